Background: an optimization exercise with open tools, aiming at small area, a short achievable clock period and few clock cycles per item. Do not read the settings as production practice. Where RTL was checked, it was by simulation tests only, not by an equivalence proof against the original. The runs stand in the order in which they began. Some may have run side by side, so a run need not build on the results above it, and the first need not be the original design. The series may have gaps, and a smaller design here may also do less where the tests do not look. Function not checked in runs 2, 6, 8, 9 and 11: the RTL went through the layout flow alone. No activity file was given, so power comes from the tool's default toggle rates.

$ cat design/flow/config.mk
export PLATFORM = sky130hd
export DESIGN_NAME = la_combine
export DESIGN_NICKNAME = la_combine
export VERILOG_FILES = /design/flow/design.v
export SDC_FILE = /design/flow/constraint.sdc
export NUM_CORES = 4
export LEC_CHECK = 0
export CAP_MARGIN = 20
export CORE_MARGIN = 2
export CORE_UTILIZATION = 20
export PLACE_DENSITY = 0.3
export SLEW_MARGIN = 20
$ cat design/flow/constraint.sdc
create_clock -name core_clock -period 24.0 [get_ports {clk}]
set_input_delay 4.8000 -clock core_clock [delete_from_list [all_inputs] [get_ports {clk}]]
set_output_delay 4.8000 -clock core_clock [all_outputs]
set_load 0.01 [all_outputs]
$ cat design/flow/design.v
module la_combine (
    input  wire        clk,
    input  wire        rst,         
    input  wire        in_valid,
    output wire        in_ready,
    input  wire [31:0] in_data,     
    input  wire        in_last,     
    input  wire [7:0]  in_anchor,   
    input  wire [1:0]  in_rnd,      
    input  wire [31:0] in_draw,     
    output reg         out_valid,
    input  wire        out_ready,
    output reg  [31:0] out_data,    
    output reg  [4:0]  out_flags,   
    output reg         out_range    
);
    localparam S_LO  = 2'd0;    
    localparam S_HI  = 2'd1;    
    localparam S_FIN = 2'd2;    
    localparam S_OUT = 2'd3;    
    reg [1:0]   state;
    reg [127:0] acc;
    reg [63:0]  add_hi;         
    reg         carry;          
    reg         last_r;
    reg         st_nan, st_pinf, st_ninf, st_range, st_inexact;
    reg signed [7:0] anchor_r;
    reg [1:0]   rnd_r;
    reg [31:0]  draw_r;
    assign in_ready = (state == S_LO);
    wire accept = in_valid && in_ready;
    wire        p_sign = in_data[31];
    wire [7:0]  p_exp  = in_data[30:23];
    wire [22:0] p_man  = in_data[22:0];
    wire signed [7:0] p_anchor = in_anchor;
    wire p_is_nan  = (p_exp == 8'hFF) && (p_man != 23'd0);
    wire p_is_inf  = (p_exp == 8'hFF) && (p_man == 23'd0);
    wire [23:0] p_sig = {p_exp != 8'd0, p_man};
    wire [8:0]  p_eff_exp = (p_exp == 8'd0) ? 9'd1 : {1'b0, p_exp};
    wire signed [10:0] p_lead = $signed({3'b000, p_exp}) - 11'sd175;
    wire p_out_of_range = !p_is_nan && !p_is_inf && (p_exp != 8'd0) &&
                          (p_lead >= $signed({{3{p_anchor[7]}}, p_anchor}));
    wire p_finite_ok = !p_is_nan && !p_is_inf && !p_out_of_range;
    wire signed [10:0] p_sh = $signed({2'b00, p_eff_exp}) - 11'sd86 -
                              $signed({{3{p_anchor[7]}}, p_anchor});
    reg [127:0] p_mag;
    reg         p_inexact;
    reg [23:0]  p_q;
    reg [23:0]  p_rem;
    reg [23:0]  p_half;
    integer     p_n;
    always @* begin
        p_mag     = 128'd0;
        p_inexact = 1'b0;
        p_q       = 24'd0;
        p_rem     = 24'd0;
        p_half    = 24'd0;
        p_n       = 0;
        if (p_sh >= 0) begin
            p_mag = {104'd0, p_sig} << p_sh;
        end else begin
            p_n = -p_sh;
            if (p_n >= 25) begin
                p_mag     = 128'd0;
                p_inexact = (p_sig != 24'd0);
            end else begin
                p_q    = p_sig >> p_n;
                p_rem  = p_sig & ((24'd1 << p_n) - 24'd1);
                p_half = 24'd1 << (p_n - 1);
                p_inexact = (p_rem != 24'd0);
                if ((p_rem > p_half) || ((p_rem == p_half) && p_q[0]))
                    p_q = p_q + 24'd1;
                p_mag = {104'd0, p_q};
            end
        end
    end
    wire [127:0] p_fixed = !p_finite_ok ? 128'd0 :
                           (p_sign ? (~p_mag + 128'd1) : p_mag);
    wire [64:0] lo_sum = {1'b0, acc[63:0]} + {1'b0, p_fixed[63:0]};
    wire         f_sign = acc[127];
    wire [127:0] f_mag  = f_sign ? (~acc + 128'd1) : acc;
    reg [7:0] f_lead;              
    integer   i;
    always @* begin
        f_lead = 8'd0;
        for (i = 0; i < 128; i = i + 1)
            if (f_mag[i]) f_lead = i[7:0];
    end
    wire signed [10:0] f_bexp = $signed({3'b000, f_lead}) +
                                $signed({{3{anchor_r[7]}}, anchor_r}) + 11'sd63;
    wire f_normal = (f_bexp >= 11'sd1);
    wire signed [10:0] f_k = f_normal ? ($signed({3'b000, f_lead}) - 11'sd23)
                                      : (-($signed({{3{anchor_r[7]}}, anchor_r}) + 11'sd85));
    reg [127:0] f_kept;
    reg [127:0] f_lost;
    reg [127:0] f_half;
    reg [31:0]  f_d;
    reg [127:0] f_top;
    reg [32:0]  f_sum;
    reg [31:0]  f_r;
    reg         f_up;
    integer     f_n;
    integer     f_m;
    always @* begin
        f_kept = 128'd0;
        f_lost = 128'd0;
        f_half = 128'd0;
        f_d    = 32'd0;
        f_top  = 128'd0;
        f_r    = 32'd0;
        f_sum  = 33'd0;
        f_up   = 1'b0;
        f_n    = 0;
        f_m    = 0;
        if (f_k <= 0) begin
            f_kept = f_mag << (-f_k);
        end else begin
            f_n    = f_k;
            f_kept = f_mag >> f_n;
            f_lost = f_mag & ((128'd1 << f_n) - 128'd1);
            f_half = 128'd1 << (f_n - 1);
            case (rnd_r)
                2'd0: f_up = (f_lost > f_half) || ((f_lost == f_half) && f_kept[0]);
                2'd2: begin
                    f_m = (f_n > 32) ? 32 : f_n;
                    f_top = (f_n > 32) ? (f_lost >> (f_n - 32)) : f_lost;
                    f_d = f_top[31:0];
                    f_r = draw_r >> (32 - f_m);
                    f_sum = {1'b0, f_d} + {1'b0, f_r};
                    f_up = (f_sum >= (33'd1 << f_m));
                end
                default: f_up = 1'b0;
            endcase
        end
    end
    wire [39:0] f_enc = (f_normal ? ({29'd0, f_bexp} - 40'd1) << 23 : 40'd0) +
                        f_kept[39:0] + {39'd0, f_up};
    wire f_zero     = (acc == 128'd0);
    wire f_overflow = !f_zero && (f_enc >= 40'h7F800000);
    wire f_round_inexact = !f_zero && (f_lost != 128'd0);
    wire f_tiny     = !f_zero && (f_enc < 40'h00800000);
    reg [31:0] fin_data;
    reg [4:0]  fin_flags;
    reg        fin_range;
    always @* begin
        fin_data  = 32'd0;
        fin_flags = 5'd0;
        fin_range = 1'b0;
        if (st_nan || (st_pinf && st_ninf)) begin
            fin_data     = 32'h7FC00000;
            fin_flags[4] = 1'b1;
        end else if (st_pinf) begin
            fin_data = 32'h7F800000;
        end else if (st_ninf) begin
            fin_data = 32'hFF800000;
        end else if (st_range) begin
            fin_data     = 32'h7FC00000;
            fin_flags[4] = 1'b1;
            fin_range    = 1'b1;
        end else if (f_zero) begin
            fin_data     = 32'h00000000;
            fin_flags[0] = st_inexact;
        end else if (f_overflow) begin
            fin_data     = (rnd_r == 2'd1) ? {f_sign, 31'h7F7FFFFF} : {f_sign, 31'h7F800000};
            fin_flags[2] = 1'b1;
            fin_flags[0] = 1'b1;
        end else begin
            fin_data     = {f_sign, f_enc[30:0]};
            fin_flags[1] = f_tiny && f_round_inexact;
            fin_flags[0] = st_inexact || f_round_inexact;
        end
    end
    always @(posedge clk) begin
        if (rst) begin
            state      <= S_LO;
            acc        <= 128'd0;
            add_hi     <= 64'd0;
            carry      <= 1'b0;
            last_r     <= 1'b0;
            st_nan     <= 1'b0;
            st_pinf    <= 1'b0;
            st_ninf    <= 1'b0;
            st_range   <= 1'b0;
            st_inexact <= 1'b0;
            anchor_r   <= 8'd0;
            rnd_r      <= 2'd0;
            draw_r     <= 32'd0;
            out_valid  <= 1'b0;
            out_data   <= 32'd0;
            out_flags  <= 5'd0;
            out_range  <= 1'b0;
        end else begin
            case (state)
                S_LO: if (accept) begin
                    acc[63:0] <= lo_sum[63:0];
                    carry     <= lo_sum[64];
                    add_hi    <= p_fixed[127:64];
                    last_r    <= in_last;
                    anchor_r  <= in_anchor;
                    rnd_r     <= in_rnd;
                    draw_r    <= in_draw;
                    st_nan    <= st_nan  | p_is_nan;
                    st_pinf   <= st_pinf | (p_is_inf & ~p_sign);
                    st_ninf   <= st_ninf | (p_is_inf &  p_sign);
                    st_range  <= st_range | p_out_of_range;
                    st_inexact <= st_inexact | (p_finite_ok & p_inexact);
                    state     <= S_HI;
                end
                S_HI: begin
                    acc[127:64] <= acc[127:64] + add_hi + {63'd0, carry};
                    state       <= last_r ? S_FIN : S_LO;
                end
                S_FIN: begin
                    out_valid <= 1'b1;
                    out_data  <= fin_data;
                    out_flags <= fin_flags;
                    out_range <= fin_range;
                    state     <= S_OUT;
                end
                S_OUT: if (out_ready) begin
                    out_valid  <= 1'b0;
                    acc        <= 128'd0;
                    st_nan     <= 1'b0;
                    st_pinf    <= 1'b0;
                    st_ninf    <= 1'b0;
                    st_range   <= 1'b0;
                    st_inexact <= 1'b0;
                    state      <= S_LO;
                end
            endcase
        end
    end
endmodule
$ cat design/flow/run.sh
#!/bin/bash
# synth_recipe.tcl (not shown) runs the flow's synth.tcl, then flattens the netlist and writes it again
# the make line also repeats each setting of config.mk as NAME=value (left out here)
make -C /OpenROAD-flow-scripts/flow DESIGN_CONFIG=/design/flow/config.mk WORK_HOME=/design/flow/orfs CLKGATE_MAP_FILE= SYNTH_SCRIPT=/design/flow/synth_recipe.tcl finish
==> impl_metrics.env, run 1 <==
export IMPL_yosys_top_cells_count="nand2_1, nor2_1, o21ai_0"
export IMPL_cp_slowest_cell="or4_1"
export IMPL_post_synth_num_cell_types=111
export IMPL_rrSetupSlack_ns=1.45
export IMPL_dp_hpwl_mm=386
export IMPL_hp_class="reg2reg"
export IMPL_syn_to_final_growth_pct=22.4
export IMPL_synth_area_leaders="dfxtp_1, ha_1, nand2_1, nor2_1, o21ai_0"
export IMPL_nets=11300
export IMPL_die_area_um2=337000
export IMPL_synthCells=10200
export IMPL_fillCellCount=37400
export IMPL_ctsHoldBuffers=0
export IMPL_critPathLaunchType="register"
export IMPL_maxSlewHeadroom=0.132
export IMPL_cts_max_level=2
export IMPL_cts_sinks=281
export IMPL_ys_flop_type="dfxtp_1"
export IMPL_drtAntennaViolNets=0
export IMPL_critPathMaxStageDelay_ns=0.75
export IMPL_outcome="finished clean"
export IMPL_async_flop_share=0
export IMPL_coreArea_um2=331000
export IMPL_initial_utilization=0.201
export IMPL_grt_util_all_layers=0.265
export IMPL_row_count=211
export IMPL_drt_pass1_iterations=8
export IMPL_synth_edf_count=0
export IMPL_drt_iter0_drc=7894
export IMPL_endpoint_kind="register"
export IMPL_min_period_ns=22.55
export IMPL_grt_pass1_vias=81500
export IMPL_arrival_ns=23.11
export IMPL_numCtsBuffers=40
export IMPL_io_buffers=117
export IMPL_ys_seq_area_frac=0.0847
export IMPL_clkTransAtPathRegs_ns=0.06
export IMPL_drive_gt1_frac=0.151
export IMPL_hold_ws_ns=0.450
export IMPL_synth_area_per_cell_um2=6.49
export IMPL_die_w_um=580
export IMPL_die_y_um=580
export IMPL_synth_top_area_frac=0.0847
export IMPL_synth_most_common_cell="nand2_1"
export IMPL_via_per_inst=5.57
export IMPL_ios=119
export IMPL_tritoncts="built"
export IMPL_syn_area_um2=66400
export IMPL_grt_max_degree=119
export IMPL_wirelength_mm=467
export IMPL_yosysTopAreaCell="dfxtp_1"
export IMPL_fin_crit_sh=0.939
export IMPL_grt_ovfl_total=0
export IMPL_final_max_slew_violation_count=0
export IMPL_drcViolationCount=0
export IMPL_wl_per_cell_um=30.7
export IMPL_antenna_found_initial=27
export IMPL_finalSetupViolations=0
export IMPL_regArea_um2=5630
export IMPL_clockBufferDepth=3
export IMPL_cpMostUsedCell="a21oi_1"
export IMPL_grt_first_pass_wirelength_mm=650
export IMPL_finalClockSkew_ns=0.0665
export IMPL_crit_fanout=14
export IMPL_ys_ff_latch=281
export IMPL_rsz0062_at_grt="false"
export IMPL_maxCapViolCount=0
export IMPL_path_class="reg2reg"
export IMPL_clock_latency_ns=0.68
export IMPL_finalHoldViolations=0
export IMPL_gp_congestion=1.01
export IMPL_multi_input_area_um2=57700
export IMPL_tightest_slew_ns=1.29
export IMPL_ys_warn_count=1
export IMPL_max_freq_mhz=44.4
export IMPL_cp_required_ns=24.56
export IMPL_cts_root_buf="clkbuf_16"
export IMPL_dr_total_vias=84600
## critical path: cells and delay by family (launching register included)
family	cells	cell delay, ns
compound gates	48	9.71
simple gates	29	6.08
buf+inv	20	3.26
fa+ha+maj	8	2.06
mux	3	0.76
flops	1	0.33
xor+xnor	2	0.24
## per-layer routing
metal	global-route usage	vias to the layer above	wire length (um)
li1	-	39300	-
met1	0.333	41400	199000
met2	0.432	3142	211000
met3	0.0287	743	22700
met4	0.167	4	34800
met5	0	-	23
## registers in the layout (all words and copies together), names as in the netlist, named ones only
register	count
st_ninf	1
out_data	32
state	1
out_range	1
out_flags	4
st_pinf	1
acc	128
st_inexact	1
last_r	1
rnd_r	2
st_nan	1
st_range	1
anchor_r	8
out_valid	1
draw_r	32
add_hi	64
carry	1
## timing repair
item,CTS,global route
gates resized for setup,0,27
setup buffers,0,5
setup endpoints to repair,0,34
## logic make-up (layout without fill, tap and decap cells)
logic type | after synthesis | count (layout) | synth area share
and+or+nand+nor | 4293 | 4293 | 0.306
AOI/OAI and AO/OA | 3239 | 3239 | 0.320
buffers and inverters | 970 | 1557 | 0.0572
muxes | 524 | 524 | 0.0861
xor gates and xnor gates | 481 | 481 | 0.0634
adders and majority gates | 436 | 436 | 0.0828
DFF | 281 | 281 | 0.0847
other | 2 | 18 | 0.000113
## stage by stage
| step | utilization | setup WS (ns) | area (um^2) | cells | setup TNS, ns |
|---|---|---|---|---|---|
| CTS | 0.245 | 0.553 | 81000 | 15200 | 0 |
| global placement | 0.241 | -1.29 | 79500 | 15100 | -40.59 |
| global route | 0.246 | 0.0120 | 81300 | 15200 | 0 |
| detailed placement | 0.241 | 0.773 | 79600 | 15100 | 0 |
| floorplan | - | 2.00 | 66400 | 10200 | 0 |
| finish | 0.246 | 1.45 | 81300 | 15200 | 0 |
## final cells by class
cell class	count	area share
clock inverter	18	0.00419
inverter	197	0.00928
timing repair buffer	1289	0.126
multi-input combinational	8984	0.710
clock buffer	53	0.0138
sequential	281	0.0693
antenna	7	0.000216
tap	4366	0.0672
## path summary, 6_finish.rpt
kind	end	from	cells after the start
max	out_data[9]	acc[6]	110
min	out_data[5]	out_data[5]	2
max reg2reg	out_data[9]	acc[6]	110
min reg2reg	out_data[5]	out_data[5]	2
## cells in the final DEF (no fill, tap or decap), types with 140 or more instances in the layout
cell	count
xnor2_1	290
ha_1	428
o211ai_1	223
nor4_1	143
a22oi_1	155
inv_1	189
o21ai_0	784
nor2_1	1103
dfxtp_1	280
nand2_1	1355
a211oi_1	140
nor3_1	328
buf_4	1149
nand3_1	342
nand4_1	189
xor2_1	170
mux2i_1	393
a21oi_1	722
Testbench counts, summed over its fixed seeds: cycles 8,730, partials 3,885.
Power of run 1 is left out: the tool's default activity adds up to more than one toggle a clock period on the data nets, which glitch-free logic cannot reach.
==> inputs of run 2 (changes only) <==
==> design/flow/design.v (replaced) <==
module la_combine (
    input  wire        clk,
    input  wire        rst,         
    input  wire        in_valid,
    output wire        in_ready,
    input  wire [31:0] in_data,     
    input  wire        in_last,     
    input  wire [7:0]  in_anchor,   
    input  wire [1:0]  in_rnd,      
    input  wire [31:0] in_draw,     
    output reg         out_valid,
    input  wire        out_ready,
    output reg  [31:0] out_data,    
    output reg  [4:0]  out_flags,   
    output reg         out_range    
);
    reg  r_v, r_last;           
    reg  a_busy;                
    reg  a_done;                
    reg  f_v;                   
    reg  rdy;
    wire o_free  = !out_valid || out_ready;
    wire f_adv   = f_v && o_free;
    wire f_free  = !f_v || o_free;
    wire a_adv   = a_done && f_free;
    wire r_adv   = r_v && rdy;
    wire accept  = in_valid && rdy;
    assign in_ready = rdy;
    wire a_done_n = (a_done && !a_adv) || (r_adv && r_last);
    wire f_v_n    = a_adv || (f_v && !f_adv);
    wire o_v_n    = f_adv || (out_valid && !out_ready);
    always @(posedge clk) begin
        if (rst) begin
            r_v       <= 1'b0;
            a_busy    <= 1'b0;
            a_done    <= 1'b0;
            f_v       <= 1'b0;
            out_valid <= 1'b0;
            rdy       <= 1'b1;
        end else begin
            r_v       <= accept || (r_v && !r_adv);
            if (r_adv) a_busy <= !r_last;
            a_done    <= a_done_n;
            f_v       <= f_v_n;
            out_valid <= o_v_n;
            rdy       <= !(a_done_n && f_v_n && o_v_n);
        end
    end
    wire        p_sign = in_data[31];
    wire [7:0]  p_exp  = in_data[30:23];
    wire [22:0] p_man  = in_data[22:0];
    wire signed [9:0] p_anc = {{2{in_anchor[7]}}, in_anchor};
    wire p_nan  = (p_exp == 8'hFF) && (p_man != 23'd0);
    wire p_inf  = (p_exp == 8'hFF) && (p_man == 23'd0);
    wire [23:0] p_sig = {p_exp != 8'd0, p_man};
    wire signed [9:0] p_eexp = (p_exp == 8'd0) ? 10'sd1 : $signed({2'b00, p_exp});
    wire p_range = !p_nan && !p_inf && (p_exp != 8'd0) &&
                   ($signed({2'b00, p_exp}) - 10'sd175 >= p_anc);
    wire p_ok = !p_nan && !p_inf && !p_range;
    wire signed [9:0] p_pos = p_eexp - 10'sd61 - p_anc;
    wire p_under = p_pos < 0;
    reg [23:0] r_sig;
    reg [6:0]  r_pos;
    reg        r_sign, r_nan, r_pinf, r_ninf, r_range, r_tinyx;
    reg [7:0]  r_anc;
    reg [1:0]  r_rnd;
    reg [31:0] r_draw;
    always @(posedge clk) begin
        if (accept) begin
            r_last  <= in_last;
            r_sig   <= (p_ok && !p_under) ? p_sig : 24'd0;
            r_pos   <= p_pos[6:0];
            r_sign  <= p_sign;
            r_nan   <= p_nan;
            r_pinf  <= p_inf && !p_sign;
            r_ninf  <= p_inf && p_sign;
            r_range <= p_range;
            r_tinyx <= p_ok && p_under && (p_sig != 24'd0);
            r_anc   <= in_anchor;
            r_rnd   <= in_rnd;
            r_draw  <= in_draw;
        end
    end
    wire [23:0]  x_sig = r_adv ? r_sig : 24'd0;
    wire         x_sgn = r_adv && r_sign;
    wire [137:0] x_ext = {114'd0, x_sig} << r_pos;
    wire [112:0] x_q   = x_ext[137:25];
    wire         x_g   = x_ext[24];
    wire         x_s   = |x_ext[23:0];
    wire         x_up  = x_g && (x_s || x_q[0]);
    wire         x_inx = x_g || x_s || r_tinyx;
    wire [127:0] x_add = {15'd0, x_q} ^ {128{x_sgn}};
    wire         x_cin = x_sgn ^ x_up;
    reg [127:0] acc;
    reg         a_nan, a_pinf, a_ninf, a_range, a_inx;
    reg [7:0]   a_anc;
    reg [1:0]   a_rnd;
    reg [31:0]  a_draw;
    wire [127:0] acc_base = (!a_busy && r_adv) ? 128'd0 : acc;
    always @(posedge clk)
        acc <= acc_base + x_add + {127'd0, x_cin};
    always @(posedge clk) begin
        if (r_adv) begin
            a_nan   <= (a_busy & a_nan)   | r_nan;
            a_pinf  <= (a_busy & a_pinf)  | r_pinf;
            a_ninf  <= (a_busy & a_ninf)  | r_ninf;
            a_range <= (a_busy & a_range) | r_range;
            a_inx   <= (a_busy & a_inx)   | x_inx;
            a_anc   <= r_anc;
            a_rnd   <= r_rnd;
            a_draw  <= r_draw;
        end
    end
    wire         g_s = acc[127];
    wire [126:0] g_z = acc[126:0] ^ acc[127:1];
    wire [6:0] g_lz;  wire g_lzv;
    wire [6:0] g_tz;  wire g_tzv;
    prio_tree #(.HIGH(1)) u_lz (.v({1'b0, g_z}), .idx(g_lz), .any(g_lzv));
    prio_tree #(.HIGH(0)) u_tz (.v(acc),         .idx(g_tz), .any(g_tzv));
    wire signed [9:0] g_anc   = {{2{a_anc[7]}}, a_anc};
    wire signed [9:0] g_tsub1 = -g_anc - 10'sd61;           
    wire        [7:0] g_ly1   = g_lzv ? {1'b0, g_lz} + 8'd1 : 8'd0;
    wire        [6:0] g_t1    = ($signed({2'b00, g_ly1}) > g_tsub1) ? g_ly1[6:0]
                                                                      : g_tsub1[6:0];
    wire [183:0] g_sh0 = {acc, 56'd0};
    wire [119:0] g_sh6 = g_t1[6] ? g_sh0[183:64] : g_sh0[119:0];
    wire [87:0]  g_sh5 = g_t1[5] ? g_sh6[119:32] : g_sh6[87:0];
    wire [71:0]  g_sh4 = g_t1[4] ? g_sh5[87:16]  : g_sh5[71:0];
    wire [63:0]  g_sh3 = g_t1[3] ? g_sh4[71:8]   : g_sh4[63:0];
    wire [59:0]  g_sh2 = g_t1[2] ? g_sh3[63:4]   : g_sh3[59:0];
    wire [57:0]  g_sh1 = g_t1[1] ? g_sh2[59:2]   : g_sh2[57:0];
    wire [56:0]  g_sh  = g_t1[0] ? g_sh1[57:1]   : g_sh1[56:0];
    wire [56:0]  g_yw  = g_sh ^ {57{g_s}};
    wire         g_stx  = g_tzv && ({1'b0, g_tz} + 8'd57 <= {1'b0, g_t1});
    wire signed [9:0] g_e = $signed({3'b000, g_t1}) + g_anc + 10'sd61;
    wire         g_zero = !g_tzv;
    reg [56:0] f_w;
    reg        f_stx, f_s, f_zero;
    reg [9:0]  f_e;             
    reg        f_nan, f_pinf, f_ninf, f_range, f_inx;
    reg [1:0]  f_rnd;
    reg [31:0] f_draw;
    always @(posedge clk) begin
        if (a_adv) begin
            f_w     <= g_yw;
            f_stx   <= g_stx;
            f_s     <= g_s;
            f_zero  <= g_zero;
            f_e     <= g_e;
            f_nan   <= a_nan;
            f_pinf  <= a_pinf;
            f_ninf  <= a_ninf;
            f_range <= a_range;
            f_inx   <= a_inx;
            f_rnd   <= a_rnd;
            f_draw  <= a_draw;
        end
    end
    wire [56:0] h_wm  = f_w + {56'd0, f_s && !f_stx};
    wire        h_p2  = h_wm[56];       
    wire [55:0] h_w   = h_p2 ? {1'b1, 55'd0} : h_wm[55:0];
    wire [9:0]  h_e   = h_p2 ? f_e + 10'd1 : f_e;
    wire [23:0] h_kept = h_w[55:32];
    wire [31:0] h_d    = h_w[31:0];
    wire [32:0] h_sr   = {1'b0, h_d} + {1'b0, f_draw};
    reg         h_up;
    always @* begin
        case (f_rnd)
            2'd0:    h_up = h_d[31] && ((|h_d[30:0]) || f_stx || h_kept[0]);
            2'd2:    h_up = h_sr[32];
            default: h_up = 1'b0;
        endcase
    end
    wire [32:0] h_enc = {h_e[8:0], 23'd0} + {9'd0, h_kept} + {32'd0, h_up};
    wire        h_rinx = (h_d != 32'd0) || f_stx;
    wire        h_ovf  = h_enc >= 33'h07F800000;
    wire        h_tiny = h_enc < 33'h000800000;
    reg [31:0] h_data;
    reg [4:0]  h_flags;
    reg        h_range;
    always @* begin
        h_data  = 32'd0;
        h_flags = 5'd0;
        h_range = 1'b0;
        if (f_nan || (f_pinf && f_ninf)) begin
            h_data     = 32'h7FC00000;
            h_flags[4] = 1'b1;
        end else if (f_pinf) begin
            h_data = 32'h7F800000;
        end else if (f_ninf) begin
            h_data = 32'hFF800000;
        end else if (f_range) begin
            h_data     = 32'h7FC00000;
            h_flags[4] = 1'b1;
            h_range    = 1'b1;
        end else if (f_zero) begin
            h_data     = 32'h00000000;
            h_flags[0] = f_inx;
        end else if (h_ovf) begin
            h_data     = (f_rnd == 2'd1) ? {f_s, 31'h7F7FFFFF} : {f_s, 31'h7F800000};
            h_flags[2] = 1'b1;
            h_flags[0] = 1'b1;
        end else begin
            h_data     = {f_s, h_enc[30:0]};
            h_flags[1] = h_tiny && h_rinx;
            h_flags[0] = f_inx || h_rinx;
        end
    end
    always @(posedge clk) begin
        if (f_adv) begin
            out_data  <= h_data;
            out_flags <= h_flags;
            out_range <= h_range;
        end
    end
endmodule
module prio_tree #(parameter HIGH = 1) (
    input  wire [127:0] v,
    output wire [6:0]   idx,
    output wire         any
);
    genvar l, k;
    generate
        for (l = 0; l <= 7; l = l + 1) begin : lv
            wire [(128 >> l) - 1:0]     a;
            wire [(128 >> l) * 8 - 1:0] ix;
            if (l == 0) begin : b
                assign a  = v;
                assign ix = {(128 * 8){1'b0}};
            end else begin : n
                for (k = 0; k < (128 >> l); k = k + 1) begin : e
                    wire ah = lv[l-1].a[2*k+1];
                    wire al = lv[l-1].a[2*k];
                    wire [7:0] ih = lv[l-1].ix[(2*k+1)*8 +: 8];
                    wire [7:0] il = lv[l-1].ix[(2*k)*8 +: 8];
                    wire pick_h = HIGH ? ah : !al;
                    assign a[k] = ah | al;
                    assign ix[k*8 +: 8] = pick_h ? (ih | (8'd1 << (l-1))) : il;
                end
            end
        end
    endgenerate
    assign idx = lv[7].ix[6:0];
    assign any = lv[7].a[0];
endmodule
==> impl_metrics.env, run 2 <==
export IMPL_hp_class="reg2reg"
export IMPL_syn_area_um2=41300
export IMPL_post_synth_num_cell_types=114
export IMPL_endpoint_kind="register"
export IMPL_cp_required_ns=24.41
export IMPL_yosys_top_cells_count="nand2_1, nor2_1, a21oi_1"
export IMPL_initial_utilization=0.202
export IMPL_ctsHoldBuffers=0
export IMPL_die_y_um=459
export IMPL_die_area_um2=210000
export IMPL_arrival_ns=11.76
export IMPL_nets=5406
export IMPL_die_w_um=459
export IMPL_drive_gt1_frac=0.0674
export IMPL_grt_pass1_vias=39800
export IMPL_ys_ff_latch=406
export IMPL_setup_tns_final_ns=0
export IMPL_outcome="finished clean"
export IMPL_yosysTopAreaCell="edfxtp_1"
export IMPL_coreArea_um2=205000
export IMPL_maxCapViolCount=0
export IMPL_dr_total_vias=39700
export IMPL_utilization=0.232
export IMPL_path_class="reg2reg"
export IMPL_numCtsBuffers=59
export IMPL_row_count=166
export IMPL_cts_sinks=406
export IMPL_cts_max_level=2
export IMPL_hold_ws_ns=0.412
export IMPL_grt_max_degree=66
export IMPL_top_regs="acc x128, f_w x57"
export IMPL_ys_flop_type="edfxtp_1"
export IMPL_grt_first_pass_wirelength_mm=306
export IMPL_cts_resized=0
export IMPL_synth_top_area_frac=0.198
export IMPL_drcViolationCount=0
export IMPL_maxSlewHeadroom=0.173
export IMPL_post_cts_buffers=0
export IMPL_final_common_cell="nand2_1"
export IMPL_synth_edf_count=272
export IMPL_max_freq_mhz=88.1
export IMPL_final_cell_mix="nand2_1, nor2_1, a21oi_1"
export IMPL_tightest_slew_ns=1.23
export IMPL_syn_to_final_growth_pct=14.9
export IMPL_finalSetupViolations=0
export IMPL_async_flop_share=0
export IMPL_final_max_slew_violation_count=0
export IMPL_largest_register_ffs=128
export IMPL_crit_family="simple AND/OR/NAND/NOR gates"
export IMPL_synth_most_common_cell="nand2_1"
export IMPL_drt_iter0_drc=3228
export IMPL_drt_pass1_iterations=6
export IMPL_grt_ovfl_total=0
export IMPL_ys_warn_count=1
export IMPL_clock_latency_ns=0.73
export IMPL_wirelength_mm=217
export IMPL_ios=119
export IMPL_cts_root_buf="clkbuf_16"
export IMPL_io_buffers=117
export IMPL_critPathLaunchType="register"
export IMPL_drtAntennaViolNets=0
export IMPL_antenna_found_initial=11
export IMPL_regMostFlops="acc"
export IMPL_gp_congestion=0.964
export IMPL_clkTransAtPathRegs_ns=0.06
export IMPL_min_period_ns=11.35
export IMPL_fillCellCount=22600
export IMPL_synthCells=5053
export IMPL_finalClockSkew_ns=0.0487
export IMPL_cp_slowest_cell="mux2i_1"
export IMPL_fin_crit_sh=0.473
export IMPL_crit_fanout=48
export IMPL_tritoncts="built"
export IMPL_clockBufferDepth=3
export IMPL_dp_hpwl_mm=177
export IMPL_crit_buf_inv=6
export IMPL_via_per_inst=5.10
export IMPL_synth_area_leaders="edfxtp_1, ha_1, xnor2_1, dfxtp_1, a21oi_1"
export IMPL_grt_util_all_layers=0.201
export IMPL_critPathMaxStageDelay_ns=0.84
export IMPL_rsz0062_at_grt="false"
export IMPL_finalHoldViolations=0
export IMPL_ys_seq_area_frac=0.262
export IMPL_wl_per_cell_um=27.9
export IMPL_synth_area_per_cell_um2=8.18
## run 2: logic make-up after synthesis
logic type | after synthesis | synth area share
AO/OA/AOI/OAI | 1405 | 0.229
XOR/XNOR | 466 | 0.0987
buffers and inverters | 567 | 0.0557
other | 1 | 0.0000907
flip-flops | 406 | 0.262
AND/OR/NAND/NOR | 1713 | 0.213
multiplexers | 210 | 0.0541
adder cells (fa/ha/maj) | 285 | 0.0869
## run 2: worst register-to-register path, delay by kind of cell (launching register included)
kind | cells | cell delay, ns
AOI/OAI and AO/OA | 10 | 2.54
adders and majority gates | 3 | 1.07
buffers and inverters | 6 | 2.14
DFF | 1 | 0.31
muxes | 2 | 1.24
and+or+nand+nor | 10 | 3.77
## run 2: through the flow
stage / instances / setup slack [ns] / instance area (um^2)
floorplan: 5054 / 13.58 / 41300
global placement: 7668 / 12.71 / 45500
detailed placement: 7669 / 12.88 / 45600
CTS: 7778 / 12.83 / 47500
global route: 7780 / 12.30 / 47500
finish: 7781 / 12.65 / 47500
## run 2: routing by layer
metal / routed length (um) / global-route usage / part of all wire / vias up
li1: - / - / - / 18800
met3: 8950 / 0.0219 / 0.041 / 336
met2: 102000 / 0.337 / 0.47 / 1170
met4: 11600 / 0.0950 / 0.053 / 2
met1: 94900 / 0.256 / 0.44 / 19400
met5: 20 / 0 / 0.000092 / -
## run 2: layout make-up
type,instances,area (um^2),area share
sequential,406,10900,0.228
antenna,2,5.00,0.000105
tap,2688,3360,0.0708
clock inverter,35,328,0.00690
clock buffer,74,1600,0.0338
inverter,266,1000,0.0211
multi-input combinational,4081,28300,0.596
timing repair buffer,229,2020,0.0425
## run 2: final timing paths
kind,to,from,slack [ns],cells after the start
worst max-delay path,f_w[39],acc[127],12.65,31
worst min-delay path,f_draw[30],a_draw[30],0.41,0
worst max register to register,f_w[39],acc[127],12.65,31
worst min register to register,f_draw[30],a_draw[30],0.41,0
Power of run 2 is not shown: the default activity estimate is doubtful for this run.
==> inputs of run 3 (changes only) <==
--- a/design/flow/design.v
+++ b/design/flow/design.v
@@ -25,3 +25,3 @@
     wire a_adv   = a_done && f_free;
-    wire r_adv   = r_v && rdy;
+    wire r_adv   = r_v && !(a_done && !f_free);
     wire accept  = in_valid && rdy;
@@ -83,5 +83,3 @@
     end
-    wire [23:0]  x_sig = r_adv ? r_sig : 24'd0;
-    wire         x_sgn = r_adv && r_sign;
-    wire [137:0] x_ext = {114'd0, x_sig} << r_pos;
+    wire [137:0] x_ext = {114'd0, r_sig} << r_pos;
     wire [112:0] x_q   = x_ext[137:25];
@@ -91,4 +89,4 @@
     wire         x_inx = x_g || x_s || r_tinyx;
-    wire [127:0] x_add = {15'd0, x_q} ^ {128{x_sgn}};
-    wire         x_cin = x_sgn ^ x_up;
+    wire [127:0] x_add = {15'd0, x_q} ^ {128{r_sign}};
+    wire         x_cin = r_sign ^ x_up;
     reg [127:0] acc;
@@ -98,7 +96,6 @@
     reg [31:0]  a_draw;
-    wire [127:0] acc_base = (!a_busy && r_adv) ? 128'd0 : acc;
-    always @(posedge clk)
-        acc <= acc_base + x_add + {127'd0, x_cin};
+    wire [127:0] acc_base = a_busy ? acc : 128'd0;
     always @(posedge clk) begin
         if (r_adv) begin
+            acc     <= acc_base + x_add + {127'd0, x_cin};
             a_nan   <= (a_busy & a_nan)   | r_nan;
@@ -114,24 +111,20 @@
     wire         g_s = acc[127];
-    wire [126:0] g_z = acc[126:0] ^ acc[127:1];
-    wire [6:0] g_lz;  wire g_lzv;
-    wire [6:0] g_tz;  wire g_tzv;
-    prio_tree #(.HIGH(1)) u_lz (.v({1'b0, g_z}), .idx(g_lz), .any(g_lzv));
-    prio_tree #(.HIGH(0)) u_tz (.v(acc),         .idx(g_tz), .any(g_tzv));
-    wire signed [9:0] g_anc   = {{2{a_anc[7]}}, a_anc};
-    wire signed [9:0] g_tsub1 = -g_anc - 10'sd61;           
-    wire        [7:0] g_ly1   = g_lzv ? {1'b0, g_lz} + 8'd1 : 8'd0;
-    wire        [6:0] g_t1    = ($signed({2'b00, g_ly1}) > g_tsub1) ? g_ly1[6:0]
-                                                                      : g_tsub1[6:0];
-    wire [183:0] g_sh0 = {acc, 56'd0};
-    wire [119:0] g_sh6 = g_t1[6] ? g_sh0[183:64] : g_sh0[119:0];
-    wire [87:0]  g_sh5 = g_t1[5] ? g_sh6[119:32] : g_sh6[87:0];
-    wire [71:0]  g_sh4 = g_t1[4] ? g_sh5[87:16]  : g_sh5[71:0];
-    wire [63:0]  g_sh3 = g_t1[3] ? g_sh4[71:8]   : g_sh4[63:0];
-    wire [59:0]  g_sh2 = g_t1[2] ? g_sh3[63:4]   : g_sh3[59:0];
-    wire [57:0]  g_sh1 = g_t1[1] ? g_sh2[59:2]   : g_sh2[57:0];
-    wire [56:0]  g_sh  = g_t1[0] ? g_sh1[57:1]   : g_sh1[56:0];
-    wire [56:0]  g_yw  = g_sh ^ {57{g_s}};
-    wire         g_stx  = g_tzv && ({1'b0, g_tz} + 8'd57 <= {1'b0, g_t1});
-    wire signed [9:0] g_e = $signed({3'b000, g_t1}) + g_anc + 10'sd61;
-    wire         g_zero = !g_tzv;
+    wire [127:0] g_y = acc ^ {128{g_s}};
+    reg [7:0] g_lead;           
+    integer   i;
+    always @* begin
+        g_lead = 8'hFF;
+        for (i = 0; i < 128; i = i + 1)
+            if (g_y[i]) g_lead = i[7:0];
+    end
+    wire signed [9:0] g_anc  = {{2{a_anc[7]}}, a_anc};
+    wire signed [9:0] g_tsub = -g_anc - 10'sd62;
+    wire signed [9:0] g_ly   = {{2{g_lead[7]}}, g_lead};
+    wire signed [9:0] g_tm   = (g_ly > g_tsub) ? g_ly : g_tsub;
+    wire [7:0]        g_t1   = g_tm[7:0] + 8'd1;            
+    wire [183:0]      g_yw   = {g_y, {56{g_s}}} >> g_t1[6:0];
+    wire [127:0]      g_mask = ~({128{1'b1}} << g_t1[6:0]) >> 56;
+    wire              g_stx  = |(acc & g_mask);
+    wire signed [9:0] g_e    = $signed({2'b00, g_t1}) + g_anc + 10'sd61;
+    wire              g_zero = (acc == 128'd0);
     reg [56:0] f_w;
@@ -144,3 +137,3 @@
         if (a_adv) begin
-            f_w     <= g_yw;
+            f_w     <= g_yw[56:0];
             f_stx   <= g_stx;
@@ -216,30 +209 @@
 endmodule
-module prio_tree #(parameter HIGH = 1) (
-    input  wire [127:0] v,
-    output wire [6:0]   idx,
-    output wire         any
-);
-    genvar l, k;
-    generate
-        for (l = 0; l <= 7; l = l + 1) begin : lv
-            wire [(128 >> l) - 1:0]     a;
-            wire [(128 >> l) * 8 - 1:0] ix;
-            if (l == 0) begin : b
-                assign a  = v;
-                assign ix = {(128 * 8){1'b0}};
-            end else begin : n
-                for (k = 0; k < (128 >> l); k = k + 1) begin : e
-                    wire ah = lv[l-1].a[2*k+1];
-                    wire al = lv[l-1].a[2*k];
-                    wire [7:0] ih = lv[l-1].ix[(2*k+1)*8 +: 8];
-                    wire [7:0] il = lv[l-1].ix[(2*k)*8 +: 8];
-                    wire pick_h = HIGH ? ah : !al;
-                    assign a[k] = ah | al;
-                    assign ix[k*8 +: 8] = pick_h ? (ih | (8'd1 << (l-1))) : il;
-                end
-            end
-        end
-    endgenerate
-    assign idx = lv[7].ix[6:0];
-    assign any = lv[7].a[0];
-endmodule
==> impl_metrics.env, run 3 <==
export IMPL_drcViolationCount=0
export IMPL_synth_edf_count=400
export IMPL_ctsHoldBuffers=0
export IMPL_wl_per_cell_um=27.9
export IMPL_ys_ff_latch=406
export IMPL_drtAntennaViolNets=0
export IMPL_final_cell_mix="nand2_1, edfxtp_1, nor2_1"
export IMPL_fin_crit_sh=0.455
export IMPL_grt_max_degree=70
export IMPL_holdPathEnd="a_draw[21]"
export IMPL_maxCapViolCount=0
export IMPL_numCtsBuffers=57
export IMPL_tritoncts="built"
export IMPL_max_freq_mhz=91.6
export IMPL_synth_area_leaders="edfxtp_1, xnor2_1, mux2i_1, ha_1, mux4_2"
export IMPL_antenna_found_initial=18
export IMPL_outcome="finished clean"
export IMPL_setup_tns_final_ns=0
export IMPL_initial_utilization=0.201
export IMPL_drt_pass1_iterations=6
export IMPL_grt_pass1_vias=42500
export IMPL_wirelength_mm=231
export IMPL_final_max_slew_violation_count=0
export IMPL_drt_iter0_drc=3481
export IMPL_rsz0062_at_grt="false"
export IMPL_die_y_um=481
export IMPL_grt_first_pass_wirelength_mm=327
export IMPL_worst_slack_ns=13.08
export IMPL_min_period_ns=10.92
export IMPL_nets=5512
export IMPL_gp_congestion=0.940
export IMPL_synth_area_per_cell_um2=8.49
export IMPL_io_buffers=117
export IMPL_critPathMaxStageDelay_ns=0.98
export IMPL_critPathLaunchType="register"
export IMPL_finalClockSkew_ns=0.0411
export IMPL_maxSlewHeadroom=0.247
export IMPL_cts_max_level=2
export IMPL_min_from="r_draw[21]"
export IMPL_finalSetupViolations=0
export IMPL_rrSetupSlack_ns=13.08
export IMPL_hp_class="reg2reg"
export IMPL_endpoint_kind="register"
export IMPL_via_per_inst=5.14
export IMPL_synth_top_area_frac=0.264
export IMPL_finalPower_w=0.00403
export IMPL_power_density_nw_per_um2=78.1
export IMPL_post_cts_buffers=0
export IMPL_cts_sinks=406
export IMPL_synth_most_common_cell="nand2_1"
export IMPL_hold_ws_ns=0.415
export IMPL_post_synth_num_cell_types=99
export IMPL_yosys_top_cells_count="nand2_1, edfxtp_1, nor2_1"
export IMPL_grt_util_all_layers=0.194
export IMPL_top_regs="acc x128, f_w x57"
export IMPL_dp_hpwl_mm=180
export IMPL_async_flop_share=0
export IMPL_place_ws_ns=13.05
export IMPL_cts_root_buf="clkbuf_16"
export IMPL_grt_ovfl_total=0
export IMPL_syn_to_final_growth_pct=13.3
export IMPL_path_class="reg2reg"
export IMPL_largest_register_ffs=128
export IMPL_cts_resized=0
export IMPL_ys_seq_area_frac=0.266
export IMPL_row_count=175
export IMPL_coreArea_um2=227000
export IMPL_clock_latency_ns=0.71
export IMPL_ios=119
export IMPL_arrival_ns=11.37
export IMPL_ys_flop_type="edfxtp_1"
export IMPL_rr_worst_depth=28
export IMPL_clkTransAtPathRegs_ns=0.08
export IMPL_die_w_um=481
export IMPL_drive_gt1_frac=0.0805
export IMPL_cpMostUsedCell="buf_4"
export IMPL_ys_warn_count=1
export IMPL_worst_ir_drop_vdd_mv=0.0589
export IMPL_r2r_end="f_stx"
export IMPL_synthCells=5363
export IMPL_min_path_cells=0
export IMPL_finalHoldViolations=0
export IMPL_tightest_slew_ns=1.13
export IMPL_cp_slowest_cell="edfxtp_1"
export IMPL_clockBufferDepth=3
export IMPL_final_common_cell="nand2_1"
export IMPL_dr_total_vias=42600
export IMPL_regMostFlops="acc"
export IMPL_r2r_start="acc[127]"
export IMPL_crit_fanout=69
export IMPL_yosysTopAreaCell="edfxtp_1"
export IMPL_cp_required_ns=24.45
export IMPL_syn_area_um2=45500
export IMPL_p_leak_nw=18.8
export IMPL_die_area_um2=231000
run 3: changes by cell type after synthesis, sizes merged, moves of 38 or more:
cell / delta
mux2i: +114
mux4: +81
nand4: -59
nand2b: +56
inv: -147
ha: -70
clkbuf: +112
nand2: +107
dfxtp: -128
nor3: -56
o31ai: -81
o22ai: +38
edfxtp: +128
run 3: logic make-up (layout without fill, tap and decap cells):
family / Yosys count / in the layout / synth area share
other: 1 / 3 / 0.0000824
and+or+nand+nor: 1849 / 1849 / 0.204
adders and majority gates: 216 / 216 / 0.0599
muxes: 416 / 416 / 0.117
DFF: 406 / 406 / 0.266
xor gates and xnor gates: 502 / 502 / 0.0966
buffers and inverters: 550 / 451 / 0.0483
AOI/OAI and AO/OA: 1423 / 1423 / 0.207
run 3: worst max-delay path by stage:
stage                         start         to  slack, ns  depth (start not counted)
after floorplan           out_ready  f_draw[0]      10.43                          3
after global placement     acc[127]      f_stx      12.89                         26
after detailed placement   acc[127]      f_stx      13.05                         28
after CTS                  acc[127]      f_stx      13.01                         28
after global routing       acc[127]      f_stx      12.08                         28
final                      acc[127]      f_stx      13.08                         28
run 3: metrics by stage:
step	utilization	std cells	cell area (um^2)
6_report	0.227	8275	51600
5_1_grt	0.227	8273	51600
4_1_cts	0.227	8273	51600
3_5_place_dp	0.219	8169	49700
3_3_place_gp	0.219	8168	49700
2_1_floorplan	-	5363	45500
run 3: layout make-up:
cell class                 instances  area [um^2]
antenna                            2         5.00
clock buffer                      69         1470
clock inverter                    35          387
fill                           25100       175000
inverter                         115          434
multi-input combinational       4407        31400
sequential                       406        12100
tap                             3009         3760
timing repair buffer             232         2030
run 3: power breakdown:
part           switching [W]  internal [W]  total [W]
Sequential          0.000111      0.000870   0.000981
Clock               0.000379      0.000502   0.000881
Combinational        0.00143      0.000741    0.00217
run 3: critical path: cells and delay by family (launching register included):
family | cells | cell delay (ns)
fa+ha+maj | 2 | 0.43
buf+inv | 5 | 2.96
flops | 1 | 0.98
compound gates | 13 | 4.52
simple gates | 7 | 1.49
xor+xnor | 1 | 0.13
run 3: per-layer routing:
layer	part of all wire	GRT usage	vias to the layer above
met1	0.43	0.248	21200
met2	0.48	0.329	1331
met3	0.041	0.0201	348
met4	0.047	0.0812	6
met5	0.00017	0	-
li1	-	-	19700
Testbench counts for the RTL of run 3, summed over its fixed seeds: cycles 3,917, partials 3,885.
==> inputs of run 4 (changes only) <==
--- a/design/flow/design.v
+++ b/design/flow/design.v
@@ -20,3 +20,3 @@
     reg  f_v;                   
-    reg  rdy;
+    reg  rdy;                   
     wire o_free  = !out_valid || out_ready;
@@ -25,3 +25,3 @@
     wire a_adv   = a_done && f_free;
-    wire r_adv   = r_v && !(a_done && !f_free);
+    wire r_adv   = r_v && rdy;
     wire accept  = in_valid && rdy;
@@ -63,2 +63,3 @@
     reg [6:0]  r_pos;
+    reg        r_use;           
     reg        r_sign, r_nan, r_pinf, r_ninf, r_range, r_tinyx;
@@ -70,4 +71,5 @@
             r_last  <= in_last;
-            r_sig   <= (p_ok && !p_under) ? p_sig : 24'd0;
+            r_sig   <= p_sig;
             r_pos   <= p_pos[6:0];
+            r_use   <= p_ok && !p_under;
             r_sign  <= p_sign;
@@ -83,3 +85,6 @@
     end
-    wire [137:0] x_ext = {114'd0, r_sig} << r_pos;
+    wire         x_on  = r_adv && r_use;
+    wire [23:0]  x_sig = x_on ? r_sig : 24'd0;
+    wire         x_sgn = x_on && r_sign;
+    wire [137:0] x_ext = {114'd0, x_sig} << r_pos;
     wire [112:0] x_q   = x_ext[137:25];
@@ -89,4 +94,4 @@
     wire         x_inx = x_g || x_s || r_tinyx;
-    wire [127:0] x_add = {15'd0, x_q} ^ {128{r_sign}};
-    wire         x_cin = r_sign ^ x_up;
+    wire [127:0] x_add = {15'd0, x_q} ^ {128{x_sgn}};
+    wire         x_cin = x_sgn ^ x_up;
     reg [127:0] acc;
@@ -96,6 +101,7 @@
     reg [31:0]  a_draw;
-    wire [127:0] acc_base = a_busy ? acc : 128'd0;
+    wire [127:0] acc_base = (!a_busy && r_adv) ? 128'd0 : acc;
+    always @(posedge clk)
+        acc <= acc_base + x_add + {127'd0, x_cin};
     always @(posedge clk) begin
         if (r_adv) begin
-            acc     <= acc_base + x_add + {127'd0, x_cin};
             a_nan   <= (a_busy & a_nan)   | r_nan;
@@ -111,23 +117,25 @@
     wire         g_s = acc[127];
-    wire [127:0] g_y = acc ^ {128{g_s}};
-    reg [7:0] g_lead;           
-    integer   i;
-    always @* begin
-        g_lead = 8'hFF;
-        for (i = 0; i < 128; i = i + 1)
-            if (g_y[i]) g_lead = i[7:0];
-    end
+    wire [126:0] g_z = acc[126:0] ^ acc[127:1];
     wire signed [9:0] g_anc  = {{2{a_anc[7]}}, a_anc};
     wire signed [9:0] g_tsub = -g_anc - 10'sd62;
-    wire signed [9:0] g_ly   = {{2{g_lead[7]}}, g_lead};
-    wire signed [9:0] g_tm   = (g_ly > g_tsub) ? g_ly : g_tsub;
-    wire [7:0]        g_t1   = g_tm[7:0] + 8'd1;            
-    wire [183:0]      g_yw   = {g_y, {56{g_s}}} >> g_t1[6:0];
-    wire [127:0]      g_mask = ~({128{1'b1}} << g_t1[6:0]) >> 56;
-    wire              g_stx  = |(acc & g_mask);
-    wire signed [9:0] g_e    = $signed({2'b00, g_t1}) + g_anc + 10'sd61;
-    wire              g_zero = (acc == 128'd0);
-    reg [56:0] f_w;
+    wire [126:0] g_sub = (g_tsub >= 0) ? (127'd1 << g_tsub[6:0]) : 127'd0;
+    wire [6:0] g_t1;  wire g_t1v;
+    wire [6:0] g_tz;  wire g_tzv;
+    prio_tree #(.HIGH(1)) u_lz (.v({g_z | g_sub, 1'b1}), .idx(g_t1), .any(g_t1v));
+    prio_tree #(.HIGH(0)) u_tz (.v(acc),                 .idx(g_tz), .any(g_tzv));
+    wire [183:0] g_sh0 = {acc, 56'd0};
+    wire [119:0] g_sh6 = g_t1[6] ? g_sh0[183:64] : g_sh0[119:0];
+    wire [87:0]  g_sh5 = g_t1[5] ? g_sh6[119:32] : g_sh6[87:0];
+    wire [71:0]  g_sh4 = g_t1[4] ? g_sh5[87:16]  : g_sh5[71:0];
+    wire [63:0]  g_sh3 = g_t1[3] ? g_sh4[71:8]   : g_sh4[63:0];
+    wire [59:0]  g_sh2 = g_t1[2] ? g_sh3[63:4]   : g_sh3[59:0];
+    wire [57:0]  g_sh1 = g_t1[1] ? g_sh2[59:2]   : g_sh2[57:0];
+    wire [56:0]  g_sh  = g_t1[0] ? g_sh1[57:1]   : g_sh1[56:0];
+    wire [56:0]  g_yw  = g_sh ^ {57{g_s}};
+    wire         g_stx  = g_tzv && ({1'b0, g_tz} + 8'd57 <= {1'b0, g_t1});
+    wire signed [10:0] g_e = $signed({4'b0000, g_t1}) + $signed({{3{a_anc[7]}}, a_anc}) + 11'sd61;
+    wire         g_zero = !g_tzv;
+    reg [55:0] f_w;             
     reg        f_stx, f_s, f_zero;
-    reg [9:0]  f_e;             
+    reg signed [10:0] f_e;
     reg        f_nan, f_pinf, f_ninf, f_range, f_inx;
@@ -137,3 +145,3 @@
         if (a_adv) begin
-            f_w     <= g_yw[56:0];
+            f_w     <= g_yw[55:0];
             f_stx   <= g_stx;
@@ -151,9 +159,12 @@
     end
-    wire [56:0] h_wm  = f_w + {56'd0, f_s && !f_stx};
-    wire        h_p2  = h_wm[56];       
-    wire [55:0] h_w   = h_p2 ? {1'b1, 55'd0} : h_wm[55:0];
-    wire [9:0]  h_e   = h_p2 ? f_e + 10'd1 : f_e;
-    wire [23:0] h_kept = h_w[55:32];
-    wire [31:0] h_d    = h_w[31:0];
-    wire [32:0] h_sr   = {1'b0, h_d} + {1'b0, f_draw};
+    wire [23:0] h_kept = f_w[55:32];
+    wire [31:0] h_d    = f_w[31:0];
+    wire        h_c    = f_s && !f_stx;
+    wire        h_dnz  = |h_d;
+    wire        h_dlo  = |h_d[30:0];
+    wire        h_dones = &h_d;
+    wire        h_cd   = h_c && h_dones;       
+    wire        h_gt   = h_c ? h_d[31] : (h_d[31] && (h_dlo || f_stx));
+    wire        h_eq   = h_c ? (!h_d[31] && &h_d[30:0]) : (h_d[31] && !h_dlo && !f_stx);
+    wire [32:0] h_sr   = {1'b0, h_d} + {1'b0, f_draw} + {32'd0, h_c};
     reg         h_up;
@@ -161,3 +172,3 @@
         case (f_rnd)
-            2'd0:    h_up = h_d[31] && ((|h_d[30:0]) || f_stx || h_kept[0]);
+            2'd0:    h_up = h_gt || (h_eq && h_kept[0]);
             2'd2:    h_up = h_sr[32];
@@ -166,6 +177,7 @@
     end
-    wire [32:0] h_enc = {h_e[8:0], 23'd0} + {9'd0, h_kept} + {32'd0, h_up};
-    wire        h_rinx = (h_d != 32'd0) || f_stx;
-    wire        h_ovf  = h_enc >= 33'h07F800000;
-    wire        h_tiny = h_enc < 33'h000800000;
+    wire        h_inc  = h_cd || h_up;
+    wire [33:0] h_enc  = {f_e, 23'd0} + {10'd0, h_kept} + {33'd0, h_inc};
+    wire        h_rinx = h_c ? !h_dones : (h_dnz || f_stx);
+    wire        h_ovf  = h_enc >= 34'h07F800000;
+    wire        h_tiny = h_enc < 34'h000800000;
     reg [31:0] h_data;
@@ -209 +221,30 @@
 endmodule
+module prio_tree #(parameter HIGH = 1) (
+    input  wire [127:0] v,
+    output wire [6:0]   idx,
+    output wire         any
+);
+    genvar l, k;
+    generate
+        for (l = 0; l <= 7; l = l + 1) begin : lv
+            wire [(128 >> l) - 1:0]     a;
+            wire [(128 >> l) * 8 - 1:0] ix;
+            if (l == 0) begin : b
+                assign a  = v;
+                assign ix = {(128 * 8){1'b0}};
+            end else begin : n
+                for (k = 0; k < (128 >> l); k = k + 1) begin : e
+                    wire ah = lv[l-1].a[2*k+1];
+                    wire al = lv[l-1].a[2*k];
+                    wire [7:0] ih = lv[l-1].ix[(2*k+1)*8 +: 8];
+                    wire [7:0] il = lv[l-1].ix[(2*k)*8 +: 8];
+                    wire pick_h = HIGH ? ah : !al;
+                    assign a[k] = ah | al;
+                    assign ix[k*8 +: 8] = pick_h ? (ih | (8'd1 << (l-1))) : il;
+                end
+            end
+        end
+    endgenerate
+    assign idx = lv[7].ix[6:0];
+    assign any = lv[7].a[0];
+endmodule
==> impl_metrics.env, run 4 <==
export IMPL_outcome="finished clean"
export IMPL_nets=4794
export IMPL_dr_total_vias=34400
export IMPL_synth_top_area_frac=0.216
export IMPL_synth_area_mux_share=0.0658
export IMPL_setup_tns_final_ns=0
export IMPL_p_comb_frac=0.572
export IMPL_regMostFlops="acc"
export IMPL_switching_share=0.496
export IMPL_drt_iter0_drc=2353
export IMPL_final_cell_mix="nand2_1, a21oi_1, xnor2_1"
export IMPL_synth_most_common_cell="nand2_1"
export IMPL_grt_util_all_layers=0.175
export IMPL_antenna_found_initial=8
export IMPL_worst_ir_drop_vdd_mv=0.0674
export IMPL_cts_root_buf="clkbuf_16"
export IMPL_drt_pass1_iterations=6
export IMPL_critPathLaunchType="register"
export IMPL_via_per_inst=4.92
export IMPL_dp_hpwl_mm=140
export IMPL_post_synth_num_cell_types=103
export IMPL_die_w_um=439
export IMPL_power_density_nw_per_um2=113
export IMPL_yosys_top_cells_count="nand2_1, a21oi_1, xnor2_1"
export IMPL_top_regs="acc x128, f_w x56"
export IMPL_synth_comb_area_leader="compound AO/OA/AOI/OAI gates"
export IMPL_max_freq_mhz=110
export IMPL_async_flop_share=0
export IMPL_synth_compound_area_frac=0.226
export IMPL_row_count=159
export IMPL_largest_register_ffs=128
export IMPL_tightest_slew_ns=1.08
export IMPL_initial_utilization=0.202
export IMPL_synth_xor_area_frac=0.0966
export IMPL_cp_required_ns=24.59
export IMPL_crit_fanout=50
export IMPL_clkTransAtPathRegs_ns=0.06
export IMPL_drtAntennaViolNets=0
export IMPL_yosys_area_share_adder=0.0911
export IMPL_ys_warn_count=1
export IMPL_yosysTopAreaCell="edfxtp_1"
export IMPL_path_depth=29
export IMPL_clockBufferDepth=3
export IMPL_pwr_share_clk=0.182
export IMPL_wirelength_mm=174
export IMPL_rsz0062_at_grt="false"
export IMPL_maxCapViolCount=0
export IMPL_min_period_ns=9.12
export IMPL_p_sw_w=0.00245
export IMPL_seqPwrFrac=0.246
export IMPL_post_cts_buffers=0
export IMPL_cts_sinks=407
export IMPL_place_ws_ns=14.90
export IMPL_final_max_slew_violation_count=0
export IMPL_ys_seq_area_frac=0.287
export IMPL_finalSetupViolations=0
export IMPL_finalClockSkew_ns=0.0569
export IMPL_min_from="r_draw[15]"
export IMPL_drive_gt1_frac=0.0652
export IMPL_synth_area_leaders="edfxtp_1, ha_1, dfxtp_1, xnor2_1, mux2i_1"
export IMPL_grt_first_pass_wirelength_mm=249
export IMPL_drcViolationCount=0
export IMPL_synthCells=4470
export IMPL_grt_max_degree=69
export IMPL_fin_crit_sh=0.380
export IMPL_wl_per_cell_um=24.9
export IMPL_r2r_start="rdy"
export IMPL_p_int_w=0.00249
export IMPL_critPathMaxStageDelay_ns=0.64
export IMPL_maxSlewHeadroom=0.256
export IMPL_crit_family="compound AO/OA/AOI/OAI gates"
export IMPL_synth_edf_count=273
export IMPL_grt_pass1_vias=34300
export IMPL_worst_slack_ns=14.88
export IMPL_path_class="reg2reg"
export IMPL_tritoncts="built"
export IMPL_ios=119
export IMPL_finalHoldViolations=0
export IMPL_arrival_ns=9.71
export IMPL_clock_latency_ns=0.72
export IMPL_crit_buf_inv=3
export IMPL_min_path_cells=0
export IMPL_hp_class="reg2reg"
export IMPL_cts_resized=0
export IMPL_syn_to_final_growth_pct=15.2
export IMPL_die_area_um2=193000
export IMPL_cp_slowest_cell="nand2_1"
export IMPL_endpoint_kind="register"
export IMPL_p_leak_nw=16.3
export IMPL_die_y_um=439
export IMPL_ys_ff_latch=407
export IMPL_grt_ovfl_total=0
export IMPL_cts_max_level=2
export IMPL_ys_flop_type="edfxtp_1"
export IMPL_numCtsBuffers=57
export IMPL_startpoint="rdy"
export IMPL_ctsHoldBuffers=0
export IMPL_io_buffers=117
export IMPL_yosys_area_share_simple=0.180
export IMPL_syn_area_um2=37900
export IMPL_final_common_cell="nand2_1"
export IMPL_rr_worst_depth=29
export IMPL_coreArea_um2=188000
export IMPL_synth_area_per_cell_um2=8.48
export IMPL_gp_congestion=0.898
==> run 4: final timing paths <==
path | to | slack [ns]
hold reg to reg | a_draw[15] | 0.41
hold / removal | a_draw[15] | 0.41
setup / recovery | acc[120] | 14.88
setup reg to reg | acc[120] | 14.88
==> run 4: logic make-up after synthesis <==
family                   Yosys count
AO/OA/AOI/OAI                   1274
multiplexers                     236
flip-flops                       407
other                              1
adder cells (fa/ha/maj)          274
buffers and inverters            516
AND/OR/NAND/NOR                 1344
XOR/XNOR                         418
==> run 4: stage by stage <==
step | hold WS [ns] | utilization | area [um^2] | std cells | power [W]
global placement | 0.401 | 0.222 | 41700 | 6878 | 0.00407
detailed placement | 0.405 | 0.222 | 41700 | 6878 | 0.00404
CTS | 0.419 | 0.232 | 43700 | 6986 | 0.00498
finish | 0.415 | 0.232 | 43700 | 6992 | 0.00495
global route | 0.421 | 0.232 | 43700 | 6986 | 0.00527
floorplan | 0.400 | - | 37900 | 4470 | 0.00300
==> run 4: routing by layer <==
metal | up-vias | global-route usage | share of wire
met5 | - | 0 | 0
met4 | 0 | 0.0540 | 0.032
met3 | 198 | 0.0166 | 0.039
met2 | 885 | 0.285 | 0.46
met1 | 16800 | 0.242 | 0.47
li1 | 16500 | - | -
==> run 4: layout make-up <==
cell class / instances / area, um^2
fill: 20800 / 144000
tap: 2495 / 3120
timing repair buffer: 189 / 1710
clock inverter: 38 / 437
antenna: 6 / 15.0
multi-input combinational: 3547 / 25100
inverter: 240 / 906
sequential: 407 / 10900
clock buffer: 70 / 1520
==> run 4: power groups by stage <==
stage	registers [W]	logic [W]	clock network, W
floorplan	0.00102	0.00199	0
global placement	0.00123	0.00284	0
detailed placement	0.00123	0.00281	0
CTS	0.00121	0.00283	0.000937
global route	0.00122	0.00309	0.000959
finish	0.00122	0.00283	0.000899
Testbench counts for the RTL of run 4, summed over its fixed seeds: cycles 3,917, partials 3,885.
==> inputs of run 5 (changes only) <==
==> design/flow/flow/run.sh (new file) <==
#!/bin/bash
# Standard ORFS layout, with repair_timing aiming at extra setup slack so
# that gates on the critical paths are sized for a shorter cycle than the
# clock's period (the clock and constraints are unchanged).
cp standard.sh standard_copy.txt
export SETUP_SLACK_MARGIN=${FLOW_MARGIN:-16}
bash standard.sh > standard.log 2>&1
==> design/flow/standard.sh (new file) <==
#!/bin/bash
# synth_recipe.tcl (not shown) runs the flow's synth.tcl, then flattens the netlist and writes it again
# the make line also repeats each setting of config.mk as NAME=value (left out here)
make -C /OpenROAD-flow-scripts/flow DESIGN_CONFIG=/design/flow/config.mk WORK_HOME=/design/flow/orfs CLKGATE_MAP_FILE= SYNTH_SCRIPT=/design/flow/synth_recipe.tcl "${@:-finish}"
removed: design/flow/run.sh
==> impl_metrics.env, run 5 <==
export IMPL_regArea_um2=10900
export IMPL_placed_cell_area_um2=41700
export IMPL_cts_max_level=2
export IMPL_min_from="a_draw[9]"
export IMPL_p_leak_nw=16.3
export IMPL_drt_pass1_iterations=6
export IMPL_clkTransAtPathRegs_ns=0.06
export IMPL_r2r_start="r_pos[1]"
export IMPL_critPathMaxStageDelay_ns=0.56
export IMPL_busiest_layer="met2"
export IMPL_io_buffers=117
export IMPL_power_density_nw_per_um2=113
export IMPL_clock_latency_ns=0.72
export IMPL_endpoint_kind="register"
export IMPL_tightest_slew_ns=1.15
export IMPL_maxCapViolCount=0
export IMPL_via_per_inst=4.91
export IMPL_largest_register_ffs=128
export IMPL_cts_root_buf="clkbuf_16"
export IMPL_numCtsBuffers=55
export IMPL_finalHoldViolations=0
export IMPL_worst_ir_drop_vdd_mv=0.0520
export IMPL_top_regs="acc x128, f_w x56"
export IMPL_crit_fanout=8
export IMPL_row_count=159
export IMPL_ios=119
export IMPL_synth_top_area_frac=0.216
export IMPL_ys_seq_area_frac=0.287
export IMPL_die_area_um2=193000
export IMPL_finalSetupViolations=0
export IMPL_grt_util_all_layers=0.175
export IMPL_min_period_ns=7.62
export IMPL_antenna_found_initial=5
export IMPL_syn_to_final_growth_pct=15.5
export IMPL_place_ws_ns=14.80
export IMPL_ys_flop_type="edfxtp_1"
export IMPL_hp_class="reg2reg"
export IMPL_setup_tns_final_ns=0
export IMPL_coreArea_um2=188000
export IMPL_synth_edf_count=273
export IMPL_startpoint="in_data[27]"
export IMPL_grt_pass1_vias=34100
export IMPL_ys_ff_latch=407
export IMPL_finalClockSkew_ns=0.0750
export IMPL_cts_sinks=407
export IMPL_critPathLaunchType="input port"
export IMPL_cp_required_ns=24.54
export IMPL_fin_crit_sh=0.317
export IMPL_ys_warn_count=1
export IMPL_arrival_ns=8.15
export IMPL_maxSlewHeadroom=0.224
export IMPL_regMostFlops="acc"
export IMPL_clockBufferDepth=3
export IMPL_outcome="finished clean"
export IMPL_initial_utilization=0.202
export IMPL_finalPower_w=0.00493
export IMPL_nets=4810
export IMPL_multi_input_area_um2=25200
export IMPL_final_cell_mix="nand2_1, a21oi_1, xnor2_1"
export IMPL_finalInstanceArea_um2=43800
export IMPL_crit_buf_inv=3
export IMPL_cp_cell_sequence="clkdlybuf4s50_1 > nor4_1 > nand3_1 > nand2_1 > inv_1 > ha_1 > inv_1 > ha_1 > a21o_1 > a21o_1 > a21oi_1 > o21bai_1 > a21oi_1 > nor2b_1 > o21ai_0 > nand3_1 > o21ai_0 > nor3b_1"
export IMPL_die_y_um=439
export IMPL_utilization=0.233
export IMPL_yosysTopAreaCell="edfxtp_1"
export IMPL_post_synth_num_cell_types=103
export IMPL_synth_most_common_cell="nand2_1"
export IMPL_async_flop_share=0
export IMPL_crit_family="simple AND/OR/NAND/NOR gates"
export IMPL_synth_area_leaders="edfxtp_1, ha_1, dfxtp_1, xnor2_1, mux2i_1"
export IMPL_gp_congestion=0.884
export IMPL_yosys_top_cells_count="nand2_1, a21oi_1, xnor2_1"
export IMPL_final_max_slew_violation_count=0
export IMPL_wirelength_mm=175
export IMPL_syn_area_um2=37900
export IMPL_grt_ovfl_total=0
export IMPL_drtAntennaViolNets=0
export IMPL_tritoncts="built"
export IMPL_dp_hpwl_mm=140
export IMPL_use_met2=0.285
export IMPL_grtUsageMet1=0.242
export IMPL_grt_max_degree=76
export IMPL_dr_total_vias=34400
export IMPL_wl_per_cell_um=25.0
export IMPL_ctsHoldBuffers=0
export IMPL_cp_slowest_cell="clkdlybuf4s50_1"
export IMPL_rsz0062_at_grt="false"
export IMPL_fillCellCount=20900
export IMPL_synth_area_per_cell_um2=8.48
export IMPL_path_class="in2reg"
export IMPL_worst_slack_ns=16.38
export IMPL_die_w_um=439
export IMPL_use_met3=0.0187
export IMPL_synthCells=4470
export IMPL_grt_first_pass_wirelength_mm=250
export IMPL_drive_gt1_frac=0.0710
export IMPL_final_common_cell="nand2_1"
export IMPL_drcViolationCount=0
export IMPL_max_freq_mhz=131
export IMPL_drt_iter0_drc=2420
==> run 5: cell types whose count changed in the layout (fill, tap and decap cells not counted), sizes merged <==
cell and change:
clkinv -6, diode -3, clkinvlp +3, buf +17
clkbuf +3, bufinv -1, inv -3
==> run 5: area by class of cell <==
| class | instances | area share |
|---|---|---|
| Antenna cell | 3 | 0.000171 |
| Tap cell | 2495 | 0.0713 |
| Sequential cell | 407 | 0.248 |
| Inverter | 240 | 0.0209 |
| Clock inverter | 30 | 0.00845 |
| Multi-Input combinational cell | 3547 | 0.574 |
| Timing Repair Buffer | 206 | 0.0422 |
| Timing Repair inverter | 1 | 0.000114 |
| Clock buffer | 73 | 0.0341 |
==> run 5: worst register-to-register path, delay by kind of cell (launching register included) <==
family / cells / cell delay (ns)
adders and majority gates: 2 / 0.89
xor gates and xnor gates: 2 / 0.27
DFF: 1 / 0.35
buffers and inverters: 4 / 0.99
muxes: 1 / 0.39
AOI/OAI and AO/OA: 17 / 3.96
and+or+nand+nor: 3 / 0.54
==> run 5: path summary, 6_finish.rpt <==
path,end,slack (ns),cells after the start
max,r_tinyx,16.38,18
min,f_draw[9],0.41,0
max reg2reg,acc[120],16.55,29
min reg2reg,f_draw[9],0.41,0
==> run 5: power by group <==
part | leakage, nW | switching, W | internal, W
clock | 0.901 | 0.000363 | 0.000504
combinational | 11.7 | 0.00179 | 0.00107
sequential | 3.68 | 0.000295 | 0.000908
==> run 5: per-stage QoR <==
stage	hold WS, ns	std cells
CTS	0.417	6985
floorplan	0.400	4470
global route	0.422	6999
detailed placement	0.405	6881
global placement	0.401	6881
finish	0.414	7002
==> run 5: cells by family (layout without fill, tap and decap cells) <==
family,after synthesis,in the layout,synth area share
AOI/OAI and AO/OA,1274,1274,0.226
xor gates and xnor gates,418,418,0.0966
adders and majority gates,274,274,0.0911
buffers and inverters,516,550,0.0538
DFF,407,407,0.287
muxes,236,236,0.0658
other,1,4,0.0000989
and+or+nand+nor,1344,1344,0.180
==> run 5: repair_timing <==
| action | 4_1_cts | 5_1_grt |
|---|---|---|
| resized for setup | 8 | 14 |
| setup buffers | 1 | 13 |
| endpoints found under the setup margin | 55 | 34 |
| pin swaps | 0 | 0 |
| cloned | 0 | 1 |
==> run 5: layer usage <==
layer	wire length (um)	part of all wire	up-vias
met5	28	0.00016	-
met1	82800	0.47	16900
met3	6570	0.038	219
met4	5820	0.033	4
met2	79800	0.46	772
li1	-	-	16500
==> inputs of run 6 (changes only) <==
--- a/design/flow/design.v
+++ b/design/flow/design.v
@@ -21,2 +21,3 @@
     reg  rdy;                   
+    reg  m_wp;                  
     wire o_free  = !out_valid || out_ready;
@@ -31,2 +32,6 @@
     wire o_v_n    = f_adv || (out_valid && !out_ready);
+    wire r_v_n    = accept || (r_v && !r_adv);
+    wire r_last_n = accept ? in_last : r_last;
+    wire [1:0] live_n = {1'b0, r_v_n && r_last_n} + {1'b0, a_done_n} + {1'b0, f_v_n};
+    wire meta_full_n = (live_n == 2'd2) && !(f_v_n && !o_v_n);
     always @(posedge clk) begin
@@ -39,4 +44,5 @@
             rdy       <= 1'b1;
+            m_wp      <= 1'b0;
         end else begin
-            r_v       <= accept || (r_v && !r_adv);
+            r_v       <= r_v_n;
             if (r_adv) a_busy <= !r_last;
@@ -45,3 +51,4 @@
             out_valid <= o_v_n;
-            rdy       <= !(a_done_n && f_v_n && o_v_n);
+            rdy       <= !(a_done_n && f_v_n && o_v_n) && !meta_full_n;
+            if (accept && in_last) m_wp <= !m_wp;
         end
@@ -64,6 +71,4 @@
     reg        r_use;           
-    reg        r_sign, r_nan, r_pinf, r_ninf, r_range, r_tinyx;
-    reg [7:0]  r_anc;
-    reg [1:0]  r_rnd;
-    reg [31:0] r_draw;
+    reg        r_sign, r_nan, r_inf, r_range, r_tinyx;
+    reg        r_tag;           
     always @(posedge clk) begin
@@ -76,9 +81,13 @@
             r_nan   <= p_nan;
-            r_pinf  <= p_inf && !p_sign;
-            r_ninf  <= p_inf && p_sign;
+            r_inf   <= p_inf;
             r_range <= p_range;
             r_tinyx <= p_ok && p_under && (p_sig != 24'd0);
-            r_anc   <= in_anchor;
-            r_rnd   <= in_rnd;
-            r_draw  <= in_draw;
+            r_tag   <= m_wp;
+        end
+    end
+    reg [41:0] m0, m1;          
+    always @(posedge clk) begin
+        if (accept && in_last) begin
+            if (m_wp) m1 <= {in_anchor, in_rnd, in_draw};
+            else      m0 <= {in_anchor, in_rnd, in_draw};
         end
@@ -98,5 +107,3 @@
     reg         a_nan, a_pinf, a_ninf, a_range, a_inx;
-    reg [7:0]   a_anc;
-    reg [1:0]   a_rnd;
-    reg [31:0]  a_draw;
+    reg         a_tag;
     wire [127:0] acc_base = (!a_busy && r_adv) ? 128'd0 : acc;
@@ -107,9 +114,7 @@
             a_nan   <= (a_busy & a_nan)   | r_nan;
-            a_pinf  <= (a_busy & a_pinf)  | r_pinf;
-            a_ninf  <= (a_busy & a_ninf)  | r_ninf;
+            a_pinf  <= (a_busy & a_pinf)  | (r_inf & !r_sign);
+            a_ninf  <= (a_busy & a_ninf)  | (r_inf & r_sign);
             a_range <= (a_busy & a_range) | r_range;
             a_inx   <= (a_busy & a_inx)   | x_inx;
-            a_anc   <= r_anc;
-            a_rnd   <= r_rnd;
-            a_draw  <= r_draw;
+            a_tag   <= r_tag;
         end
@@ -118,2 +123,3 @@
     wire [126:0] g_z = acc[126:0] ^ acc[127:1];
+    wire [7:0]        a_anc  = a_tag ? m1[41:34] : m0[41:34];
     wire signed [9:0] g_anc  = {{2{a_anc[7]}}, a_anc};
@@ -122,5 +128,3 @@
     wire [6:0] g_t1;  wire g_t1v;
-    wire [6:0] g_tz;  wire g_tzv;
     prio_tree #(.HIGH(1)) u_lz (.v({g_z | g_sub, 1'b1}), .idx(g_t1), .any(g_t1v));
-    prio_tree #(.HIGH(0)) u_tz (.v(acc),                 .idx(g_tz), .any(g_tzv));
     wire [183:0] g_sh0 = {acc, 56'd0};
@@ -134,5 +138,8 @@
     wire [56:0]  g_yw  = g_sh ^ {57{g_s}};
-    wire         g_stx  = g_tzv && ({1'b0, g_tz} + 8'd57 <= {1'b0, g_t1});
+    wire         g_stx = (g_t1[6] && |acc[7:0])     || (g_t1[5] && |g_sh6[31:0]) ||
+                         (g_t1[4] && |g_sh5[15:0])  || (g_t1[3] && |g_sh4[7:0])  ||
+                         (g_t1[2] && |g_sh3[3:0])   || (g_t1[1] && |g_sh2[1:0])  ||
+                         (g_t1[0] && g_sh1[0]);
     wire signed [10:0] g_e = $signed({4'b0000, g_t1}) + $signed({{3{a_anc[7]}}, a_anc}) + 11'sd61;
-    wire         g_zero = !g_tzv;
+    wire         g_zero = (acc == 128'd0);
     reg [55:0] f_w;             
@@ -141,4 +148,3 @@
     reg        f_nan, f_pinf, f_ninf, f_range, f_inx;
-    reg [1:0]  f_rnd;
-    reg [31:0] f_draw;
+    reg        f_tag;
     always @(posedge clk) begin
@@ -155,6 +161,7 @@
             f_inx   <= a_inx;
-            f_rnd   <= a_rnd;
-            f_draw  <= a_draw;
-        end
-    end
+            f_tag   <= a_tag;
+        end
+    end
+    wire [1:0]  f_rnd  = f_tag ? m1[33:32] : m0[33:32];
+    wire [31:0] f_draw = f_tag ? m1[31:0]  : m0[31:0];
     wire [23:0] h_kept = f_w[55:32];
--- a/design/flow/flow/run.sh
+++ b/design/flow/flow/run.sh
@@ -5,3 +5,3 @@
 cp standard.sh standard_copy.txt
-export SETUP_SLACK_MARGIN=${FLOW_MARGIN:-16}
+export SETUP_SLACK_MARGIN=${FLOW_MARGIN:-17.5}
 bash standard.sh > standard.log 2>&1
==> impl_metrics.env, run 6 <==
export IMPL_syn_area_um2=37700
export IMPL_finalSetupViolations=0
export IMPL_ys_flop_type="edfxtp_1"
export IMPL_post_synth_num_cell_types=105
export IMPL_ctsHoldBuffers=0
export IMPL_ys_ff_latch=376
export IMPL_grt_first_pass_wirelength_mm=272
export IMPL_cts_max_level=2
export IMPL_yosys_area_share_simple=0.190
export IMPL_synth_edf_count=240
export IMPL_syn_to_final_growth_pct=22.6
export IMPL_endpoint_kind="register"
export IMPL_yosysTopAreaCell="edfxtp_1"
export IMPL_grt_max_degree=91
export IMPL_row_count=159
export IMPL_yosys_area_share_adder=0.0894
export IMPL_numCtsBuffers=53
export IMPL_hold_ws_ns=0.454
export IMPL_io_buffers=117
export IMPL_cp_required_ns=24.40
export IMPL_placed_cell_area_um2=41700
export IMPL_use_met2=0.319
export IMPL_coreArea_um2=187000
export IMPL_grt_pass1_vias=37100
export IMPL_critPathMaxStageDelay_ns=0.25
export IMPL_synth_area_per_cell_um2=8.17
export IMPL_drtAntennaViolNets=0
export IMPL_r2r_end="acc[112]"
export IMPL_finalClockSkew_ns=0.0266
export IMPL_min_period_ns=6.78
export IMPL_switching_share=0.514
export IMPL_synth_area_mux_share=0.0757
export IMPL_p_sw_w=0.00292
export IMPL_crit_family="buffers and inverters"
export IMPL_power_density_nw_per_um2=123
export IMPL_ys_warn_count=1
export IMPL_drive_gt1_frac=0.140
export IMPL_gp_congestion=0.913
export IMPL_via_per_inst=5.01
export IMPL_grt_util_all_layers=0.193
export IMPL_p_leak_nw=16.9
export IMPL_worst_ir_drop_vdd_mv=0.0710
export IMPL_drt_iter0_drc=2992
export IMPL_cpMostUsedCell="buf_4"
export IMPL_largest_register_ffs=128
export IMPL_r2r_start="r_pos[0]"
export IMPL_grtUsageMet1=0.256
export IMPL_worst_slack_ns=17.22
export IMPL_cts_root_buf="clkbuf_16"
export IMPL_drcViolationCount=0
export IMPL_async_flop_share=0
export IMPL_final_cell_mix="nand2_1, a21oi_1, nor2_1"
export IMPL_clock_latency_ns=0.67
export IMPL_antenna_found_initial=11
export IMPL_die_area_um2=192000
export IMPL_cts_sinks=376
export IMPL_rsz0062_at_grt="true"
export IMPL_rr_worst_depth=30
export IMPL_dp_hpwl_mm=151
export IMPL_cp_cell_sequence="buf_12 > clkinv_8 > ha_4 > nor4b_4 > nand2_2 > nand2_2 > inv_2 > ha_4 > inv_2 > ha_4 > a21oi_2 > o21ai_2 > a21oi_2 > o21bai_1 > buf_4 > buf_4 > buf_4 > buf_4 > xor2_2"
export IMPL_tightest_slew_ns=1.09
export IMPL_finalPower_w=0.00567
export IMPL_min_path_cells=0
export IMPL_regMostFlops="acc"
export IMPL_yosys_top_cells_count="nand2_1, a21oi_1, nor2_1"
export IMPL_die_y_um=438
export IMPL_arrival_ns=7.18
export IMPL_maxCapViolCount=0
export IMPL_crit_fanout=5
export IMPL_synth_xor_area_frac=0.0942
export IMPL_initial_utilization=0.201
export IMPL_seqPwrFrac=0.205
export IMPL_tritoncts="built"
export IMPL_max_freq_mhz=147
export IMPL_synth_most_common_cell="nand2_1"
export IMPL_nets=5073
export IMPL_finalHoldViolations=0
export IMPL_place_ws_ns=15.36
export IMPL_fin_crit_sh=0.283
export IMPL_outcome="finished clean"
export IMPL_path_class="in2reg"
export IMPL_wirelength_mm=191
export IMPL_p_int_w=0.00275
export IMPL_hp_class="reg2reg"
export IMPL_wl_per_cell_um=26.3
export IMPL_setup_tns_final_ns=0
export IMPL_maxSlewHeadroom=0.264
export IMPL_ios=119
export IMPL_clkTransAtPathRegs_ns=0.06
export IMPL_drt_pass1_iterations=7
export IMPL_finalInstanceArea_um2=46200
export IMPL_final_common_cell="nand2_1"
export IMPL_synthCells=4611
export IMPL_clockBufferDepth=3
export IMPL_p_comb_frac=0.646
export IMPL_synth_area_leaders="edfxtp_1, ha_1, dfxtp_1, xnor2_1, mux2i_1"
export IMPL_dr_total_vias=36400
export IMPL_holdPathEnd="a_tag"
export IMPL_ys_seq_area_frac=0.264
export IMPL_busiest_layer="met2"
export IMPL_final_max_slew_violation_count=0
export IMPL_top_regs="acc x128, f_w x56"
export IMPL_synth_compound_area_frac=0.233
export IMPL_die_w_um=438
export IMPL_use_met3=0.0218
export IMPL_rrSetupSlack_ns=17.55
export IMPL_cp_slowest_cell="ha_4"
export IMPL_critPathLaunchType="input port"
export IMPL_synth_comb_area_leader="compound AO/OA/AOI/OAI gates"
export IMPL_min_from="r_tag"
export IMPL_pwr_share_clk=0.149
export IMPL_crit_buf_inv=8
export IMPL_synth_top_area_frac=0.191
export IMPL_grt_ovfl_total=0
[run 6: cell type report]
cell class	instances	area, um^2
Antenna cell	4	10.0
Clock buffer	73	1530
Clock inverter	24	303
Fill cell	20700	141000
Inverter	244	976
Multi-Input combinational cell	3719	27100
Sequential cell	376	9950
Tap cell	2495	3120
Timing Repair Buffer	333	3170
Timing Repair inverter	1	7.51
[run 6: power by group through the flow]
| stage | sequential, W | clock [W] | combinational [W] |
|---|---|---|---|
| 4_1_cts | 0.00116 | 0.000875 | 0.00361 |
| 5_1_grt | 0.00117 | 0.000893 | 0.00395 |
| 3_3_place_gp | 0.00117 | 0 | 0.00357 |
| 6_report | 0.00116 | 0.000843 | 0.00366 |
| 2_1_floorplan | 0.00101 | 0 | 0.00234 |
| 3_5_place_dp | 0.00117 | 0 | 0.00352 |
[run 6: layer usage]
metal	vias to the layer above	routed length (um)
li1	17300	-
met1	17900	87200
met2	948	88200
met3	257	7440
met4	2	7930
met5	-	13
[run 6: logic make-up after synthesis]
family,after synthesis
AO/OA/AOI/OAI,1333
XOR/XNOR,405
adder cells (fa/ha/maj),266
buffers and inverters,519
flip-flops,376
multiplexers,272
other,1
AND/OR/NAND/NOR,1439
[run 6: worst max path at each step]
stage,from,end,slack (ns),cells past startpoint
2_1_floorplan,in_data[29],r_tinyx,16.75,18
3_3_place_gp,r_pos[0],acc[100],15.44,27
3_5_place_dp,rdy,acc[100],15.36,28
4_1_cts,in_data[23],r_tinyx,17.24,20
5_1_grt,in_data[24],r_tinyx,16.99,20
6_report,in_data[24],r_pos[5],17.22,19
[run 6: through the flow]
step / utilization / std cells
floorplan: - / 4611
global placement: 0.222 / 7036
detailed placement: 0.222 / 7036
CTS: 0.241 / 7226
global route: 0.246 / 7267
finish: 0.246 / 7269
[run 6: repair_timing]
action	in CTS	in global routing
setup buffers	85	36
endpoints found under the setup margin	251	93
pin swaps	61	61
resized for setup	266	155
gates cloned	8	2
==> inputs of run 7 (changes only) <==
--- a/design/flow/design.v
+++ b/design/flow/design.v
@@ -59,10 +59,10 @@
     wire signed [9:0] p_anc = {{2{in_anchor[7]}}, in_anchor};
+    wire p_zexp = (p_exp == 8'd0);
     wire p_nan  = (p_exp == 8'hFF) && (p_man != 23'd0);
     wire p_inf  = (p_exp == 8'hFF) && (p_man == 23'd0);
-    wire [23:0] p_sig = {p_exp != 8'd0, p_man};
-    wire signed [9:0] p_eexp = (p_exp == 8'd0) ? 10'sd1 : $signed({2'b00, p_exp});
-    wire p_range = !p_nan && !p_inf && (p_exp != 8'd0) &&
-                   ($signed({2'b00, p_exp}) - 10'sd175 >= p_anc);
-    wire p_ok = !p_nan && !p_inf && !p_range;
-    wire signed [9:0] p_pos = p_eexp - 10'sd61 - p_anc;
+    wire [23:0] p_sig = {!p_zexp, p_man};
+    wire p_range = ($signed({2'b00, p_exp}) - 10'sd175 >= p_anc);
+    wire signed [9:0] p_pos_n = $signed({2'b00, p_exp}) - 10'sd61 - p_anc;
+    wire signed [9:0] p_pos_s = -10'sd60 - p_anc;
+    wire signed [9:0] p_pos   = p_zexp ? p_pos_s : p_pos_n;
     wire p_under = p_pos < 0;
@@ -71,3 +71,3 @@
     reg        r_use;           
-    reg        r_sign, r_nan, r_inf, r_range, r_tinyx;
+    reg        r_sign, r_nan, r_inf, r_range, r_under;
     reg        r_tag;           
@@ -78,3 +78,3 @@
             r_pos   <= p_pos[6:0];
-            r_use   <= p_ok && !p_under;
+            r_use   <= !(p_nan || p_inf || p_range || p_under);
             r_sign  <= p_sign;
@@ -83,3 +83,3 @@
             r_range <= p_range;
-            r_tinyx <= p_ok && p_under && (p_sig != 24'd0);
+            r_under <= p_under;
             r_tag   <= m_wp;
@@ -102,3 +102,3 @@
     wire         x_up  = x_g && (x_s || x_q[0]);
-    wire         x_inx = x_g || x_s || r_tinyx;
+    wire         x_inx = x_g || x_s || (r_under && (r_sig != 24'd0));
     wire [127:0] x_add = {15'd0, x_q} ^ {128{x_sgn}};
==> design/flow/flow/run.sh (replaced) <==
#!/bin/bash
# Standard ORFS layout with two changes to how it is made (clock and
# constraints unchanged):
#  - repair_timing aims at extra setup slack, so gates on the critical
#    paths are sized for a shorter cycle than the clock's period;
#  - every port still gets a buffer, but a plain buf_2 instead of the
#    delay buffer buffer_ports picks by default.
cp standard.sh standard_copy.txt
export SETUP_SLACK_MARGIN=${FLOW_MARGIN:-17.5}
export BUFFER_PORTS_ARGS="-buffer_cell sky130_fd_sc_hd__buf_2"
bash standard.sh > standard.log 2>&1
==> impl_metrics.env, run 7 <==
export IMPL_fin_crit_sh=0.273
export IMPL_grt_max_degree=81
export IMPL_maxCapViolCount=0
export IMPL_finalClockSkew_ns=0.0208
export IMPL_nets=4685
export IMPL_busiest_layer="met2"
export IMPL_initial_utilization=0.201
export IMPL_via_per_inst=5.00
export IMPL_setup_tns_final_ns=0
export IMPL_grt_ovfl_total=0
export IMPL_coreArea_um2=181000
export IMPL_tritoncts="built"
export IMPL_grtUsageMet1=0.250
export IMPL_power_density_nw_per_um2=116
export IMPL_maxSlewHeadroom=0.312
export IMPL_dr_total_vias=33800
export IMPL_min_period_ns=6.56
export IMPL_wl_per_cell_um=25.4
export IMPL_io_buffers=117
export IMPL_drcViolationCount=0
export IMPL_die_area_um2=186000
export IMPL_ys_ff_latch=376
export IMPL_hp_class="reg2reg"
export IMPL_ys_warn_count=1
export IMPL_numCtsBuffers=55
export IMPL_cts_sinks=376
export IMPL_max_freq_mhz=152
export IMPL_finalSetupViolations=0
export IMPL_cts_root_buf="clkbuf_16"
export IMPL_synth_top_area_frac=0.198
export IMPL_final_cell_mix="nand2_1, xnor2_1, a21oi_1"
export IMPL_grt_util_all_layers=0.179
export IMPL_synthCells=4258
export IMPL_critPathLaunchType="input port"
export IMPL_post_synth_num_cell_types=109
export IMPL_die_w_um=431
export IMPL_use_met3=0.0223
export IMPL_ctsHoldBuffers=0
export IMPL_die_y_um=431
export IMPL_synth_most_common_cell="nand2_1"
export IMPL_top_regs="acc x128, f_w x56"
export IMPL_antenna_found_initial=12
export IMPL_cp_required_ns=24.46
export IMPL_clkTransAtPathRegs_ns=0.06
export IMPL_rsz0062_at_grt="true"
export IMPL_syn_to_final_growth_pct=19.7
export IMPL_regMostFlops="acc"
export IMPL_yosys_top_cells_count="nand2_1, xnor2_1, a21oi_1"
export IMPL_ys_flop_type="edfxtp_1"
export IMPL_drtAntennaViolNets=0
export IMPL_yosysTopAreaCell="edfxtp_1"
export IMPL_final_max_slew_violation_count=0
export IMPL_largest_register_ffs=128
export IMPL_fillCellCount=19800
export IMPL_p_leak_nw=16.9
export IMPL_crit_fanout=42
export IMPL_synth_area_leaders="edfxtp_1, ha_1, dfxtp_1, mux2i_1, xnor2_1"
export IMPL_row_count=156
export IMPL_grt_first_pass_wirelength_mm=247
export IMPL_cts_max_level=2
export IMPL_endpoint_kind="register"
export IMPL_drt_pass1_iterations=8
export IMPL_worst_ir_drop_vdd_mv=0.0573
export IMPL_tightest_slew_ns=1.03
export IMPL_syn_area_um2=36400
export IMPL_synth_edf_count=240
export IMPL_final_common_cell="nand2_1"
export IMPL_outcome="finished clean"
export IMPL_path_class="in2reg"
export IMPL_grt_pass1_vias=33400
export IMPL_clock_latency_ns=0.68
export IMPL_use_met2=0.287
export IMPL_synth_area_per_cell_um2=8.56
export IMPL_finalHoldViolations=0
export IMPL_wirelength_mm=171
export IMPL_ios=119
export IMPL_dp_hpwl_mm=138
export IMPL_drt_iter0_drc=2800
export IMPL_drive_gt1_frac=0.163
export IMPL_finalPower_w=0.00505
export IMPL_gp_congestion=0.950
export IMPL_clockBufferDepth=3
export IMPL_arrival_ns=7.01
export IMPL_ys_seq_area_frac=0.273
export IMPL_async_flop_share=0
==> run 7: cell count changes in the layout (fill, tap and decap cells not counted), sizes merged, moves of 43 or more <==
| cell | delta |
|---|---|
| nand2 | -43 |
| clkdlybuf4s50 | -103 |
| a21oi | -76 |
| o21ai | -62 |
| nor3 | -49 |
| mux2i | +65 |
==> run 7: worst max-delay path, cell delays in order <==
cell     delay (ns)
buf_2          0.08
and2_4         0.49
nand2_1        0.31
a21o_1         0.34
fa_1           0.52
inv_1          0.04
o22ai_1        0.15
nand2_1        0.26
==> run 7: what timing repair did <==
action                     CTS  global route
setup buffers               34            38
gates resized for setup    200           155
pin swaps                   41            42
gates cloned                 4             1
setup endpoints to repair  192           114
==> run 7: cell type report <==
class                      instances  area, um^2  area share
multi-input combinational       3410       25900       0.593
sequential                       376        9940       0.228
tap                             2370        2970      0.0680
timing repair buffer             260        1900      0.0435
clock buffer                      68        1460      0.0334
inverter                         236         981      0.0225
clock inverter                    34         490      0.0112
timing repair inverter             2        15.0    0.000344
antenna                            3        7.51    0.000172
==> run 7: where the power goes <==
part / switching (W) / internal, W / total, W
clock: 0.000344 / 0.000540 / 0.000884
sequential: 0.000300 / 0.000887 / 0.00119
combinational: 0.00181 / 0.00117 / 0.00298
==> run 7: metal layers <==
layer,vias up,routed length (um)
met1,16600,81100
met5,-,20
met2,978,76700
met3,228,7940
li1,16000,-
met4,2,5700
==> run 7: logic make-up after synthesis <==
| family | synth area share |
|---|---|
| simple gates | 0.171 |
| compound gates | 0.205 |
| buf+inv | 0.0546 |
| xor+xnor | 0.100 |
| flops | 0.273 |
| mux | 0.105 |
| fa+ha+maj | 0.0920 |
| other cells | 0.000103 |
==> run 7: worst paths after layout <==
kind / cells past startpoint / endpoint / slack [ns] / start
worst min register to register: 0 / a_tag / 0.42 / r_tag
worst min-delay path: 0 / a_tag / 0.42 / r_tag
worst max register to register: 31 / acc[126] / 17.46 / r_pos[0]
worst max-delay path: 8 / rdy / 17.44 / in_valid
==> run 7: metrics by stage <==
step	cell area, um^2	setup WS (ns)	utilization	std cells	hold WS, ns
floorplan	36500	17.29	-	4258	0.400
global placement	39500	15.20	0.218	6576	0.420
detailed placement	39500	15.05	0.218	6577	0.412
CTS	42600	17.44	0.235	6717	0.422
global route	43600	17.21	0.241	6756	0.452
finish	43600	17.44	0.241	6759	0.423
Testbench counts for the RTL of run 7, summed over its fixed seeds: cycles 3,925, partials 3,885.
==> inputs of run 8 (changes only) <==
--- a/design/flow/design.v
+++ b/design/flow/design.v
@@ -87,7 +87,8 @@
     end
-    reg [41:0] m0, m1;          
+    wire signed [8:0] p_b = {in_anchor[7], in_anchor} + 9'sd61;
+    reg [42:0] m0, m1;          
     always @(posedge clk) begin
         if (accept && in_last) begin
-            if (m_wp) m1 <= {in_anchor, in_rnd, in_draw};
-            else      m0 <= {in_anchor, in_rnd, in_draw};
+            if (m_wp) m1 <= {p_b, in_rnd, in_draw};
+            else      m0 <= {p_b, in_rnd, in_draw};
         end
@@ -123,6 +124,5 @@
     wire [126:0] g_z = acc[126:0] ^ acc[127:1];
-    wire [7:0]        a_anc  = a_tag ? m1[41:34] : m0[41:34];
-    wire signed [9:0] g_anc  = {{2{a_anc[7]}}, a_anc};
-    wire signed [9:0] g_tsub = -g_anc - 10'sd62;
-    wire [126:0] g_sub = (g_tsub >= 0) ? (127'd1 << g_tsub[6:0]) : 127'd0;
+    wire [8:0]   a_b   = a_tag ? m1[42:34] : m0[42:34];
+    wire [6:0]   g_tsub = ~a_b[6:0];
+    wire [126:0] g_sub = a_b[8] ? (127'd1 << g_tsub) : 127'd0;
     wire [6:0] g_t1;  wire g_t1v;
@@ -142,3 +142,3 @@
                          (g_t1[0] && g_sh1[0]);
-    wire signed [10:0] g_e = $signed({4'b0000, g_t1}) + $signed({{3{a_anc[7]}}, a_anc}) + 11'sd61;
+    wire signed [10:0] g_e = $signed({4'b0000, g_t1}) + $signed({{2{a_b[8]}}, a_b});
     wire         g_zero = (acc == 128'd0);
@@ -164,3 +164,3 @@
     end
-    wire [1:0]  f_rnd  = f_tag ? m1[33:32] : m0[33:32];
+    wire [1:0]  f_rnd  = f_tag ? m1[33:32] : m0[33:32];   
     wire [31:0] f_draw = f_tag ? m1[31:0]  : m0[31:0];
--- a/design/flow/config.mk
+++ b/design/flow/config.mk
@@ -7,6 +7,8 @@
 export LEC_CHECK = 0
-export CAP_MARGIN = 20
+export CAP_MARGIN = 30
 export CORE_MARGIN = 2
-export CORE_UTILIZATION = 20
-export PLACE_DENSITY = 0.3
-export SLEW_MARGIN = 20
+export CORE_UTILIZATION = 45
+export CTS_BUF_LIST = sky130_fd_sc_hd__clkbuf_8
+export CTS_CLUSTER_SIZE = 30
+export PLACE_DENSITY = 0.55
+export SLEW_MARGIN = 30
==> impl_metrics.env, run 8 <==
export IMPL_async_flop_share=0
export IMPL_cp_slowest_cell="fa_2"
export IMPL_grtUsageMet1=0.421
export IMPL_ios=119
export IMPL_power_density_nw_per_um2=119
export IMPL_synthCells=4369
export IMPL_grt_util_all_layers=0.344
export IMPL_synth_area_per_cell_um2=8.57
export IMPL_setup_tns_final_ns=0
export IMPL_initial_utilization=0.455
export IMPL_grt_max_degree=81
export IMPL_dp_hpwl_mm=117
export IMPL_ys_flop_type="edfxtp_1"
export IMPL_outcome="finished clean"
export IMPL_wirelength_mm=152
export IMPL_arrival_ns=7.09
export IMPL_tritoncts="built"
export IMPL_crit_fanout=8
export IMPL_min_period_ns=6.48
export IMPL_synth_edf_count=242
export IMPL_path_class="reg2reg"
export IMPL_grt_pass1_vias=33600
export IMPL_die_w_um=292
export IMPL_ys_warn_count=1
export IMPL_die_area_um2=85500
export IMPL_nets=4764
export IMPL_regMostFlops="acc"
export IMPL_gp_congestion=1.09
export IMPL_coreArea_um2=82200
export IMPL_utilization=0.508
export IMPL_cpMostUsedCell="buf_4"
export IMPL_clockBufferDepth=3
export IMPL_syn_to_final_growth_pct=11.7
export IMPL_fin_crit_sh=0.270
export IMPL_yosysTopAreaCell="edfxtp_1"
export IMPL_ys_ff_latch=378
export IMPL_ctsHoldBuffers=0
export IMPL_hp_class="reg2reg"
export IMPL_syn_area_um2=37400
export IMPL_clkTransAtPathRegs_ns=0.06
export IMPL_wl_per_cell_um=27.3
export IMPL_via_per_inst=6.35
export IMPL_dr_total_vias=35300
export IMPL_drt_pass1_iterations=9
export IMPL_largest_register_ffs=128
export IMPL_synth_top_area_frac=0.194
export IMPL_finalHoldViolations=0
export IMPL_post_synth_num_cell_types=119
export IMPL_use_met3=0.0611
export IMPL_busiest_layer="met2"
export IMPL_cts_root_buf="clkbuf_8"
export IMPL_final_max_slew_violation_count=0
export IMPL_use_met2=0.545
export IMPL_drtAntennaViolNets=0
export IMPL_maxSlewHeadroom=0.355
export IMPL_drt_iter0_drc=3456
export IMPL_cp_required_ns=24.61
export IMPL_critPathLaunchType="register"
export IMPL_cts_sinks=378
export IMPL_numCtsBuffers=73
export IMPL_die_y_um=292
export IMPL_worst_ir_drop_vdd_mv=0.0793
export IMPL_tightest_slew_ns=0.965
export IMPL_drive_gt1_frac=0.162
export IMPL_grt_ovfl_total=0
export IMPL_final_common_cell="nand2_1"
export IMPL_finalSetupViolations=0
export IMPL_critPathMaxStageDelay_ns=0.39
export IMPL_final_cell_mix="nand2_1, xnor2_1, ha_1"
export IMPL_synth_area_leaders="edfxtp_1, ha_1, dfxtp_1, xnor2_1, mux2i_1"
export IMPL_ys_seq_area_frac=0.267
export IMPL_drcViolationCount=0
export IMPL_top_regs="acc x128, f_w x56"
export IMPL_maxCapViolCount=0
export IMPL_max_freq_mhz=154
export IMPL_clock_latency_ns=0.73
export IMPL_grt_first_pass_wirelength_mm=219
export IMPL_antenna_found_initial=8
export IMPL_rsz0062_at_grt="true"
export IMPL_yosys_top_cells_count="nand2_1, xnor2_1, a21oi_1"
export IMPL_io_buffers=117
export IMPL_cts_max_level=3
export IMPL_hold_ws_ns=0.425
export IMPL_finalClockSkew_ns=0.0487
export IMPL_synth_most_common_cell="nand2_1"
export IMPL_p_leak_nw=16.7
export IMPL_endpoint_kind="register"
export IMPL_row_count=105
export IMPL_fillCellCount=8043
run 8: cell count changes in the layout (fill, tap and decap cells not counted), sizes merged, moves of 18 or more:
cell / delta
a211oi: -20
a41o: +19
a21o: -22
nor4: -18
a31oi: +33
mux2: +22
nand4: +26
a41oi: +28
mux2i: -50
and2: +27
a22oi: +34
a21oi: -21
run 8: routing by layer:
metal,wire length (um),share of wire
met1,61000,0.40
met4,12700,0.084
met2,67100,0.44
met5,137,0.00090
met3,10900,0.072
run 8: final cells by class:
cell class	count	area (um^2)	area share
multi-input combinational	3488	26400	0.630
sequential	378	9990	0.239
timing repair buffer	268	1910	0.0457
tap	1070	1340	0.0320
clock buffer	79	1090	0.0260
inverter	218	857	0.0205
clock inverter	53	269	0.00643
antenna	3	7.51	0.000180
run 8: timing repair:
item                                    4_1_cts  5_1_grt
pin swaps                                    38       64
endpoints found under the setup margin      144       92
resized for setup                           140      127
cloned                                        3        3
setup buffers                                47       30
endpoints found under the hold margin         0        0
run 8: final timing paths:
kind              startpoint       end  slack [ns]  depth (start not counted)
setup / recovery    r_pos[0]  acc[126]       17.52                         32
hold reg to reg        r_tag     a_tag        0.42                          0
hold / removal         r_tag     a_tag        0.42                          0
setup reg to reg    r_pos[0]  acc[126]       17.52                         32
run 8: logic make-up after synthesis:
kind of cell	Yosys count	share of synthesized area
compound gates	1217	0.220
xor+xnor	422	0.0988
fa+ha+maj	258	0.0873
buf+inv	503	0.0591
flops	378	0.267
mux	323	0.0919
other cells	1	0.000100
simple gates	1267	0.176
run 8: metrics by stage:
stage | setup slack (ns) | instance area (um^2) | power [W] | cells
global placement | 14.78 | 38600 | 0.00420 | 5337
global route | 17.33 | 41800 | 0.00526 | 5555
floorplan | 17.30 | 37500 | 0.00329 | 4369
finish | 17.52 | 41800 | 0.00498 | 5557
CTS | 17.50 | 41000 | 0.00485 | 5520
detailed placement | 14.62 | 38600 | 0.00418 | 5338
run 8: report_power, final:
group	internal [W]	switching (W)	leakage, nW	total (W)
Clock	0.000315	0.000301	0.793	0.000617
Combinational	0.00128	0.00186	12.6	0.00313
Sequential	0.000903	0.000328	3.35	0.00123
Total	0.00250	0.00249	16.7	0.00498
run 8: worst max-delay path, delay by kind of cell, from the launching register on:
family                   cells  cell delay, ns
AO/OA/AOI/OAI               17            2.98
buffers and inverters        7            1.01
adder cells (fa/ha/maj)      2            0.78
AND/OR/NAND/NOR              3            0.62
flip-flops                   1            0.37
multiplexers                 1            0.31
XOR/XNOR                     2            0.25
==> inputs of run 9 (changes only) <==
==> design/flow/flow/run.sh (replaced) <==
#!/bin/bash
# Standard ORFS layout with two changes to how it is made (clock and
# constraints unchanged):
#  - repair_timing aims at extra setup slack, so gates on the critical
#    paths are sized for a shorter cycle than the clock's period;
#  - every port still gets a buffer, but a plain buf_1 instead of the
#    delay buffer buffer_ports picks by default.
cp standard.sh standard_copy.txt
export SETUP_SLACK_MARGIN=${FLOW_MARGIN:-17.5}
export BUFFER_PORTS_ARGS="-buffer_cell sky130_fd_sc_hd__buf_1"
bash standard.sh > standard.log 2>&1
--- a/design/flow/config.mk
+++ b/design/flow/config.mk
@@ -9,6 +9,6 @@
 export CORE_MARGIN = 2
-export CORE_UTILIZATION = 45
+export CORE_UTILIZATION = 55
 export CTS_BUF_LIST = sky130_fd_sc_hd__clkbuf_8
 export CTS_CLUSTER_SIZE = 30
-export PLACE_DENSITY = 0.55
+export PLACE_DENSITY = 0.65
 export SLEW_MARGIN = 30
==> impl_metrics.env, run 9 <==
export IMPL_outcome="finished clean"
export IMPL_ios=119
export IMPL_synth_area_mux_share=0.0919
export IMPL_max_freq_mhz=157
export IMPL_post_synth_num_cell_types=119
export IMPL_syn_area_um2=37400
export IMPL_endpoint_kind="register"
export IMPL_switching_share=0.496
export IMPL_synth_compound_area_frac=0.220
export IMPL_fin_crit_sh=0.265
export IMPL_rr_worst_depth=19
export IMPL_via_per_inst=6.67
export IMPL_cts_max_level=3
export IMPL_final_common_cell="nand2_1"
export IMPL_cp_required_ns=24.42
export IMPL_drive_gt1_frac=0.133
export IMPL_critPathLaunchType="register"
export IMPL_cp_cell_sequence="buf_4 > nor3b_1 > or2_1 > buf_4 > a41oi_1 > and4_1 > nand4_1 > or2_2 > buf_6 > buf_6 > nor2_2 > buf_4 > a222oi_1 > mux2i_1 > mux2i_1 > mux2i_1 > a221o_1 > a211o_1 > xnor2_1"
export IMPL_dr_total_vias=35600
export IMPL_yosys_area_share_simple=0.176
export IMPL_p_comb_frac=0.622
export IMPL_power_density_nw_per_um2=120
export IMPL_syn_to_final_growth_pct=10.3
export IMPL_antenna_found_initial=8
export IMPL_grt_util_all_layers=0.398
export IMPL_largest_register_ffs=128
export IMPL_tritoncts="built"
export IMPL_critPathMaxStageDelay_ns=0.73
export IMPL_grt_ovfl_total=0
export IMPL_top_regs="acc x128, f_w x56"
export IMPL_finalClockSkew_ns=0.0546
export IMPL_yosys_area_share_adder=0.0873
export IMPL_synth_top_area_frac=0.194
export IMPL_finalHoldViolations=0
export IMPL_p_leak_nw=16.3
export IMPL_synth_area_per_cell_um2=8.57
export IMPL_holdPathEnd="a_tag"
export IMPL_die_y_um=265
export IMPL_fillCellCount=6133
export IMPL_r2r_start="a_tag"
export IMPL_worst_ir_drop_vdd_mv=0.0816
export IMPL_regMostFlops="acc"
export IMPL_async_flop_share=0
export IMPL_seqPwrFrac=0.251
export IMPL_drt_iter0_drc=4384
export IMPL_path_class="reg2reg"
export IMPL_yosysTopAreaCell="edfxtp_1"
export IMPL_numCtsBuffers=72
export IMPL_placed_cell_area_um2=38200
export IMPL_r2r_end="f_w[50]"
export IMPL_wl_per_cell_um=26.9
export IMPL_synth_comb_area_leader="compound AO/OA/AOI/OAI gates"
export IMPL_cts_sinks=378
export IMPL_startpoint="a_tag"
export IMPL_die_w_um=265
export IMPL_synth_edf_count=242
export IMPL_final_max_slew_violation_count=0
export IMPL_row_count=95
export IMPL_ys_warn_count=1
export IMPL_rsz0062_at_grt="true"
export IMPL_finalInstanceArea_um2=41300
export IMPL_drtAntennaViolNets=0
export IMPL_synth_xor_area_frac=0.0988
export IMPL_rrSetupSlack_ns=17.64
export IMPL_clock_latency_ns=0.71
export IMPL_maxCapViolCount=0
export IMPL_grt_pass1_vias=33500
export IMPL_arrival_ns=6.79
export IMPL_setup_tns_final_ns=0
export IMPL_p_sw_w=0.00246
export IMPL_ys_ff_latch=378
export IMPL_yosys_top_cells_count="nand2_1, xnor2_1, a21oi_1"
export IMPL_drt_pass1_iterations=9
export IMPL_hold_ws_ns=0.461
export IMPL_cts_root_buf="clkbuf_8"
export IMPL_min_period_ns=6.36
export IMPL_initial_utilization=0.556
export IMPL_p_int_w=0.00250
export IMPL_die_area_um2=70100
export IMPL_tightest_slew_ns=1.00
export IMPL_min_path_cells=0
export IMPL_wirelength_mm=144
export IMPL_crit_fanout=53
export IMPL_synth_most_common_cell="nand2_1"
export IMPL_grt_first_pass_wirelength_mm=209
export IMPL_min_from="r_tag"
export IMPL_clockBufferDepth=3
export IMPL_synthCells=4369
export IMPL_nets=4746
export IMPL_cp_slowest_cell="a222oi_1"
export IMPL_ys_flop_type="edfxtp_1"
export IMPL_grt_max_degree=94
export IMPL_synth_area_leaders="edfxtp_1, ha_1, dfxtp_1, xnor2_1, mux2i_1"
export IMPL_io_buffers=117
export IMPL_dp_hpwl_mm=110
export IMPL_coreArea_um2=67300
export IMPL_drcViolationCount=0
export IMPL_hp_class="reg2reg"
export IMPL_ys_seq_area_frac=0.267
export IMPL_pwr_share_clk=0.127
export IMPL_final_cell_mix="nand2_1, xnor2_1, ha_1"
export IMPL_clkTransAtPathRegs_ns=0.06
export IMPL_gp_congestion=1.10
export IMPL_maxSlewHeadroom=0.330
export IMPL_finalSetupViolations=0
run 9: final cells by class:
cell class	instances	area [um^2]	area share
Multi-Input combinational cell	3488	26300	0.636
Sequential cell	378	9990	0.242
Timing Repair Buffer	251	1650	0.0399
Clock buffer	82	1130	0.0273
Tap cell	873	1090	0.0265
Inverter	218	855	0.0207
Clock inverter	48	287	0.00694
Antenna cell	5	12.5	0.000303
run 9: worst max path at each step:
stage | end
after detailed placement | acc[126]
after CTS | acc[126]
after floorplan | r_use
after global routing | acc[126]
final | f_w[50]
after global placement | acc[126]
run 9: power groups by stage:
stage / combinational, W / clock, W / sequential [W]
2_1_floorplan: 0.00227 / 0 / 0.00102
3_3_place_gp: 0.00292 / 0 / 0.00122
3_5_place_dp: 0.00292 / 0 / 0.00122
4_1_cts: 0.00297 / 0.000642 / 0.00121
5_1_grt: 0.00331 / 0.000668 / 0.00123
6_report: 0.00309 / 0.000631 / 0.00124
run 9: worst max-delay path, delay by kind of cell, from the launching register on:
| kind | cells | cell delay [ns] |
|---|---|---|
| DFF | 1 | 0.35 |
| muxes | 3 | 0.81 |
| and+or+nand+nor | 6 | 1.38 |
| buffers and inverters | 5 | 1.79 |
| xor gates and xnor gates | 1 | 0.13 |
| AOI/OAI and AO/OA | 4 | 1.57 |
run 9: cell families after synthesis:
logic type / Yosys count
muxes: 323
xor gates and xnor gates: 422
AOI/OAI and AO/OA: 1217
buffers and inverters: 503
and+or+nand+nor: 1267
other: 1
DFF: 378
adders and majority gates: 258
run 9: through the flow:
stage / utilization / total power (W) / worst slack [ns] / std cells
floorplan: - / 0.00329 / 17.30 / 4369
global placement: 0.567 / 0.00414 / 15.10 / 5135
detailed placement: 0.567 / 0.00414 / 14.89 / 5135
CTS: 0.602 / 0.00482 / 17.45 / 5303
global route: 0.614 / 0.00520 / 17.41 / 5341
finish: 0.614 / 0.00496 / 17.64 / 5343
run 9: repair_timing:
item / in CTS / in global routing
endpoints found under the setup margin: 146 / 115
hold buffers: 0 / 0
gates resized for setup: 132 / 103
gates cloned: 3 / 3
setup buffers: 35 / 32
pin swaps: 33 / 54
run 9: routing by layer:
| metal | track usage | up-vias | wire length [um] | part of all wire |
|---|---|---|---|---|
| met5 | 0 | - | 17 | 0.00012 |
| met4 | 0.334 | 2 | 14300 | 0.099 |
| met3 | 0.0771 | 555 | 12800 | 0.089 |
| met2 | 0.606 | 1889 | 61600 | 0.43 |
| met1 | 0.486 | 16800 | 55200 | 0.38 |
| li1 | - | 16300 | - | - |
==> inputs of run 10 (changes only) <==
--- a/design/flow/design.v
+++ b/design/flow/design.v
@@ -87,8 +87,7 @@
     end
-    wire signed [8:0] p_b = {in_anchor[7], in_anchor} + 9'sd61;
-    reg [42:0] m0, m1;          
+    reg [41:0] m0, m1;          
     always @(posedge clk) begin
         if (accept && in_last) begin
-            if (m_wp) m1 <= {p_b, in_rnd, in_draw};
-            else      m0 <= {p_b, in_rnd, in_draw};
+            if (m_wp) m1 <= {in_anchor, in_rnd, in_draw};
+            else      m0 <= {in_anchor, in_rnd, in_draw};
         end
@@ -124,5 +123,6 @@
     wire [126:0] g_z = acc[126:0] ^ acc[127:1];
-    wire [8:0]   a_b   = a_tag ? m1[42:34] : m0[42:34];
-    wire [6:0]   g_tsub = ~a_b[6:0];
-    wire [126:0] g_sub = a_b[8] ? (127'd1 << g_tsub) : 127'd0;
+    wire [7:0]        a_anc  = a_tag ? m1[41:34] : m0[41:34];
+    wire signed [9:0] g_anc  = {{2{a_anc[7]}}, a_anc};
+    wire signed [9:0] g_tsub = -g_anc - 10'sd62;
+    wire [126:0] g_sub = (g_tsub >= 0) ? (127'd1 << g_tsub[6:0]) : 127'd0;
     wire [6:0] g_t1;  wire g_t1v;
@@ -142,3 +142,3 @@
                          (g_t1[0] && g_sh1[0]);
-    wire signed [10:0] g_e = $signed({4'b0000, g_t1}) + $signed({{2{a_b[8]}}, a_b});
+    wire signed [10:0] g_e = $signed({4'b0000, g_t1}) + $signed({{3{a_anc[7]}}, a_anc}) + 11'sd61;
     wire         g_zero = (acc == 128'd0);
@@ -164,3 +164,3 @@
     end
-    wire [1:0]  f_rnd  = f_tag ? m1[33:32] : m0[33:32];   
+    wire [1:0]  f_rnd  = f_tag ? m1[33:32] : m0[33:32];
     wire [31:0] f_draw = f_tag ? m1[31:0]  : m0[31:0];
==> design/flow/flow/run.sh (replaced) <==
#!/bin/bash
# Standard ORFS layout with two changes to how it is made (clock and
# constraints unchanged):
#  - repair_timing aims at extra setup slack, so gates on the critical
#    paths are sized for a shorter cycle than the clock's period;
#  - every port still gets a buffer, but a plain buf_2 instead of the
#    delay buffer buffer_ports picks by default.
cp standard.sh standard_copy.txt
export SETUP_SLACK_MARGIN=${FLOW_MARGIN:-17.5}
export BUFFER_PORTS_ARGS="-buffer_cell sky130_fd_sc_hd__buf_2"
bash standard.sh > standard.log 2>&1
--- a/design/flow/config.mk
+++ b/design/flow/config.mk
@@ -9,6 +9,6 @@
 export CORE_MARGIN = 2
-export CORE_UTILIZATION = 55
+export CORE_UTILIZATION = 45
 export CTS_BUF_LIST = sky130_fd_sc_hd__clkbuf_8
 export CTS_CLUSTER_SIZE = 30
-export PLACE_DENSITY = 0.65
+export PLACE_DENSITY = 0.55
 export SLEW_MARGIN = 30
==> impl_metrics.env, run 10 <==
export IMPL_async_flop_share=0
export IMPL_top_regs="acc x128, f_w x56"
export IMPL_synthCells=4258
export IMPL_min_period_ns=6.39
export IMPL_drt_iter0_drc=3606
export IMPL_rr_worst_depth=27
export IMPL_maxSlewHeadroom=0.332
export IMPL_grt_util_all_layers=0.325
export IMPL_finalPower_w=0.00459
export IMPL_min_from="r_tag"
export IMPL_finalClockSkew_ns=0.0600
export IMPL_wl_per_cell_um=25.7
export IMPL_final_max_slew_violation_count=0
export IMPL_max_freq_mhz=157
export IMPL_synth_top_area_frac=0.198
export IMPL_ys_warn_count=1
export IMPL_cp_required_ns=24.64
export IMPL_row_count=104
export IMPL_cp_slowest_cell="mux4_2"
export IMPL_final_common_cell="nand2_1"
export IMPL_finalHoldViolations=0
export IMPL_tritoncts="built"
export IMPL_setup_tns_final_ns=0
export IMPL_cts_root_buf="clkbuf_8"
export IMPL_ys_seq_area_frac=0.273
export IMPL_syn_area_um2=36400
export IMPL_io_buffers=117
export IMPL_initial_utilization=0.454
export IMPL_synth_area_leaders="edfxtp_1, ha_1, dfxtp_1, mux2i_1, xnor2_1"
export IMPL_dr_total_vias=33800
export IMPL_dp_hpwl_mm=108
export IMPL_p_leak_nw=16.3
export IMPL_grt_ovfl_total=0
export IMPL_grt_max_degree=94
export IMPL_yosys_top_cells_count="nand2_1, xnor2_1, a21oi_1"
export IMPL_endpoint_kind="register"
export IMPL_clock_latency_ns=0.73
export IMPL_drive_gt1_frac=0.142
export IMPL_rsz0062_at_grt="true"
export IMPL_ios=119
export IMPL_clkTransAtPathRegs_ns=0.07
export IMPL_cts_sinks=376
export IMPL_nets=4655
export IMPL_drcViolationCount=0
export IMPL_wirelength_mm=139
export IMPL_r2r_start="r_pos[0]"
export IMPL_clockBufferDepth=3
export IMPL_ys_ff_latch=376
export IMPL_ys_flop_type="edfxtp_1"
export IMPL_crit_family="compound AO/OA/AOI/OAI gates"
export IMPL_die_area_um2=83200
export IMPL_synth_area_per_cell_um2=8.56
export IMPL_outcome="finished clean"
export IMPL_grt_first_pass_wirelength_mm=204
export IMPL_crit_fanout=8
export IMPL_drtAntennaViolNets=0
export IMPL_die_w_um=289
export IMPL_hp_class="reg2reg"
export IMPL_gp_congestion=1.04
export IMPL_antenna_found_initial=5
export IMPL_holdPathEnd="a_tag"
export IMPL_crit_buf_inv=3
export IMPL_rrSetupSlack_ns=17.61
export IMPL_final_cell_mix="nand2_1, xnor2_1, a21oi_1"
export IMPL_die_y_um=289
export IMPL_via_per_inst=6.24
export IMPL_startpoint="r_pos[0]"
export IMPL_power_density_nw_per_um2=114
export IMPL_synth_edf_count=240
export IMPL_synth_most_common_cell="nand2_1"
export IMPL_fin_crit_sh=0.266
export IMPL_syn_to_final_growth_pct=11.0
export IMPL_regMostFlops="acc"
export IMPL_r2r_end="acc[113]"
export IMPL_path_class="reg2reg"
export IMPL_finalSetupViolations=0
export IMPL_critPathLaunchType="register"
export IMPL_post_synth_num_cell_types=109
export IMPL_grt_pass1_vias=32000
export IMPL_arrival_ns=7.03
export IMPL_numCtsBuffers=72
export IMPL_worst_ir_drop_vdd_mv=0.0654
export IMPL_critPathMaxStageDelay_ns=0.56
export IMPL_cts_max_level=3
export IMPL_min_path_cells=0
export IMPL_drt_pass1_iterations=10
export IMPL_coreArea_um2=80300
export IMPL_tightest_slew_ns=0.998
export IMPL_maxCapViolCount=0
export IMPL_yosysTopAreaCell="edfxtp_1"
export IMPL_largest_register_ffs=128
[run 10: cell count changes in the layout (fill, tap and decap cells not counted), moves of 24 or more]
cell     change
buf_4       -38
mux2i_1     +59
a22oi_1     -31
a31oi_1     -38
and2_1      -28
nand4_1     -24
mux2_2      -30
a41oi_1     -28
buf_2      +113
buf_1      -113
[run 10: kinds of logic (layout without fill, tap and decap cells)]
| kind of cell | after synthesis | after routing | share of synthesized area |
|---|---|---|---|
| adders and majority gates | 265 | 265 | 0.0920 |
| muxes | 355 | 355 | 0.105 |
| and+or+nand+nor | 1239 | 1239 | 0.171 |
| xor gates and xnor gates | 416 | 416 | 0.100 |
| other | 1 | 3 | 0.000103 |
| DFF | 376 | 376 | 0.273 |
| buffers and inverters | 472 | 575 | 0.0546 |
| AOI/OAI and AO/OA | 1134 | 1134 | 0.205 |
[run 10: layout make-up]
class / instances / area, um^2
Sequential cell: 376 / 9940
Timing Repair inverter: 2 / 15.0
Antenna cell: 2 / 5.00
Inverter: 236 / 980
Clock inverter: 50 / 310
Fill cell: 7868 / 39800
Tap cell: 1060 / 1330
Multi-Input combinational cell: 3410 / 25400
Timing Repair Buffer: 213 / 1460
Clock buffer: 74 / 1020
[run 10: worst max path at each step]
stage          endpoint  slack [ns]  cells after the start
6_report       acc[113]       17.61                     27
5_1_grt        acc[126]       17.34                     29
4_1_cts        acc[126]       17.43                     30
3_5_place_dp   acc[126]       15.68                     27
3_3_place_gp   acc[126]       15.81                     26
2_1_floorplan     r_use       17.29                     15
[run 10: repair_timing]
| item | in CTS | in global routing |
|---|---|---|
| hold buffers | 0 | 0 |
| setup buffers | 22 | 27 |
| pin swaps | 10 | 46 |
| gates resized for setup | 91 | 153 |
| cloned | 2 | 3 |
| endpoints found under the setup margin | 184 | 134 |
[run 10: per-stage QoR]
stage               area (um^2)  std cells  hold slack [ns]  setup slack (ns)   util
CTS                       39600       5390            0.445             17.43  0.493
global route              40400       5422            0.462             17.34  0.504
finish                    40400       5423            0.435             17.61  0.504
detailed placement        37700       5242            0.431             15.68  0.470
floorplan                 36500       4258            0.400             17.29      -
global placement          37700       5242            0.410             15.81  0.469
[run 10: where the power goes]
part,switching (W),internal [W]
Sequential,0.000319,0.000887
Combinational,0.00165,0.00113
Clock,0.000298,0.000310
Total,0.00227,0.00233
[run 10: metal layers]
metal | GRT usage | wire length (um) | vias up
met5 | 0 | 25 | -
li1 | - | - | 15800
met4 | 0.179 | 8750 | 4
met2 | 0.502 | 60300 | 1493
met3 | 0.0573 | 10400 | 353
met1 | 0.432 | 59800 | 16100
Testbench counts for the RTL of run 10, summed over its fixed seeds: cycles 3,925, partials 3,885.
==> inputs of run 11 (changes only) <==
--- a/design/flow/design.v
+++ b/design/flow/design.v
@@ -68,4 +68,4 @@
     wire p_under = p_pos < 0;
-    reg [23:0] r_sig;
-    reg [6:0]  r_pos;
+    reg [30:0] r_sigf;          
+    reg [3:0]  r_pos8;          
     reg        r_use;           
@@ -76,4 +76,4 @@
             r_last  <= in_last;
-            r_sig   <= p_sig;
-            r_pos   <= p_pos[6:0];
+            r_sigf  <= {7'd0, p_sig} << p_pos[2:0];
+            r_pos8  <= p_pos[6:3];
             r_use   <= !(p_nan || p_inf || p_range || p_under);
@@ -87,7 +87,8 @@
     end
-    reg [41:0] m0, m1;          
+    wire signed [8:0] p_b = {in_anchor[7], in_anchor} + 9'sd61;
+    reg [42:0] m0, m1;          
     always @(posedge clk) begin
         if (accept && in_last) begin
-            if (m_wp) m1 <= {in_anchor, in_rnd, in_draw};
-            else      m0 <= {in_anchor, in_rnd, in_draw};
+            if (m_wp) m1 <= {p_b, in_rnd, in_draw};
+            else      m0 <= {p_b, in_rnd, in_draw};
         end
@@ -95,5 +96,5 @@
     wire         x_on  = r_adv && r_use;
-    wire [23:0]  x_sig = x_on ? r_sig : 24'd0;
+    wire [30:0]  x_sig = x_on ? r_sigf : 31'd0;
     wire         x_sgn = x_on && r_sign;
-    wire [137:0] x_ext = {114'd0, x_sig} << r_pos;
+    wire [137:0] x_ext = {107'd0, x_sig} << {r_pos8, 3'b000};
     wire [112:0] x_q   = x_ext[137:25];
@@ -102,3 +103,3 @@
     wire         x_up  = x_g && (x_s || x_q[0]);
-    wire         x_inx = x_g || x_s || (r_under && (r_sig != 24'd0));
+    wire         x_inx = x_g || x_s || (r_under && (r_sigf != 31'd0));
     wire [127:0] x_add = {15'd0, x_q} ^ {128{x_sgn}};
@@ -108,2 +109,3 @@
     reg         a_tag;
+    reg  [8:0]  a_b;            
     wire [127:0] acc_base = (!a_busy && r_adv) ? 128'd0 : acc;
@@ -119,2 +121,3 @@
             a_tag   <= r_tag;
+            if (r_last) a_b <= r_tag ? m1[42:34] : m0[42:34];
         end
@@ -123,6 +126,4 @@
     wire [126:0] g_z = acc[126:0] ^ acc[127:1];
-    wire [7:0]        a_anc  = a_tag ? m1[41:34] : m0[41:34];
-    wire signed [9:0] g_anc  = {{2{a_anc[7]}}, a_anc};
-    wire signed [9:0] g_tsub = -g_anc - 10'sd62;
-    wire [126:0] g_sub = (g_tsub >= 0) ? (127'd1 << g_tsub[6:0]) : 127'd0;
+    wire [6:0]   g_tsub = ~a_b[6:0];
+    wire [126:0] g_sub = a_b[8] ? (127'd1 << g_tsub) : 127'd0;
     wire [6:0] g_t1;  wire g_t1v;
@@ -142,3 +143,3 @@
                          (g_t1[0] && g_sh1[0]);
-    wire signed [10:0] g_e = $signed({4'b0000, g_t1}) + $signed({{3{a_anc[7]}}, a_anc}) + 11'sd61;
+    wire signed [10:0] g_e = $signed({4'b0000, g_t1}) + $signed({{2{a_b[8]}}, a_b});
     wire         g_zero = (acc == 128'd0);
@@ -164,3 +165,3 @@
     end
-    wire [1:0]  f_rnd  = f_tag ? m1[33:32] : m0[33:32];
+    wire [1:0]  f_rnd  = f_tag ? m1[33:32] : m0[33:32];   
     wire [31:0] f_draw = f_tag ? m1[31:0]  : m0[31:0];
==> impl_metrics.env, run 11 <==
export IMPL_outcome="finished clean"
export IMPL_rrSetupSlack_ns=17.64
export IMPL_drive_gt1_frac=0.121
export IMPL_tritoncts="built"
export IMPL_path_depth=17
export IMPL_nets=4772
export IMPL_synth_edf_count=255
export IMPL_finalSetupViolations=0
export IMPL_cts_sinks=391
export IMPL_arrival_ns=6.86
export IMPL_power_density_nw_per_um2=116
export IMPL_maxCapViolCount=0
export IMPL_io_buffers=117
export IMPL_grt_max_degree=97
export IMPL_die_area_um2=85800
export IMPL_worst_slack_ns=17.60
export IMPL_wl_per_cell_um=27.7
export IMPL_holdPathEnd="f_tag"
export IMPL_grt_ovfl_total=0
export IMPL_drtAntennaViolNets=0
export IMPL_critPathLaunchType="input port"
export IMPL_antenna_found_initial=7
export IMPL_cp_slowest_cell="ha_4"
export IMPL_crit_fanout=4
export IMPL_drt_pass1_iterations=10
export IMPL_critPathMaxStageDelay_ns=0.28
export IMPL_endpoint_kind="register"
export IMPL_crit_family="compound AO/OA/AOI/OAI gates"
export IMPL_final_cell_mix="a21oi_1, nand2_1, xnor2_1"
export IMPL_r2r_start="a_b[6]"
export IMPL_row_count=105
export IMPL_drcViolationCount=0
export IMPL_max_freq_mhz=156
export IMPL_grt_util_all_layers=0.348
export IMPL_p_leak_nw=16.2
export IMPL_synth_most_common_cell="a21oi_1"
export IMPL_drt_iter0_drc=4495
export IMPL_largest_register_ffs=128
export IMPL_clockBufferDepth=3
export IMPL_min_path_cells=0
export IMPL_finalHoldViolations=0
export IMPL_clkTransAtPathRegs_ns=0.06
export IMPL_post_synth_num_cell_types=108
export IMPL_synthCells=4421
export IMPL_ios=119
export IMPL_grt_first_pass_wirelength_mm=224
export IMPL_synth_area_leaders="edfxtp_1, ha_1, dfxtp_1, xnor2_1, mux2i_1"
export IMPL_place_ws_ns=16.01
export IMPL_clock_latency_ns=0.75
export IMPL_yosysTopAreaCell="edfxtp_1"
export IMPL_top_regs="acc x128, f_w x56"
export IMPL_ys_flop_type="edfxtp_1"
export IMPL_hp_class="reg2reg"
export IMPL_crit_buf_inv=3
export IMPL_cts_max_level=3
export IMPL_tightest_slew_ns=1.09
export IMPL_rsz0062_at_grt="true"
export IMPL_setup_tns_final_ns=0
export IMPL_synth_top_area_frac=0.204
export IMPL_path_class="in2reg"
export IMPL_finalClockSkew_ns=0.0505
export IMPL_min_from="a_tag"
export IMPL_ys_warn_count=1
export IMPL_dp_hpwl_mm=118
export IMPL_ys_ff_latch=391
export IMPL_via_per_inst=6.45
export IMPL_regMostFlops="acc"
export IMPL_cts_root_buf="clkbuf_8"
export IMPL_maxSlewHeadroom=0.269
export IMPL_grt_pass1_vias=33800
export IMPL_numCtsBuffers=77
export IMPL_wirelength_mm=154
export IMPL_synth_area_per_cell_um2=8.50
export IMPL_initial_utilization=0.456
export IMPL_r2r_end="f_w[25]"
export IMPL_syn_area_um2=37600
export IMPL_worst_ir_drop_vdd_mv=0.0762
export IMPL_async_flop_share=0
export IMPL_ys_seq_area_frac=0.276
export IMPL_syn_to_final_growth_pct=10.1
export IMPL_die_y_um=293
export IMPL_finalPower_w=0.00482
export IMPL_yosys_top_cells_count="a21oi_1, nand2_1, xnor2_1"
export IMPL_coreArea_um2=82400
export IMPL_final_max_slew_violation_count=0
export IMPL_final_common_cell="a21oi_1"
export IMPL_die_w_um=293
export IMPL_gp_congestion=1.10
export IMPL_fin_crit_sh=0.266
export IMPL_cp_required_ns=24.46
export IMPL_dr_total_vias=36000
export IMPL_min_period_ns=6.40
export IMPL_rr_worst_depth=15
export IMPL_cp_cell_sequence="buf_12 > inv_12 > ha_4 > inv_2 > ha_4 > nor2b_4 > o21ai_1 > nand2b_1 > and2_4 > o21ai_2 > nand2b_1 > a21oi_2 > nor2b_1 > o21ai_1 > a311oi_1 > a31oi_1 > nor3_1"
==> run 11: cell count changes after synthesis, moves of 26 or more <==
cell	delta
a22oi_1	+39
o22ai_1	-57
a21oi_1	+66
inv_1	-26
buf_2	+30
mux2i_1	-33
a21o_1	-27
o21ai_0	-38
==> run 11: cells by family (layout without fill, tap and decap cells) <==
logic type,Yosys count,after routing,share of synthesized area
other cells,1,9,0.0000998
fa+ha+maj,258,258,0.0869
mux,303,303,0.0836
flops,391,391,0.276
buf+inv,488,558,0.0551
simple gates,1324,1326,0.180
compound gates,1240,1242,0.221
xor+xnor,416,416,0.0972
==> run 11: per-stage QoR <==
stage	hold slack (ns)	cells	area, um^2	util
after floorplan	0.400	4421	37800	-
after global placement	0.446	5396	39000	0.473
after detailed placement	0.446	5397	39000	0.474
after CTS	0.469	5546	40900	0.497
after global routing	0.489	5569	41400	0.502
final	0.459	5573	41400	0.502
==> run 11: per-layer routing <==
| layer | GRT usage | vias up | share of wire |
|---|---|---|---|
| li1 | - | 16500 | - |
| met1 | 0.463 | 17200 | 0.42 |
| met2 | 0.516 | 1808 | 0.42 |
| met3 | 0.0862 | 443 | 0.097 |
| met4 | 0.191 | 4 | 0.063 |
| met5 | 0.00284 | - | 0.00044 |
==> run 11: how the worst max path moves through the flow <==
stage                     slack (ns)            to   startpoint
after floorplan                17.16    r_sigf[21]  in_data[24]
after global placement         15.69      acc[127]          rdy
after detailed placement       16.01  out_data[14]        f_tag
after CTS                      17.47      acc[127]          rdy
after global routing           17.43      acc[127]          rdy
final                          17.60         r_use  in_data[24]
==> run 11: repair_timing <==
| action | CTS | global route |
|---|---|---|
| hold buffers | 0 | 0 |
| gates resized for setup | 43 | 70 |
| endpoints found under the setup margin | 167 | 134 |
| pin swaps | 4 | 14 |
| setup buffers | 8 | 15 |
| cloned | 2 | 3 |
==> run 11: power by group <==
group	leakage (nW)	total (W)	switching, W	internal [W]
combinational	11.8	0.00288	0.00176	0.00112
clock	0.902	0.000706	0.000335	0.000370
sequential	3.50	0.00123	0.000321	0.000912
total	16.2	0.00482	0.00242	0.00240
==> run 11: area by class of cell <==
cell class / instances / area [um^2]
fillers: 8139 / 41000
multi-input cells: 3546 / 25700
flip-flops and latches: 391 / 10400
repair buffers: 217 / 1540
well taps: 1070 / 1340
clock buffers: 87 / 1200
inverters: 202 / 802
clock inverters: 52 / 367
diodes: 8 / 20.0
==> run 11: worst reg2reg max path, delay by kind of cell (launching register included) <==
| kind | cells | cell delay [ns] |
|---|---|---|
| muxes | 3 | 0.88 |
| buffers and inverters | 2 | 0.84 |
| DFF | 1 | 0.32 |
| and+or+nand+nor | 3 | 1.63 |
| AOI/OAI and AO/OA | 6 | 2.29 |
| xor gates and xnor gates | 1 | 0.12 |
==> inputs of run 12 (changes only) <==
==> design/flow/design.v: back to that of run 7 <==
--- a/design/flow/config.mk
+++ b/design/flow/config.mk
@@ -7,2 +7,3 @@
 export LEC_CHECK = 0
+export ABC_AREA = 1
 export CAP_MARGIN = 30
==> impl_metrics.env, run 12 <==
export IMPL_outcome="finished clean"
export IMPL_placed_cell_area_um2=40500
export IMPL_grt_first_pass_wirelength_mm=246
export IMPL_ys_warn_count=1
export IMPL_cp_required_ns=24.42
export IMPL_endpoint_kind="register"
export IMPL_drtAntennaViolNets=0
export IMPL_holdPathEnd="f_inx"
export IMPL_final_max_slew_violation_count=0
export IMPL_grt_ovfl_total=0
export IMPL_synthCells=5989
export IMPL_numCtsBuffers=73
export IMPL_yosys_area_share_adder=0.0859
export IMPL_fillCellCount=9027
export IMPL_synth_xor_area_frac=0.0713
export IMPL_row_count=108
export IMPL_cts_sinks=376
export IMPL_utilization=0.499
export IMPL_drive_gt1_frac=0.0874
export IMPL_rr_worst_depth=39
export IMPL_layoutNonFillerInstCount=7266
export IMPL_maxCapViolCount=0
export IMPL_dr_total_vias=41900
export IMPL_syn_area_um2=39000
export IMPL_wl_per_cell_um=23.4
export IMPL_clkTransAtPathRegs_ns=0.06
export IMPL_fin_crit_sh=0.271
export IMPL_yosys_area_share_simple=0.337
export IMPL_initial_utilization=0.452
export IMPL_finalClockSkew_ns=0.0654
export IMPL_antenna_found_initial=4
export IMPL_crit_fanout=5
export IMPL_r2r_start="rdy"
export IMPL_tightest_slew_ns=1.03
export IMPL_critPathLaunchType="input port"
export IMPL_drt_pass1_iterations=6
export IMPL_ys_seq_area_frac=0.254
export IMPL_final_cell_mix="nand2_1, nand3_1, inv_1"
export IMPL_synth_comb_area_leader="simple AND/OR/NAND/NOR gates"
export IMPL_min_path_cells=0
export IMPL_regMostFlops="acc"
export IMPL_async_flop_share=0
export IMPL_synth_top_area_frac=0.185
export IMPL_finalInstanceArea_um2=43100
export IMPL_hp_class="reg2reg"
export IMPL_synth_edf_count=240
export IMPL_path_class="in2reg"
export IMPL_clock_latency_ns=0.74
export IMPL_ys_flop_type="edfxtp_1"
export IMPL_wirelength_mm=170
export IMPL_synth_area_mux_share=0.0113
export IMPL_coreArea_um2=86300
export IMPL_synth_area_per_cell_um2=6.52
export IMPL_setup_tns_final_ns=0
export IMPL_gp_congestion=1.07
export IMPL_die_y_um=299
export IMPL_grt_pass1_vias=38700
export IMPL_synth_area_leaders="edfxtp_1, nand2_1, nand3_1, ha_1, dfxtp_1"
export IMPL_arrival_ns=6.92
export IMPL_largest_register_ffs=128
export IMPL_die_area_um2=89100
export IMPL_post_synth_num_cell_types=66
export IMPL_final_common_cell="nand2_1"
export IMPL_p_leak_nw=19.7
export IMPL_synth_most_common_cell="nand2_1"
export IMPL_placed_cells=7078
export IMPL_grt_max_degree=86
export IMPL_r2r_end="acc[116]"
export IMPL_synth_compound_area_frac=0.141
export IMPL_rsz0062_at_grt="true"
export IMPL_finalHoldViolations=0
export IMPL_yosys_top_cells_count="nand2_1, nand3_1, inv_1"
export IMPL_worst_slack_ns=17.51
export IMPL_finalSetupViolations=0
export IMPL_grt_util_all_layers=0.367
export IMPL_die_w_um=299
export IMPL_drt_iter0_drc=5045
export IMPL_io_buffers=117
export IMPL_top_regs="acc x128, f_w x56"
export IMPL_maxSlewHeadroom=0.311
export IMPL_nets=6393
export IMPL_rrSetupSlack_ns=17.80
export IMPL_via_per_inst=5.77
export IMPL_syn_to_final_growth_pct=10.4
export IMPL_ios=119
export IMPL_cts_root_buf="clkbuf_8"
export IMPL_min_period_ns=6.49
export IMPL_max_freq_mhz=154
export IMPL_min_from="a_inx"
export IMPL_ys_ff_latch=376
export IMPL_tritoncts="built"
export IMPL_dp_hpwl_mm=136
export IMPL_yosysTopAreaCell="edfxtp_1"
export IMPL_place_ws_ns=16.00
export IMPL_power_density_nw_per_um2=120
export IMPL_cts_max_level=3
export IMPL_drcViolationCount=0
export IMPL_worst_ir_drop_vdd_mv=0.134
export IMPL_clockBufferDepth=3
run 12: cell types whose count changed in the layout (fill, tap and decap cells not counted), moves of 41 or more:
cell,change
o22ai_1,-41
xnor2_1,-217
nor2_1,+420
nand2_1,+932
xor2_1,+114
nand2b_1,-51
nand3_1,+697
o21ai_0,+111
nor2b_1,-58
mux2_2,-47
and2_1,-152
mux2i_1,-214
inv_1,+514
a21o_1,-86
run 12: timing repair:
action	4_1_cts	5_1_grt
gates resized for setup	72	129
setup buffers	9	27
endpoints found under the setup margin	173	156
pin swaps	12	29
hold buffers	0	0
cloned	4	9
run 12: area by class of cell:
type / count / area (um^2) / share of cell area
antenna: 4 / 10.0 / 0.000232
clock buffer: 85 / 1170 / 0.0271
clock inverter: 48 / 290 / 0.00674
inverter: 738 / 2840 / 0.0659
multi-input combinational: 4650 / 25900 / 0.601
sequential: 376 / 9930 / 0.230
tap: 1155 / 1450 / 0.0335
timing repair buffer: 206 / 1490 / 0.0346
timing repair inverter: 4 / 27.5 / 0.000639
run 12: layer usage:
metal  global-route usage  wire length, um  vias to the layer above
li1                     -                -                    20300
met1                0.505            73100                    19200
met2                0.529            69100                     1933
met3               0.0570            14500                      422
met4                0.248            13000                        4
met5                    0               26                        -
run 12: stage by stage:
stage / hold slack [ns] / power (W)
after floorplan: 0.400 / 0.00332
after global placement: 0.446 / 0.00438
after detailed placement: 0.437 / 0.00438
after CTS: 0.455 / 0.00506
after global routing: 0.465 / 0.00558
final: 0.448 / 0.00518
run 12: worst max path at each step:
stage	endpoint	start	slack [ns]	depth (start not counted)
6_report	r_use	in_data[23]	17.51	17
5_1_grt	r_use	in_data[23]	17.36	17
4_1_cts	r_use	in_data[23]	17.49	17
3_5_place_dp	acc[94]	rdy	16.00	36
3_3_place_gp	acc[94]	rdy	16.13	36
2_1_floorplan	r_use	in_data[23]	17.06	16
run 12: kinds of logic after synthesis:
| kind of cell | Yosys count |
|---|---|
| compound gates | 975 |
| other cells | 1 |
| simple gates | 3046 |
| fa+ha+maj | 265 |
| mux | 40 |
| xor+xnor | 318 |
| buf+inv | 968 |
| flops | 376 |
run 12: power by group:
| part | leakage, nW | total, W | switching [W] | internal, W |
|---|---|---|---|---|
| sequential | 3.35 | 0.00117 | 0.000273 | 0.000892 |
| clock | 0.822 | 0.000653 | 0.000305 | 0.000347 |
| combinational | 15.5 | 0.00337 | 0.00229 | 0.00108 |
| total | 19.7 | 0.00518 | 0.00286 | 0.00232 |
run 12: critical path, stage by stage:
cell and delay, ns:
buf_12 0.10, inv_12 0.03, ha_4 0.16, xnor2_2 0.16
ha_4 0.24, a21oi_2 0.12, o21a_1 0.18, nor2_2 0.05
nor2_1 0.08, nor2_1 0.06, nor2_1 0.08, nor2_1 0.06
o21a_1 0.18, o21a_1 0.17, o31ai_1 0.19, a31o_2 0.20
nor3_2 0.04
Testbench counts for the RTL of run 12, summed over its fixed seeds: cycles 3,925, partials 3,885.
==> inputs of run 13 (changes only) <==
--- a/design/flow/flow/run.sh
+++ b/design/flow/flow/run.sh
@@ -8,3 +8,3 @@
 cp standard.sh standard_copy.txt
-export SETUP_SLACK_MARGIN=${FLOW_MARGIN:-17.5}
+export SETUP_SLACK_MARGIN=${FLOW_MARGIN:-17.2}
 export BUFFER_PORTS_ARGS="-buffer_cell sky130_fd_sc_hd__buf_2"
--- a/design/flow/config.mk
+++ b/design/flow/config.mk
@@ -7,3 +7,2 @@
 export LEC_CHECK = 0
-export ABC_AREA = 1
 export CAP_MARGIN = 30
==> impl_metrics.env, run 13 <==
export IMPL_grt_max_degree=76
export IMPL_grt_util_all_layers=0.327
export IMPL_setup_tns_final_ns=0
export IMPL_outcome="finished clean"
export IMPL_ios=119
export IMPL_clockBufferDepth=3
export IMPL_ys_warn_count=1
export IMPL_rsz0062_at_grt="true"
export IMPL_maxSlewHeadroom=0.324
export IMPL_dp_hpwl_mm=109
export IMPL_grt_pass1_vias=32200
export IMPL_ys_flop_type="edfxtp_1"
export IMPL_arrival_ns=7.04
export IMPL_p_int_w=0.00232
export IMPL_max_freq_mhz=151
export IMPL_regMostFlops="acc"
export IMPL_row_count=104
export IMPL_pwr_share_clk=0.134
export IMPL_drt_iter0_drc=3563
export IMPL_crit_fanout=64
export IMPL_gp_congestion=1.05
export IMPL_placed_cells=5245
export IMPL_path_class="reg2reg"
export IMPL_fin_crit_sh=0.276
export IMPL_grt_ovfl_total=0
export IMPL_cts_max_level=3
export IMPL_coreArea_um2=80300
export IMPL_switching_share=0.493
export IMPL_p_sw_w=0.00226
export IMPL_largest_register_ffs=128
export IMPL_nets=4635
export IMPL_initial_utilization=0.454
export IMPL_synth_most_common_cell="nand2_1"
export IMPL_die_w_um=289
export IMPL_finalInstanceArea_um2=39900
export IMPL_drcViolationCount=0
export IMPL_async_flop_share=0
export IMPL_dr_total_vias=33800
export IMPL_wl_per_cell_um=25.8
export IMPL_seqPwrFrac=0.262
export IMPL_p_leak_nw=16.2
export IMPL_worst_ir_drop_vdd_mv=0.0803
export IMPL_tritoncts="built"
export IMPL_synth_top_area_frac=0.198
export IMPL_cts_sinks=376
export IMPL_final_cell_mix="nand2_1, xnor2_1, a21oi_1"
export IMPL_drtAntennaViolNets=0
export IMPL_finalSetupViolations=0
export IMPL_min_period_ns=6.63
export IMPL_yosysTopAreaCell="edfxtp_1"
export IMPL_grt_first_pass_wirelength_mm=205
export IMPL_synth_edf_count=240
export IMPL_finalHoldViolations=0
export IMPL_final_max_slew_violation_count=0
export IMPL_drive_gt1_frac=0.127
export IMPL_power_density_nw_per_um2=115
export IMPL_post_synth_num_cell_types=109
export IMPL_antenna_found_initial=8
export IMPL_numCtsBuffers=72
export IMPL_clock_latency_ns=0.70
export IMPL_finalClockSkew_ns=0.0369
export IMPL_die_y_um=289
export IMPL_cp_required_ns=24.41
export IMPL_maxCapViolCount=0
export IMPL_syn_area_um2=36400
export IMPL_via_per_inst=6.25
export IMPL_hp_class="reg2reg"
export IMPL_placed_cell_area_um2=37700
export IMPL_top_regs="acc x128, f_w x56"
export IMPL_syn_to_final_growth_pct=9.60
export IMPL_p_comb_frac=0.604
export IMPL_cts_root_buf="clkbuf_8"
export IMPL_tightest_slew_ns=1.00
export IMPL_io_buffers=117
export IMPL_drt_pass1_iterations=9
export IMPL_fillCellCount=7920
export IMPL_ys_ff_latch=376
export IMPL_die_area_um2=83200
export IMPL_clkTransAtPathRegs_ns=0.06
export IMPL_ys_seq_area_frac=0.273
export IMPL_synthCells=4258
export IMPL_synth_area_leaders="edfxtp_1, ha_1, dfxtp_1, mux2i_1, xnor2_1"
export IMPL_final_common_cell="nand2_1"
export IMPL_critPathLaunchType="register"
export IMPL_layoutNonFillerInstCount=5408
export IMPL_yosys_top_cells_count="nand2_1, xnor2_1, a21oi_1"
export IMPL_endpoint_kind="register"
export IMPL_wirelength_mm=140
export IMPL_synth_area_per_cell_um2=8.56
[run 13: cell types whose count changed in the layout (fill, tap and decap cells not counted), sizes merged, moves of 123 or more]
cell / delta
inv: -506
xnor2: +213
and2: +148
nand3: -701
nor2: -451
o21ai: -123
mux2i: +253
nand2: -965
[run 13: worst max-delay path, stage by stage, from the launching register on]
cell	delay [ns]
dfxtp_1	0.60
inv_1	0.18
ha_1	0.35
nor3_1	0.63
o31ai_1	0.34
nor2_1	0.22
nand4_1	0.42
a311oi_4	0.76
nand2_2	0.60
clkinv_8	0.52
mux2i_1	0.54
mux2_2	0.27
mux2i_1	0.15
a22o_1	0.28
a221oi_1	0.33
xnor2_1	0.10
[run 13: metrics by stage]
step / total power, W / hold slack [ns] / worst slack, ns / util
floorplan: 0.00305 / 0.400 / 17.22 / -
global placement: 0.00385 / 0.414 / 15.89 / 0.469
detailed placement: 0.00385 / 0.418 / 15.80 / 0.469
CTS: 0.00450 / 0.431 / 17.14 / 0.490
global route: 0.00484 / 0.441 / 17.04 / 0.497
finish: 0.00457 / 0.426 / 17.37 / 0.497
[run 13: timing repair]
action	4_1_cts	5_1_grt
pin swaps	3	19
gates resized for setup	61	99
setup buffers	9	19
endpoints found under the setup margin	150	131
hold buffers	0	0
gates cloned	1	2
[run 13: power groups by stage]
| stage | logic [W] | registers (W) | clock network [W] |
|---|---|---|---|
| after global routing | 0.00299 | 0.00119 | 0.000659 |
| after CTS | 0.00269 | 0.00117 | 0.000635 |
| after detailed placement | 0.00266 | 0.00119 | 0 |
| final | 0.00276 | 0.00120 | 0.000615 |
| after global placement | 0.00266 | 0.00119 | 0 |
| after floorplan | 0.00205 | 0.00100 | 0 |
[run 13: path summary, 6_finish.rpt]
check / start / end / slack, ns / cells past startpoint
max reg2reg: acc[24] / f_w[30] / 17.37 / 15
min: r_tag / a_tag / 0.43 / 0
min reg2reg: r_tag / a_tag / 0.43 / 0
max: acc[24] / f_w[30] / 17.37 / 15
[run 13: area by class of cell]
class / instances / area [um^2] / area share
multi-input cells: 3410 / 25100 / 0.628
flip-flops and latches: 376 / 9930 / 0.249
well taps: 1060 / 1330 / 0.0332
repair buffers: 193 / 1260 / 0.0316
clock buffers: 80 / 1100 / 0.0276
inverters: 236 / 950 / 0.0238
clock inverters: 48 / 248 / 0.00620
repair inverters: 2 / 12.5 / 0.000313
diodes: 3 / 7.51 / 0.000188
[run 13: cells by family (layout without fill, tap and decap cells)]
kind of cell,after synthesis,count (layout),synth area share
flops,376,376,0.273
simple gates,1239,1239,0.171
fa+ha+maj,265,265,0.0920
compound gates,1134,1134,0.205
other cells,1,4,0.000103
buf+inv,472,559,0.0546
xor+xnor,416,416,0.100
mux,355,355,0.105
[run 13: metal layers]
layer,vias to the layer above,global-route usage,part of all wire
li1,15800,-,-
met1,16000,0.430,0.42
met2,1513,0.508,0.43
met4,4,0.183,0.064
met5,-,0,0.00024
met3,402,0.0570,0.077
==> inputs of run 14 (changes only) <==
--- a/design/flow/flow/run.sh
+++ b/design/flow/flow/run.sh
@@ -8,3 +8,3 @@
 cp standard.sh standard_copy.txt
-export SETUP_SLACK_MARGIN=${FLOW_MARGIN:-17.2}
+export SETUP_SLACK_MARGIN=${FLOW_MARGIN:-17.5}
 export BUFFER_PORTS_ARGS="-buffer_cell sky130_fd_sc_hd__buf_2"
--- a/design/flow/config.mk
+++ b/design/flow/config.mk
@@ -11,3 +11,4 @@
 export CTS_BUF_LIST = sky130_fd_sc_hd__clkbuf_8
-export CTS_CLUSTER_SIZE = 30
+export CTS_CLUSTER_DIAMETER = 45
+export CTS_CLUSTER_SIZE = 20
 export PLACE_DENSITY = 0.55
==> impl_metrics.env, run 14 <==
export IMPL_outcome="finished clean"
export IMPL_yosys_area_share_adder=0.0920
export IMPL_finalPower_w=0.00463
export IMPL_maxSlewHeadroom=0.337
export IMPL_ios=119
export IMPL_drt_iter0_drc=3550
export IMPL_wl_per_cell_um=25.7
export IMPL_yosys_area_share_simple=0.171
export IMPL_final_cell_mix="nand2_1, xnor2_1, a21oi_1"
export IMPL_final_common_cell="nand2_1"
export IMPL_min_period_ns=6.43
export IMPL_wirelength_mm=139
export IMPL_synthCells=4258
export IMPL_top_regs="acc x128, f_w x56"
export IMPL_maxCapViolCount=0
export IMPL_finalClockSkew_ns=0.0320
export IMPL_antenna_found_initial=6
export IMPL_clkTransAtPathRegs_ns=0.09
export IMPL_yosys_top_cells_count="nand2_1, xnor2_1, a21oi_1"
export IMPL_finalSetupViolations=0
export IMPL_numCtsBuffers=59
export IMPL_synth_most_common_cell="nand2_1"
export IMPL_regMostFlops="acc"
export IMPL_rrSetupSlack_ns=17.57
export IMPL_synth_area_per_cell_um2=8.56
export IMPL_cts_sinks=376
export IMPL_dp_hpwl_mm=108
export IMPL_critPathLaunchType="register"
export IMPL_row_count=104
export IMPL_io_buffers=117
export IMPL_worst_ir_drop_vdd_mv=0.0618
export IMPL_dr_total_vias=33800
export IMPL_finalHoldViolations=0
export IMPL_largest_register_ffs=128
export IMPL_synth_compound_area_frac=0.205
export IMPL_post_synth_num_cell_types=109
export IMPL_drcViolationCount=0
export IMPL_endpoint_kind="register"
export IMPL_tritoncts="built"
export IMPL_cp_slowest_cell="mux4_2"
export IMPL_crit_buf_inv=2
export IMPL_crit_family="compound AO/OA/AOI/OAI gates"
export IMPL_synth_edf_count=240
export IMPL_hp_class="reg2reg"
export IMPL_holdPathEnd="a_tag"
export IMPL_final_max_slew_violation_count=0
export IMPL_min_from="r_tag"
export IMPL_placed_cell_area_um2=37700
export IMPL_die_y_um=289
export IMPL_die_w_um=289
export IMPL_synth_comb_area_leader="compound AO/OA/AOI/OAI gates"
export IMPL_finalInstanceArea_um2=40500
export IMPL_syn_area_um2=36400
export IMPL_critPathMaxStageDelay_ns=0.55
export IMPL_ys_flop_type="edfxtp_1"
export IMPL_nets=4640
export IMPL_yosysTopAreaCell="edfxtp_1"
export IMPL_coreArea_um2=80300
export IMPL_rsz0062_at_grt="true"
export IMPL_layoutNonFillerInstCount=5408
export IMPL_gp_congestion=1.04
export IMPL_drive_gt1_frac=0.147
export IMPL_startpoint="r_pos[0]"
export IMPL_fin_crit_sh=0.268
export IMPL_ys_ff_latch=376
export IMPL_cts_root_buf="clkbuf_8"
export IMPL_path_class="reg2reg"
export IMPL_p_leak_nw=16.2
export IMPL_regArea_um2=9940
export IMPL_via_per_inst=6.26
export IMPL_arrival_ns=7.01
export IMPL_grt_ovfl_total=0
export IMPL_synth_area_leaders="edfxtp_1, ha_1, dfxtp_1, mux2i_1, xnor2_1"
export IMPL_ys_warn_count=1
export IMPL_synth_xor_area_frac=0.100
export IMPL_power_density_nw_per_um2=114
export IMPL_synth_top_area_frac=0.198
export IMPL_placed_cells=5242
export IMPL_cp_required_ns=24.58
export IMPL_grt_util_all_layers=0.325
export IMPL_crit_fanout=8
export IMPL_clockBufferDepth=3
export IMPL_drtAntennaViolNets=0
export IMPL_clock_latency_ns=0.72
export IMPL_async_flop_share=0
export IMPL_initial_utilization=0.454
export IMPL_max_freq_mhz=156
export IMPL_synth_area_mux_share=0.105
export IMPL_multi_input_area_um2=25400
export IMPL_setup_tns_final_ns=0
export IMPL_min_path_cells=0
export IMPL_r2r_end="acc[112]"
export IMPL_ys_seq_area_frac=0.273
export IMPL_tightest_slew_ns=0.985
export IMPL_grt_max_degree=94
export IMPL_hold_ws_ns=0.444
export IMPL_grt_pass1_vias=31900
export IMPL_die_area_um2=83200
export IMPL_fillCellCount=7832
export IMPL_cts_max_level=2
export IMPL_grt_first_pass_wirelength_mm=204
export IMPL_drt_pass1_iterations=9
export IMPL_rr_worst_depth=27
export IMPL_syn_to_final_growth_pct=11.2
export IMPL_r2r_start="r_pos[0]"
[run 14: worst max path at each step]
stage | end | slack [ns] | cells after the start
floorplan | r_use | 17.29 | 15
global placement | acc[126] | 15.81 | 26
detailed placement | acc[126] | 15.68 | 27
CTS | acc[126] | 17.43 | 29
global route | acc[112] | 17.31 | 27
finish | acc[112] | 17.57 | 27
[run 14: area by class of cell]
type,instances,area share
Multi-Input combinational cell,3410,0.627
Sequential cell,376,0.245
Timing Repair Buffer,211,0.0363
Tap cell,1060,0.0327
Inverter,236,0.0243
Clock buffer,63,0.0214
Clock inverter,49,0.0126
Timing Repair inverter,2,0.000371
Antenna cell,1,0.0000618
[run 14: report_power, final]
part / leakage [nW] / switching (W) / total (W) / internal [W]
sequential: 3.37 / 0.000320 / 0.00121 / 0.000885
clock: 0.668 / 0.000316 / 0.000641 / 0.000325
combinational: 12.2 / 0.00165 / 0.00279 / 0.00114
[run 14: per-layer routing]
metal,track usage,up-vias,wire (um)
li1,-,15800,-
met1,0.431,16200,59100
met4,0.169,6,8290
met3,0.0542,330,10900
met5,0,-,34
met2,0.506,1471,60800
[run 14: cell families after synthesis]
group | count (synthesis)
DFF | 376
buffers and inverters | 472
AOI/OAI and AO/OA | 1134
muxes | 355
adders and majority gates | 265
xor gates and xnor gates | 416
and+or+nand+nor | 1239
other | 1
[run 14: per-stage QoR]
| step | util | setup WS, ns |
|---|---|---|
| 2_1_floorplan | - | 17.29 |
| 3_3_place_gp | 0.469 | 15.81 |
| 3_5_place_dp | 0.470 | 15.68 |
| 4_1_cts | 0.493 | 17.43 |
| 5_1_grt | 0.505 | 17.31 |
| 6_report | 0.505 | 17.57 |
[run 14: repair_timing]
| action | CTS | global route |
|---|---|---|
| hold buffers | 0 | 0 |
| endpoints found under the setup margin | 183 | 136 |
| cloned | 2 | 3 |
| pin swaps | 14 | 41 |
| hold endpoints to repair | 0 | 0 |
| gates resized for setup | 86 | 171 |
| setup buffers | 18 | 29 |
==> inputs of run 15 (changes only) <==
--- a/design/flow/config.mk
+++ b/design/flow/config.mk
@@ -11,4 +11,4 @@
 export CTS_BUF_LIST = sky130_fd_sc_hd__clkbuf_8
-export CTS_CLUSTER_DIAMETER = 45
-export CTS_CLUSTER_SIZE = 20
+export CTS_CLUSTER_DIAMETER = 60
+export CTS_CLUSTER_SIZE = 24
 export PLACE_DENSITY = 0.55
==> impl_metrics.env, run 15 <==
export IMPL_synth_most_common_cell="nand2_1"
export IMPL_gp_congestion=1.04
export IMPL_multi_input_area_um2=25400
export IMPL_finalSetupViolations=0
export IMPL_path_class="in2reg"
export IMPL_numCtsBuffers=43
export IMPL_crit_fanout=6
export IMPL_cts_max_level=2
export IMPL_regMostFlops="acc"
export IMPL_ys_warn_count=1
export IMPL_critPathLaunchType="input port"
export IMPL_setup_tns_final_ns=0
export IMPL_grt_ovfl_total=0
export IMPL_synth_area_leaders="edfxtp_1, ha_1, dfxtp_1, mux2i_1, xnor2_1"
export IMPL_finalInstanceArea_um2=40200
export IMPL_io_buffers=117
export IMPL_drive_gt1_frac=0.140
export IMPL_r2r_start="r_pos[0]"
export IMPL_p_comb_frac=0.617
export IMPL_antenna_found_initial=4
export IMPL_power_density_nw_per_um2=112
export IMPL_endpoint="r_under"
export IMPL_via_per_inst=6.23
export IMPL_final_cell_mix="nand2_1, xnor2_1, a21oi_1"
export IMPL_clkTransAtPathRegs_ns=0.12
export IMPL_die_w_um=289
export IMPL_ys_seq_area_frac=0.273
export IMPL_startpoint="in_data[24]"
export IMPL_seqPwrFrac=0.268
export IMPL_tightest_slew_ns=1.02
export IMPL_syn_to_final_growth_pct=10.3
export IMPL_syn_area_um2=36400
export IMPL_r2r_end="acc[122]"
export IMPL_dp_hpwl_mm=108
export IMPL_fin_crit_sh=0.266
export IMPL_grt_util_all_layers=0.323
export IMPL_p_sw_w=0.00226
export IMPL_ys_flop_type="edfxtp_1"
export IMPL_worst_ir_drop_vdd_mv=0.0617
export IMPL_finalClockSkew_ns=0.0459
export IMPL_clock_latency_ns=0.70
export IMPL_ctsHoldBuffers=0
export IMPL_switching_share=0.502
export IMPL_largest_register_ffs=128
export IMPL_drtAntennaViolNets=0
export IMPL_drt_iter0_drc=3661
export IMPL_synth_area_per_cell_um2=8.56
export IMPL_synthCells=4258
export IMPL_placed_cell_area_um2=37700
export IMPL_hp_class="reg2reg"
export IMPL_maxCapViolCount=0
export IMPL_ios=119
export IMPL_rr_worst_depth=26
export IMPL_regArea_um2=9940
export IMPL_final_common_cell="nand2_1"
export IMPL_die_y_um=289
export IMPL_outcome="finished clean"
export IMPL_endpoint_kind="register"
export IMPL_cts_sinks=376
export IMPL_drcViolationCount=0
export IMPL_synth_edf_count=240
export IMPL_rrSetupSlack_ns=17.68
export IMPL_synth_top_area_frac=0.198
export IMPL_top_regs="acc x128, f_w x56"
export IMPL_grt_max_degree=94
export IMPL_wl_per_cell_um=25.7
export IMPL_cts_root_buf="clkbuf_8"
export IMPL_clockBufferDepth=3
export IMPL_wirelength_mm=139
export IMPL_max_freq_mhz=157
export IMPL_fillCellCount=7855
export IMPL_coreArea_um2=80300
export IMPL_p_leak_nw=16.1
export IMPL_arrival_ns=6.82
export IMPL_yosysTopAreaCell="edfxtp_1"
export IMPL_maxSlewHeadroom=0.318
export IMPL_row_count=104
export IMPL_ys_ff_latch=376
export IMPL_async_flop_share=0
export IMPL_min_period_ns=6.39
export IMPL_drt_pass1_iterations=8
export IMPL_tritoncts="built"
export IMPL_dr_total_vias=33600
export IMPL_p_int_w=0.00224
export IMPL_initial_utilization=0.454
export IMPL_finalHoldViolations=0
export IMPL_die_area_um2=83200
export IMPL_yosys_top_cells_count="nand2_1, xnor2_1, a21oi_1"
export IMPL_post_synth_num_cell_types=109
export IMPL_rsz0062_at_grt="true"
export IMPL_cp_required_ns=24.44
export IMPL_grt_pass1_vias=31700
export IMPL_pwr_share_clk=0.115
export IMPL_min_from="r_tag"
export IMPL_nets=4636
export IMPL_final_max_slew_violation_count=0
export IMPL_grt_first_pass_wirelength_mm=203
run 15: changes by cell type in the layout (fill, tap and decap cells not counted), moves of 3 or more:
cell	before	now
o21ai_0	170	175
nand2_2	6	3
nand2_1	326	329
clkinvlp_4	20	13
o21ai_2	21	18
mux2i_2	11	8
bufinv_16	6	3
clkinv_1	5	2
clkbuf_8	64	46
clkinv_4	8	5
buf_4	74	88
buf_6	14	11
run 15: layout make-up:
cell class	count	area share
multi-input cells	3410	0.631
flip-flops and latches	376	0.247
repair buffers	223	0.0384
well taps	1060	0.0330
inverters	236	0.0245
clock buffers	45	0.0154
clock inverters	34	0.00947
repair inverters	2	0.000311
diodes	3	0.000187
run 15: cells by family after synthesis:
group,after synthesis,share of synthesized area
xor+xnor,416,0.100
flops,376,0.273
mux,355,0.105
other cells,1,0.000103
simple gates,1239,0.171
compound gates,1134,0.205
fa+ha+maj,265,0.0920
buf+inv,472,0.0546
run 15: layer usage:
metal	wire [um]	up-vias	share of wire	track usage
li1	-	15800	-	-
met1	59500	16000	0.43	0.432
met2	59900	1420	0.43	0.501
met3	10700	334	0.077	0.0516
met4	8650	0	0.062	0.172
met5	0	-	0	0
run 15: stage by stage:
stage                     power, W  utilization  std cells  hold slack, ns  setup WS (ns)
after floorplan            0.00305            -       4258           0.400          17.29
after global placement     0.00385        0.469       5242           0.410          15.81
after detailed placement   0.00385        0.470       5242           0.431          15.68
after CTS                  0.00441        0.488       5341           0.460          17.43
after global routing       0.00476        0.500       5387           0.477          17.38
final                      0.00450        0.501       5389           0.451          17.61
run 15: how the worst min path moves through the flow:
stage / cells after the start / end / slack [ns]
final: 0 / a_tag / 0.45
after global routing: 0 / a_tag / 0.48
after CTS: 0 / a_tag / 0.46
after detailed placement: 0 / a_tag / 0.43
after global placement: 0 / a_tag / 0.41
after floorplan: 0 / a_tag / 0.40
run 15: power groups by stage:
stage	Sequential, W	Combinational [W]	Clock [W]
final	0.00120	0.00278	0.000519
after detailed placement	0.00119	0.00265	0
after global routing	0.00120	0.00300	0.000556
after global placement	0.00120	0.00266	0
after floorplan	0.00100	0.00205	0
after CTS	0.00118	0.00270	0.000534
run 15: timing repair:
action / 4_1_cts / 5_1_grt
gates cloned: 2 / 2
pin swaps: 11 / 56
endpoints found under the setup margin: 181 / 133
endpoints found under the hold margin: 0 / 0
resized for setup: 89 / 147
setup buffers: 18 / 42
run 15: critical path, cell delays in order:
cell and delay (ns):
buf_8 0.12, inv_12 0.03, ha_4 0.17, xnor2_2 0.15, ha_4 0.28, inv_1 0.04, o21ai_2 0.15, and2_4 0.16
o21ai_1 0.06, nand2b_1 0.12, a21oi_2 0.07, nor2b_1 0.11, o21ai_1 0.07, a31oi_1 0.20, a21oi_2 0.10, buf_4 0.17
==> inputs of run 16 (changes only) <==
--- a/design/flow/flow/run.sh
+++ b/design/flow/flow/run.sh
@@ -8,3 +8,3 @@
 cp standard.sh standard_copy.txt
-export SETUP_SLACK_MARGIN=${FLOW_MARGIN:-17.5}
+export SETUP_SLACK_MARGIN=${FLOW_MARGIN:-17.7}
 export BUFFER_PORTS_ARGS="-buffer_cell sky130_fd_sc_hd__buf_2"
==> impl_metrics.env, run 16 <==
export IMPL_drcViolationCount=0
export IMPL_syn_area_um2=36400
export IMPL_drt_pass1_iterations=9
export IMPL_maxCapViolCount=0
export IMPL_drtAntennaViolNets=0
export IMPL_tritoncts="built"
export IMPL_top_regs="acc x128, f_w x56"
export IMPL_syn_to_final_growth_pct=11.9
export IMPL_endpoint_kind="register"
export IMPL_multi_input_area_um2=25600
export IMPL_fin_crit_sh=0.263
export IMPL_cp_required_ns=24.58
export IMPL_largest_register_ffs=128
export IMPL_finalClockSkew_ns=0.0587
export IMPL_clock_latency_ns=0.71
export IMPL_dr_total_vias=34000
export IMPL_numCtsBuffers=43
export IMPL_tightest_slew_ns=0.942
export IMPL_final_common_cell="nand2_1"
export IMPL_crit_fanout=9
export IMPL_outcome="finished clean"
export IMPL_clockBufferDepth=3
export IMPL_ctsHoldBuffers=0
export IMPL_power_density_nw_per_um2=113
export IMPL_worst_ir_drop_vdd_mv=0.0845
export IMPL_min_period_ns=6.32
export IMPL_io_buffers=117
export IMPL_nets=4665
export IMPL_ys_warn_count=1
export IMPL_max_freq_mhz=158
export IMPL_finalHoldViolations=0
export IMPL_synthCells=4258
export IMPL_ys_ff_latch=376
export IMPL_finalInstanceArea_um2=40800
export IMPL_synth_edf_count=240
export IMPL_regArea_um2=9930
export IMPL_die_area_um2=83200
export IMPL_placed_cell_area_um2=37800
export IMPL_setup_tns_final_ns=0
export IMPL_clkTransAtPathRegs_ns=0.11
export IMPL_initial_utilization=0.454
export IMPL_cts_sinks=376
export IMPL_async_flop_share=0
export IMPL_row_count=104
export IMPL_via_per_inst=6.28
export IMPL_grt_util_all_layers=0.335
export IMPL_regMostFlops="acc"
export IMPL_yosys_top_cells_count="nand2_1, xnor2_1, a21oi_1"
export IMPL_fillCellCount=7786
export IMPL_rsz0062_at_grt="true"
export IMPL_grt_pass1_vias=32000
export IMPL_crit_family="compound AO/OA/AOI/OAI gates"
export IMPL_post_synth_num_cell_types=109
export IMPL_grt_first_pass_wirelength_mm=209
export IMPL_place_ws_ns=15.68
export IMPL_drt_iter0_drc=3628
export IMPL_critPathMaxStageDelay_ns=0.49
export IMPL_final_cell_mix="nand2_1, xnor2_1, a21oi_1"
export IMPL_final_max_slew_violation_count=0
export IMPL_grt_ovfl_total=0
export IMPL_grt_max_degree=82
export IMPL_wl_per_cell_um=26.6
export IMPL_synth_area_per_cell_um2=8.56
export IMPL_critPathLaunchType="register"
export IMPL_wirelength_mm=144
export IMPL_gp_congestion=1.06
export IMPL_cpMostUsedCell="buf_4"
export IMPL_ys_seq_area_frac=0.273
export IMPL_die_y_um=289
export IMPL_dp_hpwl_mm=111
export IMPL_arrival_ns=6.89
export IMPL_cts_root_buf="clkbuf_8"
export IMPL_synth_area_leaders="edfxtp_1, ha_1, dfxtp_1, mux2i_1, xnor2_1"
export IMPL_maxSlewHeadroom=0.371
export IMPL_coreArea_um2=80300
export IMPL_cts_max_level=2
export IMPL_drive_gt1_frac=0.151
export IMPL_synth_most_common_cell="nand2_1"
export IMPL_cp_slowest_cell="or3_1"
export IMPL_crit_buf_inv=4
export IMPL_die_w_um=289
export IMPL_yosysTopAreaCell="edfxtp_1"
export IMPL_synth_top_area_frac=0.198
export IMPL_finalSetupViolations=0
export IMPL_worst_slack_ns=17.68
export IMPL_p_leak_nw=16.4
export IMPL_ys_flop_type="edfxtp_1"
export IMPL_antenna_found_initial=9
export IMPL_path_class="reg2reg"
export IMPL_ios=119
export IMPL_hp_class="reg2reg"
[run 16: cell type report]
type | instances | share of cell area
multi-input combinational | 3410 | 0.629
sequential | 376 | 0.244
timing repair buffer | 252 | 0.0448
tap | 1060 | 0.0325
inverter | 236 | 0.0243
clock buffer | 44 | 0.0149
clock inverter | 36 | 0.0109
timing repair inverter | 2 | 0.000307
antenna | 1 | 0.0000614
[run 16: logic make-up (layout without fill, tap and decap cells)]
group / after synthesis / after routing / synth area share
AND/OR/NAND/NOR: 1239 / 1239 / 0.171
AO/OA/AOI/OAI: 1134 / 1134 / 0.205
buffers and inverters: 472 / 570 / 0.0546
XOR/XNOR: 416 / 416 / 0.100
flip-flops: 376 / 376 / 0.273
multiplexers: 355 / 355 / 0.105
adder cells (fa/ha/maj): 265 / 265 / 0.0920
other: 1 / 2 / 0.000103
[run 16: path summary, 6_finish.rpt]
check / depth (start not counted) / startpoint / to / slack (ns)
worst max-delay path: 26 / r_pos[0] / acc[126] / 17.68
worst min-delay path: 0 / r_tag / a_tag / 0.46
worst max register to register: 26 / r_pos[0] / acc[126] / 17.68
worst min register to register: 0 / r_tag / a_tag / 0.46
[run 16: worst reg2reg max path, stage by stage, from the launching register on]
cell and delay (ns):
edfxtp_1 0.46, buf_4 0.18, clkbuf_16 0.16, mux2i_2 0.17
a21oi_1 0.34, nand3_1 0.12, o21ai_1 0.17, mux2i_1 0.15
o22a_1 0.26, buf_4 0.15, o22ai_1 0.17, nand2_1 0.13
xnor2_1 0.16, ha_1 0.47, nand2_1 0.16, nor3_2 0.38
nand4_1 0.33, or3_1 0.49, o21ai_4 0.17, o211ai_1 0.10
buf_4 0.17, a2111oi_4 0.40, o21ai_2 0.13, a211oi_2 0.26
nor2b_2 0.12, o211a_1 0.24, a211oi_2 0.15
[run 16: metal layers]
metal | GRT usage | routed length, um | vias up
li1 | - | - | 15900
met1 | 0.441 | 60400 | 16200
met2 | 0.520 | 62700 | 1509
met3 | 0.0609 | 11600 | 382
met4 | 0.180 | 9220 | 6
met5 | 0 | 44 | -
[run 16: through the flow]
step / hold slack [ns] / total power, W / util / std cells
3_5_place_dp: 0.434 / 0.00387 / 0.470 / 5245
5_1_grt: 0.478 / 0.00484 / 0.508 / 5417
6_report: 0.461 / 0.00459 / 0.508 / 5417
3_3_place_gp: 0.408 / 0.00388 / 0.470 / 5245
2_1_floorplan: 0.400 / 0.00306 / - / 4258
4_1_cts: 0.462 / 0.00446 / 0.494 / 5357
[run 16: what timing repair did]
action	4_1_cts	5_1_grt
gates resized for setup	154	125
cloned	3	3
endpoints found under the setup margin	190	110
setup buffers	29	55
pin swaps	26	58
[run 16: power breakdown]
group / internal [W] / switching, W
registers: 0.000883 / 0.000318
logic: 0.00115 / 0.00169
clock network: 0.000245 / 0.000298
total: 0.00228 / 0.00231
==> inputs of run 17 (changes only) <==
==> design/flow/flow/run.sh (replaced) <==
#!/bin/bash
# Standard ORFS layout with two changes to how it is made (clock and
# constraints unchanged):
#  - repair_timing aims at extra setup slack, so gates on the critical
#    paths are sized for a shorter cycle than the clock's period;
#  - every port still gets a buffer, but a plain buf_1 instead of the
#    delay buffer buffer_ports picks by default.
cp standard.sh standard_copy.txt
export SETUP_SLACK_MARGIN=${FLOW_MARGIN:-17.5}
export BUFFER_PORTS_ARGS="-buffer_cell sky130_fd_sc_hd__buf_1"
bash standard.sh > standard.log 2>&1
==> impl_metrics.env, run 17 <==
export IMPL_outcome="finished clean"
export IMPL_gp_congestion=1.03
export IMPL_min_period_ns=6.45
export IMPL_drtAntennaViolNets=0
export IMPL_worst_slack_ns=17.55
export IMPL_yosys_top_cells_count="nand2_1, xnor2_1, a21oi_1"
export IMPL_worst_ir_drop_vdd_mv=0.0636
export IMPL_top_layer="met5"
export IMPL_rsz0062_at_grt="true"
export IMPL_die_w_um=289
export IMPL_grt_max_degree=85
export IMPL_power_density_nw_per_um2=113
export IMPL_fin_crit_sh=0.269
export IMPL_via_per_inst=6.23
export IMPL_max_freq_mhz=155
export IMPL_cp_required_ns=24.59
export IMPL_nets=4633
export IMPL_cpMostUsedCell="o21ai_2"
export IMPL_rrSetupSlack_ns=17.55
export IMPL_synth_most_common_cell="nand2_1"
export IMPL_clockBufferDepth=3
export IMPL_numCtsBuffers=44
export IMPL_grt_first_pass_wirelength_mm=207
export IMPL_cts_root_buf="clkbuf_8"
export IMPL_wl_met2_mm=61.6
export IMPL_coreArea_um2=80300
export IMPL_wirelength_mm=142
export IMPL_finalHoldViolations=0
export IMPL_ys_seq_area_frac=0.273
export IMPL_dr_total_vias=33500
export IMPL_endpoint_kind="register"
export IMPL_syn_to_final_growth_pct=10.2
export IMPL_die_area_um2=83200
export IMPL_hp_class="reg2reg"
export IMPL_synth_edf_count=240
export IMPL_die_y_um=289
export IMPL_tritoncts="built"
export IMPL_fillCellCount=7843
export IMPL_p_leak_nw=15.8
export IMPL_place_ws_ns=15.71
export IMPL_cts_sinks=376
export IMPL_grt_pass1_vias=31600
export IMPL_finalInstanceArea_um2=40100
export IMPL_largest_register_ffs=128
export IMPL_wl_per_cell_um=26.4
export IMPL_ys_flop_type="edfxtp_1"
export IMPL_synth_area_leaders="edfxtp_1, ha_1, dfxtp_1, mux2i_1, xnor2_1"
export IMPL_maxCapViolCount=0
export IMPL_post_synth_num_cell_types=109
export IMPL_drive_gt1_frac=0.116
export IMPL_dp_hpwl_mm=112
export IMPL_critPathMaxStageDelay_ns=0.50
export IMPL_finalClockSkew_ns=0.0380
export IMPL_placed_cell_area_um2=37700
export IMPL_path_class="reg2reg"
export IMPL_clock_latency_ns=0.70
export IMPL_yosysTopAreaCell="edfxtp_1"
export IMPL_final_common_cell="nand2_1"
export IMPL_drt_pass1_iterations=13
export IMPL_ys_warn_count=1
export IMPL_final_cell_mix="nand2_1, xnor2_1, a21oi_1"
export IMPL_final_max_slew_violation_count=0
export IMPL_synthCells=4258
export IMPL_grt_ovfl_total=0
export IMPL_drcViolationCount=0
export IMPL_ios=119
export IMPL_regMostFlops="acc"
export IMPL_synth_top_area_frac=0.198
export IMPL_top_regs="acc x128, f_w x56"
export IMPL_row_count=104
export IMPL_synth_area_per_cell_um2=8.56
export IMPL_arrival_ns=7.04
export IMPL_cts_max_level=2
export IMPL_crit_fanout=6
export IMPL_tightest_slew_ns=0.959
export IMPL_async_flop_share=0
export IMPL_initial_utilization=0.454
export IMPL_utilization=0.500
export IMPL_finalSetupViolations=0
export IMPL_ys_ff_latch=376
export IMPL_hold_ws_ns=0.434
export IMPL_wl_met1_mm=61.1
export IMPL_clkTransAtPathRegs_ns=0.11
export IMPL_antenna_found_initial=8
export IMPL_cp_slowest_cell="mux4_2"
export IMPL_met3WireLength_mm=10.4
export IMPL_critPathLaunchType="register"
export IMPL_grt_util_all_layers=0.331
export IMPL_setup_tns_final_ns=0
export IMPL_maxSlewHeadroom=0.359
export IMPL_drt_iter0_drc=3524
export IMPL_syn_area_um2=36400
export IMPL_io_buffers=117
-- run 17: changes by cell type in the layout (fill, tap and decap cells not counted), sizes merged --
cell,before,now
clkinv,15,11
clkbuf,48,54
inv,245,241
diode,1,2
buf,248,212
clkinvlp,9,14
-- run 17: kinds of logic (layout without fill, tap and decap cells) --
logic type                 Yosys count  count (layout)  share of synthesized area
and+or+nand+nor                   1239            1239                      0.171
AOI/OAI and AO/OA                 1134            1134                      0.205
buffers and inverters              472             537                     0.0546
xor gates and xnor gates           416             416                      0.100
DFF                                376             376                      0.273
muxes                              355             355                      0.105
adders and majority gates          265             265                     0.0920
other                                1               3                   0.000103
-- run 17: final timing paths --
check,from,to,cells after the start
hold / removal,r_tag,a_tag,0
setup reg to reg,r_pos[0],acc[126],30
setup / recovery,r_pos[0],acc[126],30
hold reg to reg,r_tag,a_tag,0
-- run 17: critical path: cells and delay by family (launching register included) --
family	cells	cell delay (ns)
AO/OA/AOI/OAI	16	3.26
XOR/XNOR	1	0.14
adder cells (fa/ha/maj)	2	0.52
buffers and inverters	3	0.50
flip-flops	1	0.49
multiplexers	1	0.50
AND/OR/NAND/NOR	7	0.94
-- run 17: repair_timing --
item / in CTS / in global routing
hold buffers: 0 / 0
pin swaps: 10 / 45
setup endpoints to repair: 172 / 94
gates cloned: 2 / 2
setup buffers: 14 / 28
gates resized for setup: 108 / 145
-- run 17: area by class of cell --
class / count / area, um^2 / share of cell area
multi-input combinational: 3410 / 25400 / 0.634
sequential: 376 / 9940 / 0.247
timing repair buffer: 219 / 1410 / 0.0351
tap: 1060 / 1330 / 0.0330
inverter: 236 / 970 / 0.0242
clock buffer: 47 / 647 / 0.0161
clock inverter: 33 / 405 / 0.0101
timing repair inverter: 2 / 12.5 / 0.000312
antenna: 2 / 5.00 / 0.000125
-- run 17: layer usage --
layer / GRT usage / up-vias
met5: 0 / -
met4: 0.181 / 6
met3: 0.0529 / 320
met2: 0.514 / 1352
met1: 0.439 / 16100
li1: - / 15800
-- run 17: stage by stage --
step	power (W)	cells
6_report	0.00455	5385
2_1_floorplan	0.00305	4258
3_3_place_gp	0.00388	5255
3_5_place_dp	0.00388	5255
5_1_grt	0.00481	5384
4_1_cts	0.00446	5351
-- run 17: report_power, final --
| part | leakage (nW) | switching (W) | internal (W) | total [W] |
|---|---|---|---|---|
| combinational | 11.9 | 0.00168 | 0.00114 | 0.00282 |
| sequential | 3.37 | 0.000304 | 0.000884 | 0.00119 |
| clock | 0.514 | 0.000289 | 0.000251 | 0.000540 |

separate check: timing with driven ports:
No port has a modelled driver above. Below, the same layouts with a new extraction and two added sets of constraints.
Step 1 (the two cells are an assumption about what drives the block):
set clk [get_ports {clk}]
set_driving_cell -lib_cell sky130_fd_sc_hd__clkbuf_16 $clk
set_driving_cell -lib_cell sky130_fd_sc_hd__buf_2 [delete_from_list [all_inputs] $clk]
Step 2 times the ports against the registers' clock, not the clock port: input delays grow and output delays shrink by t, the midpoint of the rising clock arrivals with the driver on.
a / b / c = ideal ports / drivers / drivers and shift; a / b = the first two.
| run | t, ns | setup WS [ns] | worst setup path after step 2 | latest minus earliest clock arrival (ns) | pins driven straight from the clock port |
|---|---|---|---|---|---|
| run 1 | 0.741 | 1.455 / 1.455 / 1.455 | register to register | 0.066 / 0.066 | 1 |
| run 2 | 0.799 | 12.653 / 12.653 / 12.653 | register to register | 0.049 / 0.049 | 1 |
| run 3 | 0.780 | 13.082 / 13.082 / 13.082 | register to register | 0.042 / 0.043 | 1 |
| run 4 | 0.768 | 14.876 / 14.876 / 14.876 | register to register | 0.057 / 0.057 | 1 |
| run 5 | 0.764 | 16.384 / 16.441 / 15.677 | input to register | 0.076 / 0.076 | 1 |
| run 6 | 0.734 | 17.216 / 17.252 / 16.518 | input to register | 0.027 / 0.027 | 1 |
| run 7 | 0.748 | 17.441 / 17.329 / 16.582 | input to register | 0.021 / 0.021 | 1 |
| run 8 | 0.768 | 17.519 / 17.519 / 16.898 | input to register | 0.049 / 0.049 | 1 |
| run 9 | 0.746 | 17.635 / 17.635 / 16.940 | input to register | 0.055 / 0.055 | 1 |
| run 10 | 0.764 | 17.613 / 17.613 / 16.875 | input to register | 0.060 / 0.060 | 1 |
| run 11 | 0.788 | 17.605 / 17.597 / 16.809 | input to register | 0.051 / 0.050 | 1 |
| run 12 | 0.764 | 17.507 / 17.507 / 16.742 | input to register | 0.066 / 0.065 | 1 |
| run 13 | 0.752 | 17.366 / 17.366 / 16.674 | input to register | 0.038 / 0.038 | 1 |
| run 14 | 0.765 | 17.574 / 17.574 / 16.858 | input to register | 0.032 / 0.032 | 1 |
| run 15 | 0.738 | 17.614 / 17.631 / 16.893 | input to register | 0.046 / 0.046 | 1 |
| run 16 | 0.748 | 17.685 / 17.685 / 16.971 | input to register | 0.059 / 0.058 | 1 |
| run 17 | 0.743 | 17.548 / 17.548 / 16.901 | input to register | 0.038 / 0.038 | 1 |
After both steps setup and hold are still met in every run listed. For run 7, which loses most, drivers alone change the setup slack by -0.112 ns; drivers and shift together by -0.859 ns.
